What follows belongs to an exercise in optimizing a design on an open flow for small area, a short achievable clock period and few clock cycles per item; a production flow would make more cautious choices.
RTL that was checked went through simulation tests only; none was proved equivalent to the original.
Runs are listed by start time; runs that overlapped did not see each other's results, and the first one shown may already differ from the original design.
Some runs may be left out. An edit can pass the tests and still lose a function that they never use.
The RTL of runs 1, 6 to 9, 12 to 14, 18 and 20 was laid out without a check of its function.
No activity file was given, so power comes from the tool's default toggle rates.

[flow/run.sh]
#!/bin/bash
# synth_recipe.tcl (not shown) runs the flow's synth.tcl, then flattens the netlist and writes it again
# the make line also repeats each setting of config.mk as NAME=value (left out here)
make -C /OpenROAD-flow-scripts/flow DESIGN_CONFIG=/design/flow/config.mk WORK_HOME=/design/flow/orfs CLKGATE_MAP_FILE= SYNTH_SCRIPT=/design/flow/synth_recipe.tcl finish
[flow/config.mk]
export PLATFORM = sky130hd
export DESIGN_NAME = rafter_level
export DESIGN_NICKNAME = rafter_level
export VERILOG_FILES = /design/flow/design.v
export SDC_FILE = /design/flow/constraint.sdc
export NUM_CORES = 4
export LEC_CHECK = 0
export CAP_MARGIN = 20
export CORE_MARGIN = 2
export CORE_UTILIZATION = 40
export SLEW_MARGIN = 20
[flow/constraint.sdc]
create_clock -name core_clock -period 70.0 [get_ports {clk}]
set_input_delay 14.0000 -clock core_clock [delete_from_list [all_inputs] [get_ports {clk}]]
set_output_delay 14.0000 -clock core_clock [all_outputs]
set_load 0.01 [all_outputs]
[flow/design.v]
module rafter_level (
    input  wire        clk,
    input  wire        rst,
    input  wire        in_valid,
    output wire        in_ready,
    input  wire [9:0]  floor_lvl,        
    input  wire [9:0]  intensity,        
    input  wire [9:0]  wave_min,
    input  wire [9:0]  wave_max,         
    input  wire        c0_hit,           
    input  wire [9:0]  c0_level,
    input  wire        c1_hit,           
    input  wire [9:0]  c1_level,
    input  wire        follow,           
    input  wire [15:0] y,                
    input  wire [15:0] yage,
    input  wire [15:0] dl_timeout,
    input  wire [9:0]  dl_lo,
    input  wire [9:0]  dl_hi,
    input  wire [9:0]  dl_min,
    input  wire [15:0] ramp_up,          
    input  wire [15:0] ramp_down,        
    input  wire [9:0]  deadband,
    input  wire [15:0] refresh,          
    input  wire        tick,             
    input  wire [15:0] l_in,             
    input  wire [9:0]  last_sent_in,
    input  wire        c0_active_in,
    input  wire        pending_in,
    input  wire        refresh_only_in,
    input  wire [15:0] refresh_tmr_in,
    output reg         out_valid,
    input  wire        out_ready,
    output reg  [15:0] l_out,
    output reg  [9:0]  last_sent_out,
    output reg         c0_active_out,
    output reg         pending_out,
    output reg         refresh_only_out,
    output reg  [15:0] refresh_tmr_out,
    output reg         released          
);
    assign in_ready = !out_valid || out_ready;
    wire accept = in_valid && in_ready;
    wire [9:0]  wave_span = wave_max - wave_min;
    wire [19:0] map_prod  = wave_span * intensity;
    wire [19:0] map_quot  = map_prod / 20'd1023;
    wire [9:0]  wv        = (intensity == 10'd0) ? 10'd0 : wave_min + map_quot[9:0];
    wire [9:0]  base_target = (wv > floor_lvl) ? wv : floor_lvl;
    wire [9:0]  y_lvl        = y[9:0];
    wire        ceil_applies = follow && y[15] && (yage <= dl_timeout);
    wire [9:0]  dl_span      = dl_hi - dl_lo;
    wire [9:0]  y_off        = y_lvl - dl_lo;
    wire [9:0]  ceil_range   = 10'd1023 - dl_min;
    wire [19:0] ceil_prod    = y_off * ceil_range;
    wire [19:0] ceil_quot    = ceil_prod / {10'd0, dl_span};
    reg  [9:0]  ceiling;
    always @(*) begin
        if (y_lvl <= dl_lo)
            ceiling = 10'd1023;
        else if (y_lvl >= dl_hi)
            ceiling = dl_min;
        else
            ceiling = 10'd1023 - ceil_quot[9:0];
    end
    reg  [9:0]  target;
    always @(*) begin
        target = base_target;
        if (!c0_hit && !c1_hit && ceil_applies && ceiling < target)
            target = ceiling;
        if (c1_hit)
            target = c1_level;
    end
    wire [15:0] tmr_next = (tick && refresh_tmr_in != 16'd0) ? refresh_tmr_in - 16'd1
                                                             : refresh_tmr_in;
    wire [16:0] t6     = {1'b0, target, 6'b0};
    wire [16:0] l_cur  = {1'b0, l_in};
    wire [16:0] l_up   = l_cur + {1'b0, ramp_up};
    wire [16:0] l_down = l_cur - {1'b0, ramp_down};    
    reg  [16:0] l_new;
    always @(*) begin
        if (t6 > l_cur) begin
            if (ramp_up == 16'd0 || l_up > t6)
                l_new = t6;
            else
                l_new = l_up;
        end else if (t6 < l_cur) begin
            if (ramp_down == 16'd0 || {1'b0, ramp_down} > l_cur - t6)
                l_new = t6;
            else
                l_new = l_down;
        end else begin
            l_new = l_cur;
        end
    end
    wire [9:0]  lvl       = l_new[15:6];
    wire [9:0]  diff      = (lvl > last_sent_in) ? lvl - last_sent_in : last_sent_in - lvl;
    wire        leaving   = c0_active_in;
    wire        other     = leaving || (diff >= deadband) ||
                            (lvl == target && lvl != last_sent_in);
    wire        refr_due  = (refresh != 16'd0) && (tmr_next == 16'd0);
    always @(posedge clk) begin
        if (rst) begin
            out_valid <= 1'b0;
        end else if (accept) begin
            out_valid <= 1'b1;
        end else if (out_ready) begin
            out_valid <= 1'b0;
        end
    end
    always @(posedge clk) begin
        if (accept) begin
            if (c0_hit) begin
                l_out            <= {c0_level, 6'b0};
                last_sent_out    <= c0_level;
                c0_active_out    <= 1'b1;
                pending_out      <= 1'b0;
                refresh_only_out <= 1'b0;
                refresh_tmr_out  <= refresh_tmr_in;
                released         <= 1'b0;
            end else begin
                l_out            <= l_new[15:0];
                last_sent_out    <= last_sent_in;
                c0_active_out    <= 1'b0;
                released         <= leaving;
                refresh_tmr_out  <= tmr_next;
                if (other) begin
                    pending_out      <= 1'b1;
                    refresh_only_out <= 1'b0;
                end else if (refr_due && !pending_in) begin
                    pending_out      <= 1'b1;
                    refresh_only_out <= 1'b1;
                end else begin
                    pending_out      <= pending_in;
                    refresh_only_out <= refresh_only_in;
                end
            end
        end
    end
endmodule
==> results of run 1 <==
## flip-flops by register name, indices dropped and copies added, names as in the netlist
register	count
released	1
l_out	16
pending_out	1
last_sent_out	10
refresh_only_out	1
refresh_tmr_out	16
out_valid	1
c0_active_out	1
## how the worst min path moves through the flow
stage / end / cells after the start
after floorplan: out_valid / 2
after global placement: out_valid / 2
after detailed placement: out_valid / 2
after CTS: out_valid / 2
after global routing: out_valid / 2
final: out_valid / 2
## cell type report
type	instances	area share, %
Clock inverter	3	0.0598
Multi-Input combinational cell	3240	66.6
Inverter	351	3.31
Clock buffer	5	0.315
Timing Repair Buffer	1122	23.2
Tap cell	931	2.93
Sequential cell	47	3.52
## per-stage QoR
step / instance area (sq um) / instances
final: 39800 / 5699
after global routing: 39800 / 5699
after CTS: 37900 / 5620
after detailed placement: 37100 / 5563
after global placement: 37100 / 5563
after floorplan: 28200 / 3728
## placed cells by master, fill, tap and decap left out, types with 33 or more instances in the layout
master and instances:
o21a_1 88, mux2i_1 40, edfxtp_1 46, o21bai_1 33, nor2_1 270, o21ai_0 145
ha_1 417, nor4_1 50, nor2b_1 50, xnor2_1 129, nand2b_1 103, buf_4 811
nand2_1 295, and2_1 52, or2_2 49, nand4_1 48, a31oi_1 40, nor3_1 106
xor2_1 79, fa_1 130, a21o_1 83, clkdlybuf4s50_1 282, a21oi_2 42, nand3_1 70
a21oi_1 204, o31ai_1 39, o211ai_1 35, inv_1 334
## kinds of logic (layout without fill, tap and decap cells)
kind of cell    Yosys count  count (layout)  synth area share, %
simple gates           1285            1285                 23.4
compound gates         1083            1083                 26.3
fa+ha+maj               582             582                 29.6
buf+inv                 441            1481                 6.09
xor+xnor                215             215                 6.73
mux                      75              75                 2.88
flops                    47              47                 5.01
## per-layer routing
metal	vias up	track usage, %	wire length (um)
li1	15700	-	-
met1	14700	34.7	44100
met2	796	42.5	43900
met3	131	2.22	5090
met4	4	7.88	2860
met5	-	0	23
## critical path, delay by kind of cell
family,cells,cell delay (ps)
buffers and inverters,29,3420
XOR/XNOR,3,400
AO/OA/AOI/OAI,160,26810
AND/OR/NAND/NOR,79,12250
adder cells (fa/ha/maj),32,9510
multiplexers,6,1430
## what timing repair did
action / in CTS / in global routing
hold buffers: 0 / 0
setup endpoints to repair: 2 / 8
cloned: 1 / 0
setup buffers: 48 / 83
gates resized for setup: 73 / 284
pin swaps: 47 / 221
==> notes.md, run 1 <==
run status=no timing/DRC/antenna violations; Commonest cells post-synth=ha_1, inv_1, nand2_1, nor2_1, a21oi_1; cell with the most instances after synthesis=ha_1; Critical-path top delay cell=or4_4; Post-DRT Antenna Nets=0; largest net degree at the start of global routing=52; Reg2Reg Setup Slack=about 68000 ps; Post-Synthesis Cells=~3700; I/O pin cnt=between 200 and 300; setup TNS=0 ps; leading area contributor after synthesis=ha_1; Synth area leaders=ha_1, fa_1, edfxtp_1; global-route wire length before repair=~150000 um; core area=a little under 70000 sq um; worst-margin pin slew=between 1000 and 1500 ps; FMAX=~0.015 GHz; RR Endpoint=l_out[12]; CTS Buffer Depth=2; Filler Cell Count=6373; CP max stage delay=620 ps; P&R area growth vs syn=42.2%; crit path launch type=primary input; Setup WS post-layout=slightly above 2000 ps; Std-Cell Rows=between 90 and 100; ys flop type=edfxtp_1; Synth top area share=about a fifth; Initial Util=40.6%; fin crit period=around 68000 ps; Detailed Route WL=95900 um; post-synthesis register bit count=47; routed vias/inst=roughly 5.5; Num CTS Buffers=5; hold wc startpoint=out_valid; htree depth=2; vias in the first global route=around 30000; Fin. Hold Viols=0; Async S/R FF share, synth=0%; clock sink count=47; GP Congestion=0.942; CP most frequent cell=o21a_1; Worst Path Arrival=between 60000 and 70000 ps; CTS Root Buffer Type=clkbuf_16; Die W=approximately 270 um; DRT iter0 DRCs=about 1800; DIE HEIGHT=around 270 um; Ant. Diodes=0; skew final=between 5 and 6 ps; WHS=between 500 and 600 ps; crit-path max FO=6; fin crit share=a little over nine tenths; DRT Pass-1 Iters=7; Slew Limit Headroom=roughly a quarter; worst setup path class=in2reg; Reg2Reg Depth=2; Setup WS pre-CTS=-1950 ps; cell area after synthesis=between 20000 and 30000 sq um; drt wl/cell=roughly 17 um; aggregate global routing overflow=0; worst skew pair latency=approximately 300 ps; GRT Total Usage=25.4%; yosys warns=1; Critical Path Sink=pending_out; register area share after synthesis=between 5 and 6%; Final HPWL DP=a little under 80000 um; Mapped Avg Cell Area=7.50 sq um; # nets final=around 5600; multi-input logic area=26500 sq um; Worst Setup End Kind=flop; fraction of layout cells with a size suffix above 1=about 26%; Distinct cells, synth=roughly 120; Via Count=31300; Critical Path Start=dl_lo[1]; fin. max-slew vios=0; max_cap viols=0; CTS tree=built; register area=1400 sq um; Hold/Removal Path Class=reg2reg; number of flops mapped to enable cells by yosys=46; Residual DRC=0; Syn Nets=~4600; antenna violations before repair=2; Core Util, Final=about 58%; # setup viols final=0; Die ar.=approximately 70000 sq um; Req. time, crit path=~70000 ps; Port Buf Inserts=~290; worst r2r src=out_valid; clock transition at the registers of the reported paths=60 ps
Power of run 1 is left out: the tool's default activity adds up to more than one toggle a clock period on the data nets, which glitch-free logic cannot reach.
==> run 2, diff against run 1 <==
==> flow/design.v (replaced) <==
module rafter_level (
    input  wire        clk,
    input  wire        rst,
    input  wire        in_valid,
    output wire        in_ready,
    input  wire [9:0]  floor_lvl,
    input  wire [9:0]  intensity,
    input  wire [9:0]  wave_min,
    input  wire [9:0]  wave_max,
    input  wire        c0_hit,
    input  wire [9:0]  c0_level,
    input  wire        c1_hit,
    input  wire [9:0]  c1_level,
    input  wire        follow,
    input  wire [15:0] y,
    input  wire [15:0] yage,
    input  wire [15:0] dl_timeout,
    input  wire [9:0]  dl_lo,
    input  wire [9:0]  dl_hi,
    input  wire [9:0]  dl_min,
    input  wire [15:0] ramp_up,
    input  wire [15:0] ramp_down,
    input  wire [9:0]  deadband,
    input  wire [15:0] refresh,
    input  wire        tick,
    input  wire [15:0] l_in,
    input  wire [9:0]  last_sent_in,
    input  wire        c0_active_in,
    input  wire        pending_in,
    input  wire        refresh_only_in,
    input  wire [15:0] refresh_tmr_in,
    output reg         out_valid,
    input  wire        out_ready,
    output wire [15:0] l_out,
    output wire [9:0]  last_sent_out,
    output wire        c0_active_out,
    output wire        pending_out,
    output wire        refresh_only_out,
    output wire [15:0] refresh_tmr_out,
    output wire        released
);
    function [16:0] add16(input [15:0] a, input [15:0] b, input ci);
        integer k;
        reg c;
        begin
            c = ci;
            for (k = 0; k < 16; k = k + 1) begin
                add16[k] = a[k] ^ b[k] ^ c;
                c = (a[k] & b[k]) | (a[k] & c) | (b[k] & c);
            end
            add16[16] = c;
        end
    endfunction
    function ge16(input [15:0] a, input [15:0] b);
        integer k;
        reg c;
        begin
            c = 1'b1;
            for (k = 0; k < 16; k = k + 1)
                c = (a[k] & ~b[k]) | (a[k] & c) | (~b[k] & c);
            ge16 = c;
        end
    endfunction
    function [19:0] mul10(input [9:0] a, input [9:0] b);
        integer r, k;
        reg [19:0] acc;
        reg c, p, s;
        begin
            acc = {10'd0, a & {10{b[0]}}};
            for (r = 1; r < 10; r = r + 1) begin
                c = 1'b0;
                for (k = 0; k < 10; k = k + 1) begin
                    p = a[k] & b[r];
                    s = acc[r + k] ^ p ^ c;
                    c = (acc[r + k] & p) | (acc[r + k] & c) | (p & c);
                    acc[r + k] = s;
                end
                acc[r + 10] = c;
            end
            mul10 = acc;
        end
    endfunction
    reg  s_v;
    wire adv = !s_v;
    assign in_ready = adv;
    reg  [3:0] vld;
    always @(posedge clk) begin
        if (rst) vld <= 0;
        else if (adv) vld <= {vld[2:0], in_valid};
    end
    wire x_v = vld[3];
    wire [9:0] i_floor_lvl = floor_lvl;
    wire [9:0] i_intensity = intensity;
    wire [9:0] i_wave_min = wave_min;
    wire [9:0] i_wave_max = wave_max;
    wire [0:0] i_c0_hit = c0_hit;
    wire [9:0] i_c0_level = c0_level;
    wire [0:0] i_c1_hit = c1_hit;
    wire [9:0] i_c1_level = c1_level;
    wire [0:0] i_follow = follow;
    wire [15:0] i_y = y;
    wire [15:0] i_yage = yage;
    wire [15:0] i_dl_timeout = dl_timeout;
    wire [9:0] i_dl_lo = dl_lo;
    wire [9:0] i_dl_hi = dl_hi;
    wire [9:0] i_dl_min = dl_min;
    wire [15:0] i_ramp_up = ramp_up;
    wire [15:0] i_ramp_down = ramp_down;
    wire [9:0] i_deadband = deadband;
    wire [15:0] i_refresh = refresh;
    wire [0:0] i_tick = tick;
    wire [15:0] i_l_in = l_in;
    wire [9:0] i_last_sent_in = last_sent_in;
    wire [0:0] i_c0_active_in = c0_active_in;
    wire [0:0] i_pending_in = pending_in;
    wire [0:0] i_refresh_only_in = refresh_only_in;
    wire [15:0] i_refresh_tmr_in = refresh_tmr_in;
    wire [9:0] ls = i_c0_hit ? i_c0_level : i_last_sent_in;
    wire [0:0] c0 = i_c0_hit;
    wire [0:0] rel = !i_c0_hit && i_c0_active_in;
    wire [0:0] due = (i_refresh != 16'd0) && (i_refresh_tmr_in == 16'd0 || (i_tick && i_refresh_tmr_in == 16'd1));
    wire [0:0] p_b = !i_c0_hit && (due || i_pending_in);
    wire [0:0] r_b = !i_c0_hit && ((due && !i_pending_in) || i_refresh_only_in);
    wire [9:0] crng = ~i_dl_min;
    wire [0:0] ovr = i_c1_hit;
    wire [9:0] ovr_lv = i_c1_level;
    wire [9:0] db = i_deadband;
    wire [16:0] ws_s = add16({6'd0, i_wave_max}, {6'h3f, ~i_wave_min}, 1'b1);
    wire [9:0] ws = ws_s[9:0];
    wire [9:0] wi = i_intensity;
    wire [9:0] wmin = i_wave_min;
    wire [9:0] flr = i_floor_lvl;
    wire [16:0] tmr_s = add16(i_refresh_tmr_in, 16'hffff, 1'b0);
    wire [15:0] tmr = (!i_c0_hit && i_tick && i_refresh_tmr_in != 16'd0) ? tmr_s[15:0] : i_refresh_tmr_in;
    wire [16:0] up_s = add16(i_l_in, i_ramp_up, 1'b0);
    wire [16:0] dn_s = add16(i_l_in, ~i_ramp_down, 1'b1);
    wire [15:0] l_hi = i_c0_hit ? {i_c0_level, 6'd0} : (i_ramp_up == 16'd0 || up_s[16]) ? 16'hffff : up_s[15:0];
    wire [15:0] l_lo = i_c0_hit ? {i_c0_level, 6'd0} : (i_ramp_down == 16'd0 || !dn_s[16]) ? 16'h0000 : dn_s[15:0];
    wire [0:0] ceil_on = !i_c0_hit && !i_c1_hit && i_follow && i_y[15] && ge16(i_dl_timeout, i_yage);
    wire [16:0] sp_s = add16({6'd0, i_dl_hi}, {6'h3f, ~i_dl_lo}, 1'b1);
    wire [16:0] yo_s = add16({6'd0, i_y[9:0]}, {6'h3f, ~i_dl_lo}, 1'b1);
    wire [0:0] y_gt_lo = !ge16({6'd0, i_dl_lo}, {6'd0, i_y[9:0]});
    wire [0:0] y_ge_hi = ge16({6'd0, i_y[9:0]}, {6'd0, i_dl_hi});
    wire [9:0] span = sp_s[9:0];
    wire [9:0] yc = !(ceil_on && y_gt_lo) ? 10'd0 : y_ge_hi ? sp_s[9:0] : yo_s[9:0];
    reg  [9:0] ls_p1;
    reg  [0:0] c0_p1;
    reg  [0:0] rel_p1;
    reg  [0:0] p_b_p1;
    reg  [0:0] r_b_p1;
    reg  [9:0] crng_p1;
    reg  [0:0] ovr_p1;
    reg  [9:0] ovr_lv_p1;
    reg  [9:0] db_p1;
    reg  [9:0] ws_p1;
    reg  [9:0] wi_p1;
    reg  [9:0] wmin_p1;
    reg  [9:0] flr_p1;
    reg  [15:0] tmr_p1;
    reg  [15:0] l_hi_p1;
    reg  [15:0] l_lo_p1;
    reg  [9:0] span_p1;
    reg  [9:0] yc_p1;
    always @(posedge clk) if (adv) begin
        ls_p1 <= ls;
        c0_p1 <= c0;
        rel_p1 <= rel;
        p_b_p1 <= p_b;
        r_b_p1 <= r_b;
        crng_p1 <= crng;
        ovr_p1 <= ovr;
        ovr_lv_p1 <= ovr_lv;
        db_p1 <= db;
        ws_p1 <= ws;
        wi_p1 <= wi;
        wmin_p1 <= wmin;
        flr_p1 <= flr;
        tmr_p1 <= tmr;
        l_hi_p1 <= l_hi;
        l_lo_p1 <= l_lo;
        span_p1 <= span;
        yc_p1 <= yc;
    end
    wire [19:0] wx = mul10(ws_p1, wi_p1);
    wire [0:0] wc = ge16({6'd0, wx[9:0]}, {6'd0, ~wx[19:10]});
    wire [16:0] wv_s = add16({6'd0, wmin_p1}, {6'd0, wx[19:10]}, wc);
    wire [9:0] wv = wv_s[9:0] & {10{|wi_p1}};
    wire [9:0] pre = ovr_p1 ? ovr_lv_p1 : ge16({6'd0, wv}, {6'd0, flr_p1}) ? wv : flr_p1;
    wire [19:0] cn = mul10(yc_p1, crng_p1);
    wire [9:0] cnh = cn[19:10];
    wire [0:0] cb0 = cn[0];
    wire [0:0] cb1 = cn[1];
    wire [0:0] cb2 = cn[2];
    wire [0:0] cb3 = cn[3];
    wire [0:0] cb4 = cn[4];
    wire [0:0] cb5 = cn[5];
    wire [0:0] cb6 = cn[6];
    wire [0:0] cb7 = cn[7];
    wire [0:0] cb8 = cn[8];
    wire [0:0] cb9 = cn[9];
    wire [16:0] ds9 = add16({5'd0, cnh, cb9}, {6'h3f, ~span_p1}, 1'b1);
    wire [0:0] q9 = ds9[16] | cnh[9];
    wire [9:0] rm9 = q9 ? ds9[9:0] : {cnh[8:0], cb9};
    reg  [9:0] ls_p2;
    reg  [0:0] c0_p2;
    reg  [0:0] rel_p2;
    reg  [0:0] p_b_p2;
    reg  [0:0] r_b_p2;
    reg  [9:0] db_p2;
    reg  [15:0] tmr_p2;
    reg  [15:0] l_hi_p2;
    reg  [15:0] l_lo_p2;
    reg  [9:0] span_p2;
    reg  [9:0] pre_p2;
    reg  [0:0] cb0_p2;
    reg  [0:0] cb1_p2;
    reg  [0:0] cb2_p2;
    reg  [0:0] cb3_p2;
    reg  [0:0] cb4_p2;
    reg  [0:0] cb5_p2;
    reg  [0:0] cb6_p2;
    reg  [0:0] cb7_p2;
    reg  [0:0] cb8_p2;
    reg  [0:0] q9_p2;
    reg  [9:0] rm9_p2;
    always @(posedge clk) if (adv) begin
        ls_p2 <= ls_p1;
        c0_p2 <= c0_p1;
        rel_p2 <= rel_p1;
        p_b_p2 <= p_b_p1;
        r_b_p2 <= r_b_p1;
        db_p2 <= db_p1;
        tmr_p2 <= tmr_p1;
        l_hi_p2 <= l_hi_p1;
        l_lo_p2 <= l_lo_p1;
        span_p2 <= span_p1;
        pre_p2 <= pre;
        cb0_p2 <= cb0;
        cb1_p2 <= cb1;
        cb2_p2 <= cb2;
        cb3_p2 <= cb3;
        cb4_p2 <= cb4;
        cb5_p2 <= cb5;
        cb6_p2 <= cb6;
        cb7_p2 <= cb7;
        cb8_p2 <= cb8;
        q9_p2 <= q9;
        rm9_p2 <= rm9;
    end
    wire [16:0] ds8 = add16({5'd0, rm9_p2, cb8_p2}, {6'h3f, ~span_p2}, 1'b1);
    wire [0:0] q8 = ds8[16] | rm9_p2[9];
    wire [9:0] rm8 = q8 ? ds8[9:0] : {rm9_p2[8:0], cb8_p2};
    wire [16:0] ds7 = add16({5'd0, rm8, cb7_p2}, {6'h3f, ~span_p2}, 1'b1);
    wire [0:0] q7 = ds7[16] | rm8[9];
    wire [9:0] rm7 = q7 ? ds7[9:0] : {rm8[8:0], cb7_p2};
    wire [16:0] ds6 = add16({5'd0, rm7, cb6_p2}, {6'h3f, ~span_p2}, 1'b1);
    wire [0:0] q6 = ds6[16] | rm7[9];
    wire [9:0] rm6 = q6 ? ds6[9:0] : {rm7[8:0], cb6_p2};
    wire [16:0] ds5 = add16({5'd0, rm6, cb5_p2}, {6'h3f, ~span_p2}, 1'b1);
    wire [0:0] q5 = ds5[16] | rm6[9];
    wire [9:0] rm5 = q5 ? ds5[9:0] : {rm6[8:0], cb5_p2};
    reg  [9:0] ls_p3;
    reg  [0:0] c0_p3;
    reg  [0:0] rel_p3;
    reg  [0:0] p_b_p3;
    reg  [0:0] r_b_p3;
    reg  [9:0] db_p3;
    reg  [15:0] tmr_p3;
    reg  [15:0] l_hi_p3;
    reg  [15:0] l_lo_p3;
    reg  [9:0] span_p3;
    reg  [9:0] pre_p3;
    reg  [0:0] cb0_p3;
    reg  [0:0] cb1_p3;
    reg  [0:0] cb2_p3;
    reg  [0:0] cb3_p3;
    reg  [0:0] cb4_p3;
    reg  [0:0] q9_p3;
    reg  [0:0] q8_p3;
    reg  [0:0] q7_p3;
    reg  [0:0] q6_p3;
    reg  [0:0] q5_p3;
    reg  [9:0] rm5_p3;
    always @(posedge clk) if (adv) begin
        ls_p3 <= ls_p2;
        c0_p3 <= c0_p2;
        rel_p3 <= rel_p2;
        p_b_p3 <= p_b_p2;
        r_b_p3 <= r_b_p2;
        db_p3 <= db_p2;
        tmr_p3 <= tmr_p2;
        l_hi_p3 <= l_hi_p2;
        l_lo_p3 <= l_lo_p2;
        span_p3 <= span_p2;
        pre_p3 <= pre_p2;
        cb0_p3 <= cb0_p2;
        cb1_p3 <= cb1_p2;
        cb2_p3 <= cb2_p2;
        cb3_p3 <= cb3_p2;
        cb4_p3 <= cb4_p2;
        q9_p3 <= q9_p2;
        q8_p3 <= q8;
        q7_p3 <= q7;
        q6_p3 <= q6;
        q5_p3 <= q5;
        rm5_p3 <= rm5;
    end
    wire [16:0] ds4 = add16({5'd0, rm5_p3, cb4_p3}, {6'h3f, ~span_p3}, 1'b1);
    wire [0:0] q4 = ds4[16] | rm5_p3[9];
    wire [9:0] rm4 = q4 ? ds4[9:0] : {rm5_p3[8:0], cb4_p3};
    wire [16:0] ds3 = add16({5'd0, rm4, cb3_p3}, {6'h3f, ~span_p3}, 1'b1);
    wire [0:0] q3 = ds3[16] | rm4[9];
    wire [9:0] rm3 = q3 ? ds3[9:0] : {rm4[8:0], cb3_p3};
    wire [16:0] ds2 = add16({5'd0, rm3, cb2_p3}, {6'h3f, ~span_p3}, 1'b1);
    wire [0:0] q2 = ds2[16] | rm3[9];
    wire [9:0] rm2 = q2 ? ds2[9:0] : {rm3[8:0], cb2_p3};
    wire [16:0] ds1 = add16({5'd0, rm2, cb1_p3}, {6'h3f, ~span_p3}, 1'b1);
    wire [0:0] q1 = ds1[16] | rm2[9];
    wire [9:0] rm1 = q1 ? ds1[9:0] : {rm2[8:0], cb1_p3};
    reg  [9:0] ls_p4;
    reg  [0:0] c0_p4;
    reg  [0:0] rel_p4;
    reg  [0:0] p_b_p4;
    reg  [0:0] r_b_p4;
    reg  [9:0] db_p4;
    reg  [15:0] tmr_p4;
    reg  [15:0] l_hi_p4;
    reg  [15:0] l_lo_p4;
    reg  [9:0] span_p4;
    reg  [9:0] pre_p4;
    reg  [0:0] cb0_p4;
    reg  [0:0] q9_p4;
    reg  [0:0] q8_p4;
    reg  [0:0] q7_p4;
    reg  [0:0] q6_p4;
    reg  [0:0] q5_p4;
    reg  [0:0] q4_p4;
    reg  [0:0] q3_p4;
    reg  [0:0] q2_p4;
    reg  [0:0] q1_p4;
    reg  [9:0] rm1_p4;
    always @(posedge clk) if (adv) begin
        ls_p4 <= ls_p3;
        c0_p4 <= c0_p3;
        rel_p4 <= rel_p3;
        p_b_p4 <= p_b_p3;
        r_b_p4 <= r_b_p3;
        db_p4 <= db_p3;
        tmr_p4 <= tmr_p3;
        l_hi_p4 <= l_hi_p3;
        l_lo_p4 <= l_lo_p3;
        span_p4 <= span_p3;
        pre_p4 <= pre_p3;
        cb0_p4 <= cb0_p3;
        q9_p4 <= q9_p3;
        q8_p4 <= q8_p3;
        q7_p4 <= q7_p3;
        q6_p4 <= q6_p3;
        q5_p4 <= q5_p3;
        q4_p4 <= q4;
        q3_p4 <= q3;
        q2_p4 <= q2;
        q1_p4 <= q1;
        rm1_p4 <= rm1;
    end
    wire [16:0] ds0 = add16({5'd0, rm1_p4, cb0_p4}, {6'h3f, ~span_p4}, 1'b1);
    wire [0:0] q0 = ds0[16] | rm1_p4[9];
    wire [10:0] ub = {1'b0, ls_p4} + {1'b0, db_p4};
    wire [10:0] lbv = {1'b0, ls_p4} - {1'b0, db_p4};
    wire [0:0] f_lo = ge16({6'd0, l_lo_p4[15:6]}, {5'd0, ub}) || (!lbv[10] && ge16({6'd0, lbv[9:0]}, {6'd0, l_lo_p4[15:6]}));
    wire [0:0] f_hi = ge16({6'd0, l_hi_p4[15:6]}, {5'd0, ub}) || (!lbv[10] && ge16({6'd0, lbv[9:0]}, {6'd0, l_hi_p4[15:6]}));
    wire [0:0] ne_lo = l_lo_p4[15:6] != ls_p4;
    wire [9:0] ceiling = ~{q9_p4, q8_p4, q7_p4, q6_p4, q5_p4, q4_p4, q3_p4, q2_p4, q1_p4, q0};
    wire [9:0] target = ge16({6'd0, pre_p4}, {6'd0, ceiling}) ? ceiling : pre_p4;
    wire [0:0] below = !ge16({target, 6'd0}, l_lo_p4);
    wire [0:0] above = !ge16({6'd0, l_hi_p4[15:6]}, {6'd0, target});
    wire [15:0] l_new = below ? l_lo_p4 : above ? l_hi_p4 : {target, 6'd0};
    wire [0:0] f_t = ge16({6'd0, target}, {5'd0, ub}) || (!lbv[10] && ge16({6'd0, lbv[9:0]}, {6'd0, target}));
    wire [0:0] eq = below ? (l_lo_p4[15:6] == target && ne_lo) : !above && target != ls_p4;
    wire [0:0] fd = below ? f_lo : above ? f_hi : f_t;
    wire [0:0] other = rel_p4 || fd || eq;
    wire [0:0] pend = !c0_p4 && (other || p_b_p4);
    wire [0:0] ronly = !c0_p4 && !other && r_b_p4;
    reg  [15:0] s_l_out;
    reg  [9:0] s_last_sent_out;
    reg  [0:0] s_c0_active_out;
    reg  [0:0] s_pending_out;
    reg  [0:0] s_refresh_only_out;
    reg  [15:0] s_refresh_tmr_out;
    reg  [0:0] s_released;
    always @(posedge clk) begin
        if (rst) s_v <= 1'b0;
        else if (s_v) s_v <= !out_ready;
        else s_v <= x_v && !out_ready;
    end
    always @(posedge clk) if (!s_v) begin
        s_l_out <= l_new;
        s_last_sent_out <= ls_p4;
        s_c0_active_out <= c0_p4;
        s_pending_out <= pend;
        s_refresh_only_out <= ronly;
        s_refresh_tmr_out <= tmr_p4;
        s_released <= rel_p4;
    end
    always @(*) out_valid = s_v || x_v;
    assign l_out = s_v ? s_l_out : l_new;
    assign last_sent_out = s_v ? s_last_sent_out : ls_p4;
    assign c0_active_out = s_v ? s_c0_active_out : c0_p4;
    assign pending_out = s_v ? s_pending_out : pend;
    assign refresh_only_out = s_v ? s_refresh_only_out : ronly;
    assign refresh_tmr_out = s_v ? s_refresh_tmr_out : tmr_p4;
    assign released = s_v ? s_released : rel_p4;
endmodule
==> run 2 against run 1 <==
Effect of this change: die area grew 14%; clock-buffer cell count grew 70; wire length shrank 27%; synthesized area grew 14%; critical endpoint is now pending_out; highest routed layer is now met4.
==> notes.md, run 2 <==
commonest cells after routing, fill and taps aside=edfxtp_1, inv_1, fa_1 (was buf_4, ha_1, inv_1); post-CTS setup buffers=0 (was 48); routed vias/inst=4.99 (was 5.49); number of flops mapped to enable cells by yosys=489 (was 46); setup TNS=0 ps (unchanged); fin. max-slew vios=0 (unchanged); post_cts resized=0 (was 73); core area=79100 sq um (was 68900 sq um); Worst Path Arrival=7170 ps (was 67970 ps); register area share after synthesis=49.1% (was 5.01%); aggregate global routing overflow=0 (unchanged); run status=no timing/DRC/antenna violations (unchanged); Hold/Removal Path Class=reg2reg (unchanged); fin crit period=21170 ps (was 67960 ps); Final HPWL DP=55200 um (was 79100 um); cts hold-fix bufs=0 (unchanged); Slew Limit Headroom=31.8% (was 24.4%); fin crit share=30.2% (was 97.1%); antenna violations before repair=1 (was 2); fraction of layout cells with a size suffix above 1=7.72% (was 25.8%); commonest non-fill, non-tap cell in the layout=edfxtp_1 (was buf_4); vias in the first global route=20400 (was 29900); Detailed Route WL=69800 um (was 95900 um); Num CTS Buffers=59 (was 5); DRT Pass-1 Iters=5 (was 7); drt wl/cell=18.1 um (was 16.8 um); Async S/R FF share, synth=0% (unchanged); skew final=81.8 ps (was 5.68 ps); htree depth=2 (unchanged); Port Buf Inserts=291 (unchanged); largest net degree at the start of global routing=116 (was 52); DRT iter0 DRCs=1140 (was 1764); crit path launch type=flop (was primary input); Initial Util=40.4% (was 40.6%); Die ar.=82200 sq um (was 72100 sq um); crit-path max FO=27 (was 6); global-route wire length before repair=111000 um (was 151000 um); CTS Root Buffer Type=clkbuf_16 (unchanged); unrepaired setup endpoints after global routing=false; Synth area leaders=edfxtp_1, fa_1, inv_1 (was ha_1, fa_1, edfxtp_1); worst setup path class=reg2out (was in2reg); cell with the most instances after synthesis=edfxtp_1 (was ha_1); CTS Buffer Depth=3 (was 2); I/O pin cnt=297 (unchanged); leading area contributor after synthesis=edfxtp_1 (was ha_1); ys flop type=edfxtp_1 (unchanged); post-synthesis register bit count=540 (was 47); Worst Setup End Kind=output pin (was flop); Distinct cells, synth=84 (was 115); # setup viols final=0 (unchanged); worst skew pair latency=650 ps (was 300 ps); GP Congestion=0.896 (was 0.942); GRT Total Usage=17.1% (was 25.4%); Finished Cell Area=38100 sq um (was 39800 sq um); FMAX=0.0472 GHz (was 0.0147 GHz); Req. time, crit path=56000 ps (was 70000 ps); CTS tree=built (unchanged); max_cap viols=0 (unchanged); clock sink count=540 (was 47); Mapped Avg Cell Area=13.0 sq um (was 7.50 sq um); yosys warns=1 (unchanged); Fin. Hold Viols=0 (unchanged); P&R area growth vs syn=19.0% (was 42.2%); DP Area=36000 sq um (was 37100 sq um); Post-Synthesis Cells=2461 (was 3728); clock transition at the registers of the reported paths=60 ps (about the same); CP max stage delay=810 ps (was 620 ps); Commonest cells post-synth=edfxtp_1, inv_1, fa_1, and2_1, nand2_1 (was ha_1, inv_1, nand2_1, nor2_1, a21oi_1); critical path, cell by cell=nand2b_1 > o221a_2 > o2111ai_1 > o21ai_0 > nand2_1 > a21oi_1 > inv_1 > ha_1 > or3_1 > a2111o_1 > a31oi_1 > a211o_1 > a21oi_1 > o2111ai_1 > nand4_1 > o21ai_1 > clkdlybuf4s50_1; Syn Nets=3105 (was 4558); WHS=401 ps (was 555 ps); Std-Cell Rows=103 (was 96); Synth top area share=45.9% (was 20.0%); # nets final=3403 (was 5597); cell area after synthesis=32000 sq um (was 28000 sq um); Die W=287 um (was 268 um); Setup WS pre-CTS=48520 ps (was -1950 ps); Residual DRC=0 (unchanged); Post-DRT Antenna Nets=0 (unchanged); Critical-path top delay cell=a21oi_1 (was or4_4); worst-margin pin slew=1010 ps (was 1130 ps); Setup WS post-layout=48830 ps (was 2040 ps); DIE HEIGHT=287 um (was 268 um); Via Count=19300 (was 31300)
[run 2: changes by cell type after synthesis, moves of 85 or more]
cell	before	now
nor3_1	111	26
o21ai_0	189	79
ha_1	448	93
a21oi_1	252	70
nor2_1	290	86
and2_1	61	183
edfxtp_1	46	489
xnor2_1	132	37
nand2_1	306	153
fa_1	133	302
[run 2: critical path: cells and delay by family, from the launching register on]
kind	cells	cell delay, ps
AND/OR/NAND/NOR	4	1130
flip-flops	1	380
buffers and inverters	2	920
AO/OA/AOI/OAI	10	3870
adder cells (fa/ha/maj)	1	280
[run 2: stage by stage]
stage	util, %	instances
after detailed placement	45.5	3748
after global placement	45.5	3748
after floorplan	-	2461
after global routing	48.1	3861
final	48.1	3862
after CTS	48.1	3860
[run 2: path summary, 6_finish.rpt]
path	start	endpoint	slack, ps	cells after the start
setup / recovery	span_p4[9]	pending_out	48830	17
hold / removal	l_lo_p1[6]	l_lo_p2[6]	400	0
setup reg to reg	ws_p1[0]	pre_p2[0]	51630	47
hold reg to reg	l_lo_p1[6]	l_lo_p2[6]	400	0
[run 2: cell type report]
class | instances | area, sq um
multi-input cells | 1526 | 14800
clock buffers | 75 | 1600
diodes | 2 | 5.00
fillers | 7044 | 41100
inverters | 329 | 1240
flip-flops and latches | 540 | 15700
clock inverters | 37 | 417
well taps | 1050 | 1310
repair buffers | 303 | 3000
[run 2: cells by family (layout without fill, tap and decap cells)]
family / Yosys count / in the layout / share of synthesized area, %
flops: 540 / 540 / 49.1
xor+xnor: 45 / 45 / 1.23
compound gates: 341 / 341 / 7.33
other cells: 0 / 2 / 0
simple gates: 568 / 568 / 9.23
buf+inv: 395 / 744 / 4.71
fa+ha+maj: 429 / 429 / 23.6
mux: 143 / 143 / 4.78
[run 2: metal layers]
| metal | vias up | wire length (um) | GRT usage (%) |
|---|---|---|---|
| met5 | - | 0 | 0 |
| met4 | 0 | 1900 | 5.03 |
| met3 | 106 | 2620 | 2.17 |
| met2 | 415 | 33900 | 28.8 |
| met1 | 9665 | 31400 | 23.3 |
| li1 | 9097 | - | - |
Testbench counts for the RTL of run 2, summed over its fixed seeds: cycles 19,232, items 19,200.
Power of run 2 is left out for the same reason.
==> run 3, diff against run 2 <==
==> flow/design.v (replaced) <==
module rafter_level (
    input  wire        clk,
    input  wire        rst,
    input  wire        in_valid,
    output wire        in_ready,
    input  wire [9:0]  floor_lvl,
    input  wire [9:0]  intensity,
    input  wire [9:0]  wave_min,
    input  wire [9:0]  wave_max,
    input  wire        c0_hit,
    input  wire [9:0]  c0_level,
    input  wire        c1_hit,
    input  wire [9:0]  c1_level,
    input  wire        follow,
    input  wire [15:0] y,
    input  wire [15:0] yage,
    input  wire [15:0] dl_timeout,
    input  wire [9:0]  dl_lo,
    input  wire [9:0]  dl_hi,
    input  wire [9:0]  dl_min,
    input  wire [15:0] ramp_up,
    input  wire [15:0] ramp_down,
    input  wire [9:0]  deadband,
    input  wire [15:0] refresh,
    input  wire        tick,
    input  wire [15:0] l_in,
    input  wire [9:0]  last_sent_in,
    input  wire        c0_active_in,
    input  wire        pending_in,
    input  wire        refresh_only_in,
    input  wire [15:0] refresh_tmr_in,
    output reg         out_valid,
    input  wire        out_ready,
    output wire [15:0] l_out,
    output wire [9:0]  last_sent_out,
    output wire        c0_active_out,
    output wire        pending_out,
    output wire        refresh_only_out,
    output wire [15:0] refresh_tmr_out,
    output wire        released
);
    function [16:0] add16(input [15:0] a, input [15:0] b, input ci);
        integer k;
        reg c;
        begin
            c = ci;
            for (k = 0; k < 16; k = k + 1) begin
                add16[k] = a[k] ^ b[k] ^ c;
                c = (a[k] & b[k]) | (a[k] & c) | (b[k] & c);
            end
            add16[16] = c;
        end
    endfunction
    function ge16(input [15:0] a, input [15:0] b);
        integer k;
        reg c;
        begin
            c = 1'b1;
            for (k = 0; k < 16; k = k + 1)
                c = (a[k] & ~b[k]) | (a[k] & c) | (~b[k] & c);
            ge16 = c;
        end
    endfunction
    function ge16t(input [15:0] a, input [15:0] b);
        integer k, w;
        reg [15:0] g, e;
        begin
            g = a & ~b;
            e = ~(a ^ b);
            for (w = 1; w < 16; w = w * 2)
                for (k = 0; k < 16; k = k + 2 * w) begin
                    g[k] = g[k + w] | (e[k + w] & g[k]);
                    e[k] = e[k + w] & e[k];
                end
            ge16t = g[0] | e[0];
        end
    endfunction
    function [19:0] mul10(input [9:0] a, input [9:0] b);
        integer r, k;
        reg [19:0] acc;
        reg c, p, s;
        begin
            acc = {10'd0, a & {10{b[0]}}};
            for (r = 1; r < 10; r = r + 1) begin
                c = 1'b0;
                for (k = 0; k < 10; k = k + 1) begin
                    p = a[k] & b[r];
                    s = acc[r + k] ^ p ^ c;
                    c = (acc[r + k] & p) | (acc[r + k] & c) | (p & c);
                    acc[r + k] = s;
                end
                acc[r + 10] = c;
            end
            mul10 = acc;
        end
    endfunction
    reg  s_v;
    reg  rdy;                       
    wire adv = !s_v;
    assign in_ready = rdy;
    reg  [4:0] vld;
    always @(posedge clk) begin
        if (rst) vld <= 0;
        else if (adv) vld <= {vld[3:0], in_valid};
    end
    wire x_v = vld[4];
    wire [9:0] i_floor_lvl = floor_lvl;
    wire [9:0] i_intensity = intensity;
    wire [9:0] i_wave_min = wave_min;
    wire [9:0] i_wave_max = wave_max;
    wire [0:0] i_c0_hit = c0_hit;
    wire [9:0] i_c0_level = c0_level;
    wire [0:0] i_c1_hit = c1_hit;
    wire [9:0] i_c1_level = c1_level;
    wire [0:0] i_follow = follow;
    wire [15:0] i_y = y;
    wire [15:0] i_yage = yage;
    wire [15:0] i_dl_timeout = dl_timeout;
    wire [9:0] i_dl_lo = dl_lo;
    wire [9:0] i_dl_hi = dl_hi;
    wire [9:0] i_dl_min = dl_min;
    wire [15:0] i_ramp_up = ramp_up;
    wire [15:0] i_ramp_down = ramp_down;
    wire [9:0] i_deadband = deadband;
    wire [15:0] i_refresh = refresh;
    wire [0:0] i_tick = tick;
    wire [15:0] i_l_in = l_in;
    wire [9:0] i_last_sent_in = last_sent_in;
    wire [0:0] i_c0_active_in = c0_active_in;
    wire [0:0] i_pending_in = pending_in;
    wire [0:0] i_refresh_only_in = refresh_only_in;
    wire [15:0] i_refresh_tmr_in = refresh_tmr_in;
    wire [9:0] ls = i_c0_hit ? i_c0_level : i_last_sent_in;
    wire [0:0] c0 = i_c0_hit;
    wire [0:0] rel = !i_c0_hit && i_c0_active_in;
    wire [0:0] due = (i_refresh != 16'd0) && (i_refresh_tmr_in == 16'd0 || (i_tick && i_refresh_tmr_in == 16'd1));
    wire [0:0] p_b = !i_c0_hit && (due || i_pending_in);
    wire [0:0] r_b = !i_c0_hit && ((due && !i_pending_in) || i_refresh_only_in);
    wire [9:0] crng = ~i_dl_min;
    wire [9:0] db = i_deadband;
    wire [0:0] i_nz = !i_c1_hit && |i_intensity;
    wire [9:0] wi = i_intensity;
    wire [9:0] wmin = i_wave_min;
    wire [9:0] flr = i_c1_hit ? i_c1_level : i_floor_lvl;
    wire [0:0] ceil_on = !i_c0_hit && !i_c1_hit && i_follow && i_y[15] && ge16t(i_dl_timeout, i_yage);
    reg  [9:0] i_wave_min_p1;
    reg  [9:0] i_wave_max_p1;
    reg  [15:0] i_y_p1;
    reg  [9:0] i_dl_lo_p1;
    reg  [9:0] i_dl_hi_p1;
    reg  [15:0] i_ramp_up_p1;
    reg  [15:0] i_ramp_down_p1;
    reg  [0:0] i_tick_p1;
    reg  [15:0] i_l_in_p1;
    reg  [15:0] i_refresh_tmr_in_p1;
    reg  [9:0] ls_p1;
    reg  [0:0] c0_p1;
    reg  [0:0] rel_p1;
    reg  [0:0] p_b_p1;
    reg  [0:0] r_b_p1;
    reg  [9:0] crng_p1;
    reg  [9:0] db_p1;
    reg  [0:0] i_nz_p1;
    reg  [9:0] wi_p1;
    reg  [9:0] wmin_p1;
    reg  [9:0] flr_p1;
    reg  [0:0] ceil_on_p1;
    always @(posedge clk) if (adv) begin
        i_wave_min_p1 <= i_wave_min;
        i_wave_max_p1 <= i_wave_max;
        i_y_p1 <= i_y;
        i_dl_lo_p1 <= i_dl_lo;
        i_dl_hi_p1 <= i_dl_hi;
        i_ramp_up_p1 <= i_ramp_up;
        i_ramp_down_p1 <= i_ramp_down;
        i_tick_p1 <= i_tick;
        i_l_in_p1 <= i_l_in;
        i_refresh_tmr_in_p1 <= i_refresh_tmr_in;
        ls_p1 <= ls;
        c0_p1 <= c0;
        rel_p1 <= rel;
        p_b_p1 <= p_b;
        r_b_p1 <= r_b;
        crng_p1 <= crng;
        db_p1 <= db;
        i_nz_p1 <= i_nz;
        wi_p1 <= wi;
        wmin_p1 <= wmin;
        flr_p1 <= flr;
        ceil_on_p1 <= ceil_on;
    end
    wire [16:0] ws_s = add16({6'd0, i_wave_max_p1}, {6'h3f, ~i_wave_min_p1}, 1'b1);
    wire [9:0] ws = ws_s[9:0];
    wire [16:0] tmr_s = add16(i_refresh_tmr_in_p1, 16'hffff, 1'b0);
    wire [15:0] tmr = (!c0_p1 && i_tick_p1 && i_refresh_tmr_in_p1 != 16'd0) ? tmr_s[15:0] : i_refresh_tmr_in_p1;
    wire [16:0] up_s = add16(i_l_in_p1, i_ramp_up_p1, 1'b0);
    wire [16:0] dn_s = add16(i_l_in_p1, ~i_ramp_down_p1, 1'b1);
    wire [15:0] l_hi = c0_p1 ? {ls_p1, 6'd0} : (i_ramp_up_p1 == 16'd0 || up_s[16]) ? 16'hffff : up_s[15:0];
    wire [15:0] l_lo = c0_p1 ? {ls_p1, 6'd0} : (i_ramp_down_p1 == 16'd0 || !dn_s[16]) ? 16'h0000 : dn_s[15:0];
    wire [16:0] sp_s = add16({6'd0, i_dl_hi_p1}, {6'h3f, ~i_dl_lo_p1}, 1'b1);
    wire [16:0] yo_s = add16({6'd0, i_y_p1[9:0]}, {6'h3f, ~i_dl_lo_p1}, 1'b1);
    wire [0:0] y_gt_lo = !ge16({6'd0, i_dl_lo_p1}, {6'd0, i_y_p1[9:0]});
    wire [0:0] y_ge_hi = ge16({6'd0, i_y_p1[9:0]}, {6'd0, i_dl_hi_p1});
    wire [9:0] span = sp_s[9:0];
    wire [9:0] yc = !(ceil_on_p1 && y_gt_lo) ? 10'd0 : y_ge_hi ? sp_s[9:0] : yo_s[9:0];
    wire [19:0] wx = mul10(ws, wi_p1);
    wire [19:0] cn = mul10(yc, crng_p1);
    wire [9:0] cnh = cn[19:10];
    wire [0:0] cb0 = cn[0];
    wire [0:0] cb1 = cn[1];
    wire [0:0] cb2 = cn[2];
    wire [0:0] cb3 = cn[3];
    wire [0:0] cb4 = cn[4];
    wire [0:0] cb5 = cn[5];
    wire [0:0] cb6 = cn[6];
    wire [0:0] cb7 = cn[7];
    wire [0:0] cb8 = cn[8];
    wire [0:0] cb9 = cn[9];
    reg  [9:0] ls_p2;
    reg  [0:0] c0_p2;
    reg  [0:0] rel_p2;
    reg  [0:0] p_b_p2;
    reg  [0:0] r_b_p2;
    reg  [9:0] db_p2;
    reg  [0:0] i_nz_p2;
    reg  [9:0] wmin_p2;
    reg  [9:0] flr_p2;
    reg  [15:0] tmr_p2;
    reg  [15:0] l_hi_p2;
    reg  [15:0] l_lo_p2;
    reg  [9:0] span_p2;
    reg  [19:0] wx_p2;
    reg  [9:0] cnh_p2;
    reg  [0:0] cb0_p2;
    reg  [0:0] cb1_p2;
    reg  [0:0] cb2_p2;
    reg  [0:0] cb3_p2;
    reg  [0:0] cb4_p2;
    reg  [0:0] cb5_p2;
    reg  [0:0] cb6_p2;
    reg  [0:0] cb7_p2;
    reg  [0:0] cb8_p2;
    reg  [0:0] cb9_p2;
    always @(posedge clk) if (adv) begin
        ls_p2 <= ls_p1;
        c0_p2 <= c0_p1;
        rel_p2 <= rel_p1;
        p_b_p2 <= p_b_p1;
        r_b_p2 <= r_b_p1;
        db_p2 <= db_p1;
        i_nz_p2 <= i_nz_p1;
        wmin_p2 <= wmin_p1;
        flr_p2 <= flr_p1;
        tmr_p2 <= tmr;
        l_hi_p2 <= l_hi;
        l_lo_p2 <= l_lo;
        span_p2 <= span;
        wx_p2 <= wx;
        cnh_p2 <= cnh;
        cb0_p2 <= cb0;
        cb1_p2 <= cb1;
        cb2_p2 <= cb2;
        cb3_p2 <= cb3;
        cb4_p2 <= cb4;
        cb5_p2 <= cb5;
        cb6_p2 <= cb6;
        cb7_p2 <= cb7;
        cb8_p2 <= cb8;
        cb9_p2 <= cb9;
    end
    wire [0:0] wc = ge16({6'd0, wx_p2[9:0]}, {6'd0, ~wx_p2[19:10]});
    wire [16:0] wv_s = add16({6'd0, wmin_p2}, {6'd0, wx_p2[19:10]}, wc);
    wire [9:0] wv = wv_s[9:0] & {10{i_nz_p2}};
    wire [9:0] pre = ge16({6'd0, wv}, {6'd0, flr_p2}) ? wv : flr_p2;
    wire [16:0] ds9 = add16({5'd0, cnh_p2, cb9_p2}, {6'h3f, ~span_p2}, 1'b1);
    wire [0:0] q9 = ds9[16] | cnh_p2[9];
    wire [9:0] rm9 = q9 ? ds9[9:0] : {cnh_p2[8:0], cb9_p2};
    wire [16:0] ds8 = add16({5'd0, rm9, cb8_p2}, {6'h3f, ~span_p2}, 1'b1);
    wire [0:0] q8 = ds8[16] | rm9[9];
    wire [9:0] rm8 = q8 ? ds8[9:0] : {rm9[8:0], cb8_p2};
    wire [16:0] ds7 = add16({5'd0, rm8, cb7_p2}, {6'h3f, ~span_p2}, 1'b1);
    wire [0:0] q7 = ds7[16] | rm8[9];
    wire [9:0] rm7 = q7 ? ds7[9:0] : {rm8[8:0], cb7_p2};
    wire [16:0] ds6 = add16({5'd0, rm7, cb6_p2}, {6'h3f, ~span_p2}, 1'b1);
    wire [0:0] q6 = ds6[16] | rm7[9];
    wire [9:0] rm6 = q6 ? ds6[9:0] : {rm7[8:0], cb6_p2};
    reg  [9:0] ls_p3;
    reg  [0:0] c0_p3;
    reg  [0:0] rel_p3;
    reg  [0:0] p_b_p3;
    reg  [0:0] r_b_p3;
    reg  [9:0] db_p3;
    reg  [15:0] tmr_p3;
    reg  [15:0] l_hi_p3;
    reg  [15:0] l_lo_p3;
    reg  [9:0] span_p3;
    reg  [9:0] pre_p3;
    reg  [0:0] cb0_p3;
    reg  [0:0] cb1_p3;
    reg  [0:0] cb2_p3;
    reg  [0:0] cb3_p3;
    reg  [0:0] cb4_p3;
    reg  [0:0] cb5_p3;
    reg  [0:0] q9_p3;
    reg  [0:0] q8_p3;
    reg  [0:0] q7_p3;
    reg  [0:0] q6_p3;
    reg  [9:0] rm6_p3;
    always @(posedge clk) if (adv) begin
        ls_p3 <= ls_p2;
        c0_p3 <= c0_p2;
        rel_p3 <= rel_p2;
        p_b_p3 <= p_b_p2;
        r_b_p3 <= r_b_p2;
        db_p3 <= db_p2;
        tmr_p3 <= tmr_p2;
        l_hi_p3 <= l_hi_p2;
        l_lo_p3 <= l_lo_p2;
        span_p3 <= span_p2;
        pre_p3 <= pre;
        cb0_p3 <= cb0_p2;
        cb1_p3 <= cb1_p2;
        cb2_p3 <= cb2_p2;
        cb3_p3 <= cb3_p2;
        cb4_p3 <= cb4_p2;
        cb5_p3 <= cb5_p2;
        q9_p3 <= q9;
        q8_p3 <= q8;
        q7_p3 <= q7;
        q6_p3 <= q6;
        rm6_p3 <= rm6;
    end
    wire [16:0] ds5 = add16({5'd0, rm6_p3, cb5_p3}, {6'h3f, ~span_p3}, 1'b1);
    wire [0:0] q5 = ds5[16] | rm6_p3[9];
    wire [9:0] rm5 = q5 ? ds5[9:0] : {rm6_p3[8:0], cb5_p3};
    wire [16:0] ds4 = add16({5'd0, rm5, cb4_p3}, {6'h3f, ~span_p3}, 1'b1);
    wire [0:0] q4 = ds4[16] | rm5[9];
    wire [9:0] rm4 = q4 ? ds4[9:0] : {rm5[8:0], cb4_p3};
    wire [16:0] ds3 = add16({5'd0, rm4, cb3_p3}, {6'h3f, ~span_p3}, 1'b1);
    wire [0:0] q3 = ds3[16] | rm4[9];
    wire [9:0] rm3 = q3 ? ds3[9:0] : {rm4[8:0], cb3_p3};
    wire [16:0] ds2 = add16({5'd0, rm3, cb2_p3}, {6'h3f, ~span_p3}, 1'b1);
    wire [0:0] q2 = ds2[16] | rm3[9];
    wire [9:0] rm2 = q2 ? ds2[9:0] : {rm3[8:0], cb2_p3};
    reg  [9:0] ls_p4;
    reg  [0:0] c0_p4;
    reg  [0:0] rel_p4;
    reg  [0:0] p_b_p4;
    reg  [0:0] r_b_p4;
    reg  [9:0] db_p4;
    reg  [15:0] tmr_p4;
    reg  [15:0] l_hi_p4;
    reg  [15:0] l_lo_p4;
    reg  [9:0] span_p4;
    reg  [9:0] pre_p4;
    reg  [0:0] cb0_p4;
    reg  [0:0] cb1_p4;
    reg  [0:0] q9_p4;
    reg  [0:0] q8_p4;
    reg  [0:0] q7_p4;
    reg  [0:0] q6_p4;
    reg  [0:0] q5_p4;
    reg  [0:0] q4_p4;
    reg  [0:0] q3_p4;
    reg  [0:0] q2_p4;
    reg  [9:0] rm2_p4;
    always @(posedge clk) if (adv) begin
        ls_p4 <= ls_p3;
        c0_p4 <= c0_p3;
        rel_p4 <= rel_p3;
        p_b_p4 <= p_b_p3;
        r_b_p4 <= r_b_p3;
        db_p4 <= db_p3;
        tmr_p4 <= tmr_p3;
        l_hi_p4 <= l_hi_p3;
        l_lo_p4 <= l_lo_p3;
        span_p4 <= span_p3;
        pre_p4 <= pre_p3;
        cb0_p4 <= cb0_p3;
        cb1_p4 <= cb1_p3;
        q9_p4 <= q9_p3;
        q8_p4 <= q8_p3;
        q7_p4 <= q7_p3;
        q6_p4 <= q6_p3;
        q5_p4 <= q5;
        q4_p4 <= q4;
        q3_p4 <= q3;
        q2_p4 <= q2;
        rm2_p4 <= rm2;
    end
    wire [16:0] ds1 = add16({5'd0, rm2_p4, cb1_p4}, {6'h3f, ~span_p4}, 1'b1);
    wire [0:0] q1 = ds1[16] | rm2_p4[9];
    wire [9:0] rm1 = q1 ? ds1[9:0] : {rm2_p4[8:0], cb1_p4};
    wire [16:0] ds0 = add16({5'd0, rm1, cb0_p4}, {6'h3f, ~span_p4}, 1'b1);
    wire [0:0] q0 = ds0[16] | rm1[9];
    wire [10:0] ub = {1'b0, ls_p4} + {1'b0, db_p4};
    wire [10:0] lbv = {1'b0, ls_p4} - {1'b0, db_p4};
    wire [0:0] f_lo = ge16({6'd0, l_lo_p4[15:6]}, {5'd0, ub}) || (!lbv[10] && ge16({6'd0, lbv[9:0]}, {6'd0, l_lo_p4[15:6]}));
    wire [0:0] f_hi = ge16({6'd0, l_hi_p4[15:6]}, {5'd0, ub}) || (!lbv[10] && ge16({6'd0, lbv[9:0]}, {6'd0, l_hi_p4[15:6]}));
    wire [0:0] ne_lo = l_lo_p4[15:6] != ls_p4;
    wire [9:0] ceiling = ~{q9_p4, q8_p4, q7_p4, q6_p4, q5_p4, q4_p4, q3_p4, q2_p4, q1, q0};
    wire [9:0] target = ge16({6'd0, pre_p4}, {6'd0, ceiling}) ? ceiling : pre_p4;
    wire [0:0] below = !ge16({target, 6'd0}, l_lo_p4);
    wire [0:0] above = !ge16({6'd0, l_hi_p4[15:6]}, {6'd0, target});
    wire [15:0] l_new = below ? l_lo_p4 : above ? l_hi_p4 : {target, 6'd0};
    wire [0:0] f_t = ge16({6'd0, target}, {5'd0, ub}) || (!lbv[10] && ge16({6'd0, lbv[9:0]}, {6'd0, target}));
    wire [0:0] eq = below ? (l_lo_p4[15:6] == target && ne_lo) : !above && target != ls_p4;
    wire [0:0] fd = below ? f_lo : above ? f_hi : f_t;
    wire [0:0] other = rel_p4 || fd || eq;
    wire [0:0] pend = !c0_p4 && (other || p_b_p4);
    wire [0:0] ronly = !c0_p4 && !other && r_b_p4;
    reg  [9:0] ls_p5;
    reg  [0:0] c0_p5;
    reg  [0:0] rel_p5;
    reg  [15:0] tmr_p5;
    reg  [15:0] l_new_p5;
    reg  [0:0] pend_p5;
    reg  [0:0] ronly_p5;
    always @(posedge clk) if (adv) begin
        ls_p5 <= ls_p4;
        c0_p5 <= c0_p4;
        rel_p5 <= rel_p4;
        tmr_p5 <= tmr_p4;
        l_new_p5 <= l_new;
        pend_p5 <= pend;
        ronly_p5 <= ronly;
    end
    reg  [15:0] s_l_out;
    reg  [9:0] s_last_sent_out;
    reg  [0:0] s_c0_active_out;
    reg  [0:0] s_pending_out;
    reg  [0:0] s_refresh_only_out;
    reg  [15:0] s_refresh_tmr_out;
    reg  [0:0] s_released;
    always @(posedge clk) begin
        if (rst) begin
            s_v <= 1'b0;
            rdy <= 1'b1;
        end else if (s_v) begin
            s_v <= !out_ready;
            rdy <= out_ready;
        end else begin
            s_v <= x_v && !out_ready;
            rdy <= !x_v || out_ready;
        end
    end
    always @(posedge clk) if (!s_v) begin
        s_l_out <= l_new_p5;
        s_last_sent_out <= ls_p5;
        s_c0_active_out <= c0_p5;
        s_pending_out <= pend_p5;
        s_refresh_only_out <= ronly_p5;
        s_refresh_tmr_out <= tmr_p5;
        s_released <= rel_p5;
    end
    always @(*) out_valid = s_v || x_v;
    assign l_out = s_v ? s_l_out : l_new_p5;
    assign last_sent_out = s_v ? s_last_sent_out : ls_p5;
    assign c0_active_out = s_v ? s_c0_active_out : c0_p5;
    assign pending_out = s_v ? s_pending_out : pend_p5;
    assign refresh_only_out = s_v ? s_refresh_only_out : ronly_p5;
    assign refresh_tmr_out = s_v ? s_refresh_tmr_out : tmr_p5;
    assign released = s_v ? s_released : rel_p5;
endmodule
==> run 3 against run 2 <==
Effect of this change: still clean; synthesized cell count up 4.4%; utilization grew 0.066 points; cell count up 6.3%; sequential cell count is 97 higher.
==> notes.md, run 3 <==
commonest non-fill, non-tap cell in the layout=edfxtp_1 (unchanged); worst r2r src=cb5_p3 (was ws_p1[0]); Final HPWL DP=57200 um (was 55200 um); fin crit period=16930 ps (was 21170 ps); unrepaired setup endpoints after global routing=false (unchanged); drt wl/cell=17.8 um (was 18.1 um); worst hold path depth=0 (unchanged); run status=no timing/DRC/antenna violations (unchanged); Power Total=between 0.002 and 0.0025 W; yosys warns=1 (unchanged); number of flops mapped to enable cells by yosys=584 (was 489); FMAX=0.0591 GHz (was 0.0472 GHz); DRT Pass-1 Iters=5 (unchanged); CP most frequent cell=fa_1; CTS Buffer Depth=3 (unchanged); max_cap viols=0 (unchanged); Synth area leaders=edfxtp_1, fa_1, inv_1 (unchanged); aggregate global routing overflow=0 (unchanged); vias in the first global route=21600 (was 20400); commonest cells after routing, fill and taps aside=edfxtp_1, inv_1, fa_1 (unchanged); Seq pwr share=between 20% and 30%; DIE HEIGHT=301 um (was 287 um); Num CTS Buffers=73 (was 59); Async S/R FF share, synth=0% (unchanged); cell with the most instances after synthesis=edfxtp_1 (unchanged); Post-DRT Antenna Nets=0 (unchanged); fin. max-slew vios=0 (unchanged); ys flop type=edfxtp_1 (unchanged); setup TNS=0 ps (unchanged); P&R area growth vs syn=19.0% (about the same); I/O pin cnt=297 (unchanged); cts hold-fix bufs=0 (unchanged); multi-input logic area=15000 sq um (was 14800 sq um); cell area after synthesis=35200 sq um (was 32000 sq um); RR Endpoint=rm2_p4[2] (was pre_p2[0]); htree depth=3 (was 2); Hold EP=l_lo_p4[5] (was l_lo_p2[6]); Worst Setup End Kind=flop (was output pin); post-synthesis register bit count=637 (was 540); core area=87000 sq um (was 79100 sq um); leading area contributor after synthesis=edfxtp_1 (unchanged); hold wc startpoint=l_lo_p3[5] (was l_lo_p1[6]); Initial Util=40.5% (was 40.4%); GP Congestion=0.900 (was 0.896); worst-margin pin slew=1140 ps (was 1010 ps); combinational group share of total power=approximately 52%; Critical-path top delay cell=fa_1 (was a21oi_1); Critical Path Start=cb5_p3 (was span_p4[9]); Worst Path Arrival=17270 ps (was 7170 ps); internal power=about 0.0013 W; Synth top area share=49.8% (was 45.9%); Filler Cell Count=7626 (was 7044); power per cell area=~48 nW/um^2; Mapped Avg Cell Area=13.7 sq um (was 13.0 sq um); Psw=around 0.00077 W; Post-Synthesis Cells=2570 (was 2461); register area share after synthesis=52.8% (was 49.1%); post-CTS setup buffers=0 (unchanged); Commonest cells post-synth=edfxtp_1, inv_1, fa_1, nand2_1, and2_1 (was edfxtp_1, inv_1, fa_1, and2_1, nand2_1); Reg2Reg Depth=58 (was 47); GRT Total Usage=16.5% (was 17.1%); Req. time, crit path=70340 ps (was 56000 ps); clock sink count=637 (was 540); clock transition at the registers of the reported paths=60 ps (about the same); # nets final=3549 (was 3403); Peak VDD IR=101 uV; worst setup path class=reg2reg (was reg2out); fraction of layout cells with a size suffix above 1=9.49% (was 7.72%); Ant. Diodes=0 (was 2); crit-path max FO=13 (was 27); Slew Limit Headroom=23.9% (was 31.8%); CTS tree=built (unchanged); CTS Root Buffer Type=clkbuf_16 (unchanged); fin crit share=24.2% (was 30.2%); Via Count=20300 (was 19300); Hold/Removal Path Class=reg2reg (unchanged); register area=18600 sq um (was 15700 sq um); Port Buf Inserts=291 (unchanged); Detailed Route WL=72900 um (was 69800 um); Fin. Hold Viols=0 (unchanged); Syn Nets=3229 (was 3105); Die ar.=90400 sq um (was 82200 sq um); clock network fraction of total power=between 10% and 20%; Biggest register=wx_p2; Switching Fraction=between 30 and 40%; routed vias/inst=4.94 (was 4.99); # setup viols final=0 (unchanged); Residual DRC=0 (unchanged); post_cts resized=0 (unchanged); CP max stage delay=450 ps (was 810 ps); Reg2Reg Setup Slack=53070 ps (was 51630 ps); largest net degree at the start of global routing=136 (was 116); Distinct cells, synth=97 (was 84); crit path launch type=flop (unchanged); DRT iter0 DRCs=1212 (was 1140); antenna violations before repair=3 (was 1); P_leak=between 15 and 20 nW; max reg flops=20; Std-Cell Rows=108 (was 103); skew final=63.2 ps (was 81.8 ps); worst skew pair latency=630 ps (was 650 ps); global-route wire length before repair=116000 um (was 111000 um); Die W=301 um (was 287 um)
==> run 3: cell types whose count changed after synthesis, moves of 14 or more <==
cell	previous run	this run
nor2_1	86	100
inv_1	328	362
mux2_2	77	102
and2_1	183	131
a21oi_1	70	55
nand2_1	153	133
edfxtp_1	489	584
==> run 3: cell families after synthesis <==
kind of cell / after synthesis / synth area share [%]
AOI/OAI and AO/OA: 331 / 6.50
xor gates and xnor gates: 39 / 0.970
adders and majority gates: 440 / 22.0
buffers and inverters: 429 / 4.70
DFF: 637 / 52.8
muxes: 174 / 5.36
and+or+nand+nor: 520 / 7.70
==> run 3: area by class of cell <==
type / count / area share, %
Timing Repair Buffer: 309 / 7.27
Inverter: 365 / 3.29
Clock inverter: 43 / 1.32
Sequential cell: 637 / 44.4
Multi-Input combinational cell: 1504 / 35.8
Clock buffer: 91 / 4.54
Tap cell: 1155 / 3.45
==> run 3: critical path, delay by kind of cell, from the launching register on <==
kind                       cells  cell delay (ps)
buffers and inverters         12             1170
AOI/OAI and AO/OA              3              720
and+or+nand+nor                5              550
muxes                          1              390
adders and majority gates     37            13440
DFF                            1              380
==> run 3: per-layer routing <==
layer  global-route usage (%)  wire length (um)  vias up
met5                        0                13        -
met1                     21.2             31000     9996
met2                     28.0             35800      541
met4                     5.56              2100        2
li1                         -                 -     9625
met3                     3.08              3870      110
==> run 3: power by group through the flow <==
stage,clock network [W],logic [W],registers [W]
floorplan,0,0.000825,0.000578
CTS,0.000396,0.00108,0.000592
global route,0.000411,0.00123,0.000598
detailed placement,0,0.00107,0.000599
finish,0.000383,0.00105,0.000591
global placement,0,0.00104,0.000597
==> run 3: worst max path at each step <==
| stage | to | cells after the start |
|---|---|---|
| final | rm2_p4[2] | 58 |
| after global routing | rm2_p4[7] | 57 |
| after CTS | rm2_p4[2] | 58 |
| after detailed placement | rm2_p4[2] | 56 |
| after global placement | ceil_on_p1 | 15 |
| after floorplan | rm2_p4[2] | 58 |
==> run 3: per-stage QoR <==
step           cells  setup WS [ps]  hold slack (ps)  instance area (sq um)  util [%]
2_1_floorplan   2570          53410              400                  35200         -
3_3_place_gp    3970          53020              400                  39400      45.3
3_5_place_dp    3970          52940              405                  39400      45.3
4_1_cts         4104          52910              391                  41900      48.2
5_1_grt         4104          52230              391                  41900      48.2
6_report        4104          53070              393                  41900      48.2
Testbench counts for the RTL of run 3, summed over its fixed seeds: cycles 19,240, items 19,200.
==> run 4, diff against run 3 <==
==> flow/design.v (replaced) <==
module rafter_level (
    input  wire        clk,
    input  wire        rst,
    input  wire        in_valid,
    output wire        in_ready,
    input  wire [9:0]  floor_lvl,
    input  wire [9:0]  intensity,
    input  wire [9:0]  wave_min,
    input  wire [9:0]  wave_max,
    input  wire        c0_hit,
    input  wire [9:0]  c0_level,
    input  wire        c1_hit,
    input  wire [9:0]  c1_level,
    input  wire        follow,
    input  wire [15:0] y,
    input  wire [15:0] yage,
    input  wire [15:0] dl_timeout,
    input  wire [9:0]  dl_lo,
    input  wire [9:0]  dl_hi,
    input  wire [9:0]  dl_min,
    input  wire [15:0] ramp_up,
    input  wire [15:0] ramp_down,
    input  wire [9:0]  deadband,
    input  wire [15:0] refresh,
    input  wire        tick,
    input  wire [15:0] l_in,
    input  wire [9:0]  last_sent_in,
    input  wire        c0_active_in,
    input  wire        pending_in,
    input  wire        refresh_only_in,
    input  wire [15:0] refresh_tmr_in,
    output reg         out_valid,
    input  wire        out_ready,
    output wire [15:0] l_out,
    output wire [9:0]  last_sent_out,
    output wire        c0_active_out,
    output wire        pending_out,
    output wire        refresh_only_out,
    output wire [15:0] refresh_tmr_out,
    output wire        released
);
    function [16:0] add16(input [15:0] a, input [15:0] b, input ci);
        integer k;
        reg c;
        begin
            c = ci;
            for (k = 0; k < 16; k = k + 1) begin
                add16[k] = a[k] ^ b[k] ^ c;
                c = (a[k] & b[k]) | (a[k] & c) | (b[k] & c);
            end
            add16[16] = c;
        end
    endfunction
    function ge16(input [15:0] a, input [15:0] b);
        integer k;
        reg c;
        begin
            c = 1'b1;
            for (k = 0; k < 16; k = k + 1)
                c = (a[k] & ~b[k]) | (a[k] & c) | (~b[k] & c);
            ge16 = c;
        end
    endfunction
    function ge16t(input [15:0] a, input [15:0] b);
        integer k, w;
        reg [15:0] g, e;
        begin
            g = a & ~b;
            e = ~(a ^ b);
            for (w = 1; w < 16; w = w * 2)
                for (k = 0; k < 16; k = k + 2 * w) begin
                    g[k] = g[k + w] | (e[k + w] & g[k]);
                    e[k] = e[k + w] & e[k];
                end
            ge16t = g[0] | e[0];
        end
    endfunction
    function [12:0] add12g(input [11:0] a, input [11:0] b, input ci);
        integer k;
        reg [11:0] g, p;
        reg c, c1;
        begin
            g = a & b;
            p = a ^ b;
            c = ci;
            for (k = 0; k < 12; k = k + 2) begin
                add12g[k] = p[k] ^ c;
                c1 = g[k] | (p[k] & c);
                add12g[k + 1] = p[k + 1] ^ c1;
                c = (g[k + 1] | (p[k + 1] & g[k])) | ((p[k + 1] & p[k]) & c);
            end
            add12g[12] = c;
        end
    endfunction
    function [16:0] add16g(input [15:0] a, input [15:0] b, input ci);
        integer k;
        reg [15:0] g, p;
        reg c, c1;
        begin
            g = a & b;
            p = a ^ b;
            c = ci;
            for (k = 0; k < 16; k = k + 2) begin
                add16g[k] = p[k] ^ c;
                c1 = g[k] | (p[k] & c);
                add16g[k + 1] = p[k + 1] ^ c1;
                c = (g[k + 1] | (p[k + 1] & g[k])) | ((p[k + 1] & p[k]) & c);
            end
            add16g[16] = c;
        end
    endfunction
    function ge16g(input [15:0] a, input [15:0] b);
        integer k;
        reg [15:0] g, p;
        reg c;
        begin
            g = a & ~b;
            p = a | ~b;
            c = 1'b1;
            for (k = 0; k < 16; k = k + 2)
                c = (g[k + 1] | (p[k + 1] & g[k])) | ((p[k + 1] & p[k]) & c);
            ge16g = c;
        end
    endfunction
    function [24:0] add24g(input [23:0] a, input [23:0] b, input ci);
        integer k;
        reg [23:0] g, p;
        reg c, c1;
        begin
            g = a & b;
            p = a ^ b;
            c = ci;
            for (k = 0; k < 24; k = k + 2) begin
                add24g[k] = p[k] ^ c;
                c1 = g[k] | (p[k] & c);
                add24g[k + 1] = p[k + 1] ^ c1;
                c = (g[k + 1] | (p[k + 1] & g[k])) | ((p[k + 1] & p[k]) & c);
            end
            add24g[24] = c;
        end
    endfunction
    function [19:0] mul10cs(input [9:0] a, input [9:0] b);
        integer r;
        reg [19:0] s, c, pp, t;
        begin
            s = {10'd0, a & {10{b[0]}}};
            c = 20'd0;
            for (r = 1; r < 10; r = r + 1) begin
                pp = {10'd0, a & {10{b[r]}}} << r;
                t = s ^ c ^ pp;
                c = ((s & c) | (s & pp) | (c & pp)) << 1;
                s = t;
            end
            mul10cs = add24g({4'd0, s}, {4'd0, c}, 1'b0);
        end
    endfunction
    function [19:0] mul10(input [9:0] a, input [9:0] b);
        integer r, k;
        reg [19:0] acc;
        reg c, p, s;
        begin
            acc = {10'd0, a & {10{b[0]}}};
            for (r = 1; r < 10; r = r + 1) begin
                c = 1'b0;
                for (k = 0; k < 10; k = k + 1) begin
                    p = a[k] & b[r];
                    s = acc[r + k] ^ p ^ c;
                    c = (acc[r + k] & p) | (acc[r + k] & c) | (p & c);
                    acc[r + k] = s;
                end
                acc[r + 10] = c;
            end
            mul10 = acc;
        end
    endfunction
    reg  h_v, k_v;
    reg  rdy;                       
    wire adv = !k_v;
    assign in_ready = rdy;
    reg  [2:0] vld;
    always @(posedge clk) begin
        if (rst) vld <= 0;
        else if (adv) vld <= {vld[1:0], in_valid};
    end
    wire x_v = vld[2];
    wire [9:0] i_floor_lvl = floor_lvl;
    wire [9:0] i_intensity = intensity;
    wire [9:0] i_wave_min = wave_min;
    wire [9:0] i_wave_max = wave_max;
    wire [0:0] i_c0_hit = c0_hit;
    wire [9:0] i_c0_level = c0_level;
    wire [0:0] i_c1_hit = c1_hit;
    wire [9:0] i_c1_level = c1_level;
    wire [0:0] i_follow = follow;
    wire [15:0] i_y = y;
    wire [15:0] i_yage = yage;
    wire [15:0] i_dl_timeout = dl_timeout;
    wire [9:0] i_dl_lo = dl_lo;
    wire [9:0] i_dl_hi = dl_hi;
    wire [9:0] i_dl_min = dl_min;
    wire [15:0] i_ramp_up = ramp_up;
    wire [15:0] i_ramp_down = ramp_down;
    wire [9:0] i_deadband = deadband;
    wire [15:0] i_refresh = refresh;
    wire [0:0] i_tick = tick;
    wire [15:0] i_l_in = l_in;
    wire [9:0] i_last_sent_in = last_sent_in;
    wire [0:0] i_c0_active_in = c0_active_in;
    wire [0:0] i_pending_in = pending_in;
    wire [0:0] i_refresh_only_in = refresh_only_in;
    wire [15:0] i_refresh_tmr_in = refresh_tmr_in;
    wire [9:0] ls = i_c0_hit ? i_c0_level : i_last_sent_in;
    wire [0:0] c0 = i_c0_hit;
    wire [0:0] rel = !i_c0_hit && i_c0_active_in;
    wire [0:0] due = (i_refresh != 16'd0) && (i_refresh_tmr_in == 16'd0 || (i_tick && i_refresh_tmr_in == 16'd1));
    wire [0:0] p_b = !i_c0_hit && (due || i_pending_in);
    wire [0:0] r_b = !i_c0_hit && ((due && !i_pending_in) || i_refresh_only_in);
    wire [9:0] crng = ~i_dl_min;
    wire [9:0] db = i_deadband;
    wire [0:0] i_nz = !i_c1_hit && |i_intensity;
    wire [9:0] wi = i_intensity;
    wire [9:0] wmin = i_wave_min;
    wire [9:0] flr = i_c1_hit ? i_c1_level : i_floor_lvl;
    reg  [9:0] i_wave_min_p1;
    reg  [9:0] i_wave_max_p1;
    reg  [0:0] i_c0_hit_p1;
    reg  [0:0] i_c1_hit_p1;
    reg  [0:0] i_follow_p1;
    reg  [15:0] i_y_p1;
    reg  [15:0] i_yage_p1;
    reg  [15:0] i_dl_timeout_p1;
    reg  [9:0] i_dl_lo_p1;
    reg  [9:0] i_dl_hi_p1;
    reg  [15:0] i_ramp_up_p1;
    reg  [15:0] i_ramp_down_p1;
    reg  [0:0] i_tick_p1;
    reg  [15:0] i_l_in_p1;
    reg  [15:0] i_refresh_tmr_in_p1;
    reg  [9:0] ls_p1;
    reg  [0:0] c0_p1;
    reg  [0:0] rel_p1;
    reg  [0:0] p_b_p1;
    reg  [0:0] r_b_p1;
    reg  [9:0] crng_p1;
    reg  [9:0] db_p1;
    reg  [0:0] i_nz_p1;
    reg  [9:0] wi_p1;
    reg  [9:0] wmin_p1;
    reg  [9:0] flr_p1;
    always @(posedge clk) if (adv) begin
        i_wave_min_p1 <= i_wave_min;
        i_wave_max_p1 <= i_wave_max;
        i_c0_hit_p1 <= i_c0_hit;
        i_c1_hit_p1 <= i_c1_hit;
        i_follow_p1 <= i_follow;
        i_y_p1 <= i_y;
        i_yage_p1 <= i_yage;
        i_dl_timeout_p1 <= i_dl_timeout;
        i_dl_lo_p1 <= i_dl_lo;
        i_dl_hi_p1 <= i_dl_hi;
        i_ramp_up_p1 <= i_ramp_up;
        i_ramp_down_p1 <= i_ramp_down;
        i_tick_p1 <= i_tick;
        i_l_in_p1 <= i_l_in;
        i_refresh_tmr_in_p1 <= i_refresh_tmr_in;
        ls_p1 <= ls;
        c0_p1 <= c0;
        rel_p1 <= rel;
        p_b_p1 <= p_b;
        r_b_p1 <= r_b;
        crng_p1 <= crng;
        db_p1 <= db;
        i_nz_p1 <= i_nz;
        wi_p1 <= wi;
        wmin_p1 <= wmin;
        flr_p1 <= flr;
    end
    wire [16:0] ws_s = add16g({6'd0, i_wave_max_p1}, {6'h3f, ~i_wave_min_p1}, 1'b1);
    wire [9:0] ws = ws_s[9:0];
    wire [16:0] tmr_s = add16g(i_refresh_tmr_in_p1, 16'hffff, 1'b0);
    wire [15:0] tmr = (!c0_p1 && i_tick_p1 && i_refresh_tmr_in_p1 != 16'd0) ? tmr_s[15:0] : i_refresh_tmr_in_p1;
    wire [16:0] up_s = add16g(i_l_in_p1, i_ramp_up_p1, 1'b0);
    wire [16:0] dn_s = add16g(i_l_in_p1, ~i_ramp_down_p1, 1'b1);
    wire [15:0] l_hi = c0_p1 ? {ls_p1, 6'd0} : (i_ramp_up_p1 == 16'd0 || up_s[16]) ? 16'hffff : up_s[15:0];
    wire [15:0] l_lo = c0_p1 ? {ls_p1, 6'd0} : (i_ramp_down_p1 == 16'd0 || !dn_s[16]) ? 16'h0000 : dn_s[15:0];
    wire [0:0] ceil_on = !i_c0_hit_p1 && !i_c1_hit_p1 && i_follow_p1 && i_y_p1[15] && ge16g(i_dl_timeout_p1, i_yage_p1);
    wire [16:0] sp_s = add16g({6'd0, i_dl_hi_p1}, {6'h3f, ~i_dl_lo_p1}, 1'b1);
    wire [16:0] yo_s = add16g({6'd0, i_y_p1[9:0]}, {6'h3f, ~i_dl_lo_p1}, 1'b1);
    wire [0:0] y_gt_lo = !ge16g({6'd0, i_dl_lo_p1}, {6'd0, i_y_p1[9:0]});
    wire [0:0] y_ge_hi = ge16g({6'd0, i_y_p1[9:0]}, {6'd0, i_dl_hi_p1});
    wire [9:0] nsp = ~sp_s[9:0];
    wire [9:0] yc = !(ceil_on && y_gt_lo) ? 10'd0 : y_ge_hi ? sp_s[9:0] : yo_s[9:0];
    wire [19:0] wx = mul10cs(ws, wi_p1);
    wire [0:0] wc = ge16g({6'd0, wx[9:0]}, {6'd0, ~wx[19:10]});
    wire [16:0] wv_s = add16g({6'd0, wmin_p1}, {6'd0, wx[19:10]}, wc);
    wire [9:0] wv = wv_s[9:0] & {10{i_nz_p1}};
    wire [9:0] pre = ge16g({6'd0, wv}, {6'd0, flr_p1}) ? wv : flr_p1;
    wire [19:0] cn = mul10cs(yc, crng_p1);
    wire [9:0] cnh = cn[19:10];
    wire [0:0] cb0 = cn[0];
    wire [0:0] cb1 = cn[1];
    wire [0:0] cb2 = cn[2];
    wire [0:0] cb3 = cn[3];
    wire [0:0] cb4 = cn[4];
    wire [0:0] cb5 = cn[5];
    wire [0:0] cb6 = cn[6];
    wire [0:0] cb7 = cn[7];
    wire [0:0] cb8 = cn[8];
    wire [0:0] cb9 = cn[9];
    wire [12:0] ds9 = add12g({1'b0, cnh, cb9}, {2'b01, nsp}, 1'b1);
    wire [0:0] q9 = ds9[11];
    wire [9:0] rm9 = q9 ? ds9[9:0] : {cnh[8:0], cb9};
    reg  [9:0] ls_p2;
    reg  [0:0] c0_p2;
    reg  [0:0] rel_p2;
    reg  [0:0] p_b_p2;
    reg  [0:0] r_b_p2;
    reg  [9:0] db_p2;
    reg  [15:0] tmr_p2;
    reg  [15:0] l_hi_p2;
    reg  [15:0] l_lo_p2;
    reg  [9:0] nsp_p2;
    reg  [9:0] pre_p2;
    reg  [0:0] cb0_p2;
    reg  [0:0] cb1_p2;
    reg  [0:0] cb2_p2;
    reg  [0:0] cb3_p2;
    reg  [0:0] cb4_p2;
    reg  [0:0] cb5_p2;
    reg  [0:0] cb6_p2;
    reg  [0:0] cb7_p2;
    reg  [0:0] cb8_p2;
    reg  [0:0] q9_p2;
    reg  [9:0] rm9_p2;
    always @(posedge clk) if (adv) begin
        ls_p2 <= ls_p1;
        c0_p2 <= c0_p1;
        rel_p2 <= rel_p1;
        p_b_p2 <= p_b_p1;
        r_b_p2 <= r_b_p1;
        db_p2 <= db_p1;
        tmr_p2 <= tmr;
        l_hi_p2 <= l_hi;
        l_lo_p2 <= l_lo;
        nsp_p2 <= nsp;
        pre_p2 <= pre;
        cb0_p2 <= cb0;
        cb1_p2 <= cb1;
        cb2_p2 <= cb2;
        cb3_p2 <= cb3;
        cb4_p2 <= cb4;
        cb5_p2 <= cb5;
        cb6_p2 <= cb6;
        cb7_p2 <= cb7;
        cb8_p2 <= cb8;
        q9_p2 <= q9;
        rm9_p2 <= rm9;
    end
    wire [12:0] ds8 = add12g({1'b0, rm9_p2, cb8_p2}, {2'b01, nsp_p2}, 1'b1);
    wire [0:0] q8 = ds8[11];
    wire [9:0] rm8 = q8 ? ds8[9:0] : {rm9_p2[8:0], cb8_p2};
    wire [12:0] ds7 = add12g({1'b0, rm8, cb7_p2}, {2'b01, nsp_p2}, 1'b1);
    wire [0:0] q7 = ds7[11];
    wire [9:0] rm7 = q7 ? ds7[9:0] : {rm8[8:0], cb7_p2};
    wire [12:0] ds6 = add12g({1'b0, rm7, cb6_p2}, {2'b01, nsp_p2}, 1'b1);
    wire [0:0] q6 = ds6[11];
    wire [9:0] rm6 = q6 ? ds6[9:0] : {rm7[8:0], cb6_p2};
    wire [12:0] ds5 = add12g({1'b0, rm6, cb5_p2}, {2'b01, nsp_p2}, 1'b1);
    wire [0:0] q5 = ds5[11];
    wire [9:0] rm5 = q5 ? ds5[9:0] : {rm6[8:0], cb5_p2};
    wire [12:0] ds4 = add12g({1'b0, rm5, cb4_p2}, {2'b01, nsp_p2}, 1'b1);
    wire [0:0] q4 = ds4[11];
    wire [9:0] rm4 = q4 ? ds4[9:0] : {rm5[8:0], cb4_p2};
    wire [12:0] ds3 = add12g({1'b0, rm4, cb3_p2}, {2'b01, nsp_p2}, 1'b1);
    wire [0:0] q3 = ds3[11];
    wire [9:0] rm3 = q3 ? ds3[9:0] : {rm4[8:0], cb3_p2};
    reg  [9:0] ls_p3;
    reg  [0:0] c0_p3;
    reg  [0:0] rel_p3;
    reg  [0:0] p_b_p3;
    reg  [0:0] r_b_p3;
    reg  [9:0] db_p3;
    reg  [15:0] tmr_p3;
    reg  [15:0] l_hi_p3;
    reg  [15:0] l_lo_p3;
    reg  [9:0] nsp_p3;
    reg  [9:0] pre_p3;
    reg  [0:0] cb0_p3;
    reg  [0:0] cb1_p3;
    reg  [0:0] cb2_p3;
    reg  [0:0] q9_p3;
    reg  [0:0] q8_p3;
    reg  [0:0] q7_p3;
    reg  [0:0] q6_p3;
    reg  [0:0] q5_p3;
    reg  [0:0] q4_p3;
    reg  [0:0] q3_p3;
    reg  [9:0] rm3_p3;
    always @(posedge clk) if (adv) begin
        ls_p3 <= ls_p2;
        c0_p3 <= c0_p2;
        rel_p3 <= rel_p2;
        p_b_p3 <= p_b_p2;
        r_b_p3 <= r_b_p2;
        db_p3 <= db_p2;
        tmr_p3 <= tmr_p2;
        l_hi_p3 <= l_hi_p2;
        l_lo_p3 <= l_lo_p2;
        nsp_p3 <= nsp_p2;
        pre_p3 <= pre_p2;
        cb0_p3 <= cb0_p2;
        cb1_p3 <= cb1_p2;
        cb2_p3 <= cb2_p2;
        q9_p3 <= q9_p2;
        q8_p3 <= q8;
        q7_p3 <= q7;
        q6_p3 <= q6;
        q5_p3 <= q5;
        q4_p3 <= q4;
        q3_p3 <= q3;
        rm3_p3 <= rm3;
    end
    wire [12:0] ds2 = add12g({1'b0, rm3_p3, cb2_p3}, {2'b01, nsp_p3}, 1'b1);
    wire [0:0] q2 = ds2[11];
    wire [9:0] rm2 = q2 ? ds2[9:0] : {rm3_p3[8:0], cb2_p3};
    wire [12:0] ds1 = add12g({1'b0, rm2, cb1_p3}, {2'b01, nsp_p3}, 1'b1);
    wire [0:0] q1 = ds1[11];
    wire [9:0] rm1 = q1 ? ds1[9:0] : {rm2[8:0], cb1_p3};
    wire [12:0] ds0 = add12g({1'b0, rm1, cb0_p3}, {2'b01, nsp_p3}, 1'b1);
    wire [0:0] q0 = ds0[11];
    wire [10:0] ub = {1'b0, ls_p3} + {1'b0, db_p3};
    wire [10:0] lbv = {1'b0, ls_p3} - {1'b0, db_p3};
    wire [0:0] f_lo = ge16g({6'd0, l_lo_p3[15:6]}, {5'd0, ub}) || (!lbv[10] && ge16g({6'd0, lbv[9:0]}, {6'd0, l_lo_p3[15:6]}));
    wire [0:0] f_hi = ge16g({6'd0, l_hi_p3[15:6]}, {5'd0, ub}) || (!lbv[10] && ge16g({6'd0, lbv[9:0]}, {6'd0, l_hi_p3[15:6]}));
    wire [0:0] ne_lo = l_lo_p3[15:6] != ls_p3;
    wire [9:0] ceiling = ~{q9_p3, q8_p3, q7_p3, q6_p3, q5_p3, q4_p3, q3_p3, q2, q1, q0};
    wire [9:0] target = ge16g({6'd0, pre_p3}, {6'd0, ceiling}) ? ceiling : pre_p3;
    wire [0:0] below = !ge16g({target, 6'd0}, l_lo_p3);
    wire [0:0] above = !ge16g({6'd0, l_hi_p3[15:6]}, {6'd0, target});
    wire [15:0] l_new = below ? l_lo_p3 : above ? l_hi_p3 : {target, 6'd0};
    wire [0:0] f_t = ge16g({6'd0, target}, {5'd0, ub}) || (!lbv[10] && ge16g({6'd0, lbv[9:0]}, {6'd0, target}));
    wire [0:0] eq = below ? (l_lo_p3[15:6] == target && ne_lo) : !above && target != ls_p3;
    wire [0:0] fd = below ? f_lo : above ? f_hi : f_t;
    wire [0:0] other = rel_p3 || fd || eq;
    wire [0:0] pend = !c0_p3 && (other || p_b_p3);
    wire [0:0] ronly = !c0_p3 && !other && r_b_p3;
    reg  [15:0] h_l_out, k_l_out;
    reg  [9:0] h_last_sent_out, k_last_sent_out;
    reg  [0:0] h_c0_active_out, k_c0_active_out;
    reg  [0:0] h_pending_out, k_pending_out;
    reg  [0:0] h_refresh_only_out, k_refresh_only_out;
    reg  [15:0] h_refresh_tmr_out, k_refresh_tmr_out;
    reg  [0:0] h_released, k_released;
    wire h_free = !h_v || out_ready;
    always @(posedge clk) begin
        if (rst) begin
            h_v <= 1'b0;
            k_v <= 1'b0;
            rdy <= 1'b1;
        end else if (h_free) begin
            h_v <= k_v || x_v;
            k_v <= 1'b0;
            rdy <= 1'b1;
        end else if (!k_v && x_v) begin
            k_v <= 1'b1;
            rdy <= 1'b0;
        end
    end
    always @(posedge clk) if (h_free) begin
        h_l_out <= k_v ? k_l_out : l_new;
        h_last_sent_out <= k_v ? k_last_sent_out : ls_p3;
        h_c0_active_out <= k_v ? k_c0_active_out : c0_p3;
        h_pending_out <= k_v ? k_pending_out : pend;
        h_refresh_only_out <= k_v ? k_refresh_only_out : ronly;
        h_refresh_tmr_out <= k_v ? k_refresh_tmr_out : tmr_p3;
        h_released <= k_v ? k_released : rel_p3;
    end
    always @(posedge clk) if (!k_v) begin
        k_l_out <= l_new;
        k_last_sent_out <= ls_p3;
        k_c0_active_out <= c0_p3;
        k_pending_out <= pend;
        k_refresh_only_out <= ronly;
        k_refresh_tmr_out <= tmr_p3;
        k_released <= rel_p3;
    end
    always @(*) out_valid = h_v;
    assign l_out = h_l_out;
    assign last_sent_out = h_last_sent_out;
    assign c0_active_out = h_c0_active_out;
    assign pending_out = h_pending_out;
    assign refresh_only_out = h_refresh_only_out;
    assign refresh_tmr_out = h_refresh_tmr_out;
    assign released = h_released;
endmodule
--- a/flow/config.mk
+++ b/flow/config.mk
@@ -8,4 +8,6 @@
 export CAP_MARGIN = 20
 export CORE_MARGIN = 2
 export CORE_UTILIZATION = 40
+export CTS_BUF_LIST = sky130_fd_sc_hd__clkbuf_4 sky130_fd_sc_hd__clkbuf_8
+export CTS_CLUSTER_SIZE = 30
 export SLEW_MARGIN = 20
==> run 4 against run 3 <==
Effect of this change: global-route usage grew 0.68 points; die area shrank 2.9%; critical endpoint is now rm3_p3[3]; maximum frequency up 7.8%; still clean; critical path depth up 17; synthesized area down 2.9%; hold slack worse by 4.7 ps.
==> notes.md, run 4 <==
crit path launch type=flop (unchanged); cell with the most instances after synthesis=edfxtp_1 (unchanged); Synth top area share=41.7% (was 49.8%); main combinational cell family by area after synthesis=adder cells (unchanged); Mapped Avg Cell Area=11.8 sq um (was 13.7 sq um); Num CTS Buffers=92 (was 73); CTS Buffer Depth=3 (unchanged); I/O pin cnt=297 (unchanged); worst skew pair latency=710 ps (was 630 ps); aggregate global routing overflow=0 (unchanged); WHS=389 ps (was 393 ps); FMAX=0.0637 GHz (was 0.0591 GHz); fin. max-slew vios=0 (unchanged); Async S/R FF share, synth=0% (unchanged); Final HPWL DP=58500 um (was 57200 um); fraction of layout cells with a size suffix above 1=8.92% (was 9.49%); post-CTS setup buffers=0 (unchanged); gate family responsible for the most delay along the worst path=compound AO/OA/AOI/OAI gates (was adder cells); Adder-Cell Fraction of Synth Area=24.3% (was 22.0%); run status=no timing/DRC/antenna violations (unchanged); GP Congestion=0.910 (was 0.900); Critical-path top delay cell=edfxtp_1 (was fa_1); Fin. Hold Viols=0 (unchanged); Final Non-Filler Cells=4441 (was 4104); cell area after synthesis=34200 sq um (was 35200 sq um); DRT Pass-1 Iters=5 (unchanged); CP bufs+invs=7 (was 12); Commonest cells post-synth=edfxtp_1, inv_1, ha_1, nand2_1, fa_1 (was edfxtp_1, inv_1, fa_1, nand2_1, and2_1); Worst Path Arrival=16120 ps (was 17270 ps); Reg2Reg Depth=75 (was 58); vias in the first global route=22200 (was 21600); post_cts resized=0 (unchanged); Compound-Gate Fraction of Synth Area=9.37% (was 6.50%); drt wl/cell=16.8 um (was 17.8 um); clock transition at the registers of the reported paths=60 ps (about the same); Worst Setup End Kind=flop (unchanged); max_cap viols=0 (unchanged); skew final=51.4 ps (was 63.2 ps); htree depth=3 (unchanged); Simple-Gate Fraction of Synth Area=9.38% (was 7.70%); mux cell area share after synthesis=4.11% (was 5.36%); routed vias/inst=4.93 (was 4.94); worst setup path class=reg2reg (unchanged); worst hold path depth=0 (unchanged); Detailed Route WL=74600 um (was 72900 um); antenna violations before repair=1 (was 3); ys flop type=edfxtp_1 (unchanged); yosys warns=1 (unchanged); Slew Limit Headroom=28.0% (was 23.9%); core area=84900 sq um (was 87000 sq um); # nets final=3966 (was 3549); Std-Cell Rows=107 (was 108); Hold/Removal Path Class=reg2reg (unchanged); post-synthesis register bit count=527 (was 637); DRT iter0 DRCs=1155 (was 1212); Die W=296 um (was 301 um); clock sink count=527 (was 637); Residual DRC=0 (unchanged); setup TNS=0 ps (unchanged); cts hold-fix bufs=0 (unchanged); placed cells=4274 (was 3970); CTS tree=built (unchanged); CP Depth=75 (was 58); Syn Nets=3634 (was 3229); XOR/XNOR Fraction of Synth Area=3.33% (was 0.970%); DIE HEIGHT=296 um (was 301 um); fin crit period=15700 ps (was 16930 ps); Synth area leaders=edfxtp_1, fa_1, ha_1 (was edfxtp_1, fa_1, inv_1); Port Buf Inserts=291 (unchanged); Post-DRT Antenna Nets=0 (unchanged); commonest non-fill, non-tap cell in the layout=edfxtp_1 (unchanged); Core Util, Final=47.5% (was 48.2%); P&R area growth vs syn=17.9% (was 19.0%); fin crit share=22.4% (was 24.2%); unrepaired setup endpoints after global routing=false (unchanged); CP most frequent cell=a21o_1 (was fa_1); Distinct cells, synth=86 (was 97); crit-path max FO=16 (was 13); commonest cells after routing, fill and taps aside=edfxtp_1, inv_1, clkdlybuf4s50_1 (was edfxtp_1, inv_1, fa_1); largest net degree at the start of global routing=178 (was 136); global-route wire length before repair=119000 um (was 116000 um); worst-margin pin slew=1080 ps (was 1140 ps); # setup viols final=0 (unchanged); CP max stage delay=580 ps (was 450 ps); Post-Synthesis Cells=2892 (was 2570); Req. time, crit path=70420 ps (was 70340 ps); CTS Root Buffer Type=clkbuf_8 (was clkbuf_16); Initial Util=40.3% (was 40.5%); number of flops mapped to enable cells by yosys=475 (was 584); register area share after synthesis=44.8% (was 52.8%); leading area contributor after synthesis=edfxtp_1 (unchanged); Filler Cell Count=7823 (was 7626); Die ar.=87800 sq um (was 90400 sq um); GRT Total Usage=17.2% (was 16.5%); Via Count=21900 (was 20300)
[run 4: changes by cell type in the layout (fill, tap and decap cells not counted), moves of 56 or more]
| cell | delta |
|---|---|
| ha_1 | +164 |
| edfxtp_1 | -109 |
| nand2_1 | +108 |
| clkbuf_8 | +91 |
| fa_1 | -81 |
| clkbuf_16 | -73 |
| and2_1 | -61 |
| a21oi_1 | +56 |
[run 4: path summary, 6_finish.rpt]
check	startpoint	end	slack, ps
max	nsp_p2[0]	rm3_p3[3]	54300
min	l_hi_p2[13]	l_hi_p3[13]	390
max reg2reg	nsp_p2[0]	rm3_p3[3]	54300
min reg2reg	l_hi_p2[13]	l_hi_p3[13]	390
[run 4: cell type report]
type                       count  area, sq um  share of cell area, %
multi-input combinational   1939        17300                   42.8
sequential                   527        15300                   38.0
timing repair buffer         308         3050                   7.57
clock buffer                 123         1500                   3.72
tap                         1144         1430                   3.55
inverter                     356         1340                   3.33
clock inverter                43          409                   1.01
antenna                        1         2.50                0.00621
[run 4: kinds of logic (layout without fill, tap and decap cells)]
family | count (synthesis) | after routing
adder cells (fa/ha/maj) | 539 | 539
AND/OR/NAND/NOR | 664 | 664
other | 0 | 1
AO/OA/AOI/OAI | 477 | 477
flip-flops | 527 | 527
buffers and inverters | 426 | 830
XOR/XNOR | 130 | 130
multiplexers | 129 | 129
[run 4: layer usage]
metal  share of wire (%)  vias to the layer above  routed length, um  track usage, %
met5                   0                        -                  0               0
met4                 2.1                        0               1570            4.62
met3                 4.5                      113               3350            3.12
met2                  48                      443              35600            28.7
met1                  46                    10500              34100            22.9
li1                    -                    10800                  -               -
[run 4: stage by stage]
step	setup slack [ps]	cell area [sq um]
after floorplan	54330	34200
after global placement	54150	38400
after detailed placement	54130	38400
after CTS	54160	40300
after global routing	52710	40300
final	54300	40300
Testbench counts for the RTL of run 4, summed over its fixed seeds: cycles 19,232, items 19,200.
Power of run 4 is not shown: the default activity estimate is doubtful for this run.
==> run 5, diff against run 4 <==
--- a/flow/config.mk
+++ b/flow/config.mk
@@ -8,6 +8,4 @@
 export CAP_MARGIN = 20
 export CORE_MARGIN = 2
 export CORE_UTILIZATION = 40
-export CTS_BUF_LIST = sky130_fd_sc_hd__clkbuf_4 sky130_fd_sc_hd__clkbuf_8
-export CTS_CLUSTER_SIZE = 30
 export SLEW_MARGIN = 20
==> run 5 against run 4 <==
Effect of this change: highest routed layer is now met5; first-iteration DRC count shrank 2.9%; still clean on timing, DRC and antenna; maximum frequency grew 0.15%; critical path depth is the same; clock skew grew 24 ps; critical endpoint unchanged; cell area is essentially flat.
==> notes.md, run 5 <==
CTS Buffer Depth=3 (unchanged); fraction of layout cells with a size suffix above 1=6.92% (was 8.92%); CP max stage delay=570 ps (was 580 ps); routed vias/inst=4.95 (was 4.93); CTS tree=built (unchanged); aggregate global routing overflow=0 (unchanged); global-route wire length before repair=118000 um (was 119000 um); Worst Path Arrival=16010 ps (was 16120 ps); Hold/Removal Path Class=reg2reg (unchanged); GRT Total Usage=17.0% (was 17.2%); skew final=74.9 ps (was 51.4 ps); worst setup path class=reg2reg (unchanged); clock sink count=527 (unchanged); Async S/R FF share, synth=0% (unchanged); Final HPWL DP=58500 um (unchanged); Synth top area share=41.7% (unchanged); vias in the first global route=21900 (was 22200); Distinct cells, synth=86 (unchanged); FMAX=0.0638 GHz (was 0.0637 GHz); GP Congestion=0.910 (unchanged); WHS=397 ps (was 389 ps); Fin. Hold Viols=0 (unchanged); DIE HEIGHT=296 um (unchanged); # nets final=3933 (was 3966); crit path launch type=flop (unchanged); htree depth=2 (was 3); worst skew pair latency=660 ps (was 710 ps); Die ar.=87800 sq um (unchanged); met1 usage=23.0% (was 22.9%); commonest non-fill, non-tap cell in the layout=edfxtp_1 (unchanged); Global Route met3 Usage=2.50% (was 3.12%); antenna violations before repair=1 (unchanged); Via Count=21700 (was 21900); Std-Cell Rows=107 (unchanged); cts hold-fix bufs=0 (unchanged); P&R area growth vs syn=18.0% (was 17.9%); Critical-path top delay cell=edfxtp_1 (unchanged); # setup viols final=0 (unchanged); DRT iter0 DRCs=1122 (was 1155); register area share after synthesis=44.8% (unchanged); run status=no timing/DRC/antenna violations (unchanged); Core Util, Final=47.5% (about the same); Setup WS post-layout=54330 ps (was 54300 ps); yosys warns=1 (unchanged); crit-path max FO=16 (unchanged); cell with the most instances after synthesis=edfxtp_1 (unchanged); commonest cells after routing, fill and taps aside=edfxtp_1, inv_1, clkdlybuf4s50_1 (unchanged); Residual DRC=0 (unchanged); Mapped Avg Cell Area=11.8 sq um (unchanged); Worst Setup End Kind=flop (unchanged); I/O pin cnt=297 (unchanged); DRT Pass-1 Iters=6 (was 5); post-CTS setup buffers=0 (unchanged); Detailed Route WL=74200 um (was 74600 um); fin crit share=22.4% (about the same); Die W=296 um (unchanged); post-synthesis register bit count=527 (unchanged); core area=84900 sq um (unchanged); CP most frequent cell=a21o_1 (unchanged); largest net degree at the start of global routing=178 (unchanged); leading area contributor after synthesis=edfxtp_1 (unchanged); Req. time, crit path=70340 ps (was 70420 ps); post_cts resized=0 (unchanged); cell area after synthesis=34200 sq um (unchanged); Commonest cells post-synth=edfxtp_1, inv_1, ha_1, nand2_1, fa_1 (unchanged); Setup WS pre-CTS=54130 ps (unchanged); Initial Util=40.3% (unchanged); Ant. Diodes=0 (was 1); Port Buf Inserts=291 (unchanged); Num CTS Buffers=59 (was 92); ys flop type=edfxtp_1 (unchanged); number of flops mapped to enable cells by yosys=475 (unchanged); drt wl/cell=16.9 um (was 16.8 um); Synth area leaders=edfxtp_1, fa_1, ha_1 (unchanged); Slew Limit Headroom=29.6% (was 28.0%); unrepaired setup endpoints after global routing=false (unchanged); clock transition at the registers of the reported paths=60 ps (about the same); Top Usage Layer GRT=met2 (unchanged); worst-margin pin slew=1030 ps (was 1080 ps); Syn Nets=3634 (unchanged); setup TNS=0 ps (unchanged); Post-Synthesis Cells=2892 (unchanged); GR Util met2=28.8% (was 28.7%); Post-DRT Antenna Nets=0 (unchanged); fin. max-slew vios=0 (unchanged); max_cap viols=0 (unchanged); CTS Root Buffer Type=clkbuf_16 (was clkbuf_8); fin crit period=15670 ps (was 15700 ps)
## run 5: cell counts after synthesis
Identical to the previous run, type by type.
## run 5: final cells by class
type | count | area [sq um]
Sequential cell | 527 | 15300
Clock buffer | 76 | 1550
Clock inverter | 33 | 375
Fill cell | 7782 | 44500
Inverter | 356 | 1340
Multi-Input combinational cell | 1939 | 17300
Tap cell | 1144 | 1430
Timing Repair Buffer | 308 | 3050
## run 5: path summary, 6_finish.rpt
kind,from,to,slack (ps),cells after the start
worst min register to register,l_hi_p2[6],l_hi_p3[6],400,0
worst min-delay path,l_hi_p2[6],l_hi_p3[6],400,0
worst max-delay path,nsp_p2[0],rm3_p3[3],54330,75
worst max register to register,nsp_p2[0],rm3_p3[3],54330,75
## run 5: kinds of logic (layout without fill, tap and decap cells)
group	Yosys count	after routing	synth area share, %
AOI/OAI and AO/OA	477	477	9.37
xor gates and xnor gates	130	130	3.33
adders and majority gates	539	539	24.3
buffers and inverters	426	773	4.71
DFF	527	527	44.8
muxes	129	129	4.11
and+or+nand+nor	664	664	9.38
## run 5: metrics by stage
stage / std cells / instance area [sq um]
global placement: 4274 / 38400
detailed placement: 4274 / 38400
CTS: 4383 / 40300
global route: 4383 / 40300
floorplan: 2892 / 34200
finish: 4383 / 40300
## run 5: worst max-delay path, delay by kind of cell, from the launching register on
kind / cells / cell delay [ps]
AO/OA/AOI/OAI: 46 / 8350
multiplexers: 5 / 1520
AND/OR/NAND/NOR: 11 / 1940
adder cells (fa/ha/maj): 6 / 1730
flip-flops: 1 / 570
buffers and inverters: 7 / 1260
## run 5: layer usage
| layer | wire [um] | up-vias |
|---|---|---|
| met5 | 11 | - |
| met4 | 1640 | 2 |
| met3 | 3120 | 97 |
| met2 | 35700 | 419 |
| met1 | 33800 | 10400 |
| li1 | - | 10700 |
Power of run 5 is not shown: the default activity estimate is doubtful for this run.
==> run 6, diff against run 5 <==
--- a/flow/design.v
+++ b/flow/design.v
@@ -209,15 +209,11 @@
     wire [0:0] i_pending_in = pending_in;
     wire [0:0] i_refresh_only_in = refresh_only_in;
     wire [15:0] i_refresh_tmr_in = refresh_tmr_in;
-    wire [9:0] ls = i_c0_hit ? i_c0_level : i_last_sent_in;
+    wire [9:0] ls = c0 ? i_c0_level : i_last_sent_in;
     wire [0:0] c0 = i_c0_hit;
-    wire [0:0] rel = !i_c0_hit && i_c0_active_in;
-    wire [0:0] due = (i_refresh != 16'd0) && (i_refresh_tmr_in == 16'd0 || (i_tick && i_refresh_tmr_in == 16'd1));
-    wire [0:0] p_b = !i_c0_hit && (due || i_pending_in);
-    wire [0:0] r_b = !i_c0_hit && ((due && !i_pending_in) || i_refresh_only_in);
+    wire [0:0] ref_nz = i_refresh != 16'd0;
     wire [9:0] crng = ~i_dl_min;
     wire [9:0] db = i_deadband;
-    wire [0:0] i_nz = !i_c1_hit && |i_intensity;
     wire [9:0] wi = i_intensity;
     wire [9:0] wmin = i_wave_min;
     wire [9:0] flr = i_c1_hit ? i_c1_level : i_floor_lvl;
@@ -235,15 +231,15 @@
     reg  [15:0] i_ramp_down_p1;
     reg  [0:0] i_tick_p1;
     reg  [15:0] i_l_in_p1;
+    reg  [0:0] i_c0_active_in_p1;
+    reg  [0:0] i_pending_in_p1;
+    reg  [0:0] i_refresh_only_in_p1;
     reg  [15:0] i_refresh_tmr_in_p1;
     reg  [9:0] ls_p1;
     reg  [0:0] c0_p1;
-    reg  [0:0] rel_p1;
-    reg  [0:0] p_b_p1;
-    reg  [0:0] r_b_p1;
+    reg  [0:0] ref_nz_p1;
     reg  [9:0] crng_p1;
     reg  [9:0] db_p1;
-    reg  [0:0] i_nz_p1;
     reg  [9:0] wi_p1;
     reg  [9:0] wmin_p1;
     reg  [9:0] flr_p1;
@@ -262,25 +258,30 @@
         i_ramp_down_p1 <= i_ramp_down;
         i_tick_p1 <= i_tick;
         i_l_in_p1 <= i_l_in;
+        i_c0_active_in_p1 <= i_c0_active_in;
+        i_pending_in_p1 <= i_pending_in;
+        i_refresh_only_in_p1 <= i_refresh_only_in;
         i_refresh_tmr_in_p1 <= i_refresh_tmr_in;
         ls_p1 <= ls;
         c0_p1 <= c0;
-        rel_p1 <= rel;
-        p_b_p1 <= p_b;
-        r_b_p1 <= r_b;
+        ref_nz_p1 <= ref_nz;
         crng_p1 <= crng;
         db_p1 <= db;
-        i_nz_p1 <= i_nz;
         wi_p1 <= wi;
         wmin_p1 <= wmin;
         flr_p1 <= flr;
     end
+    wire [0:0] rel = !c0_p1 && i_c0_active_in_p1;
+    wire [0:0] due = ref_nz_p1 && (i_refresh_tmr_in_p1 == 16'd0 || (i_tick_p1 && i_refresh_tmr_in_p1 == 16'd1));
+    wire [0:0] p_b = !c0_p1 && (due || i_pending_in_p1);
+    wire [0:0] r_b = !c0_p1 && ((due && !i_pending_in_p1) || i_refresh_only_in_p1);
     wire [16:0] ws_s = add16g({6'd0, i_wave_max_p1}, {6'h3f, ~i_wave_min_p1}, 1'b1);
     wire [9:0] ws = ws_s[9:0];
-    wire [16:0] tmr_s = add16g(i_refresh_tmr_in_p1, 16'hffff, 1'b0);
+    wire [0:0] i_nz = !i_c1_hit_p1 && |wi_p1;
+    wire [16:0] tmr_s = add16(i_refresh_tmr_in_p1, 16'hffff, 1'b0);
     wire [15:0] tmr = (!c0_p1 && i_tick_p1 && i_refresh_tmr_in_p1 != 16'd0) ? tmr_s[15:0] : i_refresh_tmr_in_p1;
-    wire [16:0] up_s = add16g(i_l_in_p1, i_ramp_up_p1, 1'b0);
-    wire [16:0] dn_s = add16g(i_l_in_p1, ~i_ramp_down_p1, 1'b1);
+    wire [16:0] up_s = add16(i_l_in_p1, i_ramp_up_p1, 1'b0);
+    wire [16:0] dn_s = add16(i_l_in_p1, ~i_ramp_down_p1, 1'b1);
     wire [15:0] l_hi = c0_p1 ? {ls_p1, 6'd0} : (i_ramp_up_p1 == 16'd0 || up_s[16]) ? 16'hffff : up_s[15:0];
     wire [15:0] l_lo = c0_p1 ? {ls_p1, 6'd0} : (i_ramp_down_p1 == 16'd0 || !dn_s[16]) ? 16'h0000 : dn_s[15:0];
     wire [0:0] ceil_on = !i_c0_hit_p1 && !i_c1_hit_p1 && i_follow_p1 && i_y_p1[15] && ge16g(i_dl_timeout_p1, i_yage_p1);
@@ -293,7 +294,7 @@
     wire [19:0] wx = mul10cs(ws, wi_p1);
     wire [0:0] wc = ge16g({6'd0, wx[9:0]}, {6'd0, ~wx[19:10]});
     wire [16:0] wv_s = add16g({6'd0, wmin_p1}, {6'd0, wx[19:10]}, wc);
-    wire [9:0] wv = wv_s[9:0] & {10{i_nz_p1}};
+    wire [9:0] wv = wv_s[9:0] & {10{i_nz}};
     wire [9:0] pre = ge16g({6'd0, wv}, {6'd0, flr_p1}) ? wv : flr_p1;
     wire [19:0] cn = mul10cs(yc, crng_p1);
     wire [9:0] cnh = cn[19:10];
@@ -310,6 +311,9 @@
     wire [12:0] ds9 = add12g({1'b0, cnh, cb9}, {2'b01, nsp}, 1'b1);
     wire [0:0] q9 = ds9[11];
     wire [9:0] rm9 = q9 ? ds9[9:0] : {cnh[8:0], cb9};
+    wire [12:0] ds8 = add12g({1'b0, rm9, cb8}, {2'b01, nsp}, 1'b1);
+    wire [0:0] q8 = ds8[11];
+    wire [9:0] rm8 = q8 ? ds8[9:0] : {rm9[8:0], cb8};
     reg  [9:0] ls_p2;
     reg  [0:0] c0_p2;
     reg  [0:0] rel_p2;
@@ -329,15 +333,15 @@
     reg  [0:0] cb5_p2;
     reg  [0:0] cb6_p2;
     reg  [0:0] cb7_p2;
-    reg  [0:0] cb8_p2;
     reg  [0:0] q9_p2;
-    reg  [9:0] rm9_p2;
+    reg  [0:0] q8_p2;
+    reg  [9:0] rm8_p2;
     always @(posedge clk) if (adv) begin
         ls_p2 <= ls_p1;
         c0_p2 <= c0_p1;
-        rel_p2 <= rel_p1;
-        p_b_p2 <= p_b_p1;
-        r_b_p2 <= r_b_p1;
+        rel_p2 <= rel;
+        p_b_p2 <= p_b;
+        r_b_p2 <= r_b;
         db_p2 <= db_p1;
         tmr_p2 <= tmr;
         l_hi_p2 <= l_hi;
@@ -352,16 +356,13 @@
         cb5_p2 <= cb5;
         cb6_p2 <= cb6;
         cb7_p2 <= cb7;
-        cb8_p2 <= cb8;
         q9_p2 <= q9;
-        rm9_p2 <= rm9;
+        q8_p2 <= q8;
+        rm8_p2 <= rm8;
     end
-    wire [12:0] ds8 = add12g({1'b0, rm9_p2, cb8_p2}, {2'b01, nsp_p2}, 1'b1);
-    wire [0:0] q8 = ds8[11];
-    wire [9:0] rm8 = q8 ? ds8[9:0] : {rm9_p2[8:0], cb8_p2};
-    wire [12:0] ds7 = add12g({1'b0, rm8, cb7_p2}, {2'b01, nsp_p2}, 1'b1);
+    wire [12:0] ds7 = add12g({1'b0, rm8_p2, cb7_p2}, {2'b01, nsp_p2}, 1'b1);
     wire [0:0] q7 = ds7[11];
-    wire [9:0] rm7 = q7 ? ds7[9:0] : {rm8[8:0], cb7_p2};
+    wire [9:0] rm7 = q7 ? ds7[9:0] : {rm8_p2[8:0], cb7_p2};
     wire [12:0] ds6 = add12g({1'b0, rm7, cb6_p2}, {2'b01, nsp_p2}, 1'b1);
     wire [0:0] q6 = ds6[11];
     wire [9:0] rm6 = q6 ? ds6[9:0] : {rm7[8:0], cb6_p2};
@@ -374,6 +375,9 @@
     wire [12:0] ds3 = add12g({1'b0, rm4, cb3_p2}, {2'b01, nsp_p2}, 1'b1);
     wire [0:0] q3 = ds3[11];
     wire [9:0] rm3 = q3 ? ds3[9:0] : {rm4[8:0], cb3_p2};
+    wire [12:0] ds2 = add12g({1'b0, rm3, cb2_p2}, {2'b01, nsp_p2}, 1'b1);
+    wire [0:0] q2 = ds2[11];
+    wire [9:0] rm2 = q2 ? ds2[9:0] : {rm3[8:0], cb2_p2};
     reg  [9:0] ls_p3;
     reg  [0:0] c0_p3;
     reg  [0:0] rel_p3;
@@ -387,7 +391,6 @@
     reg  [9:0] pre_p3;
     reg  [0:0] cb0_p3;
     reg  [0:0] cb1_p3;
-    reg  [0:0] cb2_p3;
     reg  [0:0] q9_p3;
     reg  [0:0] q8_p3;
     reg  [0:0] q7_p3;
@@ -395,7 +398,8 @@
     reg  [0:0] q5_p3;
     reg  [0:0] q4_p3;
     reg  [0:0] q3_p3;
-    reg  [9:0] rm3_p3;
+    reg  [0:0] q2_p3;
+    reg  [9:0] rm2_p3;
     always @(posedge clk) if (adv) begin
         ls_p3 <= ls_p2;
         c0_p3 <= c0_p2;
@@ -410,30 +414,27 @@
         pre_p3 <= pre_p2;
         cb0_p3 <= cb0_p2;
         cb1_p3 <= cb1_p2;
-        cb2_p3 <= cb2_p2;
         q9_p3 <= q9_p2;
-        q8_p3 <= q8;
+        q8_p3 <= q8_p2;
         q7_p3 <= q7;
         q6_p3 <= q6;
         q5_p3 <= q5;
         q4_p3 <= q4;
         q3_p3 <= q3;
-        rm3_p3 <= rm3;
+        q2_p3 <= q2;
+        rm2_p3 <= rm2;
     end
-    wire [12:0] ds2 = add12g({1'b0, rm3_p3, cb2_p3}, {2'b01, nsp_p3}, 1'b1);
-    wire [0:0] q2 = ds2[11];
-    wire [9:0] rm2 = q2 ? ds2[9:0] : {rm3_p3[8:0], cb2_p3};
-    wire [12:0] ds1 = add12g({1'b0, rm2, cb1_p3}, {2'b01, nsp_p3}, 1'b1);
+    wire [12:0] ds1 = add12g({1'b0, rm2_p3, cb1_p3}, {2'b01, nsp_p3}, 1'b1);
     wire [0:0] q1 = ds1[11];
-    wire [9:0] rm1 = q1 ? ds1[9:0] : {rm2[8:0], cb1_p3};
+    wire [9:0] rm1 = q1 ? ds1[9:0] : {rm2_p3[8:0], cb1_p3};
     wire [12:0] ds0 = add12g({1'b0, rm1, cb0_p3}, {2'b01, nsp_p3}, 1'b1);
     wire [0:0] q0 = ds0[11];
     wire [10:0] ub = {1'b0, ls_p3} + {1'b0, db_p3};
     wire [10:0] lbv = {1'b0, ls_p3} - {1'b0, db_p3};
-    wire [0:0] f_lo = ge16g({6'd0, l_lo_p3[15:6]}, {5'd0, ub}) || (!lbv[10] && ge16g({6'd0, lbv[9:0]}, {6'd0, l_lo_p3[15:6]}));
-    wire [0:0] f_hi = ge16g({6'd0, l_hi_p3[15:6]}, {5'd0, ub}) || (!lbv[10] && ge16g({6'd0, lbv[9:0]}, {6'd0, l_hi_p3[15:6]}));
+    wire [0:0] f_lo = ge16({6'd0, l_lo_p3[15:6]}, {5'd0, ub}) || (!lbv[10] && ge16({6'd0, lbv[9:0]}, {6'd0, l_lo_p3[15:6]}));
+    wire [0:0] f_hi = ge16({6'd0, l_hi_p3[15:6]}, {5'd0, ub}) || (!lbv[10] && ge16({6'd0, lbv[9:0]}, {6'd0, l_hi_p3[15:6]}));
     wire [0:0] ne_lo = l_lo_p3[15:6] != ls_p3;
-    wire [9:0] ceiling = ~{q9_p3, q8_p3, q7_p3, q6_p3, q5_p3, q4_p3, q3_p3, q2, q1, q0};
+    wire [9:0] ceiling = ~{q9_p3, q8_p3, q7_p3, q6_p3, q5_p3, q4_p3, q3_p3, q2_p3, q1, q0};
     wire [9:0] target = ge16g({6'd0, pre_p3}, {6'd0, ceiling}) ? ceiling : pre_p3;
     wire [0:0] below = !ge16g({target, 6'd0}, l_lo_p3);
     wire [0:0] above = !ge16g({6'd0, l_hi_p3[15:6]}, {6'd0, target});
==> run 6 against run 5 <==
Effect of this change: still clean; hold slack gained 15 ps; critical path depth down 74; cell area shrank 0.90%; clock skew is 9.0 ps lower; wire length grew 0.78%; synthesized area down 1.1%; sequential cell count did not move; largest cell class unchanged.
==> notes.md, run 6 <==
run status=no timing/DRC/antenna violations (unchanged); WHS=412 ps (was 397 ps); register area=15300 sq um (unchanged); Final Non-Filler Cells=4294 (was 4383); CTS Buffer Depth=3 (unchanged); Syn Nets=3554 (was 3634); Fin. Hold Viols=0 (unchanged); CP max stage delay=560 ps (was 570 ps); Die ar.=86800 sq um (was 87800 sq um); drt wl/cell=17.4 um (was 16.9 um); Post-Synthesis Cells=2821 (was 2892); wl on met1=33400 um (was 33800 um); # nets final=3845 (was 3933); cell area after synthesis=33800 sq um (was 34200 sq um); Detailed Route WL=74800 um (was 74200 um); vias in the first global route=23000 (was 21900); Req. time, crit path=56000 ps (was 70340 ps); routed wl met3=4180 um (was 3120 um); crit path launch type=flop (unchanged); GP Congestion=0.881 (was 0.910); Synth top area share=42.2% (was 41.7%); Num CTS Buffers=57 (was 59); worst skew pair latency=650 ps (was 660 ps); aggregate global routing overflow=0 (unchanged); Commonest cells post-synth=edfxtp_1, inv_1, ha_1, fa_1, nand2_1 (was edfxtp_1, inv_1, ha_1, nand2_1, fa_1); Distinct cells, synth=93 (was 86); post-synthesis register bit count=527 (unchanged); commonest cells after routing, fill and taps aside=edfxtp_1, inv_1, clkdlybuf4s50_1 (unchanged); FMAX=0.0642 GHz (was 0.0638 GHz); number of flops mapped to enable cells by yosys=475 (unchanged); unrepaired setup endpoints after global routing=false (unchanged); gate family responsible for the most delay along the worst path=buffers and inverters (was compound AO/OA/AOI/OAI gates); htree depth=2 (unchanged); placed cells=4186 (was 4274); # setup viols final=0 (unchanged); DIE HEIGHT=295 um (was 296 um); Max Used Layer=met5 (unchanged); Via Count=21800 (was 21700); Residual DRC=0 (unchanged); Synth area leaders=edfxtp_1, fa_1, ha_1 (unchanged); yosys warns=1 (unchanged); fin. max-slew vios=0 (unchanged); Die W=295 um (was 296 um); routed vias/inst=5.07 (was 4.95); ys flop type=edfxtp_1 (unchanged); crit-path max FO=1 (was 16); CTS Root Buffer Type=clkbuf_16 (unchanged); antenna violations before repair=2 (was 1); Post-DRT Antenna Nets=0 (unchanged); Filler Cell Count=7499 (was 7782); I/O pin cnt=297 (unchanged); Std-Cell Rows=106 (was 107); clock transition at the registers of the reported paths=60 ps (about the same); Mapped Avg Cell Area=12.0 sq um (was 11.8 sq um); post_cts resized=0 (unchanged); multi-input logic area=16900 sq um (was 17300 sq um); cts hold-fix bufs=0 (unchanged); CP bufs+invs=1 (was 7); max_cap viols=0 (unchanged); post-CTS setup buffers=0 (unchanged); worst-margin pin slew=998 ps (was 1030 ps); global-route wire length before repair=120000 um (was 118000 um); fin crit share=22.3% (was 22.4%); register area share after synthesis=45.3% (was 44.8%); Critical-path top delay cell=clkdlybuf4s50_1 (was edfxtp_1); clock sink count=527 (unchanged); setup TNS=0 ps (unchanged); Port Buf Inserts=291 (unchanged); fin crit period=15580 ps (was 15670 ps); leading area contributor after synthesis=edfxtp_1 (unchanged); met2 WL=35300 um (was 35700 um); Hold/Removal Path Class=reg2reg (unchanged); Slew Limit Headroom=33.5% (was 29.6%); critical path, cell by cell=clkdlybuf4s50_1; DRT iter0 DRCs=1131 (was 1122); Ant. Diodes=0 (unchanged); Reg2Reg Setup Slack=54980 ps (was 54330 ps); CTS tree=built (unchanged); Worst Path Arrival=1580 ps (was 16010 ps); commonest non-fill, non-tap cell in the layout=edfxtp_1 (unchanged); Setup WS pre-CTS=54220 ps (was 54130 ps); Initial Util=40.4% (was 40.3%); cell with the most instances after synthesis=edfxtp_1 (unchanged); P&R area growth vs syn=18.3% (was 18.0%); fraction of layout cells with a size suffix above 1=7.82% (was 6.92%); GRT Total Usage=17.4% (was 17.0%); Setup WS post-layout=54420 ps (was 54330 ps); skew final=66.0 ps (was 74.9 ps); largest net degree at the start of global routing=178 (unchanged); Worst Setup End Kind=output pin (was flop); worst setup path class=reg2out (was reg2reg); Final HPWL DP=58300 um (was 58500 um); Async S/R FF share, synth=0% (unchanged); core area=83700 sq um (was 84900 sq um); DRT Pass-1 Iters=5 (was 6)
-- run 6: changes by cell type after synthesis, sizes merged, moves of 15 or more --
cell / previous run / this run
maj3: 46 / 27
nand2: 242 / 221
fa: 225 / 240
ha: 268 / 244
and2: 70 / 51
nor2: 122 / 150
nand3: 50 / 32
-- run 6: area by class of cell --
class / instances / area share (%)
Clock buffer: 60 / 3.60
Clock inverter: 47 / 1.48
Inverter: 357 / 3.37
Multi-Input combinational cell: 1865 / 42.2
Sequential cell: 527 / 38.3
Tap cell: 1134 / 3.55
Timing Repair Buffer: 304 / 7.56
-- run 6: worst paths after layout --
path / start / end / cells after the start
worst max-delay path: h_l_out[6] / l_out[6] / 1
worst min-delay path: l_lo_p2[14] / l_lo_p3[14] / 0
worst max register to register: nsp_p2[0] / rm2_p3[1] / 70
worst min register to register: l_lo_p2[14] / l_lo_p3[14] / 0
-- run 6: per-layer routing --
layer  vias to the layer above  track usage [%]
met5                         -                0
met4                         4             4.87
met3                       113             3.17
met2                       518             29.2
met1                     10700             23.1
li1                      10400                -
-- run 6: logic make-up (layout without fill, tap and decap cells) --
logic type	Yosys count	after routing	share of synthesized area [%]
compound gates	484	484	9.76
xor+xnor	108	108	2.80
fa+ha+maj	511	511	24.1
buf+inv	429	768	4.92
flops	527	527	45.3
mux	130	130	4.25
simple gates	632	632	8.93
-- run 6: through the flow --
| step | area [sq um] | utilization, % |
|---|---|---|
| floorplan | 33800 | - |
| global placement | 37900 | 45.3 |
| detailed placement | 37900 | 45.3 |
| CTS | 40000 | 47.7 |
| global route | 40000 | 47.8 |
| finish | 40000 | 47.8 |
Power of run 6 is not shown: the default activity estimate is doubtful for this run.
==> run 7, diff against run 6 <==
--- a/flow/design.v
+++ b/flow/design.v
@@ -139,6 +139,25 @@
             add24g[24] = c;
         end
     endfunction
+    function [3:0] cmp4gt(input [15:0] a, input [15:0] b);
+        integer k, i;
+        reg g;
+        begin
+            for (k = 0; k < 4; k = k + 1) begin
+                g = 1'b0;
+                for (i = 0; i < 4; i = i + 1)
+                    g = (a[4 * k + i] & ~b[4 * k + i]) | (~(a[4 * k + i] ^ b[4 * k + i]) & g);
+                cmp4gt[k] = g;
+            end
+        end
+    endfunction
+    function [3:0] cmp4eq(input [15:0] a, input [15:0] b);
+        integer k;
+        begin
+            for (k = 0; k < 4; k = k + 1)
+                cmp4eq[k] = a[4 * k +: 4] == b[4 * k +: 4];
+        end
+    endfunction
     function [19:0] mul10cs(input [9:0] a, input [9:0] b);
         integer r;
         reg [19:0] s, c, pp, t;
@@ -215,16 +234,14 @@
     wire [9:0] crng = ~i_dl_min;
     wire [9:0] db = i_deadband;
     wire [9:0] wi = i_intensity;
-    wire [9:0] wmin = i_wave_min;
     wire [9:0] flr = i_c1_hit ? i_c1_level : i_floor_lvl;
+    wire [0:0] ceil_pre = !i_c0_hit && !i_c1_hit && i_follow && i_y[15];
+    wire [3:0] to_gt = cmp4gt(i_dl_timeout, i_yage);
+    wire [3:0] to_eq = cmp4eq(i_dl_timeout, i_yage);
     reg  [9:0] i_wave_min_p1;
     reg  [9:0] i_wave_max_p1;
-    reg  [0:0] i_c0_hit_p1;
     reg  [0:0] i_c1_hit_p1;
-    reg  [0:0] i_follow_p1;
     reg  [15:0] i_y_p1;
-    reg  [15:0] i_yage_p1;
-    reg  [15:0] i_dl_timeout_p1;
     reg  [9:0] i_dl_lo_p1;
     reg  [9:0] i_dl_hi_p1;
     reg  [15:0] i_ramp_up_p1;
@@ -241,17 +258,15 @@
     reg  [9:0] crng_p1;
     reg  [9:0] db_p1;
     reg  [9:0] wi_p1;
-    reg  [9:0] wmin_p1;
     reg  [9:0] flr_p1;
+    reg  [0:0] ceil_pre_p1;
+    reg  [3:0] to_gt_p1;
+    reg  [3:0] to_eq_p1;
     always @(posedge clk) if (adv) begin
         i_wave_min_p1 <= i_wave_min;
         i_wave_max_p1 <= i_wave_max;
-        i_c0_hit_p1 <= i_c0_hit;
         i_c1_hit_p1 <= i_c1_hit;
-        i_follow_p1 <= i_follow;
         i_y_p1 <= i_y;
-        i_yage_p1 <= i_yage;
-        i_dl_timeout_p1 <= i_dl_timeout;
         i_dl_lo_p1 <= i_dl_lo;
         i_dl_hi_p1 <= i_dl_hi;
         i_ramp_up_p1 <= i_ramp_up;
@@ -268,8 +283,10 @@
         crng_p1 <= crng;
         db_p1 <= db;
         wi_p1 <= wi;
-        wmin_p1 <= wmin;
         flr_p1 <= flr;
+        ceil_pre_p1 <= ceil_pre;
+        to_gt_p1 <= to_gt;
+        to_eq_p1 <= to_eq;
     end
     wire [0:0] rel = !c0_p1 && i_c0_active_in_p1;
     wire [0:0] due = ref_nz_p1 && (i_refresh_tmr_in_p1 == 16'd0 || (i_tick_p1 && i_refresh_tmr_in_p1 == 16'd1));
@@ -284,7 +301,7 @@
     wire [16:0] dn_s = add16(i_l_in_p1, ~i_ramp_down_p1, 1'b1);
     wire [15:0] l_hi = c0_p1 ? {ls_p1, 6'd0} : (i_ramp_up_p1 == 16'd0 || up_s[16]) ? 16'hffff : up_s[15:0];
     wire [15:0] l_lo = c0_p1 ? {ls_p1, 6'd0} : (i_ramp_down_p1 == 16'd0 || !dn_s[16]) ? 16'h0000 : dn_s[15:0];
-    wire [0:0] ceil_on = !i_c0_hit_p1 && !i_c1_hit_p1 && i_follow_p1 && i_y_p1[15] && ge16g(i_dl_timeout_p1, i_yage_p1);
+    wire [0:0] ceil_on = ceil_pre_p1 && (to_gt_p1[3] || (to_eq_p1[3] && (to_gt_p1[2] || (to_eq_p1[2] && (to_gt_p1[1] || (to_eq_p1[1] && (to_gt_p1[0] || to_eq_p1[0])))))));
     wire [16:0] sp_s = add16g({6'd0, i_dl_hi_p1}, {6'h3f, ~i_dl_lo_p1}, 1'b1);
     wire [16:0] yo_s = add16g({6'd0, i_y_p1[9:0]}, {6'h3f, ~i_dl_lo_p1}, 1'b1);
     wire [0:0] y_gt_lo = !ge16g({6'd0, i_dl_lo_p1}, {6'd0, i_y_p1[9:0]});
@@ -293,7 +310,7 @@
     wire [9:0] yc = !(ceil_on && y_gt_lo) ? 10'd0 : y_ge_hi ? sp_s[9:0] : yo_s[9:0];
     wire [19:0] wx = mul10cs(ws, wi_p1);
     wire [0:0] wc = ge16g({6'd0, wx[9:0]}, {6'd0, ~wx[19:10]});
-    wire [16:0] wv_s = add16g({6'd0, wmin_p1}, {6'd0, wx[19:10]}, wc);
+    wire [16:0] wv_s = add16g({6'd0, i_wave_min_p1}, {6'd0, wx[19:10]}, wc);
     wire [9:0] wv = wv_s[9:0] & {10{i_nz}};
     wire [9:0] pre = ge16g({6'd0, wv}, {6'd0, flr_p1}) ? wv : flr_p1;
     wire [19:0] cn = mul10cs(yc, crng_p1);
--- a/flow/config.mk
+++ b/flow/config.mk
@@ -8,4 +8,5 @@
 export CAP_MARGIN = 20
 export CORE_MARGIN = 2
 export CORE_UTILIZATION = 40
+export CTS_CLUSTER_SIZE = 22
 export SLEW_MARGIN = 20
==> run 7 against run 6 <==
Effect of this change: non-clock buffer count rose by 2; via count decreased by 3.8%; sequential share of layout area decreased by 0.75 points; synthesized cell count decreased by 3.2%; die area is 2.9% lower; cell count shrank 3.5%; setup slack improved by 23 ps; register-to-register slack hardly changed; critical path depth unchanged; cell area down 3.0%; first-iteration DRC count is 13% lower; highest routed layer unchanged.
==> notes.md, run 7 <==
Die ar.=84300 sq um (was 86800 sq um); largest net degree at the start of global routing=118 (was 178); Distinct cells, synth=92 (was 93); fin crit share=22.2% (was 22.3%); number of flops mapped to enable cells by yosys=450 (was 475); Syn Nets=3479 (was 3554); Worst Path Arrival=1560 ps (was 1580 ps); htree depth=2 (unchanged); Die W=290 um (was 295 um); Residual DRC=0 (unchanged); routed vias/inst=5.05 (was 5.07); cts hold-fix bufs=0 (unchanged); commonest non-fill, non-tap cell in the layout=edfxtp_1 (unchanged); GRT Total Usage=17.5% (was 17.4%); leading area contributor after synthesis=edfxtp_1 (unchanged); crit path launch type=flop (unchanged); Async S/R FF share, synth=0% (unchanged); DRT iter0 DRCs=984 (was 1131); clock sink count=502 (was 527); yosys warns=1 (unchanged); Final HPWL DP=57300 um (was 58300 um); Commonest cells post-synth=edfxtp_1, inv_1, ha_1, fa_1, nand2_1 (unchanged); Post-DRT Antenna Nets=0 (unchanged); GP Congestion=0.899 (was 0.881); P&R area growth vs syn=18.2% (was 18.3%); Detailed Route WL=72400 um (was 74800 um); setup TNS=0 ps (unchanged); # nets final=3776 (was 3845); unrepaired setup endpoints after global routing=false (unchanged); Num CTS Buffers=55 (was 57); antenna violations before repair=3 (was 2); max_cap viols=0 (unchanged); post-synthesis register bit count=502 (was 527); Synth top area share=41.2% (was 42.2%); core area=81600 sq um (was 83700 sq um); Mapped Avg Cell Area=12.0 sq um (about the same); CTS Root Buffer Type=clkbuf_16 (unchanged); Critical-path top delay cell=clkdlybuf4s50_1 (unchanged); commonest cells after routing, fill and taps aside=edfxtp_1, inv_1, clkdlybuf4s50_1 (unchanged); Port Buf Inserts=291 (unchanged); fin. max-slew vios=0 (unchanged); vias in the first global route=22400 (was 23000); register area share after synthesis=44.4% (was 45.3%); fin crit period=15560 ps (was 15580 ps); Hold/Removal Path Class=reg2reg (unchanged); worst-margin pin slew=1070 ps (was 998 ps); clock transition at the registers of the reported paths=60 ps (about the same); Fin. Hold Viols=0 (unchanged); cell with the most instances after synthesis=edfxtp_1 (unchanged); worst skew pair latency=630 ps (was 650 ps); Std-Cell Rows=105 (was 106); aggregate global routing overflow=0 (unchanged); cell area after synthesis=32800 sq um (was 33800 sq um); run status=no timing/DRC/antenna violations (unchanged); Via Count=20900 (was 21800); FMAX=0.0643 GHz (was 0.0642 GHz); CTS tree=built (unchanged); Worst Setup End Kind=output pin (unchanged); skew final=36.1 ps (was 66.0 ps); crit-path max FO=1 (unchanged); Slew Limit Headroom=28.7% (was 33.5%); ys flop type=edfxtp_1 (unchanged); global-route wire length before repair=118000 um (was 120000 um); post-CTS setup buffers=0 (unchanged); Req. time, crit path=56000 ps (about the same); I/O pin cnt=297 (unchanged); DIE HEIGHT=290 um (was 295 um); worst setup path class=reg2out (unchanged); CP bufs+invs=1 (unchanged); CP max stage delay=610 ps (was 560 ps); post_cts resized=0 (unchanged); DRT Pass-1 Iters=5 (unchanged); CTS Buffer Depth=3 (unchanged); drt wl/cell=17.5 um (was 17.4 um); Initial Util=40.2% (was 40.4%); critical path, cell by cell=clkdlybuf4s50_1 (unchanged); gate family responsible for the most delay along the worst path=buffers and inverters (unchanged); Post-Synthesis Cells=2730 (was 2821); fraction of layout cells with a size suffix above 1=7.52% (was 7.82%); # setup viols final=0 (unchanged); Synth area leaders=edfxtp_1, fa_1, ha_1 (unchanged); Reg2Reg Setup Slack=54980 ps (about the same)
run 7: cells by family after synthesis:
kind of cell             after synthesis  synth area share [%]
AO/OA/AOI/OAI                        454                  9.41
adder cells (fa/ha/maj)              537                  25.7
buffers and inverters                418                  4.82
flip-flops                           502                  44.4
AND/OR/NAND/NOR                      595                  8.86
multiplexers                         121                  4.06
XOR/XNOR                             103                  2.75
run 7: cell type report:
| cell class | count | area (sq um) |
|---|---|---|
| Inverter | 352 | 1330 |
| Antenna cell | 1 | 2.50 |
| Fill cell | 7221 | 42800 |
| Clock buffer | 68 | 1450 |
| Clock inverter | 34 | 417 |
| Tap cell | 1070 | 1340 |
| Multi-Input combinational cell | 1810 | 16700 |
| Sequential cell | 502 | 14600 |
| Timing Repair Buffer | 306 | 3030 |
run 7: routing by layer:
| layer | track usage [%] | wire length (um) | part of all wire (%) |
|---|---|---|---|
| met1 | 22.1 | 31500 | 43 |
| met2 | 30.6 | 35600 | 49 |
| met3 | 3.28 | 3760 | 5.2 |
| met4 | 4.75 | 1610 | 2.2 |
| met5 | 0 | 26 | 0.036 |
run 7: per-stage QoR:
stage / instances / utilization, % / hold WS, ps / area, sq um / setup slack [ps]
after CTS: 4142 / 47.5 / 406 / 38800 / 54380
after detailed placement: 4040 / 45.2 / 405 / 36900 / 54030
after floorplan: 2730 / - / 400 / 32800 / 54330
after global placement: 4040 / 45.2 / 400 / 36900 / 54050
final: 4143 / 47.5 / 409 / 38800 / 54440
after global routing: 4142 / 47.5 / 409 / 38800 / 53950
run 7: worst paths after layout:
check,from,endpoint,cells past startpoint
hold / removal,l_lo_p2[7],l_lo_p3[7],0
setup / recovery,h_last_sent_out[1],last_sent_out[1],1
hold reg to reg,l_lo_p2[7],l_lo_p3[7],0
setup reg to reg,i_dl_hi_p1[0],rm8_p2[5],52
Power of run 7 is not shown: the default activity estimate is doubtful for this run.
==> run 8, diff against run 7 <==
--- a/flow/design.v
+++ b/flow/design.v
@@ -446,19 +446,16 @@
     wire [9:0] rm1 = q1 ? ds1[9:0] : {rm2_p3[8:0], cb1_p3};
     wire [12:0] ds0 = add12g({1'b0, rm1, cb0_p3}, {2'b01, nsp_p3}, 1'b1);
     wire [0:0] q0 = ds0[11];
-    wire [10:0] ub = {1'b0, ls_p3} + {1'b0, db_p3};
-    wire [10:0] lbv = {1'b0, ls_p3} - {1'b0, db_p3};
-    wire [0:0] f_lo = ge16({6'd0, l_lo_p3[15:6]}, {5'd0, ub}) || (!lbv[10] && ge16({6'd0, lbv[9:0]}, {6'd0, l_lo_p3[15:6]}));
-    wire [0:0] f_hi = ge16({6'd0, l_hi_p3[15:6]}, {5'd0, ub}) || (!lbv[10] && ge16({6'd0, lbv[9:0]}, {6'd0, l_hi_p3[15:6]}));
-    wire [0:0] ne_lo = l_lo_p3[15:6] != ls_p3;
+    wire [10:0] ub = add16({6'd0, ls_p3}, {6'd0, db_p3}, 1'b0);
+    wire [10:0] lbv = add16({6'd0, ls_p3}, {6'h3f, ~db_p3}, 1'b1);
     wire [9:0] ceiling = ~{q9_p3, q8_p3, q7_p3, q6_p3, q5_p3, q4_p3, q3_p3, q2_p3, q1, q0};
     wire [9:0] target = ge16g({6'd0, pre_p3}, {6'd0, ceiling}) ? ceiling : pre_p3;
     wire [0:0] below = !ge16g({target, 6'd0}, l_lo_p3);
     wire [0:0] above = !ge16g({6'd0, l_hi_p3[15:6]}, {6'd0, target});
     wire [15:0] l_new = below ? l_lo_p3 : above ? l_hi_p3 : {target, 6'd0};
-    wire [0:0] f_t = ge16g({6'd0, target}, {5'd0, ub}) || (!lbv[10] && ge16g({6'd0, lbv[9:0]}, {6'd0, target}));
-    wire [0:0] eq = below ? (l_lo_p3[15:6] == target && ne_lo) : !above && target != ls_p3;
-    wire [0:0] fd = below ? f_lo : above ? f_hi : f_t;
+    wire [9:0] lvl = l_new[15:6];
+    wire [0:0] fd = ge16g({6'd0, lvl}, {5'd0, ub}) || (!lbv[10] && ge16g({6'd0, lbv[9:0]}, {6'd0, lvl}));
+    wire [0:0] eq = lvl == target && lvl != ls_p3;
     wire [0:0] other = rel_p3 || fd || eq;
     wire [0:0] pend = !c0_p3 && (other || p_b_p3);
     wire [0:0] ronly = !c0_p3 && !other && r_b_p3;
==> run 8 against run 7 <==
Effect of this change: wire length fell by 4.9%; first-iteration DRC count shrank 5.1%; cell count shrank 2.1%; die area shrank 1.9%; clock-buffer cell count is 4 higher; via count decreased by 2.1%; utilization grew 0.66 points; hold slack got worse by 28 ps; sequential cell count stayed put; sequential share of layout area grew 0.57 points; synthesized area down 1.9%; non-clock buffer count is the same; critical endpoint is now rm2_p3[5].
==> notes.md, run 8 <==
run status=no timing/DRC/antenna violations (unchanged); CTS Buffer Depth=3 (unchanged); yosys warns=1 (unchanged); skew final=60.5 ps (was 36.1 ps); hold wc startpoint=l_lo_p2[8] (was l_lo_p2[7]); Req. time, crit path=70380 ps (was 56000 ps); Via Count=20500 (was 20900); DRT Pass-1 Iters=5 (unchanged); FMAX=0.0579 GHz (was 0.0643 GHz); setup TNS=0 ps (unchanged); Post-DRT Antenna Nets=0 (unchanged); Die ar.=82700 sq um (was 84300 sq um); Reg2Reg Depth=82 (was 52); number of flops mapped to enable cells by yosys=450 (unchanged); P&R area growth vs syn=18.8% (was 18.2%); post-CTS setup buffers=0 (unchanged); core area=79300 sq um (was 81600 sq um); Synth top area share=42.0% (was 41.2%); htree depth=2 (unchanged); cell with the most instances after synthesis=edfxtp_1 (unchanged); clock sink count=502 (unchanged); register area share after synthesis=45.3% (was 44.4%); register area=14600 sq um (unchanged); CTS tree=built (unchanged); worst skew pair latency=650 ps (was 630 ps); Die W=288 um (was 290 um); Post-Synthesis Cells=2670 (was 2730); vias in the first global route=21600 (was 22400); worst hold path depth=0 (unchanged); multi-input logic area=16000 sq um (was 16700 sq um); drt wl/cell=17.0 um (was 17.5 um); # setup viols final=0 (unchanged); Async S/R FF share, synth=0% (unchanged); Slew Limit Headroom=29.0% (was 28.7%); CP most frequent cell=a21o_1; Synth area leaders=edfxtp_1, fa_1, ha_1 (unchanged); cts hold-fix bufs=0 (unchanged); Hold EP=l_lo_p3[8] (was l_lo_p3[7]); CTS Root Buffer Type=clkbuf_16 (unchanged); Num CTS Buffers=55 (unchanged); Commonest cells post-synth=edfxtp_1, inv_1, fa_1, ha_1, nand2_1 (was edfxtp_1, inv_1, ha_1, fa_1, nand2_1); Port Buf Inserts=291 (unchanged); Std-Cell Rows=103 (was 105); Syn Nets=3397 (was 3479); aggregate global routing overflow=0 (unchanged); Residual DRC=0 (unchanged); commonest cells after routing, fill and taps aside=edfxtp_1, inv_1, clkdlybuf4s50_1 (unchanged); post_cts resized=0 (unchanged); ys flop type=edfxtp_1 (unchanged); Reg2Reg Setup Slack=52730 ps (was 54980 ps); GRT Total Usage=16.9% (was 17.5%); Hold/Removal Path Class=reg2reg (unchanged); # nets final=3685 (was 3776); Fin. Hold Viols=0 (unchanged); fraction of layout cells with a size suffix above 1=7.46% (was 7.52%); Worst Setup End Kind=flop (was output pin); max_cap viols=0 (unchanged); commonest non-fill, non-tap cell in the layout=edfxtp_1 (unchanged); antenna violations before repair=0 (was 3); Distinct cells, synth=88 (was 92); fin crit period=17270 ps (was 15560 ps); Ant. Diodes=0 (was 1); cell area after synthesis=32200 sq um (was 32800 sq um); fin. max-slew vios=0 (unchanged); RR Endpoint=rm2_p3[5] (was rm8_p2[5]); Final HPWL DP=54300 um (was 57300 um); clock transition at the registers of the reported paths=60 ps (about the same); unrepaired setup endpoints after global routing=false (unchanged); GP Congestion=0.863 (was 0.899); routed vias/inst=5.06 (was 5.05); worst setup path class=reg2reg (was reg2out); largest net degree at the start of global routing=123 (was 118); worst r2r src=nsp_p2[0] (was i_dl_hi_p1[0]); post-synthesis register bit count=502 (unchanged); I/O pin cnt=297 (unchanged); leading area contributor after synthesis=edfxtp_1 (unchanged); Critical-path top delay cell=edfxtp_1 (was clkdlybuf4s50_1); worst-margin pin slew=1050 ps (was 1070 ps); CP max stage delay=530 ps (was 610 ps); fin crit share=24.7% (was 22.2%); Filler Cell Count=7051 (was 7221); crit path launch type=flop (unchanged); Detailed Route WL=68900 um (was 72400 um); crit-path max FO=16 (was 1); DIE HEIGHT=288 um (was 290 um); Initial Util=40.6% (was 40.2%); Mapped Avg Cell Area=12.0 sq um (about the same); global-route wire length before repair=112000 um (was 118000 um); Worst Path Arrival=17650 ps (was 1560 ps); DRT iter0 DRCs=934 (was 984)
-- run 8: cell count changes after synthesis, sizes merged, moves of 10 or more --
| cell | delta |
|---|---|
| clkbuf | +10 |
| fa | +16 |
| ha | -38 |
| maj3 | -14 |
| nand2 | -13 |
| nand2b | -10 |
| nor2 | +37 |
| o21ai | -13 |
| o21bai | -10 |
| o22ai | +13 |
| xnor2 | -16 |
-- run 8: cells by family (layout without fill, tap and decap cells) --
family	count (synthesis)	after routing	synth area share [%]
buffers and inverters	421	755	4.97
DFF	502	502	45.3
xor gates and xnor gates	86	86	2.34
muxes	106	106	3.64
and+or+nand+nor	603	603	9.04
AOI/OAI and AO/OA	451	451	9.44
adders and majority gates	501	501	25.3
-- run 8: worst max-delay path by stage --
stage | startpoint | endpoint | cells after the start
3_3_place_gp | nsp_p2[0] | rm2_p3[7] | 81
3_5_place_dp | nsp_p2[0] | rm2_p3[9] | 82
4_1_cts | nsp_p2[0] | rm2_p3[5] | 82
2_1_floorplan | out_ready | rdy | 2
6_report | nsp_p2[0] | rm2_p3[5] | 82
5_1_grt | nsp_p2[0] | rm2_p3[5] | 84
-- run 8: per-layer routing --
metal	vias up	global-route usage, %	wire, um
met4	0	5.53	2070
li1	9852	-	-
met1	10100	21.1	29300
met2	436	29.8	34600
met3	128	2.52	2850
met5	-	0	0
-- run 8: area by class of cell --
class,count,share of cell area (%)
flip-flops and latches,502,38.1
well taps,1050,3.44
repair buffers,306,7.93
inverters,346,3.42
multi-input cells,1747,42.0
clock inverters,31,1.07
clock buffers,72,4.07
-- run 8: worst max-delay path: cells and delay by family (launching register included) --
kind	cells	cell delay [ps]
AOI/OAI and AO/OA	57	10310
and+or+nand+nor	14	3130
adders and majority gates	6	1790
buffers and inverters	4	790
DFF	1	530
muxes	1	460
-- run 8: metrics by stage --
| stage | utilization (%) | area [sq um] | setup WS [ps] | instances | hold slack (ps) |
|---|---|---|---|---|---|
| final | 48.2 | 38200 | 52730 | 4054 | 381 |
| after global routing | 48.2 | 38200 | 51080 | 4054 | 376 |
| after CTS | 48.2 | 38200 | 52440 | 4054 | 370 |
| after detailed placement | 45.7 | 36200 | 52460 | 3951 | 405 |
| after global placement | 45.7 | 36200 | 52750 | 3951 | 404 |
| after floorplan | - | 32200 | 54330 | 2670 | 400 |
Power of run 8 is left out: the tool's default activity adds up to more than one toggle a clock period on the data nets, which glitch-free logic cannot reach.
==> run 9, diff against run 8 <==
--- a/flow/config.mk
+++ b/flow/config.mk
@@ -8,5 +8,6 @@
 export CAP_MARGIN = 20
 export CORE_MARGIN = 2
 export CORE_UTILIZATION = 40
-export CTS_CLUSTER_SIZE = 22
+export CTS_CLUSTER_DIAMETER = 100
+export CTS_CLUSTER_SIZE = 26
 export SLEW_MARGIN = 20
==> run 9 against run 8 <==
Effect of this change: sequential share of layout area up 0.96 points; sequential cell count stayed put; cell area is 2.4% lower; highest routed layer unchanged; cell count decreased by 1.2%; synthesized cell count did not move; global-route usage is 0.41 points lower; via count fell by 0.60%; maximum frequency fell by 0.19%; utilization fell by 1.2 points; clock-buffer cell count down 35; first-iteration DRC count is 17% higher; critical path type unchanged; hold slack gained 23 ps.
==> notes.md, run 9 <==
routed vias/inst=5.09 (was 5.06); I/O pin cnt=297 (unchanged); clock sink count=502 (unchanged); P&R area growth vs syn=15.9% (was 18.8%); largest net degree at the start of global routing=123 (unchanged); FMAX=0.0578 GHz (was 0.0579 GHz); run status=no timing/DRC/antenna violations (unchanged); Detailed Route WL=67600 um (was 68900 um); CP max stage delay=530 ps (about the same); worst-margin pin slew=1030 ps (was 1050 ps); Ant. Diodes=0 (unchanged); core area=79300 sq um (unchanged); CP most frequent cell=a21o_1 (unchanged); RR Endpoint=rm2_p3[9] (was rm2_p3[5]); DRT Pass-1 Iters=5 (unchanged); cts hold-fix bufs=0 (unchanged); DIE HEIGHT=288 um (unchanged); global-route wire length before repair=110000 um (was 112000 um); CTS Buffer Depth=3 (unchanged); Hold/Removal Path Class=reg2reg (unchanged); post-CTS setup buffers=0 (unchanged); Port Buf Inserts=291 (unchanged); setup TNS=0 ps (unchanged); Die W=288 um (unchanged); Via Count=20400 (was 20500); leading area contributor after synthesis=edfxtp_1 (unchanged); vias in the first global route=21200 (was 21600); cell area after synthesis=32200 sq um (unchanged); register area share after synthesis=45.3% (unchanged); Mapped Avg Cell Area=12.0 sq um (unchanged); yosys warns=1 (unchanged); hold wc startpoint=cb0_p2 (was l_lo_p2[8]); Synth area leaders=edfxtp_1, fa_1, ha_1 (unchanged); worst setup path class=reg2reg (unchanged); worst r2r src=nsp_p2[0] (unchanged); commonest cells after routing, fill and taps aside=edfxtp_1, inv_1, clkdlybuf4s50_1 (unchanged); Critical-path top delay cell=edfxtp_1 (unchanged); skew final=26.9 ps (was 60.5 ps); CTS Root Buffer Type=clkbuf_16 (unchanged); GRT Total Usage=16.4% (was 16.9%); fin crit period=17310 ps (was 17270 ps); Commonest cells post-synth=edfxtp_1, inv_1, fa_1, ha_1, nand2_1 (unchanged); Synth top area share=42.0% (unchanged); Syn Nets=3397 (unchanged); Hold EP=cb0_p3 (was l_lo_p3[8]); Worst Setup End Kind=flop (unchanged); CTS tree=built (unchanged); Req. time, crit path=70370 ps (was 70380 ps); htree depth=1 (was 2); Post-Synthesis Cells=2670 (unchanged); ys flop type=edfxtp_1 (unchanged); unrepaired setup endpoints after global routing=false (unchanged); max_cap viols=0 (unchanged); antenna violations before repair=0 (unchanged); DRT iter0 DRCs=1092 (was 934); Initial Util=40.6% (unchanged); Post-DRT Antenna Nets=0 (unchanged); Std-Cell Rows=103 (unchanged); Slew Limit Headroom=30.4% (was 29.0%); worst skew pair latency=630 ps (was 650 ps); Reg2Reg Depth=82 (unchanged); fin. max-slew vios=0 (unchanged); # nets final=3659 (was 3685); aggregate global routing overflow=0 (unchanged); fin crit share=24.7% (about the same); Fin. Hold Viols=0 (unchanged); number of flops mapped to enable cells by yosys=450 (unchanged); drt wl/cell=16.9 um (was 17.0 um); Final HPWL DP=54300 um (unchanged); Distinct cells, synth=88 (unchanged); Num CTS Buffers=29 (was 55); crit-path max FO=16 (unchanged); commonest non-fill, non-tap cell in the layout=edfxtp_1 (unchanged); Worst Path Arrival=17680 ps (was 17650 ps); post_cts resized=0 (unchanged); post-synthesis register bit count=502 (unchanged); worst hold path depth=0 (unchanged); GP Congestion=0.863 (unchanged); cell with the most instances after synthesis=edfxtp_1 (unchanged); Residual DRC=0 (unchanged); Die ar.=82700 sq um (unchanged); # setup viols final=0 (unchanged); fraction of layout cells with a size suffix above 1=6.09% (was 7.46%); Async S/R FF share, synth=0% (unchanged); crit path launch type=flop (unchanged); clock transition at the registers of the reported paths=90 ps (was 60 ps); Reg2Reg Setup Slack=52690 ps (was 52730 ps)
==> run 9: cell count changes in the layout (fill, tap and decap cells not counted), sizes merged <==
| cell | change |
|---|---|
| clkbuf | -35 |
| inv | +3 |
| clkinv | -12 |
| bufinv | -5 |
==> run 9: kinds of logic after synthesis <==
kind of cell    count (synthesis)  share of synthesized area (%)
compound gates                451                           9.44
xor+xnor                       86                           2.34
fa+ha+maj                     501                           25.3
buf+inv                       421                           4.97
flops                         502                           45.3
mux                           106                           3.64
simple gates                  603                           9.04
==> run 9: how the worst max path moves through the flow <==
stage | from | to | slack [ps]
after global routing | nsp_p2[0] | rm2_p3[9] | 51060
after global placement | nsp_p2[0] | rm2_p3[7] | 52750
final | nsp_p2[0] | rm2_p3[9] | 52690
after detailed placement | nsp_p2[0] | rm2_p3[9] | 52460
after CTS | nsp_p2[0] | rm2_p3[5] | 52410
after floorplan | out_ready | rdy | 54330
==> run 9: critical path: cells and delay by family (launching register included) <==
family | cells | cell delay (ps)
AOI/OAI and AO/OA | 57 | 10340
and+or+nand+nor | 14 | 3120
adders and majority gates | 6 | 1800
buffers and inverters | 4 | 790
DFF | 1 | 530
muxes | 1 | 450
==> run 9: layout make-up <==
type / count / area (sq um)
clock inverters: 17 / 273
clock buffers: 37 / 756
multi-input cells: 1747 / 16000
inverters: 346 / 1310
well taps: 1050 / 1310
flip-flops and latches: 502 / 14600
repair buffers: 306 / 3030
fillers: 7159 / 42000
==> run 9: stage by stage <==
step                setup WS [ps]  instances  hold WS, ps  utilization [%]  instance area (sq um)
finish                      52690       4005          404             47.0                  37300
global route                51060       4005          419             47.0                  37300
global placement            52750       3951          404             45.7                  36200
floorplan                   54330       2670          400                -                  32200
detailed placement          52460       3951          405             45.7                  36200
CTS                         52410       4005          403             47.0                  37200
==> run 9: layer usage <==
| metal | vias to the layer above | GRT usage, % | wire [um] |
|---|---|---|---|
| met1 | 10100 | 21.1 | 29100 |
| met3 | 98 | 1.85 | 2370 |
| li1 | 9784 | - | - |
| met4 | 0 | 4.44 | 1880 |
| met5 | - | 0 | 0 |
| met2 | 417 | 29.3 | 34200 |
Power of run 9 is left out for the same reason.
==> run 10, diff against run 9 <==
--- a/flow/design.v
+++ b/flow/design.v
@@ -158,6 +158,13 @@
                 cmp4eq[k] = a[4 * k +: 4] == b[4 * k +: 4];
         end
     endfunction
+    function [12:0] add12(input [11:0] a, input [11:0] b, input ci);
+        reg [16:0] t;
+        begin
+            t = add16({4'd0, a}, {4'd0, b}, ci);
+            add12 = t[12:0];
+        end
+    endfunction
     function [19:0] mul10cs(input [9:0] a, input [9:0] b);
         integer r;
         reg [19:0] s, c, pp, t;
@@ -392,9 +399,6 @@
     wire [12:0] ds3 = add12g({1'b0, rm4, cb3_p2}, {2'b01, nsp_p2}, 1'b1);
     wire [0:0] q3 = ds3[11];
     wire [9:0] rm3 = q3 ? ds3[9:0] : {rm4[8:0], cb3_p2};
-    wire [12:0] ds2 = add12g({1'b0, rm3, cb2_p2}, {2'b01, nsp_p2}, 1'b1);
-    wire [0:0] q2 = ds2[11];
-    wire [9:0] rm2 = q2 ? ds2[9:0] : {rm3[8:0], cb2_p2};
     reg  [9:0] ls_p3;
     reg  [0:0] c0_p3;
     reg  [0:0] rel_p3;
@@ -408,6 +412,7 @@
     reg  [9:0] pre_p3;
     reg  [0:0] cb0_p3;
     reg  [0:0] cb1_p3;
+    reg  [0:0] cb2_p3;
     reg  [0:0] q9_p3;
     reg  [0:0] q8_p3;
     reg  [0:0] q7_p3;
@@ -415,8 +420,7 @@
     reg  [0:0] q5_p3;
     reg  [0:0] q4_p3;
     reg  [0:0] q3_p3;
-    reg  [0:0] q2_p3;
-    reg  [9:0] rm2_p3;
+    reg  [9:0] rm3_p3;
     always @(posedge clk) if (adv) begin
         ls_p3 <= ls_p2;
         c0_p3 <= c0_p2;
@@ -431,6 +435,7 @@
         pre_p3 <= pre_p2;
         cb0_p3 <= cb0_p2;
         cb1_p3 <= cb1_p2;
+        cb2_p3 <= cb2_p2;
         q9_p3 <= q9_p2;
         q8_p3 <= q8_p2;
         q7_p3 <= q7;
@@ -438,17 +443,19 @@
         q5_p3 <= q5;
         q4_p3 <= q4;
         q3_p3 <= q3;
-        q2_p3 <= q2;
-        rm2_p3 <= rm2;
+        rm3_p3 <= rm3;
     end
-    wire [12:0] ds1 = add12g({1'b0, rm2_p3, cb1_p3}, {2'b01, nsp_p3}, 1'b1);
+    wire [12:0] ds2 = add12g({1'b0, rm3_p3, cb2_p3}, {2'b01, nsp_p3}, 1'b1);
+    wire [0:0] q2 = ds2[11];
+    wire [9:0] rm2 = q2 ? ds2[9:0] : {rm3_p3[8:0], cb2_p3};
+    wire [12:0] ds1 = add12g({1'b0, rm2, cb1_p3}, {2'b01, nsp_p3}, 1'b1);
     wire [0:0] q1 = ds1[11];
-    wire [9:0] rm1 = q1 ? ds1[9:0] : {rm2_p3[8:0], cb1_p3};
+    wire [9:0] rm1 = q1 ? ds1[9:0] : {rm2[8:0], cb1_p3};
     wire [12:0] ds0 = add12g({1'b0, rm1, cb0_p3}, {2'b01, nsp_p3}, 1'b1);
     wire [0:0] q0 = ds0[11];
     wire [10:0] ub = add16({6'd0, ls_p3}, {6'd0, db_p3}, 1'b0);
     wire [10:0] lbv = add16({6'd0, ls_p3}, {6'h3f, ~db_p3}, 1'b1);
-    wire [9:0] ceiling = ~{q9_p3, q8_p3, q7_p3, q6_p3, q5_p3, q4_p3, q3_p3, q2_p3, q1, q0};
+    wire [9:0] ceiling = ~{q9_p3, q8_p3, q7_p3, q6_p3, q5_p3, q4_p3, q3_p3, q2, q1, q0};
     wire [9:0] target = ge16g({6'd0, pre_p3}, {6'd0, ceiling}) ? ceiling : pre_p3;
     wire [0:0] below = !ge16g({target, 6'd0}, l_lo_p3);
     wire [0:0] above = !ge16g({6'd0, l_hi_p3[15:6]}, {6'd0, target});
--- a/flow/config.mk
+++ b/flow/config.mk
@@ -8,6 +8,6 @@
 export CAP_MARGIN = 20
 export CORE_MARGIN = 2
 export CORE_UTILIZATION = 40
-export CTS_CLUSTER_DIAMETER = 100
-export CTS_CLUSTER_SIZE = 26
+export CTS_CLUSTER_DIAMETER = 80
+export CTS_CLUSTER_SIZE = 32
 export SLEW_MARGIN = 20
==> run 10 against run 9 <==
Effect of this change: highest routed layer is now met5; sequential share of layout area rose by 0.079 points; sequential cell count did not move; first-iteration DRC count rose by 4.7%; largest cell class unchanged; critical path type is now reg2out; critical path depth fell by 81; via count fell by 1.8%; maximum frequency rose by 11%.
==> notes.md, run 10 <==
run status=no timing/DRC/antenna violations (unchanged); worst hold path depth=0 (unchanged); DRT iter0 DRCs=1143 (was 1092); post-CTS setup buffers=0 (unchanged); aggregate global routing overflow=0 (unchanged); placed cells=3923 (was 3951); crit-path max FO=1 (was 16); Num CTS Buffers=29 (unchanged); worst-margin pin slew=1110 ps (was 1030 ps); Via Count=20000 (was 20400); CP bufs+invs=1 (was 4); DIE HEIGHT=286 um (was 288 um); multi-input logic area=15800 sq um (was 16000 sq um); Setup WS post-layout=54380 ps (was 52690 ps); vias in the first global route=21400 (was 21200); Die ar.=82000 sq um (was 82700 sq um); CTS Buffer Depth=3 (unchanged); setup TNS=0 ps (unchanged); CP Depth=1 (was 82); leading area contributor after synthesis=edfxtp_1 (unchanged); Core Util, Final=47.1% (was 47.0%); P&R area growth vs syn=16.7% (was 15.9%); Synth area leaders=edfxtp_1, fa_1, ha_1 (unchanged); GRT Total Usage=16.5% (was 16.4%); fraction of layout cells with a size suffix above 1=6.05% (was 6.09%); Residual DRC=0 (unchanged); Mapped Avg Cell Area=12.1 sq um (was 12.0 sq um); Syn Nets=3362 (was 3397); commonest cells after routing, fill and taps aside=edfxtp_1, inv_1, clkdlybuf4s50_1 (unchanged); Die W=286 um (was 288 um); routed vias/inst=5.03 (was 5.09); FMAX=0.0640 GHz (was 0.0578 GHz); Final Non-Filler Cells=3979 (was 4005); CTS Root Buffer Type=clkbuf_16 (unchanged); fin crit share=22.3% (was 24.7%); Reg2Reg Depth=55 (was 82); worst r2r src=i_dl_hi_p1[0] (was nsp_p2[0]); Hold EP=ls_p3[4] (was cb0_p3); htree depth=1 (unchanged); I/O pin cnt=297 (unchanged); unrepaired setup endpoints after global routing=false (unchanged); register area=14600 sq um (unchanged); critical path, cell by cell=clkdlybuf4s50_1; max_cap viols=0 (unchanged); RR Endpoint=rm8_p2[3] (was rm2_p3[9]); drt wl/cell=16.7 um (was 16.9 um); Filler Cell Count=6975 (was 7159); Final HPWL DP=53400 um (was 54300 um); Req. time, crit path=56000 ps (was 70370 ps); crit path launch type=flop (unchanged); Worst Setup End Kind=output pin (was flop); CP max stage delay=580 ps (was 530 ps); antenna violations before repair=4 (was 0); Post-DRT Antenna Nets=0 (unchanged); Critical-path top delay cell=clkdlybuf4s50_1 (was edfxtp_1); Slew Limit Headroom=25.5% (was 30.4%); Fin. Hold Viols=0 (unchanged); CTS tree=built (unchanged); Distinct cells, synth=81 (was 88); post_cts resized=0 (unchanged); DRT Pass-1 Iters=5 (unchanged); ys flop type=edfxtp_1 (unchanged); Worst Path Arrival=1620 ps (was 17680 ps); hold wc startpoint=ls_p2[4] (was cb0_p2); Critical Path Start=h_pending_out (was nsp_p2[0]); skew final=35.1 ps (was 26.9 ps); Detailed Route WL=66500 um (was 67600 um); yosys warns=1 (unchanged); worst skew pair latency=630 ps (about the same); Std-Cell Rows=103 (unchanged); fin. max-slew vios=0 (unchanged); clock sink count=502 (unchanged); largest net degree at the start of global routing=141 (was 123); worst setup path class=reg2out (was reg2reg); Initial Util=40.3% (was 40.6%); number of flops mapped to enable cells by yosys=450 (unchanged); core area=79000 sq um (was 79300 sq um); Commonest cells post-synth=edfxtp_1, inv_1, fa_1, ha_1, nand2_1 (unchanged); # nets final=3632 (was 3659); cts hold-fix bufs=0 (unchanged); Port Buf Inserts=291 (unchanged); Async S/R FF share, synth=0% (unchanged); Setup WS pre-CTS=54090 ps (was 52460 ps); cell area after synthesis=31900 sq um (was 32200 sq um); commonest non-fill, non-tap cell in the layout=edfxtp_1 (unchanged); Synth top area share=42.4% (was 42.0%); clock transition at the registers of the reported paths=110 ps (was 90 ps); # setup viols final=0 (unchanged); fin crit period=15620 ps (was 17310 ps); Reg2Reg Setup Slack=54610 ps (was 52690 ps); post-synthesis register bit count=502 (unchanged); gate family responsible for the most delay along the worst path=buffers and inverters (was compound AO/OA/AOI/OAI gates); GP Congestion=0.876 (was 0.863); Hold/Removal Path Class=reg2reg (unchanged); register area share after synthesis=45.7% (was 45.3%); global-route wire length before repair=109000 um (was 110000 um); Post-Synthesis Cells=2635 (was 2670); cell with the most instances after synthesis=edfxtp_1 (unchanged)
run 10: cell count changes in the layout (fill, tap and decap cells not counted), sizes merged, moves of 11 or more:
cell / previous run / this run
o22ai: 19 / 8
a21o: 54 / 70
nor2: 148 / 130
o21ai: 84 / 113
nand2: 195 / 215
xnor2: 45 / 57
run 10: kinds of logic (layout without fill, tap and decap cells):
logic type	after synthesis	after routing	share of synthesized area, %
AND/OR/NAND/NOR	583	583	8.76
flip-flops	502	502	45.7
adder cells (fa/ha/maj)	501	501	25.5
AO/OA/AOI/OAI	442	442	8.99
buffers and inverters	411	704	4.88
multiplexers	104	104	3.67
XOR/XNOR	92	92	2.53
other	0	1	0
run 10: area by class of cell:
cell class              count  share of cell area, %
clock inverters            21                   1.11
well taps                1050                   3.53
diodes                      1                0.00673
repair buffers            309                   8.19
inverters                 341                   3.46
clock buffers              33                   2.10
flip-flops and latches    502                   39.1
multi-input cells        1722                   42.5
run 10: per-layer routing:
metal | routed length (um) | up-vias | track usage, %
met1 | 29300 | 9909 | 21.6
li1 | - | 9616 | -
met2 | 32700 | 405 | 28.7
met5 | 57 | - | 0
met3 | 3170 | 75 | 2.57
met4 | 1320 | 8 | 3.55
run 10: stage by stage:
stage / hold WS, ps / instance area, sq um
2_1_floorplan: 400 / 31900
3_3_place_gp: 402 / 36000
3_5_place_dp: 405 / 36000
4_1_cts: 429 / 37200
5_1_grt: 435 / 37200
6_report: 415 / 37200
run 10: worst register-to-register path, delay by kind of cell, from the launching register on:
family	cells	cell delay (ps)
DFF	1	410
AOI/OAI and AO/OA	18	4150
adders and majority gates	22	8490
and+or+nand+nor	7	1330
buffers and inverters	8	710
run 10: how the worst max path moves through the flow:
stage and endpoint:
2_1_floorplan rdy, 3_3_place_gp ls_p1[1], 3_5_place_dp rm8_p2[7], 4_1_cts rm8_p2[3], 5_1_grt rm8_p2[1], 6_report pending_out
Testbench counts for the RTL of run 10, summed over its fixed seeds: cycles 19,232, items 19,200.
Power of run 10 is not shown: the default activity estimate is doubtful for this run.
==> run 11, diff against run 10 <==
--- a/flow/config.mk
+++ b/flow/config.mk
@@ -8,6 +8,6 @@
 export CAP_MARGIN = 20
 export CORE_MARGIN = 2
 export CORE_UTILIZATION = 40
-export CTS_CLUSTER_DIAMETER = 80
-export CTS_CLUSTER_SIZE = 32
+export CTS_CLUSTER_DIAMETER = 100
+export CTS_CLUSTER_SIZE = 26
 export SLEW_MARGIN = 20
==> run 11 against run 10 <==
Effect of this change: critical path depth unchanged; setup slack better by 38 ps; global-route usage up 0.067 points; utilization down 0.46 points; via count down 0.21%; clock skew down 13 ps; sequential cell count unchanged; highest routed layer unchanged.
==> notes.md, run 11 <==
Finished Cell Area=36800 sq um (was 37200 sq um); Synth area leaders=edfxtp_1, fa_1, ha_1 (unchanged); cell area after synthesis=31900 sq um (unchanged); Port Buf Inserts=291 (unchanged); crit-path max FO=1 (unchanged); Residual DRC=0 (unchanged); DRT Pass-1 Iters=5 (unchanged); P&R area growth vs syn=15.5% (was 16.7%); Std-Cell Rows=103 (unchanged); htree depth=1 (unchanged); setup TNS=0 ps (unchanged); post-synthesis register bit count=502 (unchanged); commonest cells after routing, fill and taps aside=edfxtp_1, inv_1, clkdlybuf4s50_1 (unchanged); Num CTS Buffers=26 (was 29); Die W=286 um (unchanged); CTS Buffer Depth=3 (unchanged); skew final=21.7 ps (was 35.1 ps); vias in the first global route=21400 (about the same); worst skew pair latency=600 ps (was 630 ps); DRT iter0 DRCs=1140 (was 1143); worst-margin pin slew=1120 ps (was 1110 ps); fin crit share=22.3% (about the same); Syn Nets=3362 (unchanged); fraction of layout cells with a size suffix above 1=5.45% (was 6.05%); max_cap viols=0 (unchanged); # nets final=3629 (was 3632); leading area contributor after synthesis=edfxtp_1 (unchanged); gate family responsible for the most delay along the worst path=buffers and inverters (unchanged); critical path, cell by cell=clkdlybuf4s50_1 (unchanged); Final HPWL DP=53400 um (unchanged); antenna violations before repair=4 (unchanged); Post-DRT Antenna Nets=0 (unchanged); number of flops mapped to enable cells by yosys=450 (unchanged); clock transition at the registers of the reported paths=100 ps (was 110 ps); Post-Synthesis Cells=2635 (unchanged); cell with the most instances after synthesis=edfxtp_1 (unchanged); global-route wire length before repair=110000 um (was 109000 um); aggregate global routing overflow=0 (unchanged); Commonest cells post-synth=edfxtp_1, inv_1, fa_1, ha_1, nand2_1 (unchanged); Critical-path top delay cell=clkdlybuf4s50_1 (unchanged); I/O pin cnt=297 (unchanged); drt wl/cell=16.8 um (was 16.7 um); fin crit period=15580 ps (was 15620 ps); Req. time, crit path=56000 ps (about the same); CP max stage delay=580 ps (about the same); DP Area=36000 sq um (unchanged); Slew Limit Headroom=25.3% (was 25.5%); Hold/Removal Path Class=reg2reg (unchanged); DIE HEIGHT=286 um (unchanged); crit path launch type=flop (unchanged); worst setup path class=reg2out (unchanged); Detailed Route WL=66600 um (was 66500 um); CTS tree=built (unchanged); run status=no timing/DRC/antenna violations (unchanged); WHS=420 ps (was 415 ps); Setup WS pre-CTS=54090 ps (unchanged); post-CTS setup buffers=0 (unchanged); GRT Total Usage=16.5% (about the same); Synth top area share=42.4% (unchanged); Async S/R FF share, synth=0% (unchanged); Fin. Hold Viols=0 (unchanged); Setup WS post-layout=54420 ps (was 54380 ps); Initial Util=40.3% (unchanged); Distinct cells, synth=81 (unchanged); register area share after synthesis=45.7% (unchanged); largest net degree at the start of global routing=141 (unchanged); Die ar.=82000 sq um (unchanged); ys flop type=edfxtp_1 (unchanged); post_cts resized=0 (unchanged); CP bufs+invs=1 (unchanged); Worst Setup End Kind=output pin (unchanged); clock sink count=502 (unchanged); yosys warns=1 (unchanged); unrepaired setup endpoints after global routing=false (unchanged); routed vias/inst=5.03 (about the same); CTS Root Buffer Type=clkbuf_16 (unchanged); Mapped Avg Cell Area=12.1 sq um (unchanged); cts hold-fix bufs=0 (unchanged); fin. max-slew vios=0 (unchanged); FMAX=0.0642 GHz (was 0.0640 GHz); commonest non-fill, non-tap cell in the layout=edfxtp_1 (unchanged); GP Congestion=0.876 (unchanged); Via Count=20000 (about the same); core area=79000 sq um (unchanged); Worst Path Arrival=1580 ps (was 1620 ps); # setup viols final=0 (unchanged)
[run 11: worst reg2reg max path: cells and delay by family, from the launching register on]
family,cells,cell delay [ps]
fa+ha+maj,22,8500
flops,1,410
buf+inv,8,710
simple gates,7,1340
compound gates,18,4140
[run 11: metal layers]
layer  track usage (%)  share of wire (%)  up-vias  wire length [um]
met2              29.1                 49      427             32900
met5                 0              0.086        -                57
li1                  -                  -     9602                 -
met4              3.36                1.9        8              1240
met1              21.6                 44     9864             29200
met3              2.55                4.9       69              3260
[run 11: logic make-up after synthesis]
| logic type | Yosys count | share of synthesized area [%] |
|---|---|---|
| flops | 502 | 45.7 |
| simple gates | 583 | 8.76 |
| compound gates | 442 | 8.99 |
| buf+inv | 411 | 4.88 |
| mux | 104 | 3.67 |
| fa+ha+maj | 501 | 25.5 |
| xor+xnor | 92 | 2.53 |
[run 11: final cells by class]
class	count	area [sq um]
diodes	1	2.50
clock buffers	36	713
clock inverters	9	116
fillers	7023	42200
inverters	341	1290
multi-input cells	1722	15800
flip-flops and latches	502	14600
well taps	1050	1310
repair buffers	309	3050
[run 11: stage by stage]
| step | utilization (%) | std cells |
|---|---|---|
| after floorplan | - | 2635 |
| after global placement | 45.5 | 3923 |
| after detailed placement | 45.5 | 3923 |
| after CTS | 46.6 | 3968 |
| after global routing | 46.6 | 3969 |
| final | 46.6 | 3970 |
[run 11: worst paths after layout]
path | depth (start not counted) | to | start | slack, ps
min | 0 | ls_p3[4] | ls_p2[4] | 420
max reg2reg | 55 | rm8_p2[1] | i_dl_hi_p1[0] | 54620
min reg2reg | 0 | ls_p3[4] | ls_p2[4] | 420
max | 1 | pending_out | h_pending_out | 54420
Power of run 11 is not shown: the default activity estimate is doubtful for this run.
==> run 12, diff against run 11 <==
--- a/flow/design.v
+++ b/flow/design.v
@@ -448,10 +448,10 @@
     wire [12:0] ds2 = add12g({1'b0, rm3_p3, cb2_p3}, {2'b01, nsp_p3}, 1'b1);
     wire [0:0] q2 = ds2[11];
     wire [9:0] rm2 = q2 ? ds2[9:0] : {rm3_p3[8:0], cb2_p3};
-    wire [12:0] ds1 = add12g({1'b0, rm2, cb1_p3}, {2'b01, nsp_p3}, 1'b1);
+    wire [12:0] ds1 = add12({1'b0, rm2, cb1_p3}, {2'b01, nsp_p3}, 1'b1);
     wire [0:0] q1 = ds1[11];
     wire [9:0] rm1 = q1 ? ds1[9:0] : {rm2[8:0], cb1_p3};
-    wire [12:0] ds0 = add12g({1'b0, rm1, cb0_p3}, {2'b01, nsp_p3}, 1'b1);
+    wire [12:0] ds0 = add12({1'b0, rm1, cb0_p3}, {2'b01, nsp_p3}, 1'b1);
     wire [0:0] q0 = ds0[11];
     wire [10:0] ub = add16({6'd0, ls_p3}, {6'd0, db_p3}, 1'b0);
     wire [10:0] lbv = add16({6'd0, ls_p3}, {6'h3f, ~db_p3}, 1'b1);
==> run 12 against run 11 <==
Effect of this change: hold slack lost 2.7 ps; die area is 0.72% higher; highest routed layer unchanged; critical path depth unchanged; synthesized cell count is 1.4% higher; synthesized area grew 0.73%; critical endpoint unchanged; clock-buffer cell count up 1; non-clock buffer count up 3; critical path type unchanged.
==> notes.md, run 12 <==
run status=no timing/DRC/antenna violations (unchanged); Async S/R FF share, synth=0% (unchanged); largest net degree at the start of global routing=148 (was 141); CTS Root Buffer Type=clkbuf_16 (unchanged); DRT Pass-1 Iters=5 (unchanged); Post-DRT Antenna Nets=0 (unchanged); DIE HEIGHT=287 um (was 286 um); clock sink count=502 (unchanged); Synth area leaders=edfxtp_1, fa_1, ha_1 (unchanged); gate family responsible for the most delay along the worst path=buffers and inverters (unchanged); commonest non-fill, non-tap cell in the layout=edfxtp_1 (unchanged); P&R area growth vs syn=15.9% (was 15.5%); post-CTS setup buffers=0 (unchanged); Syn Nets=3385 (was 3362); Commonest cells post-synth=edfxtp_1, inv_1, fa_1, nand2_1, ha_1 (was edfxtp_1, inv_1, fa_1, ha_1, nand2_1); Hold/Removal Path Class=reg2reg (unchanged); max_cap viols=0 (unchanged); # nets final=3649 (was 3629); DRT iter0 DRCs=1065 (was 1140); cell area after synthesis=32100 sq um (was 31900 sq um); clock transition at the registers of the reported paths=100 ps (about the same); core area=79300 sq um (was 79000 sq um); routed vias/inst=5.08 (was 5.03); Ant. Diodes=0 (was 1); vias in the first global route=21600 (was 21400); commonest cells after routing, fill and taps aside=edfxtp_1, inv_1, clkdlybuf4s50_1 (unchanged); cts hold-fix bufs=0 (unchanged); Die ar.=82500 sq um (was 82000 sq um); Detailed Route WL=69800 um (was 66600 um); FMAX=0.0640 GHz (was 0.0642 GHz); Slew Limit Headroom=33.4% (was 25.3%); Final HPWL DP=55400 um (was 53400 um); CP max stage delay=590 ps (was 580 ps); htree depth=1 (unchanged); Die W=287 um (was 286 um); ys flop type=edfxtp_1 (unchanged); antenna violations before repair=1 (was 4); Synth top area share=42.1% (was 42.4%); yosys warns=1 (unchanged); Initial Util=40.5% (was 40.3%); global-route wire length before repair=114000 um (was 110000 um); Port Buf Inserts=291 (unchanged); Mapped Avg Cell Area=12.0 sq um (was 12.1 sq um); leading area contributor after synthesis=edfxtp_1 (unchanged); # setup viols final=0 (unchanged); GP Congestion=0.909 (was 0.876); worst-margin pin slew=1000 ps (was 1120 ps); worst setup path class=reg2out (unchanged); Via Count=20400 (was 20000); fin crit period=15620 ps (was 15580 ps); register area share after synthesis=45.3% (was 45.7%); fin. max-slew vios=0 (unchanged); Worst Setup End Kind=output pin (unchanged); CP bufs+invs=1 (unchanged); Residual DRC=0 (unchanged); Post-Synthesis Cells=2673 (was 2635); critical path, cell by cell=clkdlybuf4s50_1 (unchanged); setup TNS=0 ps (unchanged); Fin. Hold Viols=0 (unchanged); Distinct cells, synth=97 (was 81); Num CTS Buffers=29 (was 26); crit path launch type=flop (unchanged); cell with the most instances after synthesis=edfxtp_1 (unchanged); Req. time, crit path=56000 ps (about the same); I/O pin cnt=297 (unchanged); GRT Total Usage=17.2% (was 16.5%); CTS tree=built (unchanged); crit-path max FO=1 (unchanged); drt wl/cell=17.4 um (was 16.8 um); fin crit share=22.3% (about the same); unrepaired setup endpoints after global routing=false (unchanged); worst skew pair latency=640 ps (was 600 ps); post-synthesis register bit count=502 (unchanged); CTS Buffer Depth=3 (unchanged); skew final=34.4 ps (was 21.7 ps); Critical-path top delay cell=clkdlybuf4s50_1 (unchanged); Std-Cell Rows=103 (unchanged); Worst Path Arrival=1620 ps (was 1580 ps); post_cts resized=0 (unchanged); aggregate global routing overflow=0 (unchanged); number of flops mapped to enable cells by yosys=450 (unchanged); fraction of layout cells with a size suffix above 1=6.05% (was 5.45%)
run 12: changes by cell type after synthesis, moves of 7 or more:
cell,change
a221oi_1,+8
a21oi_1,+11
nand2_1,-10
a21o_1,-15
nor2_1,+13
o21ai_1,-7
o21ai_0,-15
o211ai_1,+8
mux2i_1,+11
ha_1,-20
inv_1,+9
run 12: final timing paths:
path / start / to / slack, ps / cells after the start
max reg2reg: i_wave_min_p1[0] / pre_p2[3] / 54390 / 56
min: l_hi_p2[13] / l_hi_p3[13] / 420 / 0
min reg2reg: l_hi_p2[13] / l_hi_p3[13] / 420 / 0
max: h_pending_out / pending_out / 54380 / 1
run 12: cell families (layout without fill, tap and decap cells):
logic type / count (synthesis) / in the layout / synth area share, %
adder cells (fa/ha/maj): 487 / 487 / 24.9
AND/OR/NAND/NOR: 592 / 592 / 8.83
buffers and inverters: 429 / 715 / 5.09
multiplexers: 109 / 109 / 3.71
flip-flops: 502 / 502 / 45.3
XOR/XNOR: 90 / 90 / 2.46
AO/OA/AOI/OAI: 464 / 464 / 9.68
run 12: cell type report:
type	instances	area, sq um
multi-input cells	1742	15900
repair buffers	312	3070
clock buffers	37	767
well taps	1050	1310
flip-flops and latches	502	14600
inverters	350	1320
fillers	7204	42100
clock inverters	16	233
run 12: per-layer routing:
layer / share of wire (%) / track usage (%) / up-vias
met5: 0.019 / 0 / -
met4: 2.0 / 3.70 / 2
met3: 3.2 / 1.80 / 84
met2: 52 / 31.5 / 372
met1: 43 / 22.0 / 10100
li1: - / - / 9782
run 12: per-stage QoR:
step | instances | area (sq um) | hold WS, ps | setup WS [ps] | util [%]
CTS | 4009 | 37200 | 421 | 54310 | 46.9
global placement | 3956 | 36200 | 401 | 54340 | 45.7
global route | 4009 | 37200 | 423 | 53310 | 46.9
finish | 4009 | 37200 | 417 | 54380 | 46.9
floorplan | 2673 | 32100 | 400 | 54330 | -
detailed placement | 3956 | 36200 | 405 | 54300 | 45.7
Power of run 12 is not shown: the default activity estimate is doubtful for this run.
==> run 13, diff against run 12 <==
--- a/flow/design.v
+++ b/flow/design.v
@@ -448,20 +448,20 @@
     wire [12:0] ds2 = add12g({1'b0, rm3_p3, cb2_p3}, {2'b01, nsp_p3}, 1'b1);
     wire [0:0] q2 = ds2[11];
     wire [9:0] rm2 = q2 ? ds2[9:0] : {rm3_p3[8:0], cb2_p3};
-    wire [12:0] ds1 = add12({1'b0, rm2, cb1_p3}, {2'b01, nsp_p3}, 1'b1);
+    wire [12:0] ds1 = add12g({1'b0, rm2, cb1_p3}, {2'b01, nsp_p3}, 1'b1);
     wire [0:0] q1 = ds1[11];
     wire [9:0] rm1 = q1 ? ds1[9:0] : {rm2[8:0], cb1_p3};
-    wire [12:0] ds0 = add12({1'b0, rm1, cb0_p3}, {2'b01, nsp_p3}, 1'b1);
+    wire [12:0] ds0 = add12g({1'b0, rm1, cb0_p3}, {2'b01, nsp_p3}, 1'b1);
     wire [0:0] q0 = ds0[11];
     wire [10:0] ub = add16({6'd0, ls_p3}, {6'd0, db_p3}, 1'b0);
     wire [10:0] lbv = add16({6'd0, ls_p3}, {6'h3f, ~db_p3}, 1'b1);
     wire [9:0] ceiling = ~{q9_p3, q8_p3, q7_p3, q6_p3, q5_p3, q4_p3, q3_p3, q2, q1, q0};
-    wire [9:0] target = ge16g({6'd0, pre_p3}, {6'd0, ceiling}) ? ceiling : pre_p3;
-    wire [0:0] below = !ge16g({target, 6'd0}, l_lo_p3);
-    wire [0:0] above = !ge16g({6'd0, l_hi_p3[15:6]}, {6'd0, target});
+    wire [9:0] target = ge16({6'd0, pre_p3}, {6'd0, ceiling}) ? ceiling : pre_p3;
+    wire [0:0] below = !ge16({target, 6'd0}, l_lo_p3);
+    wire [0:0] above = !ge16({6'd0, l_hi_p3[15:6]}, {6'd0, target});
     wire [15:0] l_new = below ? l_lo_p3 : above ? l_hi_p3 : {target, 6'd0};
     wire [9:0] lvl = l_new[15:6];
-    wire [0:0] fd = ge16g({6'd0, lvl}, {5'd0, ub}) || (!lbv[10] && ge16g({6'd0, lbv[9:0]}, {6'd0, lvl}));
+    wire [0:0] fd = ge16({6'd0, lvl}, {5'd0, ub}) || (!lbv[10] && ge16({6'd0, lbv[9:0]}, {6'd0, lvl}));
     wire [0:0] eq = lvl == target && lvl != ls_p3;
     wire [0:0] other = rel_p3 || fd || eq;
     wire [0:0] pend = !c0_p3 && (other || p_b_p3);
--- a/flow/config.mk
+++ b/flow/config.mk
@@ -5,6 +5,7 @@
 export SDC_FILE = /design/flow/constraint.sdc
 export NUM_CORES = 4
 export LEC_CHECK = 0
+export ABC_AREA = 1
 export CAP_MARGIN = 20
 export CORE_MARGIN = 2
 export CORE_UTILIZATION = 40
==> run 13 against run 12 <==
Effect of this change: first-iteration DRC count shrank 13%; still clean on timing, DRC and antenna; die area is 1.9% lower; clock-buffer cell count stayed put; highest routed layer is now met4; hold slack improved by 3.9 ps; utilization down 0.065 points; via count decreased by 1.9%; setup slack improved by 77 ps; non-clock buffer count decreased by 12; critical path depth unchanged; wire length decreased by 9.2%; maximum frequency up 0.49%; synthesized area is 2.0% lower.
==> notes.md, run 13 <==
run status=no timing/DRC/antenna violations (unchanged); htree depth=1 (unchanged); Final HPWL DP=50400 um (was 55400 um); Port Buf Inserts=291 (unchanged); post-synthesis register bit count=502 (unchanged); XOR/XNOR Fraction of Synth Area=2.17% (was 2.46%); Reg2Reg Setup Slack=55880 ps (was 54390 ps); Std-Cell Rows=102 (was 103); clock transition at the registers of the reported paths=110 ps (was 100 ps); FMAX=0.0643 GHz (was 0.0640 GHz); worst skew pair latency=600 ps (was 640 ps); unrepaired setup endpoints after global routing=false (unchanged); CTS tree=built (unchanged); cell with the most instances after synthesis=nand2_1 (was edfxtp_1); fin crit period=15550 ps (was 15620 ps); critical path, cell by cell=clkdlybuf4s50_1 (unchanged); DRT Pass-1 Iters=5 (unchanged); ys flop type=edfxtp_1 (unchanged); Simple-Gate Fraction of Synth Area=12.0% (was 8.83%); Filler Cell Count=7219 (was 7204); multi-input logic area=14700 sq um (was 15900 sq um); Ant. Diodes=0 (unchanged); Syn Nets=3672 (was 3385); register area share after synthesis=46.2% (was 45.3%); global-route wire length before repair=105000 um (was 114000 um); Die ar.=81000 sq um (was 82500 sq um); worst setup path class=reg2out (unchanged); post-CTS setup buffers=0 (unchanged); Via Count=20000 (was 20400); aggregate global routing overflow=0 (unchanged); drt wl/cell=14.8 um (was 17.4 um); # nets final=3940 (was 3649); post_cts resized=0 (unchanged); Commonest cells post-synth=nand2_1, inv_1, edfxtp_1, fa_1, ha_1 (was edfxtp_1, inv_1, fa_1, nand2_1, ha_1); DP Area=35500 sq um (was 36200 sq um); CTS Root Buffer Type=clkbuf_16 (unchanged); yosys warns=1 (unchanged); max_cap viols=0 (unchanged); fin. max-slew vios=0 (unchanged); CP bufs+invs=1 (unchanged); Synth area leaders=edfxtp_1, fa_1, ha_1 (unchanged); CP max stage delay=550 ps (was 590 ps); Post-Synthesis Cells=2945 (was 2673); commonest non-fill, non-tap cell in the layout=nand2_1 (was edfxtp_1); main combinational cell family by area after synthesis=adder cells (unchanged); Distinct cells, synth=57 (was 97); cell area after synthesis=31500 sq um (was 32100 sq um); Residual DRC=0 (unchanged); Slew Limit Headroom=32.2% (was 33.4%); fraction of layout cells with a size suffix above 1=4.02% (was 6.05%); Compound-Gate Fraction of Synth Area=6.72% (was 9.68%); Die W=285 um (was 287 um); leading area contributor after synthesis=edfxtp_1 (unchanged); Adder-Cell Fraction of Synth Area=25.1% (was 24.9%); Num CTS Buffers=26 (was 29); Initial Util=40.5% (about the same); Async S/R FF share, synth=0% (unchanged); antenna violations before repair=1 (unchanged); I/O pin cnt=297 (unchanged); Hold/Removal Path Class=reg2reg (unchanged); routed vias/inst=4.68 (was 5.08); register area=14600 sq um (unchanged); vias in the first global route=20100 (was 21600); Req. time, crit path=56000 ps (about the same); cts hold-fix bufs=0 (unchanged); crit path launch type=flop (unchanged); # setup viols final=0 (unchanged); Finished Cell Area=36400 sq um (was 37200 sq um); gate family responsible for the most delay along the worst path=buffers and inverters (unchanged); GRT Total Usage=15.9% (was 17.2%); largest net degree at the start of global routing=200 (was 148); P&R area growth vs syn=15.7% (was 15.9%); Worst Setup End Kind=output pin (unchanged); DIE HEIGHT=285 um (was 287 um); setup TNS=0 ps (unchanged); skew final=30.3 ps (was 34.4 ps); Detailed Route WL=63400 um (was 69800 um); DRT iter0 DRCs=926 (was 1065); CTS Buffer Depth=3 (unchanged); core area=77700 sq um (was 79300 sq um); number of flops mapped to enable cells by yosys=450 (unchanged); mux cell area share after synthesis=0.811% (was 3.71%); clock sink count=502 (unchanged); Post-DRT Antenna Nets=0 (unchanged); crit-path max FO=1 (unchanged); Worst Path Arrival=1550 ps (was 1620 ps); Fin. Hold Viols=0 (unchanged); commonest cells after routing, fill and taps aside=nand2_1, inv_1, edfxtp_1 (was edfxtp_1, inv_1, clkdlybuf4s50_1); Synth top area share=42.9% (was 42.1%); GP Congestion=0.829 (was 0.909); Critical-path top delay cell=clkdlybuf4s50_1 (unchanged); fin crit share=22.2% (was 22.3%); Mapped Avg Cell Area=10.7 sq um (was 12.0 sq um); worst-margin pin slew=1020 ps (was 1000 ps)
-- run 13: changes by cell type after synthesis, moves of 26 or more --
cell,change
xnor2_1,-30
nand3_1,+58
a21o_1,-45
nand2b_1,-26
mux2_2,-57
inv_1,+158
a21oi_1,-54
and2_1,-82
nand2_1,+434
o21ai_0,+90
mux2i_1,-28
nor2b_1,-28
-- run 13: layer usage --
layer / up-vias / wire, um / GRT usage (%)
met3: 54 / 2480 / 1.75
li1: 10100 / - / -
met4: 0 / 1220 / 3.04
met5: - / 0 / 0
met1: 9475 / 29600 / 22.0
met2: 339 / 30200 / 27.2
-- run 13: final timing paths --
| path | start | to | depth (start not counted) |
|---|---|---|---|
| max | h_last_sent_out[6] | last_sent_out[6] | 1 |
| min | db_p2[1] | db_p3[1] | 0 |
| max reg2reg | i_y_p1[1] | rm8_p2[8] | 56 |
| min reg2reg | db_p2[1] | db_p3[1] | 0 |
-- run 13: cells by family (layout without fill, tap and decap cells) --
| family | Yosys count | after routing |
|---|---|---|
| simple gates | 920 | 920 |
| mux | 23 | 23 |
| buf+inv | 577 | 863 |
| fa+ha+maj | 478 | 478 |
| compound gates | 367 | 367 |
| flops | 502 | 502 |
| xor+xnor | 78 | 78 |
-- run 13: area by class of cell --
class | instances | area share, %
tap | 1040 | 3.57
timing repair buffer | 300 | 8.27
sequential | 502 | 40.0
inverter | 517 | 5.35
clock inverter | 9 | 0.460
multi-input combinational | 1866 | 40.4
clock buffer | 37 | 1.96
-- run 13: through the flow --
stage	std cells	setup WS (ps)	hold slack (ps)	utilization [%]
after global routing	4271	54390	426	46.9
after CTS	4270	54430	417	46.8
after floorplan	2945	54540	400	-
final	4271	54450	421	46.9
after global placement	4224	54060	401	45.7
after detailed placement	4224	54040	405	45.7
Power of run 13 is not shown: the default activity estimate is doubtful for this run.
==> run 14, diff against run 13 <==
--- a/flow/design.v
+++ b/flow/design.v
@@ -448,20 +448,20 @@
     wire [12:0] ds2 = add12g({1'b0, rm3_p3, cb2_p3}, {2'b01, nsp_p3}, 1'b1);
     wire [0:0] q2 = ds2[11];
     wire [9:0] rm2 = q2 ? ds2[9:0] : {rm3_p3[8:0], cb2_p3};
-    wire [12:0] ds1 = add12g({1'b0, rm2, cb1_p3}, {2'b01, nsp_p3}, 1'b1);
+    wire [12:0] ds1 = add12({1'b0, rm2, cb1_p3}, {2'b01, nsp_p3}, 1'b1);
     wire [0:0] q1 = ds1[11];
     wire [9:0] rm1 = q1 ? ds1[9:0] : {rm2[8:0], cb1_p3};
-    wire [12:0] ds0 = add12g({1'b0, rm1, cb0_p3}, {2'b01, nsp_p3}, 1'b1);
+    wire [12:0] ds0 = add12({1'b0, rm1, cb0_p3}, {2'b01, nsp_p3}, 1'b1);
     wire [0:0] q0 = ds0[11];
     wire [10:0] ub = add16({6'd0, ls_p3}, {6'd0, db_p3}, 1'b0);
     wire [10:0] lbv = add16({6'd0, ls_p3}, {6'h3f, ~db_p3}, 1'b1);
     wire [9:0] ceiling = ~{q9_p3, q8_p3, q7_p3, q6_p3, q5_p3, q4_p3, q3_p3, q2, q1, q0};
-    wire [9:0] target = ge16({6'd0, pre_p3}, {6'd0, ceiling}) ? ceiling : pre_p3;
-    wire [0:0] below = !ge16({target, 6'd0}, l_lo_p3);
-    wire [0:0] above = !ge16({6'd0, l_hi_p3[15:6]}, {6'd0, target});
+    wire [9:0] target = ge16g({6'd0, pre_p3}, {6'd0, ceiling}) ? ceiling : pre_p3;
+    wire [0:0] below = !ge16g({target, 6'd0}, l_lo_p3);
+    wire [0:0] above = !ge16g({6'd0, l_hi_p3[15:6]}, {6'd0, target});
     wire [15:0] l_new = below ? l_lo_p3 : above ? l_hi_p3 : {target, 6'd0};
     wire [9:0] lvl = l_new[15:6];
-    wire [0:0] fd = ge16({6'd0, lvl}, {5'd0, ub}) || (!lbv[10] && ge16({6'd0, lbv[9:0]}, {6'd0, lvl}));
+    wire [0:0] fd = ge16g({6'd0, lvl}, {5'd0, ub}) || (!lbv[10] && ge16g({6'd0, lbv[9:0]}, {6'd0, lvl}));
     wire [0:0] eq = lvl == target && lvl != ls_p3;
     wire [0:0] other = rel_p3 || fd || eq;
     wire [0:0] pend = !c0_p3 && (other || p_b_p3);
==> run 14 against run 13 <==
Effect of this change: first-iteration DRC count up 19%; synthesized area is essentially flat; highest routed layer is now met5; utilization down 0.087 points; cell area fell by 0.19%; clock skew increased by 6.1 ps.
==> notes.md, run 14 <==
DIE HEIGHT=285 um (about the same); Commonest cells post-synth=nand2_1, inv_1, edfxtp_1, fa_1, ha_1 (unchanged); Die W=285 um (about the same); worst skew pair latency=620 ps (was 600 ps); Post-DRT Antenna Nets=0 (unchanged); crit path launch type=flop (unchanged); commonest cells after routing, fill and taps aside=nand2_1, inv_1, edfxtp_1 (unchanged); gate family responsible for the most delay along the worst path=buffers and inverters (unchanged); crit-path max FO=1 (unchanged); number of flops mapped to enable cells by yosys=450 (unchanged); Syn Nets=3659 (was 3672); Post-Synthesis Cells=2947 (was 2945); skew final=36.4 ps (was 30.3 ps); post_cts resized=0 (unchanged); hold wc startpoint=ls_p2[9] (was db_p2[1]); max_cap viols=0 (unchanged); CP bufs+invs=1 (unchanged); Critical Path Start=h_c0_active_out (was h_last_sent_out[6]); Worst Path Arrival=1580 ps (was 1550 ps); DRT Pass-1 Iters=5 (unchanged); Setup WS post-layout=54420 ps (was 54450 ps); register area share after synthesis=46.2% (about the same); htree depth=1 (unchanged); fin. max-slew vios=0 (unchanged); Detailed Route WL=64400 um (was 63400 um); Setup WS pre-CTS=54120 ps (was 54040 ps); Async S/R FF share, synth=0% (unchanged); Distinct cells, synth=60 (was 57); Residual DRC=0 (unchanged); Port Buf Inserts=291 (unchanged); GP Congestion=0.840 (was 0.829); Via Count=20000 (about the same); # setup viols final=0 (unchanged); FMAX=0.0642 GHz (was 0.0643 GHz); antenna violations before repair=6 (was 1); Worst Setup End Kind=output pin (unchanged); leading area contributor after synthesis=edfxtp_1 (unchanged); clock transition at the registers of the reported paths=100 ps (was 110 ps); core area=77700 sq um (unchanged); worst r2r src=i_y_p1[1] (unchanged); aggregate global routing overflow=0 (unchanged); fin crit share=22.3% (was 22.2%); yosys warns=1 (unchanged); Final HPWL DP=51400 um (was 50400 um); Fin. Hold Viols=0 (unchanged); cts hold-fix bufs=0 (unchanged); # nets final=3927 (was 3940); P&R area growth vs syn=15.5% (was 15.7%); Std-Cell Rows=102 (unchanged); I/O pin cnt=297 (unchanged); post-CTS setup buffers=0 (unchanged); Mapped Avg Cell Area=10.7 sq um (about the same); Ant. Diodes=0 (unchanged); drt wl/cell=15.1 um (was 14.8 um); worst-margin pin slew=1070 ps (was 1020 ps); ys flop type=edfxtp_1 (unchanged); Die ar.=81000 sq um (about the same); post-synthesis register bit count=502 (unchanged); routed vias/inst=4.69 (was 4.68); cell area after synthesis=31500 sq um (about the same); setup TNS=0 ps (unchanged); cell with the most instances after synthesis=nand2_1 (unchanged); run status=no timing/DRC/antenna violations (unchanged); Slew Limit Headroom=28.4% (was 32.2%); critical path, cell by cell=clkdlybuf4s50_1 (unchanged); vias in the first global route=19900 (was 20100); CTS Root Buffer Type=clkbuf_16 (unchanged); unrepaired setup endpoints after global routing=false (unchanged); worst setup path class=reg2out (unchanged); Num CTS Buffers=27 (was 26); fin crit period=15580 ps (was 15550 ps); commonest non-fill, non-tap cell in the layout=nand2_1 (unchanged); largest net degree at the start of global routing=175 (was 200); clock sink count=502 (unchanged); fraction of layout cells with a size suffix above 1=4.46% (was 4.02%); GRT Total Usage=16.1% (was 15.9%); Critical-path top delay cell=clkdlybuf4s50_1 (unchanged); CTS tree=built (unchanged); Hold/Removal Path Class=reg2reg (unchanged); Synth area leaders=edfxtp_1, fa_1, ha_1 (unchanged); CTS Buffer Depth=3 (unchanged); Req. time, crit path=56000 ps (about the same); DRT iter0 DRCs=1103 (was 926); Synth top area share=42.9% (about the same); global-route wire length before repair=105000 um (about the same); CP max stage delay=580 ps (was 550 ps); Initial Util=40.5% (about the same)
run 14: cell types whose count changed after synthesis, sizes merged, moves of 6 or more:
cell / previous run / this run
inv: 514 / 525
a21oi: 76 / 84
o22ai: 31 / 24
buf: 14 / 22
nand2: 657 / 650
nand4: 8 / 16
o21ai: 199 / 167
xor2: 49 / 38
o211ai: 5 / 11
ha: 222 / 202
clkbuf: 46 / 39
nor2: 132 / 157
run 14: metrics by stage:
stage / instances / util (%) / hold WS (ps) / cell area [sq um]
global route: 4271 / 46.8 / 429 / 36400
floorplan: 2947 / - / 400 / 31500
detailed placement: 4226 / 45.6 / 405 / 35500
CTS: 4271 / 46.8 / 421 / 36400
finish: 4271 / 46.8 / 417 / 36400
global placement: 4226 / 45.6 / 402 / 35500
run 14: layout make-up:
type,instances,area [sq um]
Fill cell,7173,41400
Clock inverter,10,183
Timing Repair Buffer,300,2990
Clock buffer,35,716
Multi-Input combinational cell,1854,14600
Inverter,530,2000
Sequential cell,502,14600
Tap cell,1040,1300
run 14: layer usage:
| metal | vias to the layer above | track usage (%) | share of wire (%) |
|---|---|---|---|
| met1 | 9518 | 22.6 | 47 |
| met3 | 53 | 2.40 | 4.4 |
| li1 | 10100 | - | - |
| met5 | - | 0 | 0.10 |
| met2 | 357 | 26.7 | 47 |
| met4 | 10 | 2.70 | 1.5 |
run 14: worst paths after layout:
kind,slack [ps],cells after the start,end
worst max-delay path,54420,1,c0_active_out
worst min-delay path,420,0,ls_p3[9]
worst max register to register,56070,54,rm8_p2[7]
worst min register to register,420,0,ls_p3[9]
run 14: kinds of logic (layout without fill, tap and decap cells):
logic type | Yosys count | after routing | share of synthesized area (%)
simple gates | 949 | 949 | 12.4
buf+inv | 591 | 875 | 7.34
flops | 502 | 502 | 46.2
fa+ha+maj | 464 | 464 | 24.7
compound gates | 346 | 346 | 6.47
xor+xnor | 67 | 67 | 1.86
mux | 28 | 28 | 0.990
Power of run 14 is not shown: the default activity estimate is doubtful for this run.
==> run 15, diff against run 14 <==
--- a/flow/design.v
+++ b/flow/design.v
@@ -448,10 +448,10 @@
     wire [12:0] ds2 = add12g({1'b0, rm3_p3, cb2_p3}, {2'b01, nsp_p3}, 1'b1);
     wire [0:0] q2 = ds2[11];
     wire [9:0] rm2 = q2 ? ds2[9:0] : {rm3_p3[8:0], cb2_p3};
-    wire [12:0] ds1 = add12({1'b0, rm2, cb1_p3}, {2'b01, nsp_p3}, 1'b1);
+    wire [12:0] ds1 = add12g({1'b0, rm2, cb1_p3}, {2'b01, nsp_p3}, 1'b1);
     wire [0:0] q1 = ds1[11];
     wire [9:0] rm1 = q1 ? ds1[9:0] : {rm2[8:0], cb1_p3};
-    wire [12:0] ds0 = add12({1'b0, rm1, cb0_p3}, {2'b01, nsp_p3}, 1'b1);
+    wire [12:0] ds0 = add12g({1'b0, rm1, cb0_p3}, {2'b01, nsp_p3}, 1'b1);
     wire [0:0] q0 = ds0[11];
     wire [10:0] ub = add16({6'd0, ls_p3}, {6'd0, db_p3}, 1'b0);
     wire [10:0] lbv = add16({6'd0, ls_p3}, {6'h3f, ~db_p3}, 1'b1);
==> flow/flow/run.sh (new file) <==
#!/bin/bash
# The standard layout (standard.sh, unchanged synthesis and steps), except that
# buffer_ports puts a sky130_fd_sc_hd__buf_2 on every input and output port instead
# of the delay-cell buffer it picks by default.
set -euo pipefail
export BUFFER_PORTS_ARGS="-buffer_cell sky130_fd_sc_hd__buf_2"
bash standard.sh > flow.log 2>&1
==> flow/standard.sh (new file) <==
#!/bin/bash
# synth_recipe.tcl (not shown) runs the flow's synth.tcl, then flattens the netlist and writes it again
# the make line also repeats each setting of config.mk as NAME=value (left out here)
make -C /OpenROAD-flow-scripts/flow DESIGN_CONFIG=/design/flow/config.mk WORK_HOME=/design/flow/orfs CLKGATE_MAP_FILE= SYNTH_SCRIPT=/design/flow/synth_recipe.tcl "${@:-finish}"
removed: flow/run.sh
==> run 15 against run 14 <==
Effect of this change: cell area down 3.4%; synthesized cell count increased by 0.95%; first-iteration DRC count decreased by 18%.
==> notes.md, run 15 <==
fin crit period=15190 ps (was 15580 ps); critical path, cell by cell=buf_2 (was clkdlybuf4s50_1); P&R area growth vs syn=11.4% (was 15.5%); clock sink count=502 (unchanged); Port Buf Inserts=291 (unchanged); leading area contributor after synthesis=edfxtp_1 (unchanged); Critical-path top delay cell=edfxtp_1 (was clkdlybuf4s50_1); routed vias/inst=4.68 (was 4.69); gate family responsible for the most delay along the worst path=flip-flops (was buffers and inverters); Syn Nets=3702 (was 3659); register area share after synthesis=46.2% (about the same); DRT Pass-1 Iters=5 (unchanged); antenna violations before repair=2 (was 6); Initial Util=40.6% (was 40.5%); post-CTS setup buffers=0 (unchanged); clock transition at the registers of the reported paths=100 ps (about the same); Hold/Removal Path Class=reg2reg (unchanged); Die ar.=81100 sq um (was 81000 sq um); Die W=285 um (about the same); CTS tree=built (unchanged); Setup WS pre-CTS=54840 ps (was 54120 ps); Async S/R FF share, synth=0% (unchanged); Detailed Route WL=63700 um (was 64400 um); CP bufs+invs=1 (unchanged); skew final=25.5 ps (was 36.4 ps); crit path launch type=flop (unchanged); Synth top area share=42.9% (about the same); Final HPWL DP=50100 um (was 51400 um); Req. time, crit path=56000 ps (about the same); largest net degree at the start of global routing=94 (was 175); CP Depth=1 (unchanged); Worst Path Arrival=1190 ps (was 1580 ps); CTS Root Buffer Type=clkbuf_16 (unchanged); setup TNS=0 ps (unchanged); CTS Buffer Depth=3 (unchanged); run status=no timing/DRC/antenna violations (unchanged); cts hold-fix bufs=0 (unchanged); FMAX=0.0658 GHz (was 0.0642 GHz); Critical Path Start=h_last_sent_out[2] (was h_c0_active_out); fin. max-slew vios=0 (unchanged); placed cells=4255 (was 4226); crit-path max FO=1 (unchanged); yosys warns=1 (unchanged); Std-Cell Rows=102 (unchanged); Synth area leaders=edfxtp_1, fa_1, ha_1 (unchanged); cell with the most instances after synthesis=nand2_1 (unchanged); Post-DRT Antenna Nets=0 (unchanged); Via Count=20200 (was 20000); global-route wire length before repair=104000 um (was 105000 um); GP Congestion=0.822 (was 0.840); worst skew pair latency=620 ps (about the same); Distinct cells, synth=58 (was 60); Mapped Avg Cell Area=10.6 sq um (was 10.7 sq um); DRT iter0 DRCs=908 (was 1103); CP max stage delay=420 ps (was 580 ps); cell area after synthesis=31500 sq um (about the same); Fin. Hold Viols=0 (unchanged); DIE HEIGHT=285 um (about the same); Filler Cell Count=7355 (was 7173); max_cap viols=0 (unchanged); commonest cells after routing, fill and taps aside=nand2_1, inv_1, edfxtp_1 (unchanged); commonest non-fill, non-tap cell in the layout=nand2_1 (unchanged); worst setup path class=reg2out (unchanged); fraction of layout cells with a size suffix above 1=13.2% (was 4.46%); unrepaired setup endpoints after global routing=false (unchanged); Num CTS Buffers=29 (was 27); Setup WS post-layout=54810 ps (was 54420 ps); post_cts resized=0 (unchanged); Commonest cells post-synth=nand2_1, inv_1, edfxtp_1, fa_1, ha_1 (unchanged); drt wl/cell=14.8 um (was 15.1 um); Final Non-Filler Cells=4309 (was 4271); htree depth=1 (unchanged); worst hold path depth=0 (unchanged); fin crit share=21.7% (was 22.3%); # nets final=3973 (was 3927); aggregate global routing overflow=0 (unchanged); I/O pin cnt=297 (unchanged); hold wc startpoint=db_p1[6] (was ls_p2[9]); Slew Limit Headroom=35.1% (was 28.4%); Post-Synthesis Cells=2975 (was 2947); # setup viols final=0 (unchanged); GRT Total Usage=15.9% (was 16.1%); vias in the first global route=20300 (was 19900); worst-margin pin slew=974 ps (was 1070 ps); ys flop type=edfxtp_1 (unchanged); Worst Setup End Kind=output pin (unchanged); worst r2r src=i_y_p1[1] (unchanged); number of flops mapped to enable cells by yosys=450 (unchanged); post-synthesis register bit count=502 (unchanged); core area=77700 sq um (unchanged); Reg2Reg Depth=56 (was 54); Residual DRC=0 (unchanged); WHS=424 ps (was 417 ps)
==> run 15: metrics by stage <==
stage	area [sq um]	utilization [%]
floorplan	31500	-
global placement	34100	43.9
detailed placement	34100	43.9
CTS	35100	45.2
global route	35100	45.2
finish	35100	45.2
==> run 15: cell type report <==
cell class	count	area (sq um)	area share, %
Multi-Input combinational cell	1886	14700	41.9
Sequential cell	502	14600	41.5
Inverter	525	1980	5.64
Timing Repair Buffer	302	1540	4.38
Tap cell	1040	1300	3.71
Clock buffer	40	818	2.33
Clock inverter	12	185	0.527
Antenna cell	2	5.00	0.0143
==> run 15: metal layers <==
metal	track usage, %	wire (um)
met5	0	0
met4	3.95	1540
met3	1.87	2090
met2	27.4	30800
met1	21.5	29300
==> run 15: cell families after synthesis <==
| logic type | count (synthesis) | synth area share [%] |
|---|---|---|
| compound gates | 360 | 6.50 |
| xor+xnor | 69 | 1.92 |
| fa+ha+maj | 479 | 25.1 |
| buf+inv | 587 | 7.17 |
| flops | 502 | 46.2 |
| mux | 21 | 0.746 |
| simple gates | 957 | 12.4 |
==> run 15: path summary, 6_finish.rpt <==
check	end	slack, ps
worst max-delay path	last_sent_out[2]	54810
worst min-delay path	db_p2[6]	420
worst max register to register	rm8_p2[9]	55660
worst min register to register	db_p2[6]	420
Testbench counts for the RTL of run 15, summed over its fixed seeds: cycles 19,232, items 19,200.
Power of run 15 is not shown: the default activity estimate is doubtful for this run.
==> run 16, diff against run 15 <==
==> flow/flow/run.sh (replaced) <==
#!/bin/bash
# The standard layout (standard.sh, unchanged synthesis and steps), except that
# buffer_ports puts a sky130_fd_sc_hd__buf_1 on every input and output port instead
# of the delay-cell buffer it picks by default.
set -euo pipefail
export BUFFER_PORTS_ARGS="-buffer_cell sky130_fd_sc_hd__buf_1"
bash standard.sh > flow.log 2>&1
==> run 16 against run 15 <==
Effect of this change: utilization is 0.52 points lower; first-iteration DRC count is 19% higher; global-route usage is 0.28 points lower; register-to-register slack better by 90 ps; die area stayed put; clock-buffer cell count stayed put; cell count hardly changed; critical path type unchanged; critical endpoint is now l_out[8]; highest routed layer unchanged.
==> notes.md, run 16 <==
Std-Cell Rows=102 (unchanged); Post-Synthesis Cells=2975 (unchanged); clock transition at the registers of the reported paths=90 ps (was 100 ps); Synth area leaders=edfxtp_1, fa_1, ha_1 (unchanged); fin. max-slew vios=0 (unchanged); post-CTS setup buffers=0 (unchanged); post-synthesis register bit count=502 (unchanged); htree depth=1 (unchanged); gate family responsible for the most delay along the worst path=flip-flops (unchanged); I/O pin cnt=297 (unchanged); core area=77700 sq um (unchanged); Worst Path Arrival=1180 ps (was 1190 ps); GP Congestion=0.821 (was 0.822); vias in the first global route=19900 (was 20300); Die W=285 um (unchanged); DIE HEIGHT=285 um (unchanged); cell with the most instances after synthesis=nand2_1 (unchanged); number of flops mapped to enable cells by yosys=450 (unchanged); ys flop type=edfxtp_1 (unchanged); Post-DRT Antenna Nets=0 (unchanged); Synth top area share=42.9% (unchanged); Via Count=20200 (about the same); Fin. Hold Viols=0 (unchanged); Commonest cells post-synth=nand2_1, inv_1, edfxtp_1, fa_1, ha_1 (unchanged); Critical-path top delay cell=edfxtp_1 (unchanged); Detailed Route WL=63200 um (was 63700 um); Filler Cell Count=7367 (was 7355); unrepaired setup endpoints after global routing=false (unchanged); Async S/R FF share, synth=0% (unchanged); post_cts resized=0 (unchanged); CP max stage delay=330 ps (was 420 ps); fin crit period=15180 ps (was 15190 ps); P&R area growth vs syn=10.1% (was 11.4%); crit-path max FO=1 (unchanged); crit path launch type=flop (unchanged); setup TNS=0 ps (unchanged); leading area contributor after synthesis=edfxtp_1 (unchanged); register area share after synthesis=46.2% (unchanged); CP bufs+invs=1 (unchanged); DRT Pass-1 Iters=5 (unchanged); fraction of layout cells with a size suffix above 1=4.13% (was 13.2%); CTS Buffer Depth=3 (unchanged); Initial Util=40.6% (unchanged); skew final=26.6 ps (was 25.5 ps); Num CTS Buffers=28 (was 29); Residual DRC=0 (unchanged); Worst Setup End Kind=output pin (unchanged); yosys warns=1 (unchanged); cell area after synthesis=31500 sq um (unchanged); commonest cells after routing, fill and taps aside=nand2_1, inv_1, edfxtp_1 (unchanged); FMAX=0.0659 GHz (was 0.0658 GHz); commonest non-fill, non-tap cell in the layout=nand2_1 (unchanged); routed vias/inst=4.68 (about the same); Hold/Removal Path Class=reg2reg (unchanged); Req. time, crit path=56000 ps (about the same); Mapped Avg Cell Area=10.6 sq um (unchanged); global-route wire length before repair=103000 um (was 104000 um); aggregate global routing overflow=0 (unchanged); CTS Root Buffer Type=clkbuf_16 (unchanged); clock sink count=502 (unchanged); GRT Total Usage=15.6% (was 15.9%); Slew Limit Headroom=31.6% (was 35.1%); run status=no timing/DRC/antenna violations (unchanged); drt wl/cell=14.7 um (was 14.8 um); CTS tree=built (unchanged); Port Buf Inserts=291 (unchanged); max_cap viols=0 (unchanged); worst-margin pin slew=1020 ps (was 974 ps); DRT iter0 DRCs=1077 (was 908); Syn Nets=3702 (unchanged); # setup viols final=0 (unchanged); fin crit share=21.7% (about the same); largest net degree at the start of global routing=171 (was 94); cts hold-fix bufs=0 (unchanged); Ant. Diodes=0 (was 2); Distinct cells, synth=58 (unchanged); # nets final=3970 (was 3973); worst skew pair latency=610 ps (was 620 ps); critical path, cell by cell=buf_1 (was buf_2); worst setup path class=reg2out (unchanged); Die ar.=81100 sq um (unchanged); antenna violations before repair=0 (was 2); Final HPWL DP=49500 um (was 50100 um)
run 16: cells by family after synthesis:
family / count (synthesis) / share of synthesized area, %
DFF: 502 / 46.2
adders and majority gates: 479 / 25.1
muxes: 21 / 0.746
xor gates and xnor gates: 69 / 1.92
and+or+nand+nor: 957 / 12.4
buffers and inverters: 587 / 7.17
AOI/OAI and AO/OA: 360 / 6.50
run 16: final cells by class:
cell class | count | area, sq um | area share [%]
Clock buffer | 40 | 798 | 2.30
Clock inverter | 12 | 175 | 0.505
Inverter | 525 | 1980 | 5.71
Multi-Input combinational cell | 1886 | 14700 | 42.4
Sequential cell | 502 | 14600 | 41.9
Tap cell | 1040 | 1300 | 3.75
Timing Repair Buffer | 300 | 1170 | 3.38
run 16: per-layer routing:
metal | part of all wire (%) | global-route usage [%] | wire length [um]
met5 | 0 | 0 | 0
met1 | 47 | 21.6 | 29500
met2 | 49 | 26.9 | 30700
met4 | 2.0 | 3.08 | 1260
met3 | 2.8 | 1.58 | 1760
run 16: worst paths after layout:
| path | from | end | slack (ps) | cells past startpoint |
|---|---|---|---|---|
| worst min-delay path | ls_p2[4] | ls_p3[4] | 420 | 0 |
| worst min register to register | ls_p2[4] | ls_p3[4] | 420 | 0 |
| worst max register to register | i_y_p1[1] | rm8_p2[9] | 55750 | 56 |
| worst max-delay path | h_l_out[8] | l_out[8] | 54820 | 1 |
run 16: through the flow:
stage / cells / instance area, sq um / hold WS (ps) / setup WS (ps) / utilization [%]
after floorplan: 2975 / 31500 / 400 / 54540 / -
after global placement: 4253 / 33700 / 400 / 54530 / 43.4
after detailed placement: 4253 / 33700 / 405 / 54530 / 43.4
after CTS: 4305 / 34700 / 425 / 54730 / 44.7
after global routing: 4305 / 34700 / 433 / 54510 / 44.7
final: 4305 / 34700 / 421 / 54820 / 44.7
Power of run 16 is not shown: the default activity estimate is doubtful for this run.
==> run 17, diff against run 16 <==
==> flow/run.sh (new file) <==
#!/bin/bash
# synth_recipe.tcl (not shown) runs the flow's synth.tcl, then flattens the netlist and writes it again
# the make line also repeats each setting of config.mk as NAME=value (left out here)
make -C /OpenROAD-flow-scripts/flow DESIGN_CONFIG=/design/flow/config.mk WORK_HOME=/design/flow/orfs CLKGATE_MAP_FILE= SYNTH_SCRIPT=/design/flow/synth_recipe.tcl finish
removed: flow/flow/run.sh
removed: flow/standard.sh
==> run 17 against run 16 <==
Effect of this change: still clean; via count is 0.12% lower; first-iteration DRC count down 6.4%; cell area is 5.1% higher; clock skew rose by 0.68 ps; critical path depth unchanged; sequential cell count unchanged; setup slack worse by 380 ps; utilization increased by 2.3 points; global-route usage increased by 0.46 points.
==> notes.md, run 17 <==
P&R area growth vs syn=15.7% (was 10.1%); Critical-path top delay cell=clkdlybuf4s50_1 (was edfxtp_1); GP Congestion=0.817 (was 0.821); Fin. Hold Viols=0 (unchanged); FMAX=0.0643 GHz (was 0.0659 GHz); worst hold path depth=0 (unchanged); fin crit share=22.2% (was 21.7%); Synth area leaders=edfxtp_1, fa_1, ha_1 (unchanged); CTS tree=built (unchanged); crit-path max FO=1 (unchanged); Initial Util=40.6% (unchanged); CP bufs+invs=1 (unchanged); setup TNS=0 ps (unchanged); Syn Nets=3702 (unchanged); clock transition at the registers of the reported paths=100 ps (was 90 ps); crit path launch type=flop (unchanged); largest net degree at the start of global routing=151 (was 171); Post-Synthesis Cells=2975 (unchanged); DIE HEIGHT=285 um (unchanged); # nets final=3969 (was 3970); aggregate global routing overflow=0 (unchanged); Hold/Removal Path Class=reg2reg (unchanged); antenna violations before repair=2 (was 0); cell with the most instances after synthesis=nand2_1 (unchanged); global-route wire length before repair=105000 um (was 103000 um); Post-DRT Antenna Nets=0 (unchanged); max_cap viols=0 (unchanged); yosys warns=1 (unchanged); htree depth=1 (unchanged); commonest non-fill, non-tap cell in the layout=nand2_1 (unchanged); run status=no timing/DRC/antenna violations (unchanged); drt wl/cell=15.0 um (was 14.7 um); Via Count=20100 (was 20200); Detailed Route WL=64400 um (was 63200 um); post_cts resized=0 (unchanged); Synth top area share=42.9% (unchanged); clock sink count=502 (unchanged); Reg2Reg Depth=56 (unchanged); Die ar.=81100 sq um (unchanged); Mapped Avg Cell Area=10.6 sq um (unchanged); WHS=417 ps (was 421 ps); Filler Cell Count=7223 (was 7367); skew final=27.3 ps (was 26.6 ps); Worst Setup End Kind=output pin (unchanged); vias in the first global route=20000 (was 19900); fin. max-slew vios=0 (unchanged); leading area contributor after synthesis=edfxtp_1 (unchanged); DRT iter0 DRCs=1008 (was 1077); cts hold-fix bufs=0 (unchanged); fraction of layout cells with a size suffix above 1=4.08% (was 4.13%); post-synthesis register bit count=502 (unchanged); core area=77700 sq um (unchanged); Commonest cells post-synth=nand2_1, inv_1, edfxtp_1, fa_1, ha_1 (unchanged); Slew Limit Headroom=29.6% (was 31.6%); Async S/R FF share, synth=0% (unchanged); critical path, cell by cell=clkdlybuf4s50_1 (was buf_1); post-CTS setup buffers=0 (unchanged); Req. time, crit path=56000 ps (about the same); ys flop type=edfxtp_1 (unchanged); Std-Cell Rows=102 (unchanged); cell area after synthesis=31500 sq um (unchanged); GRT Total Usage=16.1% (was 15.6%); worst-margin pin slew=1060 ps (was 1020 ps); CP max stage delay=640 ps (was 330 ps); worst skew pair latency=600 ps (was 610 ps); I/O pin cnt=297 (unchanged); # setup viols final=0 (unchanged); number of flops mapped to enable cells by yosys=450 (unchanged); Die W=285 um (unchanged); CTS Root Buffer Type=clkbuf_16 (unchanged); Port Buf Inserts=291 (unchanged); placed cells=4253 (unchanged); DRT Pass-1 Iters=5 (unchanged); Final Non-Filler Cells=4303 (was 4305); Distinct cells, synth=58 (unchanged); unrepaired setup endpoints after global routing=false (unchanged); gate family responsible for the most delay along the worst path=buffers and inverters (was flip-flops); Residual DRC=0 (unchanged); Num CTS Buffers=27 (was 28); fin crit period=15560 ps (was 15180 ps); routed vias/inst=4.68 (about the same); CTS Buffer Depth=3 (unchanged); Final HPWL DP=50800 um (was 49500 um); register area share after synthesis=46.2% (unchanged); worst setup path class=reg2out (unchanged); Worst Path Arrival=1560 ps (was 1180 ps); commonest cells after routing, fill and taps aside=nand2_1, inv_1, edfxtp_1 (unchanged); CP Depth=1 (unchanged)
-- run 17: area by class of cell --
class | count | area [sq um] | area share [%]
antenna | 1 | 2.50 | 0.00686
clock buffer | 38 | 758 | 2.08
clock inverter | 11 | 154 | 0.422
inverter | 525 | 1980 | 5.43
multi-input combinational | 1886 | 14700 | 40.4
sequential | 502 | 14600 | 39.9
tap | 1040 | 1300 | 3.57
timing repair buffer | 300 | 2980 | 8.17
-- run 17: worst paths after layout --
path                to       start  slack, ps
max           l_out[8]  h_l_out[8]      54440
min           db_p2[8]    db_p1[8]        420
min reg2reg   db_p2[8]    db_p1[8]        420
max reg2reg  rm8_p2[9]   i_y_p1[1]      55460
-- run 17: kinds of logic after synthesis --
| family | synth area share [%] |
|---|---|
| AO/OA/AOI/OAI | 6.50 |
| XOR/XNOR | 1.92 |
| adder cells (fa/ha/maj) | 25.1 |
| buffers and inverters | 7.17 |
| flip-flops | 46.2 |
| multiplexers | 0.746 |
| AND/OR/NAND/NOR | 12.4 |
-- run 17: metrics by stage --
| step | instance area [sq um] | setup slack, ps | utilization, % |
|---|---|---|---|
| floorplan | 31500 | 54540 | - |
| global placement | 35500 | 54200 | 45.7 |
| detailed placement | 35600 | 54210 | 45.7 |
| CTS | 36500 | 54380 | 46.9 |
| global route | 36500 | 54250 | 46.9 |
| finish | 36500 | 54440 | 46.9 |
-- run 17: metal layers --
layer | GRT usage [%] | part of all wire, % | vias to the layer above | wire (um)
met5 | 0 | 0.020 | - | 13
met4 | 3.24 | 2.0 | 2 | 1280
met3 | 2.08 | 3.6 | 58 | 2300
met2 | 27.4 | 48 | 271 | 31100
met1 | 22.1 | 46 | 9591 | 29700
li1 | - | - | 10200 | -
Power of run 17 is not shown: the default activity estimate is doubtful for this run.
==> run 18, diff against run 17 <==
--- a/flow/design.v
+++ b/flow/design.v
@@ -306,8 +306,8 @@
     wire [15:0] tmr = (!c0_p1 && i_tick_p1 && i_refresh_tmr_in_p1 != 16'd0) ? tmr_s[15:0] : i_refresh_tmr_in_p1;
     wire [16:0] up_s = add16(i_l_in_p1, i_ramp_up_p1, 1'b0);
     wire [16:0] dn_s = add16(i_l_in_p1, ~i_ramp_down_p1, 1'b1);
-    wire [15:0] l_hi = c0_p1 ? {ls_p1, 6'd0} : (i_ramp_up_p1 == 16'd0 || up_s[16]) ? 16'hffff : up_s[15:0];
-    wire [15:0] l_lo = c0_p1 ? {ls_p1, 6'd0} : (i_ramp_down_p1 == 16'd0 || !dn_s[16]) ? 16'h0000 : dn_s[15:0];
+    wire [15:0] l_hi = (i_ramp_up_p1 == 16'd0 || up_s[16]) ? 16'hffff : up_s[15:0];
+    wire [15:0] l_lo = (i_ramp_down_p1 == 16'd0 || !dn_s[16]) ? 16'h0000 : dn_s[15:0];
     wire [0:0] ceil_on = ceil_pre_p1 && (to_gt_p1[3] || (to_eq_p1[3] && (to_gt_p1[2] || (to_eq_p1[2] && (to_gt_p1[1] || (to_eq_p1[1] && (to_gt_p1[0] || to_eq_p1[0])))))));
     wire [16:0] sp_s = add16g({6'd0, i_dl_hi_p1}, {6'h3f, ~i_dl_lo_p1}, 1'b1);
     wire [16:0] yo_s = add16g({6'd0, i_y_p1[9:0]}, {6'h3f, ~i_dl_lo_p1}, 1'b1);
@@ -459,8 +459,9 @@
     wire [9:0] target = ge16g({6'd0, pre_p3}, {6'd0, ceiling}) ? ceiling : pre_p3;
     wire [0:0] below = !ge16g({target, 6'd0}, l_lo_p3);
     wire [0:0] above = !ge16g({6'd0, l_hi_p3[15:6]}, {6'd0, target});
-    wire [15:0] l_new = below ? l_lo_p3 : above ? l_hi_p3 : {target, 6'd0};
-    wire [9:0] lvl = l_new[15:6];
+    wire [15:0] l_ramp = below ? l_lo_p3 : above ? l_hi_p3 : {target, 6'd0};
+    wire [9:0] lvl = l_ramp[15:6];
+    wire [15:0] l_new = c0_p3 ? {ls_p3, 6'd0} : l_ramp;
     wire [0:0] fd = ge16g({6'd0, lvl}, {5'd0, ub}) || (!lbv[10] && ge16g({6'd0, lbv[9:0]}, {6'd0, lvl}));
     wire [0:0] eq = lvl == target && lvl != ls_p3;
     wire [0:0] other = rel_p3 || fd || eq;
==> flow/flow/run.sh (new file) <==
#!/bin/bash
# The standard layout (standard.sh, unchanged synthesis and steps), except that
# buffer_ports puts a sky130_fd_sc_hd__buf_1 on every input and output port instead
# of the delay-cell buffer it picks by default.
set -euo pipefail
export BUFFER_PORTS_ARGS="-buffer_cell sky130_fd_sc_hd__buf_1"
bash standard.sh > flow.log 2>&1
==> flow/standard.sh (new file) <==
#!/bin/bash
# synth_recipe.tcl (not shown) runs the flow's synth.tcl, then flattens the netlist and writes it again
# the make line also repeats each setting of config.mk as NAME=value (left out here)
make -C /OpenROAD-flow-scripts/flow DESIGN_CONFIG=/design/flow/config.mk WORK_HOME=/design/flow/orfs CLKGATE_MAP_FILE= SYNTH_SCRIPT=/design/flow/synth_recipe.tcl "${@:-finish}"
removed: flow/run.sh
==> run 18 against run 17 <==
Effect of this change: critical endpoint is now refresh_only_out; synthesized cell count down 0.44%; utilization fell by 2.4 points; clock-buffer cell count decreased by 3; non-clock buffer count rose by 1; synthesized area barely moved; sequential share of layout area is 2.2 points higher; still clean; setup slack better by 340 ps; sequential cell count stayed put; via count down 0.63%; global-route usage shrank 0.62 points; first-iteration DRC count is 7.6% higher; clock skew fell by 11 ps.
==> notes.md, run 18 <==
worst skew pair latency=620 ps (was 600 ps); largest net degree at the start of global routing=122 (was 151); Worst Setup End Kind=output pin (unchanged); Fin. Hold Viols=0 (unchanged); register area share after synthesis=46.2% (about the same); Via Count=20000 (was 20100); drt wl/cell=14.4 um (was 15.0 um); fin crit period=15230 ps (was 15560 ps); GP Congestion=0.844 (was 0.817); post-CTS setup buffers=0 (unchanged); crit-path max FO=1 (unchanged); post-synthesis register bit count=502 (unchanged); # nets final=3960 (was 3969); clock transition at the registers of the reported paths=100 ps (about the same); Detailed Route WL=61900 um (was 64400 um); Setup WS pre-CTS=54780 ps (was 54210 ps); core area=77700 sq um (unchanged); unrepaired setup endpoints after global routing=false (unchanged); crit path launch type=flop (unchanged); CTS Root Buffer Type=clkbuf_16 (unchanged); fin crit share=21.8% (was 22.2%); Reg2Reg Depth=57 (was 56); Async S/R FF share, synth=0% (unchanged); yosys warns=1 (unchanged); routed vias/inst=4.66 (was 4.68); WHS=418 ps (was 417 ps); max_cap viols=0 (unchanged); Initial Util=40.5% (was 40.6%); Hold/Removal Path Class=reg2reg (unchanged); post_cts resized=0 (unchanged); worst hold path depth=0 (unchanged); CTS Buffer Depth=3 (unchanged); fin. max-slew vios=0 (unchanged); gate family responsible for the most delay along the worst path=flip-flops (was buffers and inverters); FMAX=0.0657 GHz (was 0.0643 GHz); Num CTS Buffers=27 (unchanged); CTS tree=built (unchanged); worst-margin pin slew=1020 ps (was 1060 ps); DIE HEIGHT=285 um (about the same); Mapped Avg Cell Area=10.6 sq um (about the same); Final HPWL DP=49500 um (was 50800 um); leading area contributor after synthesis=edfxtp_1 (unchanged); Post-DRT Antenna Nets=0 (unchanged); commonest cells after routing, fill and taps aside=nand2_1, inv_1, edfxtp_1 (unchanged); Std-Cell Rows=102 (unchanged); Slew Limit Headroom=32.3% (was 29.6%); Port Buf Inserts=291 (unchanged); Synth top area share=42.9% (about the same); ys flop type=edfxtp_1 (unchanged); Critical-path top delay cell=edfxtp_1 (was clkdlybuf4s50_1); Critical Path Start=h_refresh_only_out (was h_l_out[8]); # setup viols final=0 (unchanged); setup TNS=0 ps (unchanged); clock sink count=502 (unchanged); Setup WS post-layout=54770 ps (was 54440 ps); Post-Synthesis Cells=2962 (was 2975); P&R area growth vs syn=9.86% (was 15.7%); Reg2Reg Setup Slack=55690 ps (was 55460 ps); I/O pin cnt=297 (unchanged); Syn Nets=3689 (was 3702); CP bufs+invs=1 (unchanged); cell area after synthesis=31500 sq um (about the same); global-route wire length before repair=102000 um (was 105000 um); cell with the most instances after synthesis=nand2_1 (unchanged); worst r2r src=i_y_p1[1] (unchanged); commonest non-fill, non-tap cell in the layout=nand2_1 (unchanged); worst setup path class=reg2out (unchanged); Req. time, crit path=56000 ps (about the same); Distinct cells, synth=57 (was 58); Commonest cells post-synth=nand2_1, inv_1, edfxtp_1, fa_1, ha_1 (unchanged); aggregate global routing overflow=0 (unchanged); Residual DRC=0 (unchanged); Worst Path Arrival=1230 ps (was 1560 ps); RR Endpoint=rm8_p2[7] (was rm8_p2[9]); hold wc startpoint=db_p2[1] (was db_p1[8]); Die W=285 um (about the same); fraction of layout cells with a size suffix above 1=4.18% (was 4.08%); run status=no timing/DRC/antenna violations (unchanged); DP Area=33700 sq um (was 35600 sq um); DRT iter0 DRCs=1085 (was 1008); critical path, cell by cell=buf_1 (was clkdlybuf4s50_1); skew final=15.8 ps (was 27.3 ps); CP max stage delay=350 ps (was 640 ps); Hold EP=db_p3[1] (was db_p2[8]); htree depth=1 (unchanged); vias in the first global route=20000 (about the same); number of flops mapped to enable cells by yosys=450 (unchanged); Finished Cell Area=34600 sq um (was 36500 sq um); cts hold-fix bufs=0 (unchanged); antenna violations before repair=3 (was 2); GRT Total Usage=15.5% (was 16.1%); Synth area leaders=edfxtp_1, fa_1, ha_1 (unchanged); DRT Pass-1 Iters=5 (unchanged); Die ar.=81000 sq um (was 81100 sq um)
run 18: how the worst max path moves through the flow:
stage                     slack, ps  cells past startpoint               end
after floorplan               54540                      2   h_c0_active_out
after global placement        54790                      2         flr_p1[7]
after detailed placement      54780                      2         flr_p1[8]
after CTS                     54730                      1  refresh_only_out
after global routing          54570                     57         rm8_p2[8]
final                         54770                      1  refresh_only_out
run 18: cells by family (layout without fill, tap and decap cells):
family / Yosys count / after routing / share of synthesized area, %
compound gates: 339 / 339 / 6.26
xor+xnor: 68 / 68 / 1.89
fa+ha+maj: 480 / 480 / 25.2
buf+inv: 566 / 857 / 6.95
flops: 502 / 502 / 46.2
mux: 21 / 21 / 0.747
other cells: 0 / 2 / 0
simple gates: 986 / 986 / 12.8
run 18: layer usage:
metal	routed length (um)	GRT usage, %
met5	0	0
met4	1310	3.47
met3	2230	1.73
met2	30300	27.0
met1	28000	20.7
run 18: final cells by class:
cell class	instances	area, sq um
Fill cell	7398	43100
Multi-Input combinational cell	1894	14800
Sequential cell	502	14600
Inverter	507	1910
Tap cell	1040	1300
Timing Repair Buffer	301	1170
Clock buffer	35	706
Clock inverter	14	195
Antenna cell	2	5.00
run 18: through the flow:
| stage | instances | util, % |
|---|---|---|
| detailed placement | 4244 | 43.3 |
| global placement | 4244 | 43.3 |
| CTS | 4293 | 44.5 |
| finish | 4295 | 44.5 |
| floorplan | 2962 | - |
| global route | 4295 | 44.5 |
Power of run 18 is not shown: the default activity estimate is doubtful for this run.
==> run 19, diff against run 18 <==
--- a/flow/design.v
+++ b/flow/design.v
@@ -445,13 +445,13 @@
         q3_p3 <= q3;
         rm3_p3 <= rm3;
     end
-    wire [12:0] ds2 = add12g({1'b0, rm3_p3, cb2_p3}, {2'b01, nsp_p3}, 1'b1);
+    wire [12:0] ds2 = add12({1'b0, rm3_p3, cb2_p3}, {2'b01, nsp_p3}, 1'b1);
     wire [0:0] q2 = ds2[11];
     wire [9:0] rm2 = q2 ? ds2[9:0] : {rm3_p3[8:0], cb2_p3};
-    wire [12:0] ds1 = add12g({1'b0, rm2, cb1_p3}, {2'b01, nsp_p3}, 1'b1);
+    wire [12:0] ds1 = add12({1'b0, rm2, cb1_p3}, {2'b01, nsp_p3}, 1'b1);
     wire [0:0] q1 = ds1[11];
     wire [9:0] rm1 = q1 ? ds1[9:0] : {rm2[8:0], cb1_p3};
-    wire [12:0] ds0 = add12g({1'b0, rm1, cb0_p3}, {2'b01, nsp_p3}, 1'b1);
+    wire [12:0] ds0 = add12({1'b0, rm1, cb0_p3}, {2'b01, nsp_p3}, 1'b1);
     wire [0:0] q0 = ds0[11];
     wire [10:0] ub = add16({6'd0, ls_p3}, {6'd0, db_p3}, 1'b0);
     wire [10:0] lbv = add16({6'd0, ls_p3}, {6'h3f, ~db_p3}, 1'b1);
==> run 19 against run 18 <==
Effect of this change: clock skew increased by 5.5 ps; via count down 2.4%; die area decreased by 1.2%; maximum frequency rose by 0.36%; sequential share of layout area is 0.37 points higher; setup slack better by 54 ps.
==> notes.md, run 19 <==
worst r2r src=i_y_p1[1] (unchanged); antenna violations before repair=3 (unchanged); CP bufs+invs=1 (unchanged); register area share after synthesis=46.8% (was 46.2%); fin crit period=15170 ps (was 15230 ps); ys flop type=edfxtp_1 (unchanged); placed cells=4199 (was 4244); vias in the first global route=19100 (was 20000); Num CTS Buffers=28 (was 27); DRT Pass-1 Iters=5 (unchanged); fin. max-slew vios=0 (unchanged); Port Buf Inserts=291 (unchanged); drt wl/cell=14.5 um (was 14.4 um); I/O pin cnt=297 (unchanged); worst-margin pin slew=1010 ps (was 1020 ps); fin crit share=21.7% (was 21.8%); run status=no timing/DRC/antenna violations (unchanged); GP Congestion=0.867 (was 0.844); CP Depth=1 (unchanged); Worst Path Arrival=1170 ps (was 1230 ps); leading area contributor after synthesis=edfxtp_1 (unchanged); Critical Path Start=h_c0_active_out (was h_refresh_only_out); Post-DRT Antenna Nets=0 (unchanged); Mapped Avg Cell Area=10.7 sq um (was 10.6 sq um); DRT iter0 DRCs=1046 (was 1085); Finished Cell Area=34300 sq um (was 34600 sq um); core area=77200 sq um (was 77700 sq um); Detailed Route WL=61600 um (was 61900 um); cell with the most instances after synthesis=nand2_1 (unchanged); # setup viols final=0 (unchanged); post_cts resized=0 (unchanged); skew final=21.3 ps (was 15.8 ps); cts hold-fix bufs=0 (unchanged); clock transition at the registers of the reported paths=100 ps (about the same); Hold/Removal Path Class=reg2reg (unchanged); Critical-path top delay cell=edfxtp_1 (unchanged); htree depth=1 (unchanged); setup TNS=0 ps (unchanged); Die W=283 um (was 285 um); Req. time, crit path=56000 ps (about the same); max_cap viols=0 (unchanged); Post-Synthesis Cells=2916 (was 2962); CTS Buffer Depth=3 (unchanged); aggregate global routing overflow=0 (unchanged); crit path launch type=flop (unchanged); critical path, cell by cell=buf_1 (unchanged); Reg2Reg Setup Slack=55890 ps (was 55690 ps); DIE HEIGHT=283 um (was 285 um); cell area after synthesis=31100 sq um (was 31500 sq um); post-synthesis register bit count=502 (unchanged); CP max stage delay=420 ps (was 350 ps); fraction of layout cells with a size suffix above 1=4.11% (was 4.18%); number of flops mapped to enable cells by yosys=450 (unchanged); worst hold path depth=0 (unchanged); Final Non-Filler Cells=4248 (was 4295); crit-path max FO=1 (unchanged); Slew Limit Headroom=32.9% (was 32.3%); gate family responsible for the most delay along the worst path=flip-flops (unchanged); worst skew pair latency=600 ps (was 620 ps); Final HPWL DP=49100 um (was 49500 um); Critical Path Sink=c0_active_out (was refresh_only_out); FMAX=0.0659 GHz (was 0.0657 GHz); Async S/R FF share, synth=0% (unchanged); Synth area leaders=edfxtp_1, fa_1, nand2_1 (was edfxtp_1, fa_1, ha_1); CTS tree=built (unchanged); worst setup path class=reg2out (unchanged); # nets final=3896 (was 3960); commonest non-fill, non-tap cell in the layout=nand2_1 (unchanged); Syn Nets=3623 (was 3689); Initial Util=40.3% (was 40.5%); Fin. Hold Viols=0 (unchanged); unrepaired setup endpoints after global routing=false (unchanged); Synth top area share=43.4% (was 42.9%); Reg2Reg Depth=56 (was 57); Residual DRC=0 (unchanged); Via Count=19500 (was 20000); largest net degree at the start of global routing=140 (was 122); Distinct cells, synth=53 (was 57); Std-Cell Rows=102 (unchanged); hold wc startpoint=db_p2[1] (unchanged); RR Endpoint=rm8_p2[9] (was rm8_p2[7]); P&R area growth vs syn=10.3% (was 9.86%); Ant. Diodes=0 (was 2); routed vias/inst=4.60 (was 4.66); clock sink count=502 (unchanged); commonest cells after routing, fill and taps aside=nand2_1, inv_1, edfxtp_1 (unchanged); CTS Root Buffer Type=clkbuf_16 (unchanged); Worst Setup End Kind=output pin (unchanged); yosys warns=1 (unchanged); GRT Total Usage=15.6% (was 15.5%); Commonest cells post-synth=nand2_1, inv_1, edfxtp_1, fa_1, ha_1 (unchanged); Die ar.=80000 sq um (was 81000 sq um); global-route wire length before repair=99200 um (was 102000 um); post-CTS setup buffers=0 (unchanged); DP Area=33300 sq um (was 33700 sq um)
run 19: cell type report:
cell class | count | area (sq um)
Multi-Input combinational cell | 1835 | 14400
Timing Repair Buffer | 300 | 1160
Sequential cell | 502 | 14600
Clock buffer | 36 | 773
Fill cell | 7268 | 42900
Clock inverter | 13 | 184
Inverter | 522 | 1970
Tap cell | 1040 | 1300
run 19: per-stage QoR:
step | hold WS [ps] | worst slack (ps) | utilization, %
floorplan | 400 | 54540 | -
global placement | 402 | 54570 | 43.2
detailed placement | 405 | 54560 | 43.2
CTS | 416 | 54760 | 44.4
global route | 426 | 54710 | 44.4
finish | 413 | 54830 | 44.4
run 19: worst min path at each step:
stage / endpoint
6_report: db_p3[1]
5_1_grt: db_p3[1]
4_1_cts: db_p3[1]
3_5_place_dp: l_hi_p3[2]
3_3_place_gp: c0_p3
2_1_floorplan: c0_p3
run 19: kinds of logic after synthesis:
logic type / after synthesis / synth area share (%)
compound gates: 330 / 6.03
xor+xnor: 65 / 1.83
fa+ha+maj: 461 / 24.9
buf+inv: 579 / 7.13
flops: 502 / 46.8
mux: 22 / 0.788
simple gates: 957 / 12.5
run 19: metal layers:
layer / GRT usage [%] / vias to the layer above / routed length [um]
met2: 27.0 / 273 / 30300
met4: 3.79 / 4 / 1590
met5: 0 / - / 25
met1: 20.9 / 9212 / 27700
met3: 1.93 / 81 / 2020
li1: - / 9961 / -
Testbench counts for the RTL of run 19, summed over its fixed seeds: cycles 19,232, items 19,200.
Power of run 19 is not shown: the default activity estimate is doubtful for this run.
==> run 20, diff against run 19 <==
--- a/flow/design.v
+++ b/flow/design.v
@@ -396,7 +396,7 @@
     wire [12:0] ds4 = add12g({1'b0, rm5, cb4_p2}, {2'b01, nsp_p2}, 1'b1);
     wire [0:0] q4 = ds4[11];
     wire [9:0] rm4 = q4 ? ds4[9:0] : {rm5[8:0], cb4_p2};
-    wire [12:0] ds3 = add12g({1'b0, rm4, cb3_p2}, {2'b01, nsp_p2}, 1'b1);
+    wire [12:0] ds3 = add12({1'b0, rm4, cb3_p2}, {2'b01, nsp_p2}, 1'b1);
     wire [0:0] q3 = ds3[11];
     wire [9:0] rm3 = q3 ? ds3[9:0] : {rm4[8:0], cb3_p2};
     reg  [9:0] ls_p3;
==> run 20 against run 19 <==
Effect of this change: non-clock buffer count grew 4; hold slack lost 3.0 ps; register-to-register slack lost 330 ps; cell area grew 0.12%; synthesized area is essentially flat; sequential cell count is the same; synthesized cell count shrank 1.3%; via count shrank 0.62%; setup slack lost 32 ps; critical path depth is the same; clock skew grew 7.5 ps; cell count shrank 0.68%; still clean.
==> notes.md, run 20 <==
Syn Nets=3580 (was 3623); register area share after synthesis=46.8% (about the same); cell area after synthesis=31100 sq um (about the same); Async S/R FF share, synth=0% (unchanged); htree depth=1 (unchanged); post-CTS setup buffers=0 (unchanged); Critical-path top delay cell=edfxtp_1 (unchanged); Ant. Diodes=0 (unchanged); GP Congestion=0.838 (was 0.867); post_cts resized=0 (unchanged); critical path, cell by cell=buf_1 (unchanged); crit path launch type=flop (unchanged); skew final=28.8 ps (was 21.3 ps); fin. max-slew vios=0 (unchanged); leading area contributor after synthesis=edfxtp_1 (unchanged); I/O pin cnt=297 (unchanged); Hold/Removal Path Class=reg2reg (unchanged); worst setup path class=reg2out (unchanged); DRT iter0 DRCs=890 (was 1046); Synth top area share=43.4% (about the same); Worst Path Arrival=1200 ps (was 1170 ps); Hold EP=pre_p3[9] (was db_p3[1]); fraction of layout cells with a size suffix above 1=4.94% (was 4.11%); Die W=283 um (about the same); Mapped Avg Cell Area=10.8 sq um (was 10.7 sq um); Req. time, crit path=56000 ps (about the same); ys flop type=edfxtp_1 (unchanged); global-route wire length before repair=98100 um (was 99200 um); hold wc startpoint=pre_p2[9] (was db_p2[1]); DIE HEIGHT=283 um (about the same); antenna violations before repair=0 (was 3); Post-Synthesis Cells=2878 (was 2916); # setup viols final=0 (unchanged); Commonest cells post-synth=nand2_1, inv_1, edfxtp_1, fa_1, ha_1 (unchanged); unrepaired setup endpoints after global routing=false (unchanged); largest net degree at the start of global routing=129 (was 140); routed vias/inst=4.60 (about the same); Final Non-Filler Cells=4219 (was 4248); aggregate global routing overflow=0 (unchanged); Synth area leaders=edfxtp_1, fa_1, nand2_1 (unchanged); Worst Setup End Kind=output pin (unchanged); Core Util, Final=44.5% (was 44.4%); fin crit share=21.7% (about the same); RR Endpoint=rm3_p3[0] (was rm8_p2[9]); GRT Total Usage=15.5% (was 15.6%); Post-DRT Antenna Nets=0 (unchanged); setup TNS=0 ps (unchanged); Distinct cells, synth=64 (was 53); number of flops mapped to enable cells by yosys=450 (unchanged); cts hold-fix bufs=0 (unchanged); Detailed Route WL=60700 um (was 61600 um); Port Buf Inserts=291 (unchanged); cell with the most instances after synthesis=nand2_1 (unchanged); CP bufs+invs=1 (unchanged); Num CTS Buffers=29 (was 28); yosys warns=1 (unchanged); core area=77200 sq um (unchanged); clock transition at the registers of the reported paths=100 ps (about the same); # nets final=3861 (was 3896); FMAX=0.0658 GHz (was 0.0659 GHz); Reg2Reg Setup Slack=55560 ps (was 55890 ps); P&R area growth vs syn=10.4% (was 10.3%); CP max stage delay=430 ps (was 420 ps); Initial Util=40.3% (about the same); run status=no timing/DRC/antenna violations (unchanged); Reg2Reg Depth=71 (was 56); worst hold path depth=0 (unchanged); worst r2r src=nsp_p2[0] (was i_y_p1[1]); DRT Pass-1 Iters=5 (unchanged); Std-Cell Rows=102 (unchanged); crit-path max FO=1 (unchanged); Slew Limit Headroom=32.7% (was 32.9%); Via Count=19400 (was 19500); max_cap viols=0 (unchanged); Final HPWL DP=48800 um (was 49100 um); Die ar.=80000 sq um (about the same); fin crit period=15200 ps (was 15170 ps); CTS Buffer Depth=3 (unchanged); worst skew pair latency=620 ps (was 600 ps); Fin. Hold Viols=0 (unchanged); worst-margin pin slew=1010 ps (about the same); drt wl/cell=14.4 um (was 14.5 um); commonest cells after routing, fill and taps aside=nand2_1, inv_1, edfxtp_1 (unchanged); CTS Root Buffer Type=clkbuf_16 (unchanged); placed cells=4167 (was 4199); Residual DRC=0 (unchanged); CTS tree=built (unchanged); clock sink count=502 (unchanged); commonest non-fill, non-tap cell in the layout=nand2_1 (unchanged); post-synthesis register bit count=502 (unchanged); gate family responsible for the most delay along the worst path=flip-flops (unchanged); vias in the first global route=19100 (about the same)
run 20: final cells by class:
class                      instances  area [sq um]
clock inverter                    13           206
sequential                       502         14600
multi-input combinational       1797         14400
clock buffer                      38           759
fill                            7309         42900
tap                             1040          1300
inverter                         525          1980
timing repair buffer             304          1190
run 20: worst max-delay path by stage:
stage	start	end	slack, ps	cells after the start
global placement	c0_hit	ls_p1[6]	54490	2
CTS	h_last_sent_out[7]	last_sent_out[7]	54740	1
detailed placement	c0_hit	ls_p1[6]	54490	2
global route	nsp_p2[0]	rm3_p3[0]	53890	71
floorplan	out_ready	h_c0_active_out	54540	2
finish	h_l_out[3]	l_out[3]	54800	1
run 20: cell families after synthesis:
kind of cell / Yosys count / share of synthesized area [%]
simple gates: 938 / 12.5
mux: 34 / 1.17
buf+inv: 579 / 7.12
xor+xnor: 61 / 1.74
flops: 502 / 46.8
fa+ha+maj: 455 / 24.8
compound gates: 309 / 5.88
run 20: metal layers:
metal	vias up	wire length, um	GRT usage, %
met5	-	0	0
met4	0	1370	3.47
met3	63	1750	1.75
met2	233	29800	26.8
met1	9255	27800	20.9
li1	9859	-	-
run 20: metrics by stage:
stage          hold slack [ps]  instance area (sq um)  setup slack (ps)
2_1_floorplan              400                  31100             54540
3_3_place_gp               400                  33400             54490
3_5_place_dp               405                  33400             54490
4_1_cts                    410                  34300             54740
5_1_grt                    416                  34300             53890
6_report                   410                  34300             54800
Power of run 20 is not shown: the default activity estimate is doubtful for this run.
==> run 21, diff against run 20 <==
--- a/flow/design.v
+++ b/flow/design.v
@@ -396,7 +396,7 @@
     wire [12:0] ds4 = add12g({1'b0, rm5, cb4_p2}, {2'b01, nsp_p2}, 1'b1);
     wire [0:0] q4 = ds4[11];
     wire [9:0] rm4 = q4 ? ds4[9:0] : {rm5[8:0], cb4_p2};
-    wire [12:0] ds3 = add12({1'b0, rm4, cb3_p2}, {2'b01, nsp_p2}, 1'b1);
+    wire [12:0] ds3 = add12g({1'b0, rm4, cb3_p2}, {2'b01, nsp_p2}, 1'b1);
     wire [0:0] q3 = ds3[11];
     wire [9:0] rm3 = q3 ? ds3[9:0] : {rm4[8:0], cb3_p2};
     reg  [9:0] ls_p3;
==> flow/flow/run.sh (replaced) <==
#!/bin/bash
# The standard layout (standard.sh, unchanged synthesis and steps), except that
# buffer_ports puts a sky130_fd_sc_hd__buf_1 on every input and output port instead
# of the delay-cell buffer it picks by default, and clock tree synthesis adds no
# dummy loads.
set -euo pipefail
export BUFFER_PORTS_ARGS="-buffer_cell sky130_fd_sc_hd__buf_1"
export CTS_ARGS="-sink_clustering_enable -repair_clock_nets -sink_clustering_size 26 -sink_clustering_max_diameter 100 -dont_use_dummy_load"
bash standard.sh > flow.log 2>&1
==> run 21 against run 20 <==
Effect of this change: cell count grew 0.19%; critical path depth is the same; first-iteration DRC count grew 18%; wire length grew 1.5%; largest cell class unchanged; highest routed layer is now met5.
==> notes.md, run 21 <==
critical path, cell by cell=buf_1 (unchanged); yosys warns=1 (unchanged); core area=77200 sq um (unchanged); Post-DRT Antenna Nets=0 (unchanged); worst setup path class=reg2out (unchanged); gate family responsible for the most delay along the worst path=flip-flops (unchanged); cts hold-fix bufs=0 (unchanged); number of flops mapped to enable cells by yosys=450 (unchanged); Syn Nets=3623 (was 3580); Detailed Route WL=61600 um (was 60700 um); DIE HEIGHT=283 um (about the same); # setup viols final=0 (unchanged); setup TNS=0 ps (unchanged); GP Congestion=0.867 (was 0.838); Via Count=19500 (was 19400); fraction of layout cells with a size suffix above 1=3.70% (was 4.94%); Port Buf Inserts=291 (unchanged); Fin. Hold Viols=0 (unchanged); antenna violations before repair=3 (was 0); Finished Cell Area=34000 sq um (was 34300 sq um); cell area after synthesis=31100 sq um (about the same); Critical-path top delay cell=edfxtp_1 (unchanged); Residual DRC=0 (unchanged); Worst Setup End Kind=output pin (unchanged); Final Non-Filler Cells=4227 (was 4219); met1 usage=20.9% (about the same); crit-path max FO=1 (unchanged); register area share after synthesis=46.8% (about the same); FMAX=0.0659 GHz (was 0.0658 GHz); Initial Util=40.3% (about the same); CTS Buffer Depth=3 (unchanged); routed vias/inst=4.61 (was 4.60); Filler Cell Count=7280 (was 7309); Hold/Removal Path Class=reg2reg (unchanged); Die W=283 um (about the same); post-synthesis register bit count=502 (unchanged); WHS=380 ps (was 410 ps); fin crit share=21.7% (about the same); Num CTS Buffers=28 (was 29); ys flop type=edfxtp_1 (unchanged); post_cts resized=0 (unchanged); drt wl/cell=14.6 um (was 14.4 um); Final HPWL DP=49100 um (was 48800 um); placed cells=4199 (was 4167); DRT Pass-1 Iters=5 (unchanged); leading area contributor after synthesis=edfxtp_1 (unchanged); Async S/R FF share, synth=0% (unchanged); worst skew pair latency=600 ps (was 620 ps); Global Route met3 Usage=1.89% (was 1.75%); Die ar.=80000 sq um (about the same); crit path launch type=flop (unchanged); CP max stage delay=420 ps (was 430 ps); fin crit period=15180 ps (was 15200 ps); P&R area growth vs syn=9.44% (was 10.4%); Synth area leaders=edfxtp_1, fa_1, nand2_1 (unchanged); htree depth=1 (unchanged); CTS tree=built (unchanged); GRT Total Usage=15.6% (was 15.5%); Std-Cell Rows=102 (unchanged); skew final=53.4 ps (was 28.8 ps); Synth top area share=43.4% (about the same); unrepaired setup endpoints after global routing=false (unchanged); fin. max-slew vios=0 (unchanged); clock sink count=502 (unchanged); commonest cells after routing, fill and taps aside=nand2_1, inv_1, edfxtp_1 (unchanged); max_cap viols=0 (unchanged); Worst Path Arrival=1180 ps (was 1200 ps); CP bufs+invs=1 (unchanged); vias in the first global route=19100 (about the same); Top Usage Layer GRT=met2 (unchanged); I/O pin cnt=297 (unchanged); Req. time, crit path=56000 ps (about the same); global-route wire length before repair=99200 um (was 98100 um); # nets final=3896 (was 3861); Distinct cells, synth=53 (was 64); DRT iter0 DRCs=1046 (was 890); GR Util met2=27.0% (was 26.8%); clock transition at the registers of the reported paths=100 ps (about the same); CTS Root Buffer Type=clkbuf_16 (unchanged); post-CTS setup buffers=0 (unchanged); Mapped Avg Cell Area=10.7 sq um (was 10.8 sq um); run status=no timing/DRC/antenna violations (unchanged); Post-Synthesis Cells=2916 (was 2878); Ant. Diodes=0 (unchanged); aggregate global routing overflow=0 (unchanged); worst-margin pin slew=1020 ps (was 1010 ps); commonest non-fill, non-tap cell in the layout=nand2_1 (unchanged); Slew Limit Headroom=32.1% (was 32.7%); largest net degree at the start of global routing=140 (was 129); cell with the most instances after synthesis=nand2_1 (unchanged); DP Area=33300 sq um (was 33400 sq um); Commonest cells post-synth=nand2_1, inv_1, edfxtp_1, fa_1, ha_1 (unchanged)
## run 21: cell types whose count changed in the layout (fill, tap and decap cells not counted), moves of 5 or more
cell      before  now
clkbuf_1       9    0
mux2i_1       14    2
xor2_1        35   40
a21oi_1       73   96
nor2_1       147  158
nand2_1      644  659
nand3_2        7    1
ha_1         182  192
fa_1         271  266
inv_16         5    0
o21ai_0      129  134
## run 21: layer usage
layer,share of wire [%],vias up
li1,-,9937
met1,45,9177
met2,49,270
met3,3.4,79
met4,2.7,4
met5,0.039,-
## run 21: path summary, 6_finish.rpt
path / to / start / slack (ps) / cells after the start
max reg2reg: rm8_p2[9] / i_y_p1[1] / 55890 / 56
min: db_p3[1] / db_p2[1] / 380 / 0
min reg2reg: db_p3[1] / db_p2[1] / 380 / 0
max: c0_active_out / h_c0_active_out / 54820 / 1
## run 21: area by class of cell
cell class	count	area (sq um)	area share, %
tap	1040	1300	3.82
sequential	502	14600	42.8
multi-input combinational	1835	14400	42.2
inverter	522	1970	5.78
timing repair buffer	300	1160	3.41
clock buffer	28	701	2.06
## run 21: stage by stage
stage | setup WS, ps | utilization (%)
5_1_grt | 54720 | 44.1
3_5_place_dp | 54560 | 43.2
2_1_floorplan | 54540 | -
3_3_place_gp | 54570 | 43.2
4_1_cts | 54770 | 44.1
6_report | 54820 | 44.1
## run 21: kinds of logic (layout without fill, tap and decap cells)
kind of cell    Yosys count  in the layout  share of synthesized area (%)
fa+ha+maj               461            461                           24.9
simple gates            957            957                           12.5
xor+xnor                 65             65                           1.83
flops                   502            502                           46.8
buf+inv                 579            850                           7.13
mux                      22             22                          0.788
compound gates          330            330                           6.03
Testbench counts for the RTL of run 21, summed over its fixed seeds: cycles 19,232, items 19,200.
Power of run 21 is not shown: the default activity estimate is doubtful for this run.
==> run 22, diff against run 21 <==
--- a/flow/flow/run.sh
+++ b/flow/flow/run.sh
@@ -5,5 +5,5 @@
 # dummy loads.
 set -euo pipefail
 export BUFFER_PORTS_ARGS="-buffer_cell sky130_fd_sc_hd__buf_1"
-export CTS_ARGS="-sink_clustering_enable -repair_clock_nets -sink_clustering_size 26 -sink_clustering_max_diameter 100 -dont_use_dummy_load"
+export CTS_ARGS="-sink_clustering_enable -repair_clock_nets -buf_list sky130_fd_sc_hd__clkbuf_8 -sink_clustering_size 18 -sink_clustering_max_diameter 80 -dont_use_dummy_load"
 bash standard.sh > flow.log 2>&1
==> run 22 against run 21 <==
Effect of this change: via count up 0.55%; global-route usage is 0.12 points higher; cell area is 0.47% lower; critical path depth did not move; register-to-register slack got worse by 20 ps; wire length is 0.29% higher; highest routed layer unchanged.
==> notes.md, run 22 <==
Slew Limit Headroom=33.4% (was 32.1%); Die ar.=80000 sq um (unchanged); Req. time, crit path=56000 ps (about the same); Post-Synthesis Cells=2916 (unchanged); max_cap viols=0 (unchanged); GP Congestion=0.867 (unchanged); DRT iter0 DRCs=1014 (was 1046); worst setup path class=reg2out (unchanged); Die W=283 um (unchanged); Detailed Route WL=61800 um (was 61600 um); fraction of layout cells with a size suffix above 1=4.03% (was 3.70%); Synth area leaders=edfxtp_1, fa_1, nand2_1 (unchanged); CTS Root Buffer Type=clkbuf_8 (was clkbuf_16); Port Buf Inserts=291 (unchanged); commonest non-fill, non-tap cell in the layout=nand2_1 (unchanged); I/O pin cnt=297 (unchanged); Setup WS post-layout=54790 ps (was 54820 ps); register area=14600 sq um (unchanged); fin. max-slew vios=0 (unchanged); worst r2r src=i_y_p1[1] (unchanged); cell with the most instances after synthesis=nand2_1 (unchanged); commonest cells after routing, fill and taps aside=nand2_1, inv_1, edfxtp_1 (unchanged); CP max stage delay=420 ps (about the same); Syn Nets=3623 (unchanged); core area=77200 sq um (unchanged); skew final=80.0 ps (was 53.4 ps); Residual DRC=0 (unchanged); fin crit share=21.7% (about the same); # setup viols final=0 (unchanged); Num CTS Buffers=39 (was 28); Filler Cell Count=7317 (was 7280); Initial Util=40.3% (unchanged); post-synthesis register bit count=502 (unchanged); crit-path max FO=1 (unchanged); multi-input logic area=14400 sq um (unchanged); run status=no timing/DRC/antenna violations (unchanged); Worst Path Arrival=1210 ps (was 1180 ps); worst skew pair latency=640 ps (was 600 ps); fin crit period=15210 ps (was 15180 ps); Reg2Reg Setup Slack=55870 ps (was 55890 ps); setup TNS=0 ps (unchanged); CTS tree=built (unchanged); CP bufs+invs=1 (unchanged); # nets final=3907 (was 3896); DRT Pass-1 Iters=5 (unchanged); Worst Setup End Kind=output pin (unchanged); vias in the first global route=19200 (was 19100); Hold/Removal Path Class=reg2reg (unchanged); Final HPWL DP=49100 um (unchanged); cts hold-fix bufs=0 (unchanged); CTS Buffer Depth=3 (unchanged); FMAX=0.0658 GHz (was 0.0659 GHz); register area share after synthesis=46.8% (unchanged); yosys warns=1 (unchanged); unrepaired setup endpoints after global routing=false (unchanged); leading area contributor after synthesis=edfxtp_1 (unchanged); Mapped Avg Cell Area=10.7 sq um (unchanged); worst hold path depth=0 (unchanged); RR Endpoint=rm8_p2[9] (unchanged); post_cts resized=0 (unchanged); cell area after synthesis=31100 sq um (unchanged); drt wl/cell=14.6 um (about the same); antenna violations before repair=4 (was 3); number of flops mapped to enable cells by yosys=450 (unchanged); GRT Total Usage=15.8% (was 15.6%); worst-margin pin slew=1000 ps (was 1020 ps); hold wc startpoint=pre_p2[8] (was db_p2[1]); Post-DRT Antenna Nets=0 (unchanged); clock transition at the registers of the reported paths=100 ps (about the same); Critical Path Start=h_l_out[5] (was h_c0_active_out); crit path launch type=flop (unchanged); gate family responsible for the most delay along the worst path=flip-flops (unchanged); Async S/R FF share, synth=0% (unchanged); global-route wire length before repair=99400 um (was 99200 um); Hold EP=pre_p3[8] (was db_p3[1]); aggregate global routing overflow=0 (unchanged); ys flop type=edfxtp_1 (unchanged); htree depth=2 (was 1); largest net degree at the start of global routing=140 (unchanged); clock sink count=502 (unchanged); Distinct cells, synth=53 (unchanged); Std-Cell Rows=102 (unchanged); DIE HEIGHT=283 um (unchanged); Setup WS pre-CTS=54560 ps (unchanged); Commonest cells post-synth=nand2_1, inv_1, edfxtp_1, fa_1, ha_1 (unchanged); P&R area growth vs syn=8.93% (was 9.44%); critical path, cell by cell=buf_1 (unchanged); routed vias/inst=4.62 (was 4.61); Reg2Reg Depth=56 (unchanged); Via Count=19600 (was 19500); Fin. Hold Viols=0 (unchanged); Synth top area share=43.4% (unchanged); post-CTS setup buffers=0 (unchanged); Critical-path top delay cell=edfxtp_1 (unchanged)
==> run 22: cell count changes in the layout (fill, tap and decap cells not counted), sizes merged <==
cell	delta
diode	+2
clkbuf	+11
==> run 22: stage by stage <==
stage | std cells | hold WS (ps) | instance area [sq um] | utilization (%)
2_1_floorplan | 2916 | 400 | 31100 | -
3_3_place_gp | 4199 | 402 | 33300 | 43.2
3_5_place_dp | 4199 | 405 | 33300 | 43.2
4_1_cts | 4238 | 410 | 33900 | 43.9
5_1_grt | 4239 | 423 | 33900 | 43.9
6_report | 4240 | 413 | 33900 | 43.9
==> run 22: cells by family after synthesis <==
family,Yosys count,synth area share (%)
AO/OA/AOI/OAI,330,6.03
buffers and inverters,579,7.13
flip-flops,502,46.8
multiplexers,22,0.788
AND/OR/NAND/NOR,957,12.5
XOR/XNOR,65,1.83
adder cells (fa/ha/maj),461,24.9
==> run 22: worst max path at each step <==
stage,to,slack [ps],depth (start not counted)
finish,l_out[5],54790,1
detailed placement,flr_p1[5],54560,2
CTS,last_sent_out[8],54680,1
global placement,flr_p1[5],54570,2
global route,rm8_p2[9],54620,56
floorplan,h_c0_active_out,54540,2
==> run 22: final cells by class <==
class                   instances  area share [%]
multi-input cells            1835            42.4
clock buffers                  39            1.58
inverters                     522            5.80
repair buffers                300            3.42
flip-flops and latches        502            43.0
well taps                    1040            3.84
diodes                          2          0.0148
==> run 22: per-layer routing <==
metal	global-route usage (%)	share of wire [%]
met5	0	0.037
met3	2.33	3.5
met2	26.8	49
met4	4.80	2.9
met1	20.9	45
==> run 22: worst reg2reg max path, delay by kind of cell (launching register included) <==
family,cells,cell delay [ps]
fa+ha+maj,16,6510
simple gates,14,1750
buf+inv,11,1290
flops,1,470
compound gates,15,3790
Power of run 22 is not shown: the default activity estimate is doubtful for this run.
==> run 23, diff against run 22 <==
--- a/flow/design.v
+++ b/flow/design.v
@@ -158,6 +158,27 @@
                 cmp4eq[k] = a[4 * k +: 4] == b[4 * k +: 4];
         end
     endfunction
+    function [12:0] add12s(input [11:0] a, input [11:0] b, input ci);
+        integer k, l, w;
+        reg [12:0] g, p, gg, pp;
+        begin
+            g = {a & b, ci};
+            p = {a ^ b, 1'b0};
+            gg = g;
+            pp = p;
+            for (l = 0; l < 4; l = l + 1) begin
+                w = 1 << l;
+                for (k = 0; k < 13; k = k + 1)
+                    if ((k / w) % 2 == 1) begin
+                        gg[k] = gg[k] | (pp[k] & gg[(k / w) * w - 1]);
+                        pp[k] = pp[k] & pp[(k / w) * w - 1];
+                    end
+            end
+            for (k = 0; k < 12; k = k + 1)
+                add12s[k] = p[k + 1] ^ gg[k];
+            add12s[12] = gg[12];
+        end
+    endfunction
     function [12:0] add12(input [11:0] a, input [11:0] b, input ci);
         reg [16:0] t;
         begin
@@ -332,10 +353,10 @@
     wire [0:0] cb7 = cn[7];
     wire [0:0] cb8 = cn[8];
     wire [0:0] cb9 = cn[9];
-    wire [12:0] ds9 = add12g({1'b0, cnh, cb9}, {2'b01, nsp}, 1'b1);
+    wire [12:0] ds9 = add12s({1'b0, cnh, cb9}, {2'b01, nsp}, 1'b1);
     wire [0:0] q9 = ds9[11];
     wire [9:0] rm9 = q9 ? ds9[9:0] : {cnh[8:0], cb9};
-    wire [12:0] ds8 = add12g({1'b0, rm9, cb8}, {2'b01, nsp}, 1'b1);
+    wire [12:0] ds8 = add12s({1'b0, rm9, cb8}, {2'b01, nsp}, 1'b1);
     wire [0:0] q8 = ds8[11];
     wire [9:0] rm8 = q8 ? ds8[9:0] : {rm9[8:0], cb8};
     reg  [9:0] ls_p2;
@@ -384,19 +405,19 @@
         q8_p2 <= q8;
         rm8_p2 <= rm8;
     end
-    wire [12:0] ds7 = add12g({1'b0, rm8_p2, cb7_p2}, {2'b01, nsp_p2}, 1'b1);
+    wire [12:0] ds7 = add12s({1'b0, rm8_p2, cb7_p2}, {2'b01, nsp_p2}, 1'b1);
     wire [0:0] q7 = ds7[11];
     wire [9:0] rm7 = q7 ? ds7[9:0] : {rm8_p2[8:0], cb7_p2};
-    wire [12:0] ds6 = add12g({1'b0, rm7, cb6_p2}, {2'b01, nsp_p2}, 1'b1);
+    wire [12:0] ds6 = add12s({1'b0, rm7, cb6_p2}, {2'b01, nsp_p2}, 1'b1);
     wire [0:0] q6 = ds6[11];
     wire [9:0] rm6 = q6 ? ds6[9:0] : {rm7[8:0], cb6_p2};
-    wire [12:0] ds5 = add12g({1'b0, rm6, cb5_p2}, {2'b01, nsp_p2}, 1'b1);
+    wire [12:0] ds5 = add12s({1'b0, rm6, cb5_p2}, {2'b01, nsp_p2}, 1'b1);
     wire [0:0] q5 = ds5[11];
     wire [9:0] rm5 = q5 ? ds5[9:0] : {rm6[8:0], cb5_p2};
-    wire [12:0] ds4 = add12g({1'b0, rm5, cb4_p2}, {2'b01, nsp_p2}, 1'b1);
+    wire [12:0] ds4 = add12s({1'b0, rm5, cb4_p2}, {2'b01, nsp_p2}, 1'b1);
     wire [0:0] q4 = ds4[11];
     wire [9:0] rm4 = q4 ? ds4[9:0] : {rm5[8:0], cb4_p2};
-    wire [12:0] ds3 = add12g({1'b0, rm4, cb3_p2}, {2'b01, nsp_p2}, 1'b1);
+    wire [12:0] ds3 = add12s({1'b0, rm4, cb3_p2}, {2'b01, nsp_p2}, 1'b1);
     wire [0:0] q3 = ds3[11];
     wire [9:0] rm3 = q3 ? ds3[9:0] : {rm4[8:0], cb3_p2};
     reg  [9:0] ls_p3;
==> flow/run.sh (new file) <==
#!/bin/bash
# synth_recipe.tcl (not shown) runs the flow's synth.tcl, then flattens the netlist and writes it again
# the make line also repeats each setting of config.mk as NAME=value (left out here)
make -C /OpenROAD-flow-scripts/flow DESIGN_CONFIG=/design/flow/config.mk WORK_HOME=/design/flow/orfs CLKGATE_MAP_FILE= SYNTH_SCRIPT=/design/flow/synth_recipe.tcl finish
removed: flow/flow/run.sh
removed: flow/standard.sh
==> run 23 against run 22 <==
Effect of this change: critical path type unchanged; highest routed layer is now met4; synthesized area fell by 0.68%; synthesized cell count down 0.41%; hold slack improved by 2.1 ps.
==> notes.md, run 23 <==
antenna violations before repair=2 (was 4); DRT iter0 DRCs=960 (was 1014); number of flops mapped to enable cells by yosys=450 (unchanged); leading area contributor after synthesis=edfxtp_1 (unchanged); Critical-path top delay cell=clkdlybuf4s50_1 (was edfxtp_1); Post-DRT Antenna Nets=0 (unchanged); Post-Synthesis Cells=2904 (was 2916); worst r2r src=i_y_p1[1] (unchanged); post-CTS setup buffers=0 (unchanged); critical path, cell by cell=clkdlybuf4s50_1 (was buf_1); Via Count=19700 (was 19600); Async S/R FF share, synth=0% (unchanged); Std-Cell Rows=101 (was 102); Detailed Route WL=62400 um (was 61800 um); run status=no timing/DRC/antenna violations (unchanged); I/O pin cnt=297 (unchanged); global-route wire length before repair=101000 um (was 99400 um); # setup viols final=0 (unchanged); largest net degree at the start of global routing=139 (was 140); Num CTS Buffers=29 (was 39); crit-path max FO=1 (unchanged); max_cap viols=0 (unchanged); Fin. Hold Viols=0 (unchanged); Port Buf Inserts=291 (unchanged); Initial Util=40.5% (was 40.3%); GP Congestion=0.844 (was 0.867); fraction of layout cells with a size suffix above 1=4.24% (was 4.03%); met2 WL=31600 um (was 30200 um); Reg2Reg Setup Slack=55050 ps (was 55870 ps); cts hold-fix bufs=0 (unchanged); setup TNS=0 ps (unchanged); cell area after synthesis=30900 sq um (was 31100 sq um); vias in the first global route=19500 (was 19200); Commonest cells post-synth=nand2_1, inv_1, edfxtp_1, fa_1, ha_1 (unchanged); ys flop type=edfxtp_1 (unchanged); RR Endpoint=rm8_p2[8] (was rm8_p2[9]); unrepaired setup endpoints after global routing=false (unchanged); post_cts resized=0 (unchanged); cell with the most instances after synthesis=nand2_1 (unchanged); routed wl met3=1920 um (was 2160 um); hold wc startpoint=pre_p2[5] (was pre_p2[8]); FMAX=0.0640 GHz (was 0.0658 GHz); DRT Pass-1 Iters=7 (was 5); crit path launch type=flop (unchanged); clock sink count=502 (unchanged); Slew Limit Headroom=27.8% (was 33.4%); clock transition at the registers of the reported paths=100 ps (about the same); commonest cells after routing, fill and taps aside=nand2_1, inv_1, edfxtp_1 (unchanged); Die W=282 um (was 283 um); Hold EP=pre_p3[5] (was pre_p3[8]); Reg2Reg Depth=57 (was 56); post-synthesis register bit count=502 (unchanged); Synth area leaders=edfxtp_1, fa_1, nand2_1 (unchanged); yosys warns=1 (unchanged); CTS Buffer Depth=3 (unchanged); Final HPWL DP=49800 um (was 49100 um); commonest non-fill, non-tap cell in the layout=nand2_1 (unchanged); Worst Path Arrival=1620 ps (was 1210 ps); fin. max-slew vios=0 (unchanged); Mapped Avg Cell Area=10.6 sq um (was 10.7 sq um); GRT Total Usage=16.0% (was 15.8%); core area=76200 sq um (was 77200 sq um); Hold/Removal Path Class=reg2reg (unchanged); worst hold path depth=0 (unchanged); htree depth=1 (was 2); CTS tree=built (unchanged); P&R area growth vs syn=16.5% (was 8.93%); skew final=34.2 ps (was 80.0 ps); Distinct cells, synth=58 (was 53); worst setup path class=reg2out (unchanged); CP max stage delay=620 ps (was 420 ps); fin crit share=22.3% (was 21.7%); CTS Root Buffer Type=clkbuf_16 (was clkbuf_8); wl on met1=27800 um (was 27700 um); Req. time, crit path=56000 ps (about the same); CP bufs+invs=1 (unchanged); fin crit period=15620 ps (was 15210 ps); register area share after synthesis=47.1% (was 46.8%); Synth top area share=43.7% (was 43.4%); Residual DRC=0 (unchanged); routed vias/inst=4.64 (was 4.62); drt wl/cell=14.7 um (was 14.6 um); gate family responsible for the most delay along the worst path=buffers and inverters (was flip-flops); Ant. Diodes=0 (was 2); Die ar.=79500 sq um (was 80000 sq um); Syn Nets=3597 (was 3623); aggregate global routing overflow=0 (unchanged); Worst Setup End Kind=output pin (unchanged); # nets final=3879 (was 3907); Max Used Layer=met4 (was met5); DIE HEIGHT=282 um (was 283 um); worst skew pair latency=630 ps (was 640 ps); worst-margin pin slew=1080 ps (was 1000 ps)
-- run 23: changes by cell type after synthesis, sizes merged, moves of 6 or more --
cell,delta
ha,-7
xor2,-6
a31oi,-6
fa,-7
a21oi,-24
o21ai,+16
inv,+10
-- run 23: how the worst max path moves through the flow --
stage	from	endpoint	slack, ps	cells after the start
2_1_floorplan	out_ready	h_c0_active_out	54540	2
3_3_place_gp	c1_hit	flr_p1[2]	54230	2
3_5_place_dp	c1_hit	flr_p1[1]	54220	2
4_1_cts	h_refresh_only_out	refresh_only_out	54320	1
5_1_grt	i_y_p1[1]	rm8_p2[8]	53670	57
6_report	h_pending_out	pending_out	54380	1
-- run 23: metrics by stage --
| step | hold WS, ps | area, sq um | utilization [%] | std cells | setup WS, ps |
|---|---|---|---|---|---|
| 2_1_floorplan | 400 | 30900 | - | 2904 | 54540 |
| 3_3_place_gp | 401 | 35000 | 45.9 | 4183 | 54230 |
| 3_5_place_dp | 405 | 35000 | 45.9 | 4183 | 54220 |
| 4_1_cts | 414 | 36000 | 47.2 | 4237 | 54320 |
| 5_1_grt | 421 | 36000 | 47.2 | 4239 | 53670 |
| 6_report | 415 | 36000 | 47.2 | 4239 | 54380 |
-- run 23: layout make-up --
cell class / instances / area (sq um)
fillers: 7073 / 40200
flip-flops and latches: 502 / 14600
multi-input cells: 1815 / 14100
repair buffers: 303 / 3020
inverters: 535 / 2020
well taps: 1030 / 1290
clock buffers: 38 / 769
clock inverters: 16 / 231
-- run 23: logic make-up (layout without fill, tap and decap cells) --
kind of cell | count (synthesis) | in the layout | share of synthesized area, %
compound gates | 327 | 327 | 6.15
fa+ha+maj | 446 | 446 | 24.3
flops | 502 | 502 | 47.1
simple gates | 955 | 955 | 12.5
mux | 24 | 24 | 0.863
buf+inv | 587 | 892 | 7.24
xor+xnor | 63 | 63 | 1.79
-- run 23: layer usage --
metal / GRT usage [%] / up-vias
li1: - / 9941
met1: 21.2 / 9403
met2: 28.4 / 248
met3: 1.59 / 62
met4: 3.22 / 0
met5: 0 / -
Testbench counts for the RTL of run 23, summed over its fixed seeds: cycles 19,232, items 19,200.
Power of run 23 is not shown: the default activity estimate is doubtful for this run.
==> run 24, diff against run 23 <==
==> flow/flow/run.sh (new file) <==
#!/bin/bash
# The standard layout (standard.sh, unchanged synthesis and steps), except that
# buffer_ports puts a sky130_fd_sc_hd__buf_1 on every input and output port instead
# of the delay-cell buffer it picks by default, and clock tree synthesis adds no
# dummy loads.
set -euo pipefail
export BUFFER_PORTS_ARGS="-buffer_cell sky130_fd_sc_hd__buf_1"
export CTS_ARGS="-sink_clustering_enable -repair_clock_nets -sink_clustering_size 26 -sink_clustering_max_diameter 100 -dont_use_dummy_load"
bash standard.sh > flow.log 2>&1
==> flow/standard.sh (new file) <==
#!/bin/bash
# synth_recipe.tcl (not shown) runs the flow's synth.tcl, then flattens the netlist and writes it again
# the make line also repeats each setting of config.mk as NAME=value (left out here)
make -C /OpenROAD-flow-scripts/flow DESIGN_CONFIG=/design/flow/config.mk WORK_HOME=/design/flow/orfs CLKGATE_MAP_FILE= SYNTH_SCRIPT=/design/flow/synth_recipe.tcl "${@:-finish}"
removed: flow/run.sh
==> run 24 against run 23 <==
Effect of this change: still clean; critical path depth stayed put; clock skew is 50 ps higher; setup slack improved by 410 ps; critical path type unchanged; critical endpoint is now refresh_tmr_out[1]; largest cell class unchanged.
==> notes.md, run 24 <==
run status=no timing/DRC/antenna violations (unchanged); Req. time, crit path=56000 ps (about the same); # nets final=3878 (was 3879); CP bufs+invs=1 (unchanged); RR Endpoint=rm8_p2[6] (was rm8_p2[8]); post-synthesis register bit count=502 (unchanged); Reg2Reg Depth=57 (unchanged); ys flop type=edfxtp_1 (unchanged); fin. max-slew vios=0 (unchanged); leading area contributor after synthesis=edfxtp_1 (unchanged); Post-Synthesis Cells=2904 (unchanged); fraction of layout cells with a size suffix above 1=3.74% (was 4.24%); crit-path max FO=1 (unchanged); commonest cells after routing, fill and taps aside=nand2_1, inv_1, edfxtp_1 (unchanged); DRT Pass-1 Iters=5 (was 7); number of flops mapped to enable cells by yosys=450 (unchanged); fin crit share=21.7% (was 22.3%); CTS tree=built (unchanged); Residual DRC=0 (unchanged); Std-Cell Rows=101 (unchanged); vias in the first global route=19300 (was 19500); Port Buf Inserts=291 (unchanged); clock transition at the registers of the reported paths=100 ps (about the same); Ant. Diodes=0 (unchanged); CTS Root Buffer Type=clkbuf_16 (unchanged); FMAX=0.0657 GHz (was 0.0640 GHz); yosys warns=1 (unchanged); skew final=84.4 ps (was 34.2 ps); register area share after synthesis=47.1% (unchanged); CTS Buffer Depth=3 (unchanged); aggregate global routing overflow=0 (unchanged); setup TNS=0 ps (unchanged); Worst Setup End Kind=output pin (unchanged); htree depth=1 (unchanged); DRT iter0 DRCs=1059 (was 960); Fin. Hold Viols=0 (unchanged); Hold EP=l_lo_p3[5] (was pre_p3[5]); DIE HEIGHT=282 um (unchanged); Async S/R FF share, synth=0% (unchanged); multi-input logic area=14100 sq um (unchanged); global-route wire length before repair=98800 um (was 101000 um); commonest non-fill, non-tap cell in the layout=nand2_1 (unchanged); Final HPWL DP=49100 um (was 49800 um); Synth area leaders=edfxtp_1, fa_1, nand2_1 (unchanged); worst hold path depth=0 (unchanged); Slew Limit Headroom=27.2% (was 27.8%); Syn Nets=3597 (unchanged); max_cap viols=0 (unchanged); critical path, cell by cell=buf_1 (was clkdlybuf4s50_1); post_cts resized=0 (unchanged); crit path launch type=flop (unchanged); Commonest cells post-synth=nand2_1, inv_1, edfxtp_1, fa_1, ha_1 (unchanged); fin crit period=15210 ps (was 15620 ps); Hold/Removal Path Class=reg2reg (unchanged); drt wl/cell=14.5 um (was 14.7 um); Distinct cells, synth=58 (unchanged); antenna violations before repair=2 (unchanged); cell with the most instances after synthesis=nand2_1 (unchanged); Reg2Reg Setup Slack=55210 ps (was 55050 ps); unrepaired setup endpoints after global routing=false (unchanged); GRT Total Usage=15.6% (was 16.0%); Via Count=19400 (was 19700); P&R area growth vs syn=9.61% (was 16.5%); worst skew pair latency=630 ps (about the same); Mapped Avg Cell Area=10.6 sq um (unchanged); register area=14600 sq um (unchanged); CP max stage delay=420 ps (was 620 ps); core area=76200 sq um (unchanged); Initial Util=40.5% (unchanged); hold wc startpoint=l_lo_p2[5] (was pre_p2[5]); cell area after synthesis=30900 sq um (unchanged); post-CTS setup buffers=0 (unchanged); Die ar.=79500 sq um (unchanged); Filler Cell Count=7234 (was 7073); Critical-path top delay cell=edfxtp_1 (was clkdlybuf4s50_1); I/O pin cnt=297 (unchanged); Die W=282 um (unchanged); Detailed Route WL=61300 um (was 62400 um); gate family responsible for the most delay along the worst path=flip-flops (was buffers and inverters); Synth top area share=43.7% (unchanged); worst-margin pin slew=1090 ps (was 1080 ps); cts hold-fix bufs=0 (unchanged); Post-DRT Antenna Nets=0 (unchanged); worst r2r src=i_y_p1[1] (unchanged); # setup viols final=0 (unchanged); worst setup path class=reg2out (unchanged); largest net degree at the start of global routing=168 (was 139); GP Congestion=0.858 (was 0.844); clock sink count=502 (unchanged); Num CTS Buffers=28 (was 29); routed vias/inst=4.61 (was 4.64); Worst Path Arrival=1210 ps (was 1620 ps)
## run 24: cell families (layout without fill, tap and decap cells)
| family | Yosys count | count (layout) | synth area share [%] |
|---|---|---|---|
| fa+ha+maj | 446 | 446 | 24.3 |
| flops | 502 | 502 | 47.1 |
| mux | 24 | 24 | 0.863 |
| compound gates | 327 | 327 | 6.15 |
| buf+inv | 587 | 866 | 7.24 |
| simple gates | 955 | 955 | 12.5 |
| xor+xnor | 63 | 63 | 1.79 |
## run 24: how the worst max path moves through the flow
stage                    startpoint            endpoint  depth (start not counted)
2_1_floorplan             out_ready     h_c0_active_out                          2
3_3_place_gp              out_ready          h_l_out[3]                          4
3_5_place_dp              out_ready          h_l_out[1]                          4
4_1_cts               h_pending_out         pending_out                          1
5_1_grt                   i_y_p1[1]           rm8_p2[0]                         58
6_report       h_refresh_tmr_out[1]  refresh_tmr_out[1]                          1
## run 24: final cells by class
cell class,count,area share [%]
well taps,1030,3.81
flip-flops and latches,502,43.0
multi-input cells,1815,41.7
clock buffers,28,2.07
inverters,535,5.97
repair buffers,303,3.49
## run 24: routing by layer
metal / share of wire, % / global-route usage, %
met1: 44 / 20.5
met2: 50 / 27.9
met3: 3.2 / 1.63
met4: 2.0 / 3.26
met5: 0 / 0
## run 24: stage by stage
stage | cells | utilization [%] | hold slack (ps) | setup slack [ps] | area, sq um
global route | 4213 | 44.4 | 397 | 53950 | 33900
CTS | 4212 | 44.4 | 390 | 54730 | 33900
floorplan | 2904 | - | 400 | 54540 | 30900
finish | 4213 | 44.4 | 386 | 54790 | 33900
global placement | 4184 | 43.5 | 402 | 54900 | 33200
detailed placement | 4184 | 43.5 | 405 | 54900 | 33200
Power of run 24 is not shown: the default activity estimate is doubtful for this run.

## afterwards: timing with drivers on the ports
How much do the figures lean on ideal ports? The routed layouts below were timed once more, with nothing changed but the port constraints. Step 1 (the two cells are an assumption about what drives the block):
set clk [get_ports {clk}]
set_driving_cell -lib_cell sky130_fd_sc_hd__clkbuf_16 $clk
set_driving_cell -lib_cell sky130_fd_sc_hd__buf_2 [delete_from_list [all_inputs] $clk]
Step 2 adds t to the input delays and takes it off the output delays; t is the mean of the earliest and latest rising clock arrival at the registers after step 1. Input paths then give back, and output paths get back, about the clock's delay inside the block. Three values: no drivers, after step 1, after step 2; two values: the first two.
| run | shift t [ns] | setup slack, ns | worst hold slack (ns) |
|---|---|---|---|
| run 1 | 0.335 | 2.037 / 2.040 / 1.705 | 0.555 / 0.555 / 0.555 |
| run 2 | 0.675 | 48.833 / 48.767 / 48.546 | 0.401 / 0.401 / 0.401 |
| run 3 | 0.665 | 53.072 / 53.072 / 53.034 | 0.393 / 0.393 / 0.393 |
| run 4 | 0.752 | 54.303 / 54.292 / 54.146 | 0.389 / 0.389 / 0.389 |
| run 5 | 0.686 | 54.327 / 54.319 / 54.191 | 0.397 / 0.397 / 0.397 |
| run 6 | 0.679 | 54.420 / 54.355 / 54.297 | 0.412 / 0.412 / 0.412 |
| run 7 | 0.676 | 54.443 / 54.378 / 54.026 | 0.409 / 0.409 / 0.409 |
| run 8 | 0.686 | 52.727 / 52.727 / 52.727 | 0.381 / 0.381 / 0.381 |
| run 9 | 0.687 | 52.693 / 52.693 / 52.693 | 0.404 / 0.404 / 0.404 |
| run 10 | 0.671 | 54.380 / 54.320 / 54.186 | 0.415 / 0.415 / 0.415 |
| run 11 | 0.647 | 54.419 / 54.358 / 54.176 | 0.420 / 0.420 / 0.420 |
| run 12 | 0.685 | 54.377 / 54.312 / 54.328 | 0.417 / 0.417 / 0.417 |
| run 13 | 0.654 | 54.453 / 54.390 / 54.126 | 0.421 / 0.421 / 0.421 |
| run 14 | 0.670 | 54.418 / 54.357 / 54.150 | 0.417 / 0.417 / 0.417 |
| run 15 | 0.665 | 54.806 / 54.743 / 54.857 | 0.424 / 0.424 / 0.424 |
| run 16 | 0.661 | 54.816 / 54.754 / 54.551 | 0.421 / 0.421 / 0.421 |
| run 17 | 0.651 | 54.439 / 54.378 / 54.260 | 0.417 / 0.417 / 0.417 |
| run 18 | 0.677 | 54.774 / 54.709 / 54.786 | 0.418 / 0.418 / 0.418 |
| run 19 | 0.655 | 54.828 / 54.767 / 54.546 | 0.413 / 0.413 / 0.413 |
| run 20 | 0.672 | 54.796 / 54.735 / 54.557 | 0.410 / 0.410 / 0.410 |
| run 21 | 0.640 | 54.822 / 54.760 / 54.539 | 0.380 / 0.380 / 0.380 |
| run 22 | 0.663 | 54.793 / 54.731 / 54.518 | 0.413 / 0.413 / 0.413 |
| run 23 | 0.680 | 54.376 / 54.314 / 54.279 | 0.415 / 0.415 / 0.415 |
| run 24 | 0.651 | 54.790 / 54.728 / 54.918 | 0.386 / 0.386 / 0.386 |
After both steps setup and hold are still met in every run listed. For run 7, which loses most, drivers alone change the setup slack by -0.065 ns; drivers and shift together by -0.417 ns.
